Context: an optimization exercise on an open-source flow, tuned for small area, a short achievable clock period and few clock cycles per item. The choices shown serve that exercise and are no tape-out recipe. Where RTL was checked, it was by simulation tests only, not by an equivalence proof against the original. The runs stand in the order in which they began. Some may have run side by side, so a run need not build on the results above it, and the first need not be the original design. Some runs may be left out. An edit can pass the tests and still lose a function that they never use. The RTL of runs 10, 11 and 14 was laid out without a check of its function.

==> flow/design.v <==
module fq_muldiv32 (
    input  wire        clk,
    input  wire        rst,
    input  wire        in_valid,
    output wire        in_ready,
    input  wire [2:0]  fn,
    input  wire [31:0] a,
    input  wire [31:0] b,
    output reg         out_valid,
    output reg  [31:0] out_result
);
    localparam FN_MUL    = 3'd0;
    localparam FN_MULH   = 3'd1;
    localparam FN_MULHU  = 3'd2;
    localparam FN_MULHSU = 3'd3;
    localparam FN_DIV    = 3'd4;
    localparam FN_DIVU   = 3'd5;
    localparam FN_REM    = 3'd6;
    localparam FN_REMU   = 3'd7;
    localparam ST_IDLE = 2'd0;
    localparam ST_DIV  = 2'd1;
    localparam ST_FIX  = 2'd2;
    reg [1:0] state;
    assign in_ready = (state == ST_IDLE);
    wire accept = in_valid && in_ready;
    wire is_div = fn[2];
    wire a_signed = (fn == FN_MULH) || (fn == FN_MULHSU);
    wire b_signed = (fn == FN_MULH);
    wire signed [32:0] ma = {a_signed & a[31], a};
    wire signed [32:0] mb = {b_signed & b[31], b};
    wire signed [65:0] prod = ma * mb;
    wire [31:0] mul_res = (fn == FN_MUL) ? prod[31:0] : prod[63:32];
    wire div_signed = (fn == FN_DIV) || (fn == FN_REM);
    wire a_neg = div_signed && a[31];
    wire b_neg = div_signed && b[31];
    wire [31:0] a_abs = a_neg ? (~a + 32'd1) : a;
    wire [31:0] b_abs = b_neg ? (~b + 32'd1) : b;
    reg [31:0] quo;         
    reg [32:0] rem;         
    reg [31:0] dvs;         
    reg [5:0]  count;
    reg        q_neg, r_neg, want_rem;
    wire [32:0] rem_sh = {rem[31:0], quo[31]};
    wire [32:0] trial  = rem_sh - {1'b0, dvs};
    wire        q_bit  = !trial[32];
    always @(posedge clk) begin
        if (rst) begin
            state     <= ST_IDLE;
            out_valid <= 1'b0;
        end else begin
            out_valid <= 1'b0;
            case (state)
                ST_IDLE: begin
                    if (accept) begin
                        if (is_div) begin
                            state <= ST_DIV;
                        end else begin
                            out_valid  <= 1'b1;
                            out_result <= mul_res;
                        end
                    end
                end
                ST_DIV: begin
                    if (count == 6'd31) state <= ST_FIX;
                end
                ST_FIX: begin
                    state      <= ST_IDLE;
                    out_valid  <= 1'b1;
                    if (want_rem)
                        out_result <= r_neg ? (~rem[31:0] + 32'd1) : rem[31:0];
                    else
                        out_result <= q_neg ? (~quo + 32'd1) : quo;
                end
                default: state <= ST_IDLE;
            endcase
        end
    end
    always @(posedge clk) begin
        if (state == ST_IDLE) begin
            if (accept && is_div) begin
                quo      <= a_abs;
                rem      <= 33'd0;
                dvs      <= b_abs;
                count    <= 6'd0;
                q_neg    <= (a_neg ^ b_neg) && (b != 32'd0);
                r_neg    <= a_neg;
                want_rem <= fn[1];
            end
        end else if (state == ST_DIV) begin
            rem   <= q_bit ? trial : rem_sh;
            quo   <= {quo[30:0], q_bit};
            count <= count + 6'd1;
        end
    end
endmodule
==> flow/run.sh <==
#!/bin/bash
# synth_recipe.tcl (not shown) runs the flow's synth.tcl, then flattens the netlist and writes it again
# the make line also repeats each setting of config.mk as NAME=value (left out here)
make -C /OpenROAD-flow-scripts/flow DESIGN_CONFIG=/design/flow/config.mk WORK_HOME=/design/flow/orfs CLKGATE_MAP_FILE= SYNTH_SCRIPT=/design/flow/synth_recipe.tcl finish
==> flow/config.mk <==
export PLATFORM = sky130hd
export DESIGN_NAME = fq_muldiv32
export DESIGN_NICKNAME = fq_muldiv32
export VERILOG_FILES = /design/flow/design.v
export SDC_FILE = /design/flow/constraint.sdc
export NUM_CORES = 4
export LEC_CHECK = 0
export CAP_MARGIN = 20
export CORE_MARGIN = 2
export CORE_UTILIZATION = 40
export SLEW_MARGIN = 20
==> flow/constraint.sdc <==
create_clock -name core_clock -period 15.0 [get_ports {clk}]
set_input_delay 3.0000 -clock core_clock [delete_from_list [all_inputs] [get_ports {clk}]]
set_output_delay 3.0000 -clock core_clock [all_outputs]
set_load 0.01 [all_outputs]
==> impl_metrics.prom, run 1 <==
# TYPE chip_impl_metric gauge
chip_impl_info{name="outcome",value="timing/DRC/antenna clean"} 1
chip_impl_metric{name="drcViolationCount",unit=""} 0
chip_impl_metric{name="gp_congestion",unit=""} 0.924
chip_impl_metric{name="placement_row_count",unit=""} 127
chip_impl_metric{name="cell_count_of_the_worst_reg_to_reg_path",unit=""} 13
chip_impl_metric{name="routed_wirelength",unit="mm"} 143
chip_impl_metric{name="floorplan.die.width",unit="um"} 353
chip_impl_metric{name="synthesis.nets",unit=""} 6942
chip_impl_metric{name="yosys_warnings",unit=""} 1
chip_impl_metric{name="violation_count_after_the_first_detailed_routing_iteration",unit=""} 2784
chip_impl_info{name="rsz0062_at_grt",value="false"} 1
chip_impl_metric{name="cp_max_fo",unit=""} 12
chip_impl_metric{name="syn_area_per_cell",unit="um^2"} 8.85
chip_impl_info{name="crit_path_end",value="out_result[29]$_DFFE_PP_"} 1
chip_impl_metric{name="via_count",unit=""} 36400
chip_impl_metric{name="final-max-slew-violation-count",unit=""} 0
chip_impl_info{name="most_numerous_cell_in_the_yosys_netlist",value="inv_1"} 1
chip_impl_metric{name="chipHeight",unit="um"} 353
chip_impl_metric{name="ys_ff_latch",unit=""} 140
chip_impl_info{name="r2r_start",value="quo[31]$_DFFE_PP_"} 1
chip_impl_metric{name="timing.final.crit_period",unit="ps"} 12080
chip_impl_info{name="clockRootBuffer",value="clkbuf_16"} 1
chip_impl_metric{name="globalRoute.totalOverflow",unit=""} 0
chip_impl_metric{name="port_buffers",unit=""} 103
chip_impl_metric{name="post_cts_hold_buffer_count",unit=""} 0
chip_impl_metric{name="avgRoutedWirePerCell",unit="um"} 20.4
chip_impl_metric{name="post_cts_resized",unit=""} 0
chip_impl_metric{name="seq_area_frac_synth",unit="%"} 8.58
chip_impl_metric{name="synthesis.area",unit="um^2"} 48700
chip_impl_metric{name="clk_transition_reported_paths",unit="ps"} 70
chip_impl_metric{name="fp.dieArea",unit="um^2"} 124000
chip_impl_info{name="main_flop_type_after_synthesis",value="edfxtp_1"} 1
chip_impl_metric{name="io_pins",unit=""} 104
chip_impl_metric{name="drive_gt1_share",unit="%"} 3.13
chip_impl_metric{name="fin_worst_skew",unit="ps"} 11.6
chip_impl_info{name="startpoint",value="fn[2]"} 1
chip_impl_metric{name="grt.total_usage",unit="%"} 23.5
chip_impl_metric{name="dp.final_hpwl",unit="mm"} 112
chip_impl_info{name="worstHoldPathType",value="flop to flop"} 1
chip_impl_metric{name="synth_largest_type_area_fraction",unit="%"} 46.3
chip_impl_metric{name="slack_of_the_worst_reg_to_reg_path",unit="ps"} 10480
chip_impl_metric{name="buffer_levels_on_the_longest_clock_path",unit=""} 2
chip_impl_info{name="path_class",value="primary input to flop"} 1
chip_impl_metric{name="cp_data_arrival_time",unit="ps"} 12280
chip_impl_metric{name="syn_to_final_growth",unit="%"} 5.77
chip_impl_metric{name="placedInstanceArea",unit="um^2"} 50900
chip_impl_metric{name="final_net_count",unit=""} 6804
chip_impl_info{name="worst_path_max_delay_cell",value="fa_1"} 1
chip_impl_metric{name="numCtsBuffers",unit=""} 17
chip_impl_info{name="critPathCaptureType",value="flop"} 1
chip_impl_metric{name="core_area",unit="um^2"} 120000
chip_impl_metric{name="grt_pass1_wl",unit="mm"} 228
chip_impl_metric{name="postSynthCellCount",unit=""} 5497
chip_impl_info{name="netlist.top_cell.by_area",value="fa_1"} 1
chip_impl_metric{name="hold_violations",unit=""} 0
chip_impl_metric{name="cts_htree_levels",unit=""} 4
chip_impl_metric{name="number_of_antenna_violations_at_the_first_check_in_global_routing",unit=""} 4
chip_impl_metric{name="synth_cell_types",unit=""} 75
chip_impl_metric{name="slew-limit-headroom",unit="%"} 24.8
chip_impl_info{name="synth_top_cells_by_count",value="inv_1 (1238), fa_1 (1126), nand2_1 (963)"} 1
chip_impl_metric{name="number_of_routed_nets_with_antenna_violations",unit=""} 0
chip_impl_info{name="tritoncts",value="done"} 1
chip_impl_metric{name="worst_pin_slew",unit="ps"} 1130
chip_impl_metric{name="critical_path_required",unit="ps"} 15200
chip_impl_metric{name="number_of_enable_flip_flop_cells_after_synthesis",unit=""} 137
chip_impl_metric{name="crit_path_max_incr_delay",unit="ps"} 740
chip_impl_info{name="crit_path_start_kind",value="primary input"} 1
chip_impl_metric{name="maximum_number_of_pins_on_one_net_before_global_route_repair",unit=""} 116
chip_impl_metric{name="floorplan.initialDensity",unit="%"} 40.5
chip_impl_metric{name="grt_pass1_vias",unit=""} 38800
chip_impl_metric{name="fin_hold_ws",unit="ps"} 589
chip_impl_metric{name="timing.max_cap.violations",unit=""} 0
chip_impl_metric{name="drt_pre_antenna_iters",unit=""} 6
chip_impl_metric{name="worst_skew_pair.late_latency",unit="ps"} 440
chip_impl_metric{name="tns",unit="ps"} 0
chip_impl_metric{name="async_flop_share",unit="%"} 0
chip_impl_metric{name="layout_worst_path_cycle_share",unit="%"} 80.6
chip_impl_metric{name="cts_num_sinks",unit=""} 140
chip_impl_info{name="post_synth_main_area_contributors",value="fa_1 (46%), inv_1 (9.5%), edfxtp_1 (8.5%), nand2_1 (7.4%), ha_1 (6.4%)"} 1
chip_impl_metric{name="postCtsSetupRepairBufs",unit=""} 0
chip_impl_info{name="worst_r2r_dst",value="rem[6]$_SDFFCE_PP0P_"} 1
chip_impl_metric{name="maxClockFrequency",unit="MHz"} 82.8
chip_impl_metric{name="avgViaCountPerCell",unit=""} 5.21
chip_impl_metric{name="fin_area",unit="um^2"} 51500
chip_impl_metric{name="finalSetupViolations",unit=""} 0
==> logic make-up after synthesis <==
kind of cell    after synthesis  share of synthesized area, %
compound gates              525                          6.73
fa+ha+maj                  1375                          52.7
mux                          40                         0.833
flops                       140                          8.58
simple gates               1642                          15.3
buf+inv                    1568                          12.1
xor+xnor                    207                          3.73
==> how the worst min path moves through the flow <==
stage	startpoint	endpoint	slack (ps)	cells after the start
after floorplan	state[0]$_SDFFE_PP0P_	out_valid$_SDFF_PP0_	470	1
after global placement	quo[20]$_DFFE_PP_	quo[21]$_DFFE_PP_	580	2
after detailed placement	count[0]$_SDFFCE_PP0P_	count[0]$_SDFFCE_PP0P_	590	1
after CTS	count[5]$_SDFFCE_PP0P_	state[1]$_SDFFE_PP0P_	600	2
after global routing	count[5]$_SDFFCE_PP0P_	state[1]$_SDFFE_PP0P_	610	2
final	count[5]$_SDFFCE_PP0P_	state[1]$_SDFFE_PP0P_	590	2
==> state kept, by name (all words and copies together) (netlist names) <==
name / cells
out_valid: 1
r_neg: 1
count: 6
q_neg: 1
state: 2
rem: 32
out_result: 32
dvs: 32
want_rem: 1
quo: 32
==> placed cells by master, fill, tap and decap left out, types with 9 or more instances in the layout <==
cell type,count
nand4_1,13
nand2_1,962
and2_1,312
fa_1,1126
clkdlybuf4s50_1,73
or3_1,14
xnor2_1,125
o21a_1,17
o211ai_1,18
o21bai_1,13
ha_1,249
clkbuf_16,17
or4_1,10
nand2b_1,21
xor2_1,82
and3_1,14
nor4_1,13
nor2b_1,9
nor3_1,40
inv_1,1238
or2_2,9
a211oi_1,25
nor2_1,153
o21ai_0,138
o31ai_1,36
mux2i_1,36
buf_4,68
a21oi_1,153
edfxtp_1,137
buf_2,29
a31oi_1,23
nand3_1,46
a21o_1,34
==> metrics by stage <==
| stage | setup slack, ps | utilization (%) | instances |
|---|---|---|---|
| 2_1_floorplan | 3840 | - | 5497 |
| 3_3_place_gp | 2520 | 42.3 | 6951 |
| 3_5_place_dp | 2370 | 42.3 | 6951 |
| 4_1_cts | 2850 | 42.8 | 6983 |
| 5_1_grt | 2280 | 42.8 | 6984 |
| 6_report | 2920 | 42.8 | 6987 |
==> per-layer routing <==
metal | track usage (%) | vias to the layer above | wire length, um
li1 | - | 16100 | -
met1 | 32.8 | 18900 | 61700
met2 | 39.2 | 1234 | 68000
met3 | 2.74 | 162 | 9040
met4 | 5.79 | 0 | 3870
met5 | 0 | - | 0
==> critical path, delay by kind of cell <==
kind / cells / cell delay [ps]
buffers and inverters: 9 / 1930
AOI/OAI and AO/OA: 8 / 1870
and+or+nand+nor: 2 / 610
adders and majority gates: 9 / 4880
==> final cells by class <==
| cell class | instances | area (um^2) |
|---|---|---|
| Antenna cell | 3 | 7.51 |
| Clock buffer | 17 | 425 |
| Clock inverter | 15 | 155 |
| Fill cell | 11900 | 68800 |
| Inverter | 1238 | 4650 |
| Multi-Input combinational cell | 3789 | 38600 |
| Sequential cell | 140 | 4170 |
| Tap cell | 1612 | 2020 |
| Timing Repair Buffer | 173 | 1430 |
Testbench counts, summed over its fixed seeds: cycles 168,824, items 12,000.
Power of run 1 is not shown: default switching activity piles up to over one toggle a cycle in this logic, so the estimate is an artifact.
==> run 2, diff against run 1 <==
==> flow/design.v (replaced) <==
module fq_muldiv32 (
    input  wire        clk,
    input  wire        rst,
    input  wire        in_valid,
    output wire        in_ready,
    input  wire [2:0]  fn,
    input  wire [31:0] a,
    input  wire [31:0] b,
    output reg         out_valid,
    output reg  [31:0] out_result
);
    reg        s_mul, s_divb, s_div, s_fix;
    reg [32:0] X;           
    reg [33:0] Y;           
    reg [33:0] R;           
    reg [4:0]  cnt;         
    reg [2:0]  mtot;        
    reg        hi;          
    reg        want_rem, dsgn, q_neg, r_neg;
    wire idle  = !(s_mul | s_divb | s_div | s_fix);
    wire last  = (cnt == 5'd1);
    wire res_neg = want_rem ? r_neg : q_neg;
    assign in_ready = idle | (s_mul & last) | (s_div & last & !res_neg) | s_fix;
    wire accept = in_valid & in_ready;
    wire a_sx = (fn == 3'd1) | (fn == 3'd3);
    wire b_sx = (fn == 3'd0) | (fn == 3'd1);
    wire e_b  = b_sx & b[31];
    wire f1 = (b[31:7]  == {25{e_b}});
    wire f2 = (b[31:15] == {17{e_b}});
    wire f3 = (b[31:23] == {9{e_b}});
    wire f4 = (b[31] == e_b);
    wire [2:0] m_in = f1 ? 3'd1 : f2 ? 3'd2 : f3 ? 3'd3 : f4 ? 3'd4 : 3'd5;
    wire       c5 = (mtot == 3'd5) & last;
    wire [8:0] yd = c5 ? 9'd1 : Y[8:0];
    wire [3:0] bneg, bone, btwo;
    wire [33:0] ppx [0:3];
    genvar j;
    generate
        for (j = 0; j < 4; j = j + 1) begin : g_booth
            wire [2:0] t = yd[2*j+2:2*j];
            assign bone[j] = t[1] ^ t[0];
            assign btwo[j] = (t[2] ^ t[1]) & ~(t[1] ^ t[0]);
            assign bneg[j] = t[2] & ~(t[1] & t[0]);
            wire [33:0] sel = ({34{bone[j]}} & {X[32], X}) | ({34{btwo[j]}} & {X, 1'b0});
            assign ppx[j] = sel ^ {34{bneg[j]}};
        end
    endgenerate
    wire [41:0] sum = {{8{R[33]}}, R}
                    + {{8{ppx[0][33]}}, ppx[0]}
                    + {{6{ppx[1][33]}}, ppx[1], 2'b0}
                    + {{4{ppx[2][33]}}, ppx[2], 4'b0}
                    + {{2{ppx[3][33]}}, ppx[3], 6'b0}
                    + {35'd0, bneg[3], 1'b0, bneg[2], 1'b0, bneg[1], 1'b0, bneg[0]};
    reg [31:0] mul_res;
    always @(*) begin
        if (!hi) begin
            case (mtot)
                3'd1:    mul_res = sum[31:0];
                3'd2:    mul_res = {sum[23:0], Y[33:26]};
                3'd3:    mul_res = {sum[15:0], Y[33:18]};
                default: mul_res = {sum[7:0], Y[33:10]};
            endcase
        end else begin
            case (mtot)
                3'd1:    mul_res = {{22{sum[41]}}, sum[41:32]};
                3'd2:    mul_res = {{14{sum[41]}}, sum[41:24]};
                3'd3:    mul_res = {{6{sum[41]}}, sum[41:16]};
                3'd4:    mul_res = sum[39:8];
                default: mul_res = sum[31:0];
            endcase
        end
    end
    function [5:0] clz32(input [31:0] v);
        reg [1:0] c2 [0:15];
        reg [2:0] c4 [0:7];
        reg [3:0] c8 [0:3];
        reg [4:0] c16 [0:1];
        reg [15:0] z2;
        reg [7:0] z4;
        reg [3:0] z8;
        reg [1:0] z16;
        integer i;
        begin
            for (i = 0; i < 16; i = i + 1) begin
                z2[i] = ~(v[2*i+1] | v[2*i]);
                c2[i] = {1'b0, ~v[2*i+1]};
            end
            for (i = 0; i < 8; i = i + 1) begin
                z4[i] = z2[2*i+1] & z2[2*i];
                c4[i] = z2[2*i+1] ? {2'b01, c2[2*i][0]} : {1'b0, c2[2*i+1]};
            end
            for (i = 0; i < 4; i = i + 1) begin
                z8[i] = z4[2*i+1] & z4[2*i];
                c8[i] = z4[2*i+1] ? {2'b01, c4[2*i][1:0]} : {1'b0, c4[2*i+1]};
            end
            for (i = 0; i < 2; i = i + 1) begin
                z16[i] = z8[2*i+1] & z8[2*i];
                c16[i] = z8[2*i+1] ? {2'b01, c8[2*i][2:0]} : {1'b0, c8[2*i+1]};
            end
            if (z16[1] & z16[0])
                clz32 = 6'd32;
            else
                clz32 = z16[1] ? {2'b01, c16[0][3:0]} : {1'b0, c16[1]};
        end
    endfunction
    wire [31:0] da = X[31:0];
    wire [31:0] db = Y[32:1];
    wire        an = dsgn & da[31];
    wire        bn = dsgn & db[31];
    wire [31:0] aa = an ? (~da + 32'd1) : da;
    wire [31:0] ab = bn ? (~db + 32'd1) : db;
    wire [5:0]  lza = clz32(aa);
    wire [5:0]  lzb = clz32(ab);
    wire        bz  = (db == 32'd0);
    wire        qz  = (lza > lzb);
    wire [5:0]  tsh = 6'd31 + lza - lzb;        
    wire [4:0]  sh  = {tsh[4:1], 1'b0};
    wire [63:0] ash = {32'd0, aa} << sh;
    wire [4:0]  kdiv = 5'd16 - {1'b0, sh[4:1]};
    wire [31:0] d   = X[31:0];
    wire [32:0] rs1 = {R[31:0], Y[31]};
    wire [33:0] t1  = {1'b0, rs1} - {2'b0, d};
    wire        q1  = ~t1[33];
    wire [31:0] r1  = q1 ? t1[31:0] : rs1[31:0];
    wire [32:0] rs2 = {r1, Y[30]};
    wire [33:0] t2  = {1'b0, rs2} - {2'b0, d};
    wire        q2  = ~t2[33];
    wire [31:0] r2  = q2 ? t2[31:0] : rs2[31:0];
    wire [31:0] qn  = {Y[29:0], q1, q2};
    wire [31:0] fixv = want_rem ? R[31:0] : Y[31:0];
    always @(posedge clk) begin
        if (rst) begin
            s_mul     <= 1'b0;
            s_divb    <= 1'b0;
            s_div     <= 1'b0;
            s_fix     <= 1'b0;
            out_valid <= 1'b0;
        end else begin
            out_valid <= 1'b0;
            if (s_mul & last) begin
                s_mul      <= 1'b0;
                out_valid  <= 1'b1;
                out_result <= mul_res;
            end
            if (s_divb) begin
                s_divb <= 1'b0;
                if (bz | qz) begin
                    out_valid  <= 1'b1;
                    out_result <= want_rem ? da : {32{bz}};
                end else begin
                    s_div <= 1'b1;
                end
            end
            if (s_div & last) begin
                s_div <= 1'b0;
                if (res_neg) begin
                    s_fix <= 1'b1;
                end else begin
                    out_valid  <= 1'b1;
                    out_result <= want_rem ? r2 : qn;
                end
            end
            if (s_fix) begin
                s_fix      <= 1'b0;
                out_valid  <= 1'b1;
                out_result <= ~fixv + 32'd1;
            end
            if (accept) begin
                s_mul  <= ~fn[2];
                s_divb <= fn[2];
            end
        end
    end
    always @(posedge clk) begin
        if (accept) begin
            X        <= {a_sx & a[31], a};
            Y        <= {e_b, b, 1'b0};
            R        <= 34'd0;
            cnt      <= {2'b00, m_in};
            mtot     <= m_in;
            hi       <= (fn[1:0] != 2'd0);
            want_rem <= fn[1];
            dsgn     <= ~fn[0];
        end else if (s_mul) begin
            R   <= sum[41:8];
            Y   <= {sum[7:0], Y[33:8]};
            cnt <= cnt - 5'd1;
        end else if (s_divb) begin
            X     <= {1'b0, ab};
            R     <= {2'b00, ash[63:32]};
            Y     <= {2'b00, ash[31:0]};
            cnt   <= kdiv;
            q_neg <= an ^ bn;
            r_neg <= an;
        end else if (s_div) begin
            R   <= {2'b00, r2};
            Y   <= {2'b00, qn};
            cnt <= cnt - 5'd1;
        end
    end
endmodule
==> impl_metrics.prom, run 2 <==
# TYPE chip_impl_metric gauge
chip_impl_info{name="outcome",value="timing/DRC/antenna clean"} 1
chip_impl_metric{name="maximum_number_of_pins_on_one_net_before_global_route_repair",unit=""} 88
chip_impl_metric{name="ys_ff_latch",unit=""} 151
chip_impl_metric{name="buffer_levels_on_the_longest_clock_path",unit=""} 2
chip_impl_metric{name="gp_congestion",unit=""} 1.07
chip_impl_metric{name="grt_pass1_vias",unit=""} 30700
chip_impl_metric{name="drcViolationCount",unit=""} 0
chip_impl_metric{name="finalSetupViolations",unit=""} 0
chip_impl_info{name="post_synth_main_area_contributors",value="edfxtp_1 (12%), fa_1 (7.8%), ha_1 (7.1%), xor2_1 (5.8%), a21oi_1 (5.6%)"} 1
chip_impl_metric{name="multi_input_comb_area",unit="um^2"} 22300
chip_impl_metric{name="synthSimpleGateAreaFrac",unit="%"} 17.6
chip_impl_metric{name="placement_row_count",unit=""} 97
chip_impl_metric{name="synthesis.nets",unit=""} 4175
chip_impl_info{name="most_numerous_cell_in_the_yosys_netlist",value="nor2_1"} 1
chip_impl_metric{name="floorplan.initialDensity",unit="%"} 40.5
chip_impl_metric{name="drt_pre_antenna_iters",unit=""} 8
chip_impl_metric{name="worst_skew_pair.late_latency",unit="ps"} 510
chip_impl_info{name="clockRootBuffer",value="clkbuf_16"} 1
chip_impl_metric{name="post_cts_hold_buffer_count",unit=""} 0
chip_impl_metric{name="chipHeight",unit="um"} 271
chip_impl_metric{name="tns",unit="ps"} 0
chip_impl_info{name="critPathCaptureType",value="flop"} 1
chip_impl_metric{name="final_net_count",unit=""} 4131
chip_impl_metric{name="synth_compound_gate_area_share",unit="%"} 30.8
chip_impl_metric{name="via_count",unit=""} 32400
chip_impl_metric{name="avgRoutedWirePerCell",unit="um"} 32.6
chip_impl_metric{name="clk_transition_reported_paths",unit="ps"} 80
chip_impl_metric{name="synth_cell_types",unit=""} 90
chip_impl_metric{name="number_of_antenna_violations_at_the_first_check_in_global_routing",unit=""} 7
chip_impl_metric{name="post_synthesis_share_of_cell_area_spent_on_xor_and_xnor_gates",unit="%"} 10.2
chip_impl_metric{name="placedInstanceArea",unit="um^2"} 30600
chip_impl_metric{name="numCtsBuffers",unit=""} 17
chip_impl_metric{name="crit_path_max_incr_delay",unit="ps"} 1030
chip_impl_metric{name="yosys_warnings",unit=""} 9
chip_impl_metric{name="number_of_enable_flip_flop_cells_after_synthesis",unit=""} 109
chip_impl_metric{name="core_area",unit="um^2"} 70100
chip_impl_metric{name="routed_wirelength",unit="mm"} 154
chip_impl_metric{name="slew-limit-headroom",unit="%"} 13.8
chip_impl_metric{name="synthesis.area",unit="um^2"} 28400
chip_impl_metric{name="cp_data_arrival_time",unit="ps"} 10800
chip_impl_metric{name="yosys-mux-area-fraction",unit="%"} 4.50
chip_impl_metric{name="syn_to_final_growth",unit="%"} 9.73
chip_impl_info{name="tritoncts",value="done"} 1
chip_impl_info{name="synth_top_cells_by_count",value="nor2_1 (321), a21oi_1 (320), nand2_1 (318)"} 1
chip_impl_info{name="netlist.top_cell.by_area",value="edfxtp_1"} 1
chip_impl_metric{name="post_cts_resized",unit=""} 0
chip_impl_metric{name="io_pins",unit=""} 104
chip_impl_metric{name="timing.hold.worst_path_depth",unit=""} 2
chip_impl_info{name="path_class",value="flop to flop"} 1
chip_impl_metric{name="drive_gt1_share",unit="%"} 6.45
chip_impl_metric{name="hold_violations",unit=""} 0
chip_impl_metric{name="dp.final_hpwl",unit="mm"} 117
chip_impl_metric{name="worst_pin_slew",unit="ps"} 1290
chip_impl_metric{name="grt_pass1_wl",unit="mm"} 218
chip_impl_metric{name="cp_max_fo",unit=""} 47
chip_impl_metric{name="fin_worst_skew",unit="ps"} 26.2
chip_impl_metric{name="fin_area",unit="um^2"} 31200
chip_impl_metric{name="synth-adder-area-share",unit="%"} 14.9
chip_impl_info{name="largest_family_of_logic_cells_by_synthesized_area",value="compound AO/OA/AOI/OAI gates"} 1
chip_impl_metric{name="postSynthCellCount",unit=""} 3832
chip_impl_metric{name="fp.dieArea",unit="um^2"} 73200
chip_impl_info{name="worstHoldPathType",value="flop to flop"} 1
chip_impl_metric{name="avgViaCountPerCell",unit=""} 6.83
chip_impl_metric{name="maxClockFrequency",unit="MHz"} 94.8
chip_impl_metric{name="final-max-slew-violation-count",unit=""} 0
chip_impl_metric{name="syn_area_per_cell",unit="um^2"} 7.42
chip_impl_metric{name="number_of_routed_nets_with_antenna_violations",unit=""} 0
chip_impl_metric{name="timing.final.crit_period",unit="ps"} 10550
chip_impl_metric{name="postCtsSetupRepairBufs",unit=""} 0
chip_impl_info{name="layout_common_cells",value="nor2_1 (320), a21oi_1 (320), nand2_1 (317)"} 1
chip_impl_metric{name="floorplan.die.width",unit="um"} 271
chip_impl_info{name="worst_path_max_delay_cell",value="o311ai_0"} 1
chip_impl_metric{name="cell_count_of_the_worst_reg_to_reg_path",unit=""} 27
chip_impl_metric{name="port_buffers",unit=""} 103
chip_impl_metric{name="violation_count_after_the_first_detailed_routing_iteration",unit=""} 4480
chip_impl_info{name="rsz0062_at_grt",value="false"} 1
chip_impl_info{name="crit_path_start_kind",value="flop"} 1
chip_impl_metric{name="cts_num_sinks",unit=""} 151
chip_impl_metric{name="layout_worst_path_cycle_share",unit="%"} 70.3
chip_impl_metric{name="grt.total_usage",unit="%"} 40.8
chip_impl_metric{name="globalRoute.totalOverflow",unit=""} 0
chip_impl_info{name="main_flop_type_after_synthesis",value="edfxtp_1"} 1
chip_impl_metric{name="seq_area_frac_synth",unit="%"} 14.5
chip_impl_metric{name="critical_path_required",unit="ps"} 15260
chip_impl_metric{name="timing.max_cap.violations",unit=""} 0
chip_impl_metric{name="async_flop_share",unit="%"} 0
chip_impl_metric{name="seq_area",unit="um^2"} 4120
chip_impl_metric{name="synth_largest_type_area_fraction",unit="%"} 11.5
chip_impl_info{name="reg.largest.list",value="R x34, Y x34, X x33"} 1
chip_impl_metric{name="cts_htree_levels",unit=""} 4
chip_impl_metric{name="n_fill_cell",unit=""} 7327
## run 2: cell types whose count changed in the layout (fill, tap and decap cells not counted), moves of 44 or more
cell      before  now
mux2i_1       36  102
inv_1       1238  263
a22oi_1        3  145
a21oi_1      153  320
o21ai_0      138  309
xor2_1        82  186
nor3_1        40   84
nand2_1      962  317
nor2_1       153  320
buf_4         68  119
and2_1       312   28
fa_1        1126  110
a221oi_1       1   49
ha_1         249  162
## run 2: critical path: cells and delay by family (launching register included)
family / cells / cell delay (ps)
buffers and inverters: 6 / 1800
AND/OR/NAND/NOR: 8 / 3170
XOR/XNOR: 1 / 190
AO/OA/AOI/OAI: 7 / 2410
flip-flops: 1 / 330
adder cells (fa/ha/maj): 5 / 2300
## run 2: cells by family (layout without fill, tap and decap cells)
logic type	Yosys count	in the layout
buffers and inverters	554	523
DFF	151	151
muxes	123	123
adders and majority gates	273	273
other	0	3
xor gates and xnor gates	330	330
and+or+nand+nor	1072	1072
AOI/OAI and AO/OA	1329	1329
## run 2: final cells by class
type / instances / area share [%]
Antenna cell: 3 / 0.0241
Clock buffer: 17 / 1.36
Clock inverter: 15 / 0.622
Inverter: 269 / 3.24
Multi-Input combinational cell: 3127 / 71.6
Sequential cell: 151 / 13.2
Tap cell: 940 / 3.77
Timing Repair Buffer: 222 / 6.17
## run 2: metal layers
metal	vias up	GRT usage [%]	wire length [um]
li1	13900	-	-
met1	15300	49.3	56300
met2	2464	60.4	64300
met3	717	11.8	18600
met4	2	32.9	15200
met5	-	0	10
## run 2: metrics by stage
step / utilization, % / hold slack [ps] / instances / setup slack (ps)
after floorplan: - / 464 / 3832 / 7180
after global placement: 43.5 / 495 / 4709 / 5210
after detailed placement: 43.6 / 510 / 4709 / 4850
after CTS: 44.4 / 525 / 4741 / 4880
after global routing: 44.5 / 579 / 4742 / 3980
final: 44.5 / 532 / 4744 / 4450
## run 2: final timing paths
path	startpoint	end	slack, ps
setup reg to reg	mtot[0]$_DFFE_PP_	out_result[10]$_DFFE_PN_	4450
hold reg to reg	cnt[4]$_SDFFE_PP0P_	cnt[4]$_SDFFE_PP0P_	530
setup / recovery	mtot[0]$_DFFE_PP_	out_result[10]$_DFFE_PN_	4450
hold / removal	cnt[4]$_SDFFE_PP0P_	cnt[4]$_SDFFE_PP0P_	530
Testbench counts for the RTL of run 2, summed over its fixed seeds: cycles 43,698, items 12,000.
Power of run 2 is left out for the same reason.
==> run 3, diff against run 2 <==
==> flow/design.v (replaced) <==
module fq_muldiv32 (
    input  wire        clk,
    input  wire        rst,
    input  wire        in_valid,
    output wire        in_ready,
    input  wire [2:0]  fn,
    input  wire [31:0] a,
    input  wire [31:0] b,
    output reg         out_valid,
    output reg  [31:0] out_result
);
    reg        s_mul, s_divb, s_div, rdy, first;
    reg [32:0] X;           
    reg [33:0] Y;           
    reg [33:0] R;           
    reg [31:0] L;           
    reg [4:0]  cnt;         
    reg [2:0]  mtot;        
    reg        hi;          
    reg        want_rem, dsgn, dneg;
    reg        o_mul, o_div, o_hi, o_rem, o_neg;
    reg [2:0]  o_mtot;
    assign in_ready = rdy;
    wire accept = in_valid & rdy;
    wire last   = (cnt == 5'd1);
    wire a_sx = (fn == 3'd1) | (fn == 3'd3);
    wire b_sx = (fn == 3'd0) | (fn == 3'd1);
    wire e_b  = b_sx & b[31];
    wire f1 = (b[31:7]  == {25{e_b}});
    wire f2 = (b[31:15] == {17{e_b}});
    wire f3 = (b[31:23] == {9{e_b}});
    wire f4 = (b[31] == e_b);
    wire [2:0] m_in = f1 ? 3'd1 : f2 ? 3'd2 : f3 ? 3'd3 : f4 ? 3'd4 : 3'd5;
    wire [8:0] yd = Y[8:0];
    wire [3:0] bneg, bone, btwo;
    wire [33:0] ppx [0:3];
    genvar j;
    generate
        for (j = 0; j < 4; j = j + 1) begin : g_booth
            wire [2:0] t = yd[2*j+2:2*j];
            assign bone[j] = t[1] ^ t[0];
            assign btwo[j] = (t[2] ^ t[1]) & ~(t[1] ^ t[0]);
            assign bneg[j] = t[2] & ~(t[1] & t[0]);
            wire [33:0] sel = ({34{bone[j]}} & {X[32], X}) | ({34{btwo[j]}} & {X, 1'b0});
            assign ppx[j] = sel ^ {34{bneg[j]}};
        end
    endgenerate
    wire [33:0] acc = first ? 34'd0 : R;
    wire [41:0] sum = {{8{acc[33]}}, acc}
                    + {{8{ppx[0][33]}}, ppx[0]}
                    + {{6{ppx[1][33]}}, ppx[1], 2'b0}
                    + {{4{ppx[2][33]}}, ppx[2], 4'b0}
                    + {{2{ppx[3][33]}}, ppx[3], 6'b0}
                    + {35'd0, bneg[3], 1'b0, bneg[2], 1'b0, bneg[1], 1'b0, bneg[0]};
    function [5:0] clz32(input [31:0] v);
        reg [1:0] c2 [0:15];
        reg [2:0] c4 [0:7];
        reg [3:0] c8 [0:3];
        reg [4:0] c16 [0:1];
        reg [15:0] z2;
        reg [7:0] z4;
        reg [3:0] z8;
        reg [1:0] z16;
        integer i;
        begin
            for (i = 0; i < 16; i = i + 1) begin
                z2[i] = ~(v[2*i+1] | v[2*i]);
                c2[i] = {1'b0, ~v[2*i+1]};
            end
            for (i = 0; i < 8; i = i + 1) begin
                z4[i] = z2[2*i+1] & z2[2*i];
                c4[i] = z2[2*i+1] ? {2'b01, c2[2*i][0]} : {1'b0, c2[2*i+1]};
            end
            for (i = 0; i < 4; i = i + 1) begin
                z8[i] = z4[2*i+1] & z4[2*i];
                c8[i] = z4[2*i+1] ? {2'b01, c4[2*i][1:0]} : {1'b0, c4[2*i+1]};
            end
            for (i = 0; i < 2; i = i + 1) begin
                z16[i] = z8[2*i+1] & z8[2*i];
                c16[i] = z8[2*i+1] ? {2'b01, c8[2*i][2:0]} : {1'b0, c8[2*i+1]};
            end
            if (z16[1] & z16[0])
                clz32 = 6'd32;
            else
                clz32 = z16[1] ? {2'b01, c16[0][3:0]} : {1'b0, c16[1]};
        end
    endfunction
    wire [31:0] da = X[31:0];
    wire [31:0] db = Y[32:1];
    wire        an = dsgn & da[31];
    wire        bn = dsgn & db[31];
    wire [31:0] aa = an ? (~da + 32'd1) : da;
    wire [31:0] ab = bn ? (~db + 32'd1) : db;
    wire [5:0]  lza = clz32(aa);
    wire [5:0]  lzb = clz32(ab);
    wire        bz  = (db == 32'd0);
    wire        fin = bz | (lza > lzb);        
    wire [5:0]  tsh = 6'd31 + lza - lzb;        
    wire [4:0]  sh  = {tsh[4:1], 1'b0};
    wire [63:0] ash = {32'd0, aa} << sh;
    wire [4:0]  kdiv = 5'd16 - {1'b0, sh[4:1]};
    wire [31:0] d   = X[31:0];
    wire [32:0] rs1 = {R[31:0], L[31]};
    wire [33:0] t1  = {1'b0, rs1} - {2'b0, d};
    wire        q1  = ~t1[33];
    wire [31:0] r1  = q1 ? t1[31:0] : rs1[31:0];
    wire [32:0] rs2 = {r1, L[30]};
    wire [33:0] t2  = {1'b0, rs2} - {2'b0, d};
    wire        q2  = ~t2[33];
    wire [31:0] r2  = q2 ? t2[31:0] : rs2[31:0];
    reg [31:0] mul_res;
    always @(*) begin
        if (!o_hi) begin
            case (o_mtot)
                3'd1:    mul_res = {R[23:0], L[31:24]};
                3'd2:    mul_res = {R[15:0], L[31:16]};
                3'd3:    mul_res = {R[7:0], L[31:8]};
                default: mul_res = L;
            endcase
        end else begin
            case (o_mtot)
                3'd1:    mul_res = {{22{R[33]}}, R[33:24]};
                3'd2:    mul_res = {{14{R[33]}}, R[33:16]};
                3'd3:    mul_res = {{6{R[33]}}, R[33:8]};
                3'd4:    mul_res = R[31:0];
                default: mul_res = {R[23:0], L[31:24]};
            endcase
        end
    end
    wire [31:0] dv      = o_rem ? R[31:0] : L;
    wire [31:0] div_res = o_neg ? (~dv + 32'd1) : dv;
    always @(posedge clk) begin
        if (rst) begin
            s_mul     <= 1'b0;
            s_divb    <= 1'b0;
            s_div     <= 1'b0;
            rdy       <= 1'b1;
            o_mul     <= 1'b0;
            o_div     <= 1'b0;
            out_valid <= 1'b0;
        end else begin
            out_valid <= o_mul | o_div;
            o_mul     <= s_mul & last;
            o_div     <= (s_div & last) | (s_divb & fin);
            if (s_mul & last)  s_mul  <= 1'b0;
            if (s_divb)        s_divb <= 1'b0;
            if (s_divb & !fin) s_div  <= 1'b1;
            if (s_div & last)  s_div  <= 1'b0;
            if (accept) begin
                s_mul  <= ~fn[2];
                s_divb <= fn[2];
            end
            if (accept)
                rdy <= ~fn[2] & (m_in == 3'd1);
            else if ((s_mul | s_div) & !last)
                rdy <= (cnt == 5'd2);
            else if (s_divb)
                rdy <= fin | (kdiv == 5'd1);
            else
                rdy <= 1'b1;
        end
    end
    always @(posedge clk) begin
        if (o_mul)
            out_result <= mul_res;
        else if (o_div)
            out_result <= div_res;
        if (s_mul & last) begin
            o_mtot <= mtot;
            o_hi   <= hi;
        end
        if ((s_div & last) | s_divb) begin
            o_rem <= want_rem;
            o_neg <= s_divb ? (want_rem ? an : (an ^ bn) & !bz) : dneg;
        end
        first <= accept;
        if (accept) begin
            X        <= {a_sx & a[31], a};
            Y        <= {e_b, b, 1'b0};
            cnt      <= {2'b00, m_in};
            mtot     <= m_in;
            hi       <= (fn[1:0] != 2'd0);
            want_rem <= fn[1];
            dsgn     <= ~fn[0];
        end else if (s_mul) begin
            Y   <= {{8{Y[33]}}, Y[33:8]};
            cnt <= cnt - 5'd1;
        end else if (s_divb) begin
            X    <= {1'b0, ab};
            cnt  <= kdiv;
            dneg <= want_rem ? an : (an ^ bn);
        end else if (s_div) begin
            cnt <= cnt - 5'd1;
        end
        if (s_mul) begin
            R <= sum[41:8];
            L <= {sum[7:0], L[31:8]};
        end else if (s_divb) begin
            R <= {2'b00, fin ? aa : ash[63:32]};
            L <= fin ? {32{bz}} : ash[31:0];
        end else if (s_div) begin
            R <= {2'b00, r2};
            L <= {L[29:0], q1, q2};
        end
    end
endmodule
==> impl_metrics.prom, run 3 <==
# TYPE chip_impl_metric gauge
chip_impl_info{name="outcome",value="timing/DRC/antenna clean"} 1
chip_impl_metric{name="seq_area_frac_synth",unit="%"} 19.3
chip_impl_info{name="startpoint",value="X[1]$_DFFE_PP_"} 1
chip_impl_metric{name="synth-adder-area-share",unit="%"} 14.9
chip_impl_metric{name="numCtsBuffers",unit=""} 17
chip_impl_metric{name="number_of_routed_nets_with_antenna_violations",unit=""} 0
chip_impl_metric{name="hold_violations",unit=""} 0
chip_impl_metric{name="grt.total_usage",unit="%"} 30.7
chip_impl_metric{name="gp_congestion",unit=""} 1.00
chip_impl_metric{name="avgRoutedWirePerCell",unit="um"} 24.6
chip_impl_info{name="worst_hold_startpoint",value="hi$_DFFE_PP_"} 1
chip_impl_info{name="cp_cell_sequence",value="buf_4 -> inv_1 -> ha_1 -> nor2b_1 -> a41oi_1 -> xnor2_1 -> nand3_1 -> nor2_1 -> and4_1 -> o21ai_0 -> a211oi_1 -> ha_1 -> nor2b_1 -> o21a_1 -> o21bai_1 -> a21oi_1 -> nor2_1 -> nand2_1 -> o311ai_0 -> o21ai_0 -> o21ai_0"} 1
chip_impl_info{name="clockRootBuffer",value="clkbuf_16"} 1
chip_impl_info{name="r2r_start",value="X[1]$_DFFE_PP_"} 1
chip_impl_metric{name="drcViolationCount",unit=""} 0
chip_impl_metric{name="cp_max_fo",unit=""} 15
chip_impl_info{name="path_class",value="flop to flop"} 1
chip_impl_metric{name="ys_ff_latch",unit=""} 191
chip_impl_metric{name="globalRoute.totalOverflow",unit=""} 0
chip_impl_metric{name="synthSimpleGateAreaFrac",unit="%"} 18.6
chip_impl_metric{name="cp_data_arrival_time",unit="ps"} 8550
chip_impl_info{name="netlist.top_cell.by_area",value="edfxtp_1"} 1
chip_impl_metric{name="synth_cell_types",unit=""} 87
chip_impl_info{name="reg.largest.list",value="R x34, Y x34, X x33"} 1
chip_impl_metric{name="layout_worst_path_cycle_share",unit="%"} 54.7
chip_impl_metric{name="tns",unit="ps"} 0
chip_impl_info{name="most_numerous_cell_in_the_yosys_netlist",value="nand2_1"} 1
chip_impl_metric{name="timing.hold.worst_path_depth",unit=""} 0
chip_impl_metric{name="crit_path_max_incr_delay",unit="ps"} 950
chip_impl_metric{name="chipHeight",unit="um"} 274
chip_impl_info{name="worst_path_max_delay_cell",value="o311ai_0"} 1
chip_impl_metric{name="synthesis.nets",unit=""} 4189
chip_impl_info{name="crit_path_start_kind",value="flop"} 1
chip_impl_metric{name="fin_worst_skew",unit="ps"} 20.9
chip_impl_metric{name="buffer_levels_on_the_longest_clock_path",unit=""} 2
chip_impl_info{name="rsz0062_at_grt",value="false"} 1
chip_impl_info{name="main_flop_type_after_synthesis",value="edfxtp_1"} 1
chip_impl_metric{name="routed_wirelength",unit="mm"} 116
chip_impl_metric{name="core_area",unit="um^2"} 71700
chip_impl_metric{name="fin_area",unit="um^2"} 31500
chip_impl_metric{name="cell_count_of_the_worst_reg_to_reg_path",unit=""} 21
chip_impl_metric{name="grt_pass1_vias",unit=""} 26900
chip_impl_metric{name="maxClockFrequency",unit="MHz"} 122
chip_impl_metric{name="fp.dieArea",unit="um^2"} 75000
chip_impl_metric{name="timing.max_cap.violations",unit=""} 0
chip_impl_metric{name="syn_area_per_cell",unit="um^2"} 7.58
chip_impl_metric{name="number_of_antenna_violations_at_the_first_check_in_global_routing",unit=""} 1
chip_impl_metric{name="worst_skew_pair.late_latency",unit="ps"} 510
chip_impl_info{name="layout_common_cells",value="nand2_1 (529), o21ai_0 (363), nor2_1 (311)"} 1
chip_impl_metric{name="slew-limit-headroom",unit="%"} 19.5
chip_impl_info{name="critical-path-top-cell-by-count",value="o21ai_0"} 1
chip_impl_metric{name="worst_pin_slew",unit="ps"} 1200
chip_impl_metric{name="synth_compound_gate_area_share",unit="%"} 24.2
chip_impl_metric{name="clk_transition_reported_paths",unit="ps"} 90
chip_impl_metric{name="port_buffers",unit=""} 103
chip_impl_metric{name="final_net_count",unit=""} 4109
chip_impl_metric{name="maximum_number_of_pins_on_one_net_before_global_route_repair",unit=""} 91
chip_impl_metric{name="post_cts_hold_buffer_count",unit=""} 0
chip_impl_metric{name="drt_pre_antenna_iters",unit=""} 6
chip_impl_info{name="post_synth_main_area_contributors",value="edfxtp_1 (19%), fa_1 (7.6%), ha_1 (7.2%), nand2_1 (6.8%), o21ai_0 (6.2%)"} 1
chip_impl_info{name="critPathCaptureType",value="flop"} 1
chip_impl_metric{name="yosys_warnings",unit=""} 9
chip_impl_metric{name="postCtsSetupRepairBufs",unit=""} 0
chip_impl_metric{name="dp.final_hpwl",unit="mm"} 89.1
chip_impl_metric{name="via_count",unit=""} 29200
chip_impl_metric{name="timing.final.crit_period",unit="ps"} 8210
chip_impl_metric{name="avgViaCountPerCell",unit=""} 6.19
chip_impl_metric{name="postSynthCellCount",unit=""} 3840
chip_impl_metric{name="async_flop_share",unit="%"} 0
chip_impl_metric{name="fin_hold_ws",unit="ps"} 426
chip_impl_metric{name="number_of_enable_flip_flop_cells_after_synthesis",unit=""} 180
chip_impl_metric{name="floorplan.die.width",unit="um"} 274
chip_impl_metric{name="final-max-slew-violation-count",unit=""} 0
chip_impl_metric{name="violation_count_after_the_first_detailed_routing_iteration",unit=""} 3757
chip_impl_metric{name="critical_path_required",unit="ps"} 15340
chip_impl_info{name="largest_family_of_logic_cells_by_synthesized_area",value="compound AO/OA/AOI/OAI gates"} 1
chip_impl_info{name="worst_r2r_dst",value="L[1]$_DFFE_PP_"} 1
chip_impl_metric{name="cp.buffers_inverters",unit=""} 2
chip_impl_metric{name="post_synthesis_share_of_cell_area_spent_on_xor_and_xnor_gates",unit="%"} 9.77
chip_impl_metric{name="slack_of_the_worst_reg_to_reg_path",unit="ps"} 6790
chip_impl_metric{name="yosys-mux-area-fraction",unit="%"} 6.07
chip_impl_metric{name="syn_to_final_growth",unit="%"} 8.18
chip_impl_metric{name="synth_largest_type_area_fraction",unit="%"} 18.6
chip_impl_info{name="layout.cells.most_common",value="nand2_1"} 1
chip_impl_metric{name="io_pins",unit=""} 104
chip_impl_metric{name="placement_row_count",unit=""} 98
chip_impl_metric{name="floorplan.initialDensity",unit="%"} 40.6
chip_impl_info{name="worstHoldPathType",value="flop to flop"} 1
chip_impl_info{name="tritoncts",value="done"} 1
chip_impl_metric{name="placedInstanceArea",unit="um^2"} 30900
chip_impl_metric{name="cts_htree_levels",unit=""} 4
chip_impl_metric{name="n_fill_cell",unit=""} 7313
chip_impl_metric{name="grt_pass1_wl",unit="mm"} 174
chip_impl_metric{name="drive_gt1_share",unit="%"} 5.41
chip_impl_info{name="hold_end",value="o_hi$_DFFE_PP_"} 1
chip_impl_metric{name="post_cts_resized",unit=""} 0
chip_impl_metric{name="cts_num_sinks",unit=""} 191
chip_impl_info{name="synth_top_cells_by_count",value="nand2_1 (530), o21ai_0 (363), nor2_1 (314)"} 1
chip_impl_info{name="critPathTopFamily",value="compound AO/OA/AOI/OAI gates"} 1
chip_impl_metric{name="synthesis.area",unit="um^2"} 29100
chip_impl_metric{name="finalSetupViolations",unit=""} 0
[run 3: changes by cell type in the layout (fill, tap and decap cells not counted), sizes merged, moves of 23 or more]
cell    change
nand2     +211
a22oi     -116
edfxtp     +71
xor2       -70
a21oi      -64
o21ai      +63
xnor2      +62
buf        -51
nor2b      +32
dfxtp      -31
a221oi     -28
a21o       +23
mux2       +23
[run 3: how the worst max path moves through the flow]
stage / endpoint / cells after the start / slack (ps)
floorplan: R[30]$_DFFE_PP_ / 21 / 8860
global placement: L[1]$_DFFE_PP_ / 19 / 6720
detailed placement: L[1]$_DFFE_PP_ / 19 / 7060
CTS: L[1]$_DFFE_PP_ / 19 / 7010
global route: L[1]$_DFFE_PP_ / 20 / 6290
finish: L[1]$_DFFE_PP_ / 21 / 6790
[run 3: area by class of cell]
class | instances | area (um^2) | share of cell area (%)
multi-input cells | 3099 | 21500 | 68.2
flip-flops and latches | 191 | 5630 | 17.9
repair buffers | 171 | 1540 | 4.89
well taps | 950 | 1190 | 3.77
inverters | 280 | 1050 | 3.34
clock buffers | 19 | 433 | 1.37
clock inverters | 13 | 170 | 0.540
diodes | 2 | 5.00 | 0.0159
[run 3: cell families after synthesis]
group / Yosys count
fa+ha+maj: 279
compound gates: 1115
xor+xnor: 322
mux: 161
simple gates: 1222
flops: 191
buf+inv: 550
[run 3: per-stage QoR]
step | worst slack, ps | std cells | utilization (%)
after floorplan | 8860 | 3840 | -
after global placement | 6720 | 4691 | 43.0
after detailed placement | 7060 | 4691 | 43.0
after CTS | 7010 | 4723 | 43.9
after global routing | 6290 | 4723 | 43.9
final | 6790 | 4725 | 43.9
[run 3: metal layers]
layer,vias to the layer above,GRT usage (%),part of all wire [%]
li1,13400,-,-
met3,232,6.19,11
met2,1753,46.0,42
met5,-,0,0.011
met1,13800,43.3,43
met4,2,11.3,4.1
Testbench counts for the RTL of run 3, summed over its fixed seeds: cycles 42,752, items 12,000.
Power of run 3 is left out for the same reason.
==> run 4, diff against run 3 <==
--- a/flow/design.v
+++ b/flow/design.v
@@ -31,16 +31,21 @@
     wire f3 = (b[31:23] == {9{e_b}});
     wire f4 = (b[31] == e_b);
     wire [2:0] m_in = f1 ? 3'd1 : f2 ? 3'd2 : f3 ? 3'd3 : f4 ? 3'd4 : 3'd5;
-    wire [8:0] yd = Y[8:0];
-    wire [3:0] bneg, bone, btwo;
+    reg  [3:0] bneg, bone, btwo;
+    wire [8:0] yd_n = accept ? {b[7:0], 1'b0} : Y[16:8];
+    reg  [3:0] bneg_n, bone_n, btwo_n;
+    integer k;
+    always @(*) begin
+        for (k = 0; k < 4; k = k + 1) begin
+            bone_n[k] = yd_n[2*k+1] ^ yd_n[2*k];
+            btwo_n[k] = (yd_n[2*k+2] ^ yd_n[2*k+1]) & ~(yd_n[2*k+1] ^ yd_n[2*k]);
+            bneg_n[k] = yd_n[2*k+2] & ~(yd_n[2*k+1] & yd_n[2*k]);
+        end
+    end
     wire [33:0] ppx [0:3];
     genvar j;
     generate
         for (j = 0; j < 4; j = j + 1) begin : g_booth
-            wire [2:0] t = yd[2*j+2:2*j];
-            assign bone[j] = t[1] ^ t[0];
-            assign btwo[j] = (t[2] ^ t[1]) & ~(t[1] ^ t[0]);
-            assign bneg[j] = t[2] & ~(t[1] & t[0]);
             wire [33:0] sel = ({34{bone[j]}} & {X[32], X}) | ({34{btwo[j]}} & {X, 1'b0});
             assign ppx[j] = sel ^ {34{bneg[j]}};
         end
@@ -91,12 +96,12 @@
     wire        bn = dsgn & db[31];
     wire [31:0] aa = an ? (~da + 32'd1) : da;
     wire [31:0] ab = bn ? (~db + 32'd1) : db;
-    wire [5:0]  lza = clz32(aa);
-    wire [5:0]  lzb = clz32(ab);
+    wire [5:0]  lza = clz32(da ^ {32{an}});
+    wire [5:0]  lzb = clz32(db ^ {32{bn}});
     wire        bz  = (db == 32'd0);
-    wire        fin = bz | (lza > lzb);        
-    wire [5:0]  tsh = 6'd31 + lza - lzb;        
-    wire [4:0]  sh  = {tsh[4:1], 1'b0};
+    wire [6:0]  tsh = 7'd31 + {1'b0, lza} - {6'd0, an} - {1'b0, lzb};    
+    wire        fin = bz | (tsh[6:5] == 2'b01);   
+    wire [4:0]  sh  = tsh[6] ? 5'd0 : {tsh[4:1], 1'b0};
     wire [63:0] ash = {32'd0, aa} << sh;
     wire [4:0]  kdiv = 5'd16 - {1'b0, sh[4:1]};
     wire [31:0] d   = X[31:0];
@@ -161,10 +166,7 @@
         end
     end
     always @(posedge clk) begin
-        if (o_mul)
-            out_result <= mul_res;
-        else if (o_div)
-            out_result <= div_res;
+        out_result <= o_mul ? mul_res : div_res;
         if (s_mul & last) begin
             o_mtot <= mtot;
             o_hi   <= hi;
@@ -174,16 +176,18 @@
             o_neg <= s_divb ? (want_rem ? an : (an ^ bn) & !bz) : dneg;
         end
         first <= accept;
+        Y     <= accept ? {e_b, b, 1'b0} : {{8{Y[33]}}, Y[33:8]};
+        bneg  <= bneg_n;
+        bone  <= bone_n;
+        btwo  <= btwo_n;
         if (accept) begin
             X        <= {a_sx & a[31], a};
-            Y        <= {e_b, b, 1'b0};
             cnt      <= {2'b00, m_in};
             mtot     <= m_in;
             hi       <= (fn[1:0] != 2'd0);
             want_rem <= fn[1];
             dsgn     <= ~fn[0];
         end else if (s_mul) begin
-            Y   <= {{8{Y[33]}}, Y[33:8]};
             cnt <= cnt - 5'd1;
         end else if (s_divb) begin
             X    <= {1'b0, ab};
@@ -198,7 +202,7 @@
         end else if (s_divb) begin
             R <= {2'b00, fin ? aa : ash[63:32]};
             L <= fin ? {32{bz}} : ash[31:0];
-        end else if (s_div) begin
+        end else begin
             R <= {2'b00, r2};
             L <= {L[29:0], q1, q2};
         end
--- a/flow/config.mk
+++ b/flow/config.mk
@@ -5,7 +5,7 @@
 export SDC_FILE = /design/flow/constraint.sdc
 export NUM_CORES = 4
 export LEC_CHECK = 0
-export CAP_MARGIN = 20
+export CAP_MARGIN = 70
 export CORE_MARGIN = 2
 export CORE_UTILIZATION = 40
-export SLEW_MARGIN = 20
+export SLEW_MARGIN = 70
==> impl_metrics.prom, run 4 <==
# TYPE chip_impl_metric gauge
chip_impl_info{name="outcome",value="timing/DRC/antenna clean"} 1
chip_impl_info{name="path_class",value="flop to flop"} 1
chip_impl_metric{name="final_net_count",unit=""} 3953
chip_impl_metric{name="crit_path_max_incr_delay",unit="ps"} 530
chip_impl_info{name="max_flop_register",value="R"} 1
chip_impl_info{name="worst_path_max_delay_cell",value="edfxtp_1"} 1
chip_impl_info{name="reg.largest.list",value="R x34, X x33, Y x33"} 1
chip_impl_metric{name="number_of_routed_nets_with_antenna_violations",unit=""} 0
chip_impl_info{name="post_synth_main_area_contributors",value="dfxtp_1 (11%), fa_1 (8.2%), xnor2_1 (8.1%), ha_1 (7.7%), edfxtp_1 (5.5%)"} 1
chip_impl_metric{name="routed_wirelength",unit="mm"} 108
chip_impl_metric{name="number_of_antenna_violations_at_the_first_check_in_global_routing",unit=""} 3
chip_impl_metric{name="cp_max_fo",unit=""} 25
chip_impl_metric{name="critical_path_required",unit="ps"} 15470
chip_impl_metric{name="finalSetupViolations",unit=""} 0
chip_impl_metric{name="fin_worst_skew",unit="ps"} 16.5
chip_impl_metric{name="chipHeight",unit="um"} 266
chip_impl_info{name="layout_common_cells",value="nand2_1 (328), nor2_1 (282), a21oi_1 (268)"} 1
chip_impl_metric{name="gp_congestion",unit=""} 0.998
chip_impl_metric{name="synth_largest_type_area_fraction",unit="%"} 11.1
chip_impl_metric{name="avgRoutedWirePerCell",unit="um"} 24.0
chip_impl_info{name="critPathTopFamily",value="compound AO/OA/AOI/OAI gates"} 1
chip_impl_metric{name="cts_num_sinks",unit=""} 202
chip_impl_metric{name="layout_worst_path_cycle_share",unit="%"} 48.2
chip_impl_info{name="netlist.top_cell.by_area",value="dfxtp_1"} 1
chip_impl_info{name="synth_top_cells_by_count",value="nand2_1 (335), nor2_1 (293), a21oi_1 (270)"} 1
chip_impl_metric{name="drcViolationCount",unit=""} 0
chip_impl_metric{name="tns",unit="ps"} 0
chip_impl_info{name="main_flop_type_after_synthesis",value="dfxtp_1"} 1
chip_impl_metric{name="timing.final.crit_period",unit="ps"} 7230
chip_impl_metric{name="cp.buffers_inverters",unit=""} 5
chip_impl_metric{name="via_count",unit=""} 28000
chip_impl_metric{name="cp_data_arrival_time",unit="ps"} 7710
chip_impl_metric{name="largest_register_ffs",unit=""} 34
chip_impl_metric{name="placement_row_count",unit=""} 96
chip_impl_metric{name="globalRoute.totalOverflow",unit=""} 0
chip_impl_metric{name="final-max-slew-violation-count",unit=""} 0
chip_impl_metric{name="fp.dieArea",unit="um^2"} 70800
chip_impl_metric{name="postSynthCellCount",unit=""} 3633
chip_impl_metric{name="grt_pass1_wl",unit="mm"} 162
chip_impl_info{name="rsz0062_at_grt",value="false"} 1
chip_impl_metric{name="syn_to_final_growth",unit="%"} 13.3
chip_impl_metric{name="number_of_enable_flip_flop_cells_after_synthesis",unit=""} 50
chip_impl_metric{name="drive_gt1_share",unit="%"} 11.3
chip_impl_metric{name="maximum_number_of_pins_on_one_net_before_global_route_repair",unit=""} 64
chip_impl_info{name="r2r_start",value="X[3]$_DFFE_PP_"} 1
chip_impl_metric{name="hold_violations",unit=""} 0
chip_impl_metric{name="dp.final_hpwl",unit="mm"} 82.6
chip_impl_metric{name="synthesis.area",unit="um^2"} 27500
chip_impl_metric{name="maxClockFrequency",unit="MHz"} 138
chip_impl_metric{name="drt_pre_antenna_iters",unit=""} 6
chip_impl_metric{name="port_buffers",unit=""} 103
chip_impl_metric{name="async_flop_share",unit="%"} 0
chip_impl_info{name="worstHoldPathType",value="flop to flop"} 1
chip_impl_metric{name="postCtsSetupRepairBufs",unit=""} 0
chip_impl_info{name="layout.cells.most_common",value="nand2_1"} 1
chip_impl_metric{name="post_cts_resized",unit=""} 0
chip_impl_metric{name="floorplan.initialDensity",unit="%"} 40.2
chip_impl_metric{name="avgViaCountPerCell",unit=""} 6.22
chip_impl_metric{name="ys_ff_latch",unit=""} 202
chip_impl_info{name="clockRootBuffer",value="clkbuf_16"} 1
chip_impl_metric{name="grt_pass1_vias",unit=""} 26100
chip_impl_metric{name="clk_transition_reported_paths",unit="ps"} 70
chip_impl_metric{name="grt.total_usage",unit="%"} 29.6
chip_impl_metric{name="violation_count_after_the_first_detailed_routing_iteration",unit=""} 3669
chip_impl_metric{name="synth_cell_types",unit=""} 98
chip_impl_metric{name="synthesis.nets",unit=""} 3984
chip_impl_metric{name="floorplan.die.width",unit="um"} 266
chip_impl_metric{name="yosys_warnings",unit=""} 9
chip_impl_info{name="most_numerous_cell_in_the_yosys_netlist",value="nand2_1"} 1
chip_impl_metric{name="seq_area_frac_synth",unit="%"} 16.5
chip_impl_metric{name="slew-limit-headroom",unit="%"} 66.2
chip_impl_info{name="crit_path_start_kind",value="flop"} 1
chip_impl_metric{name="worst_skew_pair.late_latency",unit="ps"} 580
chip_impl_metric{name="syn_area_per_cell",unit="um^2"} 7.56
chip_impl_metric{name="buffer_levels_on_the_longest_clock_path",unit=""} 3
chip_impl_metric{name="cts_htree_levels",unit=""} 1
chip_impl_metric{name="io_pins",unit=""} 104
chip_impl_metric{name="diodes",unit=""} 0
chip_impl_info{name="startpoint",value="X[3]$_DFFE_PP_"} 1
chip_impl_metric{name="numCtsBuffers",unit=""} 26
chip_impl_metric{name="timing.max_cap.violations",unit=""} 0
chip_impl_metric{name="worst_pin_slew",unit="ps"} 502
chip_impl_info{name="critPathCaptureType",value="flop"} 1
chip_impl_metric{name="post_cts_hold_buffer_count",unit=""} 0
chip_impl_info{name="worst_hold_startpoint",value="mtot[2]$_DFFE_PP_"} 1
chip_impl_metric{name="core_area",unit="um^2"} 68300
chip_impl_info{name="tritoncts",value="done"} 1
==> run 4: cell count changes in the layout (fill, tap and decap cells not counted), moves of 39 or more <==
cell,change
nand2_1,-201
dfxtp_2,+42
xnor2_1,+39
o21ai_0,-119
edfxtp_1,-130
dfxtp_1,+97
xor2_1,-53
a22oi_1,+121
==> run 4: cell type report <==
| type | instances | area, um^2 |
|---|---|---|
| Timing Repair Buffer | 221 | 2110 |
| Inverter | 261 | 991 |
| Clock buffer | 30 | 696 |
| Tap cell | 882 | 1100 |
| Fill cell | 6846 | 37200 |
| Multi-Input combinational cell | 2890 | 21400 |
| Sequential cell | 202 | 4610 |
| Clock inverter | 18 | 189 |
==> run 4: cells by family after synthesis <==
family                   share of synthesized area [%]
adder cells (fa/ha/maj)                           15.9
multiplexers                                      6.20
flip-flops                                        16.5
XOR/XNOR                                          10.2
AO/OA/AOI/OAI                                     26.8
buffers and inverters                             7.67
AND/OR/NAND/NOR                                   16.8
==> run 4: layer usage <==
| layer | vias to the layer above | track usage [%] | share of wire (%) |
|---|---|---|---|
| li1 | 12900 | - | - |
| met1 | 13300 | 39.6 | 42 |
| met2 | 1544 | 46.5 | 44 |
| met3 | 339 | 4.36 | 8.5 |
| met4 | 2 | 15.3 | 5.9 |
| met5 | - | 0 | 0.013 |
==> run 4: final timing paths <==
kind                                            end  slack [ps]  cells after the start
worst max register to register        R[20]$_DFF_P_        7770                     27
worst min register to register  o_mtot[2]$_DFFE_PP_         420                      0
worst min-delay path            o_mtot[2]$_DFFE_PP_         420                      0
worst max-delay path                  R[20]$_DFF_P_        7770                     27
==> run 4: through the flow <==
| stage | setup slack, ps | std cells | area, um^2 | utilization [%] | hold WS [ps] |
|---|---|---|---|---|---|
| 2_1_floorplan | 9190 | 3633 | 27500 | - | 400 |
| 3_3_place_gp | 7480 | 4405 | 29000 | 42.5 | 405 |
| 4_1_cts | 7770 | 4500 | 30900 | 45.2 | 420 |
| 5_1_grt | 7340 | 4504 | 31100 | 45.6 | 431 |
| 6_report | 7770 | 4504 | 31100 | 45.6 | 418 |
| 3_5_place_dp | 7800 | 4452 | 30000 | 43.9 | 407 |
Testbench counts for the RTL of run 4, summed over its fixed seeds: cycles 43,211, items 12,000.
Power of run 4 is left out for the same reason.
==> run 5, diff against run 4 <==
--- a/flow/config.mk
+++ b/flow/config.mk
@@ -5,7 +5,7 @@
 export SDC_FILE = /design/flow/constraint.sdc
 export NUM_CORES = 4
 export LEC_CHECK = 0
-export CAP_MARGIN = 70
+export CAP_MARGIN = 20
 export CORE_MARGIN = 2
 export CORE_UTILIZATION = 40
-export SLEW_MARGIN = 70
+export SLEW_MARGIN = 20
==> impl_metrics.prom, run 5 <==
# TYPE chip_impl_metric gauge
chip_impl_info{name="outcome",value="timing/DRC/antenna clean"} 1
chip_impl_metric{name="avgRoutedWirePerCell",unit="um"} 24.1
chip_impl_metric{name="worst_skew_pair.late_latency",unit="ps"} 580
chip_impl_info{name="largest_family_of_logic_cells_by_synthesized_area",value="compound AO/OA/AOI/OAI gates"} 1
chip_impl_metric{name="slew-limit-headroom",unit="%"} 29.7
chip_impl_metric{name="fp.dieArea",unit="um^2"} 70800
chip_impl_info{name="path_class",value="flop to flop"} 1
chip_impl_metric{name="layout_worst_path_cycle_share",unit="%"} 52.2
chip_impl_metric{name="async_flop_share",unit="%"} 0
chip_impl_metric{name="chipHeight",unit="um"} 266
chip_impl_metric{name="io_pins",unit=""} 104
chip_impl_info{name="layout.cells.most_common",value="nand2_1"} 1
chip_impl_metric{name="synth_largest_type_area_fraction",unit="%"} 11.1
chip_impl_info{name="post_synth_main_area_contributors",value="dfxtp_1 (11%), fa_1 (8.2%), xnor2_1 (8.1%), ha_1 (7.7%), edfxtp_1 (5.5%)"} 1
chip_impl_metric{name="post_cts_hold_buffer_count",unit=""} 0
chip_impl_info{name="crit_path_start_kind",value="flop"} 1
chip_impl_metric{name="routed_wirelength",unit="mm"} 108
chip_impl_metric{name="floorplan.die.width",unit="um"} 266
chip_impl_info{name="clockRootBuffer",value="clkbuf_16"} 1
chip_impl_metric{name="yosys-mux-area-fraction",unit="%"} 6.20
chip_impl_metric{name="diodes",unit=""} 0
chip_impl_metric{name="avgViaCountPerCell",unit=""} 6.22
chip_impl_metric{name="synth_cell_types",unit=""} 98
chip_impl_metric{name="number_of_routed_nets_with_antenna_violations",unit=""} 0
chip_impl_metric{name="gp_congestion",unit=""} 0.998
chip_impl_metric{name="grt_pass1_vias",unit=""} 25600
chip_impl_metric{name="fin_worst_skew",unit="ps"} 22.4
chip_impl_metric{name="drive_gt1_share",unit="%"} 6.50
chip_impl_metric{name="core_area",unit="um^2"} 68300
chip_impl_metric{name="postSynthCellCount",unit=""} 3633
chip_impl_metric{name="seq_area_frac_synth",unit="%"} 16.5
chip_impl_metric{name="post_cts_resized",unit=""} 0
chip_impl_metric{name="synthesis.area",unit="um^2"} 27500
chip_impl_info{name="most_numerous_cell_in_the_yosys_netlist",value="nand2_1"} 1
chip_impl_metric{name="clk_transition_reported_paths",unit="ps"} 70
chip_impl_metric{name="final_net_count",unit=""} 3902
chip_impl_metric{name="globalRoute.totalOverflow",unit=""} 0
chip_impl_metric{name="tns",unit="ps"} 0
chip_impl_metric{name="placement_row_count",unit=""} 96
chip_impl_metric{name="final-max-slew-violation-count",unit=""} 0
chip_impl_metric{name="timing.final.crit_period",unit="ps"} 7830
chip_impl_metric{name="largest_register_ffs",unit=""} 34
chip_impl_info{name="critPathCaptureType",value="flop"} 1
chip_impl_metric{name="timing.max_cap.violations",unit=""} 0
chip_impl_metric{name="cts_num_sinks",unit=""} 202
chip_impl_metric{name="dp.final_hpwl",unit="mm"} 81.0
chip_impl_metric{name="syn_to_final_growth",unit="%"} 9.26
chip_impl_metric{name="maxClockFrequency",unit="MHz"} 128
chip_impl_metric{name="finalSetupViolations",unit=""} 0
chip_impl_metric{name="maximum_number_of_pins_on_one_net_before_global_route_repair",unit=""} 91
chip_impl_metric{name="grt.total_usage",unit="%"} 29.4
chip_impl_metric{name="cp_max_fo",unit=""} 20
chip_impl_info{name="netlist.top_cell.by_area",value="dfxtp_1"} 1
chip_impl_metric{name="buffer_levels_on_the_longest_clock_path",unit=""} 3
chip_impl_metric{name="yosys_warnings",unit=""} 9
chip_impl_info{name="max_flop_register",value="R"} 1
chip_impl_metric{name="critical_path_required",unit="ps"} 15470
chip_impl_metric{name="worst_pin_slew",unit="ps"} 1050
chip_impl_metric{name="number_of_enable_flip_flop_cells_after_synthesis",unit=""} 50
chip_impl_metric{name="synthSimpleGateAreaFrac",unit="%"} 16.8
chip_impl_metric{name="floorplan.initialDensity",unit="%"} 40.2
chip_impl_metric{name="cts_htree_levels",unit=""} 1
chip_impl_info{name="reg.largest.list",value="R x34, X x33, Y x33"} 1
chip_impl_metric{name="violation_count_after_the_first_detailed_routing_iteration",unit=""} 3342
chip_impl_metric{name="synth_compound_gate_area_share",unit="%"} 26.8
chip_impl_metric{name="hold_violations",unit=""} 0
chip_impl_metric{name="port_buffers",unit=""} 103
chip_impl_info{name="layout_common_cells",value="nand2_1 (334), nor2_1 (290), a21oi_1 (270)"} 1
chip_impl_metric{name="synth-adder-area-share",unit="%"} 15.9
chip_impl_metric{name="number_of_antenna_violations_at_the_first_check_in_global_routing",unit=""} 3
chip_impl_metric{name="numCtsBuffers",unit=""} 26
chip_impl_metric{name="syn_area_per_cell",unit="um^2"} 7.56
chip_impl_metric{name="ys_ff_latch",unit=""} 202
chip_impl_metric{name="grt_pass1_wl",unit="mm"} 161
chip_impl_metric{name="drcViolationCount",unit=""} 0
chip_impl_metric{name="postCtsSetupRepairBufs",unit=""} 0
chip_impl_metric{name="post_synthesis_share_of_cell_area_spent_on_xor_and_xnor_gates",unit="%"} 10.2
chip_impl_info{name="worstHoldPathType",value="flop to flop"} 1
chip_impl_metric{name="via_count",unit=""} 27700
chip_impl_info{name="rsz0062_at_grt",value="false"} 1
chip_impl_metric{name="cp_data_arrival_time",unit="ps"} 8290
chip_impl_info{name="tritoncts",value="done"} 1
chip_impl_metric{name="drt_pre_antenna_iters",unit=""} 6
chip_impl_info{name="main_flop_type_after_synthesis",value="dfxtp_1"} 1
chip_impl_info{name="synth_top_cells_by_count",value="nand2_1 (335), nor2_1 (293), a21oi_1 (270)"} 1
chip_impl_metric{name="synthesis.nets",unit=""} 3984
run 5: cell count changes in the layout (fill, tap and decap cells not counted), moves of 14 or more:
cell / before / now
buf_4: 53 / 67
o21ai_1: 27 / 8
dfxtp_2: 44 / 11
xnor2_1: 238 / 253
o21ai_0: 244 / 266
buf_6: 14 / 0
dfxtp_1: 105 / 140
buf_2: 29 / 0
xnor2_2: 15 / 0
run 5: final timing paths:
path | startpoint | end | slack [ps] | depth (start not counted)
worst max-delay path | X[2]$_DFFE_PP_ | R[19]$_DFF_P_ | 7170 | 25
worst min-delay path | mtot[2]$_DFFE_PP_ | o_mtot[2]$_DFFE_PP_ | 420 | 0
worst max register to register | X[2]$_DFFE_PP_ | R[19]$_DFF_P_ | 7170 | 25
worst min register to register | mtot[2]$_DFFE_PP_ | o_mtot[2]$_DFFE_PP_ | 420 | 0
run 5: metrics by stage:
step | setup slack [ps] | cells | utilization (%) | hold WS [ps] | cell area, um^2
after floorplan | 9190 | 3633 | - | 400 | 27500
after CTS | 7300 | 4453 | 43.9 | 421 | 30000
after detailed placement | 7400 | 4405 | 42.5 | 407 | 29000
final | 7170 | 4453 | 43.9 | 418 | 30000
after global placement | 7480 | 4405 | 42.5 | 405 | 29000
after global routing | 6550 | 4453 | 43.9 | 425 | 30000
run 5: layout make-up:
type                       count  area, um^2
fill                        6955       38300
inverter                     261         980
clock buffer                  32         724
tap                          882        1100
clock inverter                16         274
timing repair buffer         170        1530
sequential                   202        4560
multi-input combinational   2890       20800
run 5: cells by family (layout without fill, tap and decap cells):
kind of cell	after synthesis	after routing
mux	163	163
compound gates	1135	1135
buf+inv	541	479
xor+xnor	320	320
flops	202	202
simple gates	991	991
fa+ha+maj	281	281
run 5: worst max-delay path, cell delays in order, from the launching register on:
cell	delay, ps
edfxtp_1	740
inv_1	320
ha_1	430
o21ai_1	70
a21oi_1	190
o21ai_1	100
a21oi_1	290
a21o_1	280
o21bai_2	150
o31ai_1	430
a21oi_1	130
buf_4	200
o31ai_1	440
ha_1	370
a21oi_1	270
nor2b_1	310
a31oi_1	190
nor3_1	350
o41a_1	290
o21a_1	180
nor2_1	80
a221oi_1	260
buf_4	240
nand2_1	570
mux2_2	520
a221o_1	290
run 5: metal layers:
| layer | track usage [%] | up-vias | share of wire, % |
|---|---|---|---|
| met1 | 39.4 | 13200 | 42 |
| met5 | 0 | - | 0.010 |
| met2 | 46.3 | 1463 | 44 |
| li1 | - | 12800 | - |
| met4 | 14.3 | 2 | 5.7 |
| met3 | 4.36 | 324 | 8.4 |
Power of run 5 is left out for the same reason.
==> run 6, diff against run 5 <==
--- a/flow/design.v
+++ b/flow/design.v
@@ -23,16 +23,34 @@
     assign in_ready = rdy;
     wire accept = in_valid & rdy;
     wire last   = (cnt == 5'd1);
-    wire a_sx = (fn == 3'd1) | (fn == 3'd3);
+    wire a_sx = (fn == 3'd0) | (fn == 3'd1) | (fn == 3'd3);
     wire b_sx = (fn == 3'd0) | (fn == 3'd1);
+    wire e_a  = a_sx & a[31];
     wire e_b  = b_sx & b[31];
     wire f1 = (b[31:7]  == {25{e_b}});
     wire f2 = (b[31:15] == {17{e_b}});
     wire f3 = (b[31:23] == {9{e_b}});
     wire f4 = (b[31] == e_b);
-    wire [2:0] m_in = f1 ? 3'd1 : f2 ? 3'd2 : f3 ? 3'd3 : f4 ? 3'd4 : 3'd5;
+    wire g1 = (a[31:7]  == {25{e_a}});
+    wire g2 = (a[31:15] == {17{e_a}});
+    wire swap = ~fn[2] & ((g1 & ~f1) | (g2 & ~f2));
+    wire [2:0] m_in = swap ? (g1 ? 3'd1 : 3'd2) :
+                      f1 ? 3'd1 : f2 ? 3'd2 : f3 ? 3'd3 : f4 ? 3'd4 : 3'd5;
+    wire [32:0] mx_in = swap ? {e_b, b} : {e_a, a};
+    wire [32:0] my_in = swap ? {e_a, a} : {e_b, b};
+    wire [31:0] a1 = a ^ {32{~fn[0] & a[31]}};
+    wire [31:0] b1 = b ^ {32{~fn[0] & b[31]}};
+    wire bz_in = (b == 32'd0);
+    wire fq_in = bz_in |
+                 ((a1[31:3]  == 29'd0) & (b1[31:4]  != 28'd0)) |
+                 ((a1[31:7]  == 25'd0) & (b1[31:8]  != 24'd0)) |
+                 ((a1[31:11] == 21'd0) & (b1[31:12] != 20'd0)) |
+                 ((a1[31:15] == 17'd0) & (b1[31:16] != 16'd0)) |
+                 ((a1[31:19] == 13'd0) & (b1[31:20] != 12'd0)) |
+                 ((a1[31:23] == 9'd0)  & (b1[31:24] != 8'd0))  |
+                 ((a1[31:27] == 5'd0)  & (b1[31:28] != 4'd0));
     reg  [3:0] bneg, bone, btwo;
-    wire [8:0] yd_n = accept ? {b[7:0], 1'b0} : Y[16:8];
+    wire [8:0] yd_n = accept ? {my_in[7:0], 1'b0} : Y[16:8];
     reg  [3:0] bneg_n, bone_n, btwo_n;
     integer k;
     always @(*) begin
@@ -156,7 +174,7 @@
                 s_divb <= fn[2];
             end
             if (accept)
-                rdy <= ~fn[2] & (m_in == 3'd1);
+                rdy <= fn[2] ? fq_in : (m_in == 3'd1);
             else if ((s_mul | s_div) & !last)
                 rdy <= (cnt == 5'd2);
             else if (s_divb)
@@ -176,12 +194,12 @@
             o_neg <= s_divb ? (want_rem ? an : (an ^ bn) & !bz) : dneg;
         end
         first <= accept;
-        Y     <= accept ? {e_b, b, 1'b0} : {{8{Y[33]}}, Y[33:8]};
+        Y     <= accept ? {my_in, 1'b0} : {{8{Y[33]}}, Y[33:8]};
         bneg  <= bneg_n;
         bone  <= bone_n;
         btwo  <= btwo_n;
         if (accept) begin
-            X        <= {a_sx & a[31], a};
+            X        <= mx_in;
             cnt      <= {2'b00, m_in};
             mtot     <= m_in;
             hi       <= (fn[1:0] != 2'd0);
==> flow/config.mk (replaced) <==
export PLATFORM = sky130hd
export DESIGN_NAME = fq_muldiv32
export DESIGN_NICKNAME = fq_muldiv32
export VERILOG_FILES = /design/flow/design.v
export SDC_FILE = /design/flow/constraint.sdc
export NUM_CORES = 4
export LEC_CHECK = 0
export CAP_MARGIN = 70
export CORE_MARGIN = 2
export CORE_UTILIZATION = 60
export SLEW_MARGIN = 70
==> impl_metrics.prom, run 6 <==
# TYPE chip_impl_metric gauge
chip_impl_info{name="layout.cells.most_common",value="nor2_1"} 1
chip_impl_info{name="most_numerous_cell_in_the_yosys_netlist",value="nor2_1"} 1
chip_impl_metric{name="violation_count_after_the_first_detailed_routing_iteration",unit=""} 4915
chip_impl_info{name="max_flop_register",value="R"} 1
chip_impl_metric{name="numCtsBuffers",unit=""} 26
chip_impl_info{name="worstHoldPathType",value="flop to flop"} 1
chip_impl_info{name="worst_path_max_delay_cell",value="fa_1"} 1
chip_impl_metric{name="post_cts_resized",unit=""} 0
chip_impl_metric{name="syn_to_final_growth",unit="%"} 13.6
chip_impl_metric{name="post_synthesis_share_of_cell_area_spent_on_xor_and_xnor_gates",unit="%"} 9.69
chip_impl_info{name="reg.largest.list",value="R x34, X x33, Y x33"} 1
chip_impl_metric{name="synth_largest_type_area_fraction",unit="%"} 10.6
chip_impl_metric{name="grt.total_usage",unit="%"} 46.1
chip_impl_metric{name="largest_register_ffs",unit=""} 34
chip_impl_info{name="path_class",value="flop to flop"} 1
chip_impl_metric{name="fp.dieArea",unit="um^2"} 49500
chip_impl_metric{name="synth-adder-area-share",unit="%"} 15.2
chip_impl_metric{name="gp_congestion",unit=""} 1.13
chip_impl_metric{name="number_of_routed_nets_with_antenna_violations",unit=""} 0
chip_impl_metric{name="fin_hold_ws",unit="ps"} 417
chip_impl_metric{name="critical_path_required",unit="ps"} 15510
chip_impl_metric{name="maximum_number_of_pins_on_one_net_before_global_route_repair",unit=""} 68
chip_impl_metric{name="chipHeight",unit="um"} 222
chip_impl_metric{name="timing.max_cap.violations",unit=""} 0
chip_impl_metric{name="syn_area_per_cell",unit="um^2"} 7.55
chip_impl_info{name="post_synth_main_area_contributors",value="dfxtp_1 (11%), xnor2_1 (8.2%), fa_1 (7.8%), ha_1 (7.4%), mux2i_1 (5.7%)"} 1
chip_impl_metric{name="final-max-slew-violation-count",unit=""} 0
chip_impl_metric{name="dp_worst_setup_slack",unit="ps"} 7740
chip_impl_metric{name="final_net_count",unit=""} 4109
chip_impl_metric{name="post_cts_hold_buffer_count",unit=""} 0
chip_impl_metric{name="fin_worst_skew",unit="ps"} 29.6
chip_impl_metric{name="buffer_levels_on_the_longest_clock_path",unit=""} 3
chip_impl_metric{name="synth_cell_types",unit=""} 88
chip_impl_metric{name="timing.final.crit_period",unit="ps"} 7760
chip_impl_info{name="synth_top_cells_by_count",value="nor2_1 (321), a21oi_1 (301), nand2_1 (277)"} 1
chip_impl_metric{name="seq_area_frac_synth",unit="%"} 15.9
chip_impl_metric{name="postCtsSetupRepairBufs",unit=""} 0
chip_impl_info{name="tritoncts",value="done"} 1
chip_impl_metric{name="io_pins",unit=""} 104
chip_impl_info{name="netlist.top_cell.by_area",value="dfxtp_1"} 1
chip_impl_metric{name="crit_path_max_incr_delay",unit="ps"} 780
chip_impl_info{name="critPathCaptureType",value="flop"} 1
chip_impl_metric{name="synthesis.nets",unit=""} 4145
chip_impl_metric{name="clk_transition_reported_paths",unit="ps"} 60
chip_impl_metric{name="via_count",unit=""} 31100
chip_impl_metric{name="core_area",unit="um^2"} 47400
chip_impl_metric{name="cp_data_arrival_time",unit="ps"} 8280
chip_impl_metric{name="globalRoute.totalOverflow",unit=""} 0
chip_impl_info{name="largest_family_of_logic_cells_by_synthesized_area",value="compound AO/OA/AOI/OAI gates"} 1
chip_impl_info{name="rsz0062_at_grt",value="false"} 1
chip_impl_metric{name="floorplan.die.width",unit="um"} 222
chip_impl_metric{name="floorplan.initialDensity",unit="%"} 60.4
chip_impl_metric{name="slack_of_the_worst_reg_to_reg_path",unit="ps"} 7240
chip_impl_metric{name="final_core_util",unit="%"} 68.5
chip_impl_metric{name="avgViaCountPerCell",unit=""} 7.07
chip_impl_info{name="main_flop_type_after_synthesis",value="dfxtp_1"} 1
chip_impl_metric{name="slew-limit-headroom",unit="%"} 63.7
chip_impl_metric{name="yosys_warnings",unit=""} 9
chip_impl_metric{name="grt_pass1_vias",unit=""} 29300
chip_impl_metric{name="hold_violations",unit=""} 0
chip_impl_metric{name="number_of_enable_flip_flop_cells_after_synthesis",unit=""} 50
chip_impl_metric{name="worst_pin_slew",unit="ps"} 542
chip_impl_info{name="critPathTopFamily",value="compound AO/OA/AOI/OAI gates"} 1
chip_impl_metric{name="synthSimpleGateAreaFrac",unit="%"} 16.6
chip_impl_metric{name="layout_worst_path_cycle_share",unit="%"} 51.8
chip_impl_metric{name="cts_htree_levels",unit=""} 1
chip_impl_metric{name="port_buffers",unit=""} 103
chip_impl_metric{name="cp_max_fo",unit=""} 38
chip_impl_metric{name="placement_row_count",unit=""} 80
chip_impl_metric{name="finalSetupViolations",unit=""} 0
chip_impl_metric{name="async_flop_share",unit="%"} 0
chip_impl_metric{name="number_of_antenna_violations_at_the_first_check_in_global_routing",unit=""} 4
chip_impl_metric{name="routed_wirelength",unit="mm"} 118
chip_impl_info{name="clockRootBuffer",value="clkbuf_16"} 1
chip_impl_metric{name="dp.final_hpwl",unit="mm"} 90.6
chip_impl_metric{name="synthesis.area",unit="um^2"} 28600
chip_impl_metric{name="worst_skew_pair.late_latency",unit="ps"} 590
chip_impl_info{name="outcome",value="timing/DRC/antenna clean"} 1
chip_impl_metric{name="grt_pass1_wl",unit="mm"} 177
chip_impl_metric{name="cp.buffers_inverters",unit=""} 7
chip_impl_info{name="layout_common_cells",value="nor2_1 (303), a21oi_1 (294), inv_1 (270)"} 1
chip_impl_info{name="crit_path_start_kind",value="flop"} 1
chip_impl_metric{name="drcViolationCount",unit=""} 0
chip_impl_metric{name="cts_num_sinks",unit=""} 202
chip_impl_metric{name="avgRoutedWirePerCell",unit="um"} 26.9
chip_impl_metric{name="postLayoutSetupSlackWorst",unit="ps"} 7240
chip_impl_metric{name="yosys-mux-area-fraction",unit="%"} 8.01
chip_impl_metric{name="synth_compound_gate_area_share",unit="%"} 26.9
chip_impl_metric{name="drive_gt1_share",unit="%"} 12.4
chip_impl_metric{name="ys_ff_latch",unit=""} 202
chip_impl_metric{name="drt_pre_antenna_iters",unit=""} 9
chip_impl_metric{name="tns",unit="ps"} 0
chip_impl_metric{name="maxClockFrequency",unit="MHz"} 129
chip_impl_metric{name="postSynthCellCount",unit=""} 3794
run 6: worst paths after layout:
path                startpoint                  end  depth (start not counted)
min reg2reg  mtot[0]$_DFFE_PP_  o_mtot[0]$_DFFE_PP_                          0
max             dsgn$_DFFE_PP_        R[17]$_DFF_P_                         29
min          mtot[0]$_DFFE_PP_  o_mtot[0]$_DFFE_PP_                          0
max reg2reg     dsgn$_DFFE_PP_        R[17]$_DFF_P_                         29
run 6: final cells by class:
type	instances	area, um^2
Fill cell	4030	14900
Timing Repair Buffer	238	2190
Inverter	275	1040
Clock inverter	12	159
Clock buffer	36	823
Antenna cell	1	2.50
Multi-Input combinational cell	3015	22900
Tap cell	615	769
Sequential cell	202	4600
run 6: kinds of logic after synthesis:
family,Yosys count
adder cells (fa/ha/maj),281
XOR/XNOR,317
AND/OR/NAND/NOR,1006
buffers and inverters,577
multiplexers,221
flip-flops,202
AO/OA/AOI/OAI,1190
run 6: metal layers:
| layer | vias up | wire length, um | part of all wire [%] | track usage [%] |
|---|---|---|---|---|
| met2 | 2427 | 50200 | 42 | 70.5 |
| met1 | 14400 | 43000 | 36 | 57.4 |
| li1 | 13600 | - | - | - |
| met5 | - | 31 | 0.026 | 0 |
| met3 | 612 | 15200 | 13 | 12.1 |
| met4 | 4 | 9750 | 8.2 | 30.2 |
run 6: through the flow:
step	area (um^2)	instances
5_1_grt	32500	4393
2_1_floorplan	28600	3794
6_report	32500	4394
3_5_place_dp	31000	4326
3_3_place_gp	29800	4275
4_1_cts	31900	4374
Testbench counts for the RTL of run 6, summed over its fixed seeds: cycles 39,819, items 12,000.
Power of run 6 is left out for the same reason.
==> run 7, diff against run 6 <==
==> flow/flow/run.sh (new file) <==
#!/bin/bash
# Standard layout, with the timing repair steps asked to leave extra setup slack.
set -euo pipefail
export SETUP_SLACK_MARGIN=10
bash standard.sh > standard_flow.log 2>&1
==> flow/standard.sh (new file) <==
#!/bin/bash
# synth_recipe.tcl (not shown) runs the flow's synth.tcl, then flattens the netlist and writes it again
# the make line also repeats each setting of config.mk as NAME=value (left out here)
make -C /OpenROAD-flow-scripts/flow DESIGN_CONFIG=/design/flow/config.mk WORK_HOME=/design/flow/orfs CLKGATE_MAP_FILE= SYNTH_SCRIPT=/design/flow/synth_recipe.tcl "${@:-finish}"
--- a/flow/config.mk
+++ b/flow/config.mk
@@ -7,5 +7,5 @@
 export LEC_CHECK = 0
 export CAP_MARGIN = 70
 export CORE_MARGIN = 2
-export CORE_UTILIZATION = 60
+export CORE_UTILIZATION = 40
 export SLEW_MARGIN = 70
removed: flow/run.sh
==> impl_metrics.prom, run 7 <==
# TYPE chip_impl_metric gauge
chip_impl_metric{name="final_net_count",unit=""} 4411
chip_impl_metric{name="via_count",unit=""} 31900
chip_impl_info{name="path_class",value="flop to flop"} 1
chip_impl_metric{name="seq_area_frac_synth",unit="%"} 15.9
chip_impl_metric{name="synthesis.area",unit="um^2"} 28600
chip_impl_info{name="rsz0062_at_grt",value="true"} 1
chip_impl_metric{name="numCtsBuffers",unit=""} 27
chip_impl_metric{name="crit_path_max_incr_delay",unit="ps"} 600
chip_impl_metric{name="ys_ff_latch",unit=""} 202
chip_impl_metric{name="postLayoutSetupSlackWorst",unit="ps"} 9100
chip_impl_metric{name="gp_congestion",unit=""} 1.03
chip_impl_metric{name="floorplan.die.width",unit="um"} 272
chip_impl_info{name="max_flop_register",value="R"} 1
chip_impl_metric{name="timing.final.crit_period",unit="ps"} 5900
chip_impl_metric{name="chipHeight",unit="um"} 272
chip_impl_metric{name="async_flop_share",unit="%"} 0
chip_impl_metric{name="largest_register_ffs",unit=""} 34
chip_impl_metric{name="number_of_antenna_violations_at_the_first_check_in_global_routing",unit=""} 6
chip_impl_metric{name="globalRoute.totalOverflow",unit=""} 0
chip_impl_metric{name="finalSetupViolations",unit=""} 0
chip_impl_metric{name="drcViolationCount",unit=""} 0
chip_impl_metric{name="violation_count_after_the_first_detailed_routing_iteration",unit=""} 3903
chip_impl_metric{name="dp_worst_setup_slack",unit="ps"} 8100
chip_impl_info{name="layout.cells.most_common",value="buf_4"} 1
chip_impl_metric{name="final-max-slew-violation-count",unit=""} 0
chip_impl_info{name="layout_common_cells",value="buf_4 (291), nor2_1 (282), a21oi_1 (253)"} 1
chip_impl_metric{name="layout_worst_path_cycle_share",unit="%"} 39.4
chip_impl_metric{name="slew-limit-headroom",unit="%"} 64.8
chip_impl_info{name="critPathCaptureType",value="flop"} 1
chip_impl_metric{name="synth_largest_type_area_fraction",unit="%"} 10.6
chip_impl_metric{name="floorplan.initialDensity",unit="%"} 40.2
chip_impl_metric{name="maximum_number_of_pins_on_one_net_before_global_route_repair",unit=""} 67
chip_impl_metric{name="number_of_routed_nets_with_antenna_violations",unit=""} 0
chip_impl_metric{name="syn_area_per_cell",unit="um^2"} 7.55
chip_impl_metric{name="grt_pass1_vias",unit=""} 29200
chip_impl_metric{name="synth_cell_types",unit=""} 88
chip_impl_info{name="post_synth_main_area_contributors",value="dfxtp_1 (11%), xnor2_1 (8.2%), fa_1 (7.8%), ha_1 (7.4%), mux2i_1 (5.7%)"} 1
chip_impl_metric{name="fp.dieArea",unit="um^2"} 73800
chip_impl_metric{name="port_buffers",unit=""} 103
chip_impl_metric{name="placement_row_count",unit=""} 98
chip_impl_metric{name="routed_wirelength",unit="mm"} 134
chip_impl_metric{name="cp_data_arrival_time",unit="ps"} 6350
chip_impl_info{name="worst_path_max_delay_cell",value="fa_2"} 1
chip_impl_metric{name="syn_to_final_growth",unit="%"} 35.7
chip_impl_metric{name="grt.total_usage",unit="%"} 33.8
chip_impl_metric{name="hold_violations",unit=""} 0
chip_impl_info{name="tritoncts",value="done"} 1
chip_impl_metric{name="buffer_levels_on_the_longest_clock_path",unit=""} 3
chip_impl_info{name="main_flop_type_after_synthesis",value="dfxtp_1"} 1
chip_impl_info{name="worstHoldPathType",value="flop to flop"} 1
chip_impl_metric{name="synthesis.nets",unit=""} 4145
chip_impl_metric{name="drt_pre_antenna_iters",unit=""} 7
chip_impl_info{name="reg.largest.list",value="R x34, X x33, Y x33"} 1
chip_impl_metric{name="cts_num_sinks",unit=""} 202
chip_impl_metric{name="cp_max_fo",unit=""} 5
chip_impl_metric{name="number_of_enable_flip_flop_cells_after_synthesis",unit=""} 50
chip_impl_metric{name="fin_worst_skew",unit="ps"} 23.0
chip_impl_metric{name="clk_transition_reported_paths",unit="ps"} 60
chip_impl_metric{name="timing.max_cap.violations",unit=""} 0
chip_impl_metric{name="grt_pass1_wl",unit="mm"} 190
chip_impl_info{name="crit_path_start_kind",value="flop"} 1
chip_impl_metric{name="worst_pin_slew",unit="ps"} 524
chip_impl_metric{name="core_area",unit="um^2"} 71200
chip_impl_metric{name="critical_path_required",unit="ps"} 15450
chip_impl_metric{name="maxClockFrequency",unit="MHz"} 169
chip_impl_info{name="most_numerous_cell_in_the_yosys_netlist",value="nor2_1"} 1
chip_impl_metric{name="dp.final_hpwl",unit="mm"} 95.6
chip_impl_metric{name="cts_htree_levels",unit=""} 1
chip_impl_metric{name="avgRoutedWirePerCell",unit="um"} 26.6
chip_impl_info{name="netlist.top_cell.by_area",value="dfxtp_1"} 1
chip_impl_metric{name="yosys_warnings",unit=""} 9
chip_impl_metric{name="postSynthCellCount",unit=""} 3794
chip_impl_metric{name="tns",unit="ps"} 0
chip_impl_metric{name="avgViaCountPerCell",unit=""} 6.34
chip_impl_info{name="clockRootBuffer",value="clkbuf_16"} 1
chip_impl_info{name="outcome",value="timing/DRC/antenna clean"} 1
chip_impl_metric{name="io_pins",unit=""} 104
chip_impl_info{name="synth_top_cells_by_count",value="nor2_1 (321), a21oi_1 (301), nand2_1 (277)"} 1
chip_impl_metric{name="drive_gt1_share",unit="%"} 28.1
chip_impl_metric{name="worst_skew_pair.late_latency",unit="ps"} 590
[run 7: changes by cell type in the layout (fill, tap and decap cells not counted), moves of 30 or more]
cell	change
buf_4	+238
ha_4	+40
a21oi_1	-41
clkdlybuf4s50_1	-50
mux2i_1	-38
ha_1	-56
buf_12	+30
o21ai_0	-58
a21oi_2	+31
mux2i_4	+32
[run 7: per-layer routing]
| metal | vias to the layer above | wire length (um) | GRT usage (%) |
|---|---|---|---|
| li1 | 14200 | - | - |
| met2 | 1965 | 59400 | 54.7 |
| met3 | 553 | 13000 | 6.01 |
| met1 | 15200 | 50800 | 42.1 |
| met5 | - | 26 | 0 |
| met4 | 4 | 10800 | 20.2 |
[run 7: critical path, delay by kind of cell (launching register included)]
kind            cells  cell delay (ps)
compound gates     12             2470
fa+ha+maj           4             1250
buf+inv             8              970
flops               1              400
simple gates        6              640
[run 7: path summary, 6_finish.rpt]
| kind | startpoint | end | slack (ps) | cells past startpoint |
|---|---|---|---|---|
| setup reg to reg | dsgn$_DFFE_PP_ | L[31]$_DFF_P_ | 9100 | 30 |
| hold / removal | mtot[2]$_DFFE_PP_ | o_mtot[2]$_DFFE_PP_ | 420 | 0 |
| hold reg to reg | mtot[2]$_DFFE_PP_ | o_mtot[2]$_DFFE_PP_ | 420 | 0 |
| setup / recovery | dsgn$_DFFE_PP_ | L[31]$_DFF_P_ | 9100 | 30 |
[run 7: stage by stage]
stage	util (%)	cells	hold slack (ps)	cell area, um^2
5_1_grt	54.5	5029	443	38800
4_1_cts	50.3	4881	417	35800
2_1_floorplan	-	3794	400	29400
3_3_place_gp	43.2	4624	404	30800
6_report	54.5	5033	422	38900
3_5_place_dp	45.0	4681	417	32100
[run 7: final cells by class]
class,count,area [um^2]
clock inverters,11,76.3
multi-input cells,3018,25500
diodes,4,10.0
clock buffers,37,806
repair buffers,536,5440
inverters,275,1190
fillers,6571,32400
well taps,950,1190
flip-flops and latches,202,4630
[run 7: repair_timing]
action	4_1_cts	5_1_grt
gates cloned	11	7
pin swaps	119	165
setup buffers	141	136
endpoints found under the setup margin	152	133
resized for setup	417	341
hold buffers	0	0
[run 7: kinds of logic after synthesis]
group	Yosys count	share of synthesized area, %
xor+xnor	317	9.69
mux	221	8.01
simple gates	1006	16.6
compound gates	1190	26.9
flops	202	15.9
fa+ha+maj	281	15.2
buf+inv	577	7.72
Power of run 7 is left out for the same reason.
==> run 8, diff against run 7 <==
==> flow/flow/run.sh (replaced) <==
#!/bin/bash
# Standard layout, with the timing repair steps asked to leave extra setup slack.
set -euo pipefail
export SETUP_SLACK_MARGIN=11.5
bash standard.sh > standard_flow.log 2>&1
==> impl_metrics.prom, run 8 <==
# TYPE chip_impl_metric gauge
chip_impl_metric{name="drive_gt1_share",unit="%"} 34.2
chip_impl_metric{name="synthesis.nets",unit=""} 4145
chip_impl_info{name="path_class",value="flop to flop"} 1
chip_impl_metric{name="async_flop_share",unit="%"} 0
chip_impl_metric{name="timing.final.crit_period",unit="ps"} 5740
chip_impl_info{name="critPathCaptureType",value="flop"} 1
chip_impl_metric{name="dp.final_hpwl",unit="mm"} 93.3
chip_impl_metric{name="finalSetupViolations",unit=""} 0
chip_impl_info{name="layout_common_cells",value="buf_4 (299), nor2_1 (279), inv_1 (235)"} 1
chip_impl_metric{name="postSynthCellCount",unit=""} 3794
chip_impl_metric{name="floorplan.initialDensity",unit="%"} 40.2
chip_impl_metric{name="grt.total_usage",unit="%"} 35.3
chip_impl_metric{name="drt_pre_antenna_iters",unit=""} 6
chip_impl_info{name="outcome",value="timing/DRC/antenna clean"} 1
chip_impl_metric{name="cp_data_arrival_time",unit="ps"} 6260
chip_impl_metric{name="syn_area_per_cell",unit="um^2"} 7.55
chip_impl_metric{name="yosys_warnings",unit=""} 9
chip_impl_metric{name="io_pins",unit=""} 104
chip_impl_metric{name="critical_path_required",unit="ps"} 15530
chip_impl_metric{name="buffer_levels_on_the_longest_clock_path",unit=""} 3
chip_impl_info{name="post_synth_main_area_contributors",value="dfxtp_1 (11%), xnor2_1 (8.2%), fa_1 (7.8%), ha_1 (7.4%), mux2i_1 (5.7%)"} 1
chip_impl_metric{name="floorplan.die.width",unit="um"} 272
chip_impl_metric{name="slew-limit-headroom",unit="%"} 64.0
chip_impl_metric{name="cell_count_of_the_worst_reg_to_reg_path",unit=""} 27
chip_impl_metric{name="final_core_util",unit="%"} 57.2
chip_impl_metric{name="fp.dieArea",unit="um^2"} 73800
chip_impl_metric{name="violation_count_after_the_first_detailed_routing_iteration",unit=""} 3856
chip_impl_info{name="most_numerous_cell_in_the_yosys_netlist",value="nor2_1"} 1
chip_impl_metric{name="placement_row_count",unit=""} 98
chip_impl_metric{name="maxClockFrequency",unit="MHz"} 174
chip_impl_info{name="synth_top_cells_by_count",value="nor2_1 (321), a21oi_1 (301), nand2_1 (277)"} 1
chip_impl_metric{name="cts_num_sinks",unit=""} 202
chip_impl_metric{name="timing.max_cap.violations",unit=""} 0
chip_impl_metric{name="largest_register_ffs",unit=""} 34
chip_impl_info{name="main_flop_type_after_synthesis",value="dfxtp_1"} 1
chip_impl_metric{name="final_net_count",unit=""} 4490
chip_impl_metric{name="drcViolationCount",unit=""} 0
chip_impl_metric{name="number_of_antenna_violations_at_the_first_check_in_global_routing",unit=""} 11
chip_impl_metric{name="fin_hold_ws",unit="ps"} 403
chip_impl_info{name="max_flop_register",value="R"} 1
chip_impl_info{name="netlist.top_cell.by_area",value="dfxtp_1"} 1
chip_impl_metric{name="tns",unit="ps"} 0
chip_impl_metric{name="worst_skew_pair.late_latency",unit="ps"} 600
chip_impl_metric{name="post_cts_hold_buffer_count",unit=""} 0
chip_impl_info{name="clockRootBuffer",value="clkbuf_16"} 1
chip_impl_metric{name="seq_area_frac_synth",unit="%"} 15.9
chip_impl_metric{name="core_area",unit="um^2"} 71200
chip_impl_metric{name="chipHeight",unit="um"} 272
chip_impl_metric{name="via_count",unit=""} 32800
chip_impl_metric{name="number_of_enable_flip_flop_cells_after_synthesis",unit=""} 50
chip_impl_metric{name="worst_pin_slew",unit="ps"} 541
chip_impl_metric{name="avgViaCountPerCell",unit=""} 6.42
chip_impl_info{name="crit_path_start_kind",value="flop"} 1
chip_impl_metric{name="grt_pass1_vias",unit=""} 30700
chip_impl_metric{name="maximum_number_of_pins_on_one_net_before_global_route_repair",unit=""} 64
chip_impl_metric{name="hold_violations",unit=""} 0
chip_impl_metric{name="cp_max_fo",unit=""} 13
chip_impl_metric{name="synth_largest_type_area_fraction",unit="%"} 10.6
chip_impl_metric{name="port_buffers",unit=""} 103
chip_impl_metric{name="number_of_routed_nets_with_antenna_violations",unit=""} 0
chip_impl_metric{name="clk_transition_reported_paths",unit="ps"} 70
chip_impl_metric{name="layout_worst_path_cycle_share",unit="%"} 38.3
chip_impl_metric{name="routed_wirelength",unit="mm"} 139
chip_impl_metric{name="grt_pass1_wl",unit="mm"} 199
chip_impl_metric{name="synth_cell_types",unit=""} 88
chip_impl_info{name="tritoncts",value="done"} 1
chip_impl_metric{name="timing.hold.worst_path_depth",unit=""} 0
chip_impl_metric{name="syn_to_final_growth",unit="%"} 42.4
chip_impl_info{name="worstHoldPathType",value="flop to flop"} 1
chip_impl_metric{name="cts_htree_levels",unit=""} 1
chip_impl_metric{name="avgRoutedWirePerCell",unit="um"} 27.2
chip_impl_metric{name="final-max-slew-violation-count",unit=""} 0
chip_impl_info{name="layout.cells.most_common",value="buf_4"} 1
chip_impl_info{name="reg.largest.list",value="R x34, X x33, Y x33"} 1
chip_impl_metric{name="globalRoute.totalOverflow",unit=""} 0
chip_impl_metric{name="ys_ff_latch",unit=""} 202
chip_impl_metric{name="fin_worst_skew",unit="ps"} 30.1
chip_impl_metric{name="gp_congestion",unit=""} 1.03
chip_impl_info{name="rsz0062_at_grt",value="true"} 1
chip_impl_metric{name="synthesis.area",unit="um^2"} 28600
chip_impl_metric{name="numCtsBuffers",unit=""} 27
[run 8: cell counts after synthesis]
No cell type changed its count.
[run 8: worst paths after layout]
check / start / to / slack, ps
worst max register to register: X[2]$_DFFE_PP_ / R[28]$_DFF_P_ / 9260
worst min-delay path: mtot[2]$_DFFE_PP_ / o_mtot[2]$_DFFE_PP_ / 400
worst max-delay path: X[2]$_DFFE_PP_ / R[28]$_DFF_P_ / 9260
worst min register to register: mtot[2]$_DFFE_PP_ / o_mtot[2]$_DFFE_PP_ / 400
[run 8: through the flow]
stage / setup slack [ps] / instance area [um^2] / std cells
floorplan: 9700 / 30000 / 3794
global placement: 7160 / 31100 / 4629
detailed placement: 8170 / 32200 / 4683
CTS: 9350 / 38100 / 4997
global route: 9090 / 40800 / 5109
finish: 9260 / 40800 / 5112
[run 8: layout make-up]
type / instances / area (um^2)
sequential: 202 / 4640
fill: 6201 / 30500
inverter: 275 / 1210
clock buffer: 35 / 766
tap: 950 / 1190
timing repair buffer: 610 / 6140
antenna: 3 / 7.51
multi-input combinational: 3023 / 26700
clock inverter: 14 / 125
[run 8: worst max-delay path, stage by stage (launching register included)]
cell and delay [ps]:
edfxtp_1 390, buf_4 200, inv_2 180, ha_4 240, o211ai_1 210, a21o_1 190, a211oi_4 90, o21ai_2 240
a21oi_2 100, o211ai_1 290, nand2_2 210, buf_12 190, buf_16 150, o311a_1 140, or2_2 330, ha_4 310
nand2_2 80, o21ai_1 250, o21bai_1 190, a31oi_2 140, a211oi_2 260, a311o_1 280, a211o_1 210, nor2_4 70
buf_6 130, buf_6 120, o311ai_1 310, a2bb2oi_1 190
[run 8: cells by family after synthesis]
group | synth area share [%]
adder cells (fa/ha/maj) | 15.2
XOR/XNOR | 9.69
AND/OR/NAND/NOR | 16.6
flip-flops | 15.9
AO/OA/AOI/OAI | 26.9
multiplexers | 8.01
buffers and inverters | 7.72
[run 8: timing repair]
action | in CTS | in global routing
setup buffers | 235 | 103
gates resized for setup | 850 | 355
setup endpoints to repair | 247 | 201
cloned | 30 | 3
pin swaps | 230 | 189
[run 8: routing by layer]
| layer | vias to the layer above | routed length, um | GRT usage [%] |
|---|---|---|---|
| li1 | 14300 | - | - |
| met3 | 666 | 14000 | 7.98 |
| met2 | 2150 | 60200 | 55.0 |
| met1 | 15700 | 52000 | 43.5 |
| met4 | 8 | 12700 | 23.9 |
| met5 | - | 55 | 0 |
Power of run 8 is left out for the same reason.
==> run 9, diff against run 8 <==
==> flow/flow/run.sh (replaced) <==
#!/bin/bash
# Standard layout, with the timing repair steps asked to leave extra setup slack.
set -euo pipefail
export SETUP_SLACK_MARGIN=9
bash standard.sh > standard_flow.log 2>&1
==> impl_metrics.prom, run 9 <==
# TYPE chip_impl_metric gauge
chip_impl_metric{name="floorplan.die.width",unit="um"} 272
chip_impl_metric{name="layout_worst_path_cycle_share",unit="%"} 40.2
chip_impl_metric{name="number_of_routed_nets_with_antenna_violations",unit=""} 0
chip_impl_metric{name="drive_gt1_share",unit="%"} 18.2
chip_impl_metric{name="synth-adder-area-share",unit="%"} 15.2
chip_impl_metric{name="drt_pre_antenna_iters",unit=""} 9
chip_impl_info{name="layout.cells.most_common",value="nor2_1"} 1
chip_impl_info{name="critPathTopFamily",value="compound AO/OA/AOI/OAI gates"} 1
chip_impl_metric{name="floorplan.initialDensity",unit="%"} 40.2
chip_impl_info{name="reg.largest.list",value="R x34, X x33, Y x33"} 1
chip_impl_metric{name="gp_congestion",unit=""} 1.07
chip_impl_metric{name="yosys-mux-area-fraction",unit="%"} 8.01
chip_impl_metric{name="maximum_number_of_pins_on_one_net_before_global_route_repair",unit=""} 68
chip_impl_info{name="synth_top_cells_by_count",value="nor2_1 (321), a21oi_1 (301), nand2_1 (277)"} 1
chip_impl_info{name="max_flop_register",value="R"} 1
chip_impl_metric{name="port_buffers",unit=""} 103
chip_impl_info{name="layout_common_cells",value="nor2_1 (298), a21oi_1 (282), nand2_1 (260)"} 1
chip_impl_metric{name="io_pins",unit=""} 104
chip_impl_metric{name="tns",unit="ps"} 0
chip_impl_info{name="most_numerous_cell_in_the_yosys_netlist",value="nor2_1"} 1
chip_impl_metric{name="globalRoute.totalOverflow",unit=""} 0
chip_impl_info{name="path_class",value="flop to flop"} 1
chip_impl_metric{name="synth_cell_types",unit=""} 88
chip_impl_metric{name="timing.max_cap.violations",unit=""} 0
chip_impl_info{name="largest_family_of_logic_cells_by_synthesized_area",value="compound AO/OA/AOI/OAI gates"} 1
chip_impl_metric{name="chipHeight",unit="um"} 272
chip_impl_metric{name="avgRoutedWirePerCell",unit="um"} 25.9
chip_impl_metric{name="syn_area_per_cell",unit="um^2"} 7.55
chip_impl_metric{name="grt_pass1_wl",unit="mm"} 183
chip_impl_info{name="netlist.top_cell.by_area",value="dfxtp_1"} 1
chip_impl_metric{name="critical_path_required",unit="ps"} 15460
chip_impl_metric{name="placement_row_count",unit=""} 98
chip_impl_metric{name="syn_to_final_growth",unit="%"} 22.5
chip_impl_metric{name="cts_htree_levels",unit=""} 1
chip_impl_info{name="rsz0062_at_grt",value="true"} 1
chip_impl_metric{name="crit_path_max_incr_delay",unit="ps"} 540
chip_impl_metric{name="final-max-slew-violation-count",unit=""} 0
chip_impl_metric{name="cp_data_arrival_time",unit="ps"} 6500
chip_impl_info{name="cp_cell_sequence",value="buf_4 -> or4_4 -> o22ai_4 -> o21ai_1 -> and4_1 -> a21oi_2 -> o21ai_0 -> a31oi_1 -> ha_1 -> inv_2 -> ha_4 -> ha_4 -> fa_2 -> nor4bb_4 -> a31o_2 -> a211o_4 -> buf_12 -> buf_6 -> mux2i_2 -> mux2_4 -> mux2_4 -> a221oi_4 -> a22o_1 -> a31oi_1"} 1
chip_impl_metric{name="violation_count_after_the_first_detailed_routing_iteration",unit=""} 3952
chip_impl_metric{name="synthesis.area",unit="um^2"} 28600
chip_impl_metric{name="grt.total_usage",unit="%"} 32.3
chip_impl_info{name="crit_path_start_kind",value="flop"} 1
chip_impl_metric{name="cts_num_sinks",unit=""} 202
chip_impl_metric{name="timing.final.crit_period",unit="ps"} 6030
chip_impl_metric{name="via_count",unit=""} 31000
chip_impl_info{name="post_synth_main_area_contributors",value="dfxtp_1 (11%), xnor2_1 (8.2%), fa_1 (7.8%), ha_1 (7.4%), mux2i_1 (5.7%)"} 1
chip_impl_metric{name="largest_register_ffs",unit=""} 34
chip_impl_metric{name="postSynthCellCount",unit=""} 3794
chip_impl_metric{name="synth_largest_type_area_fraction",unit="%"} 10.6
chip_impl_metric{name="cp_max_fo",unit=""} 7
chip_impl_metric{name="fp.dieArea",unit="um^2"} 73800
chip_impl_metric{name="worst_skew_pair.late_latency",unit="ps"} 590
chip_impl_metric{name="avgViaCountPerCell",unit=""} 6.36
chip_impl_info{name="worst_path_max_delay_cell",value="or4_4"} 1
chip_impl_info{name="tritoncts",value="done"} 1
chip_impl_metric{name="dp.final_hpwl",unit="mm"} 92.5
chip_impl_metric{name="number_of_enable_flip_flop_cells_after_synthesis",unit=""} 50
chip_impl_metric{name="numCtsBuffers",unit=""} 28
chip_impl_metric{name="fin_worst_skew",unit="ps"} 21.9
chip_impl_metric{name="post_synthesis_share_of_cell_area_spent_on_xor_and_xnor_gates",unit="%"} 9.69
chip_impl_info{name="main_flop_type_after_synthesis",value="dfxtp_1"} 1
chip_impl_metric{name="async_flop_share",unit="%"} 0
chip_impl_metric{name="seq_area_frac_synth",unit="%"} 15.9
chip_impl_metric{name="synth_compound_gate_area_share",unit="%"} 26.9
chip_impl_metric{name="synthesis.nets",unit=""} 4145
chip_impl_metric{name="grt_pass1_vias",unit=""} 28500
chip_impl_info{name="clockRootBuffer",value="clkbuf_16"} 1
chip_impl_metric{name="maxClockFrequency",unit="MHz"} 166
chip_impl_info{name="critPathCaptureType",value="flop"} 1
chip_impl_metric{name="buffer_levels_on_the_longest_clock_path",unit=""} 3
chip_impl_metric{name="cp.buffers_inverters",unit=""} 4
chip_impl_metric{name="hold_violations",unit=""} 0
chip_impl_metric{name="final_net_count",unit=""} 4243
chip_impl_metric{name="drcViolationCount",unit=""} 0
chip_impl_metric{name="yosys_warnings",unit=""} 9
chip_impl_metric{name="ys_ff_latch",unit=""} 202
chip_impl_info{name="outcome",value="timing/DRC/antenna clean"} 1
chip_impl_metric{name="finalSetupViolations",unit=""} 0
chip_impl_metric{name="number_of_antenna_violations_at_the_first_check_in_global_routing",unit=""} 3
chip_impl_metric{name="core_area",unit="um^2"} 71200
chip_impl_metric{name="synthSimpleGateAreaFrac",unit="%"} 16.6
chip_impl_metric{name="routed_wirelength",unit="mm"} 126
chip_impl_metric{name="worst_pin_slew",unit="ps"} 600
chip_impl_metric{name="slew-limit-headroom",unit="%"} 59.7
chip_impl_info{name="worstHoldPathType",value="flop to flop"} 1
chip_impl_metric{name="clk_transition_reported_paths",unit="ps"} 60
run 9: kinds of logic after synthesis:
logic type,count (synthesis)
AO/OA/AOI/OAI,1190
XOR/XNOR,317
adder cells (fa/ha/maj),281
buffers and inverters,577
flip-flops,202
multiplexers,221
AND/OR/NAND/NOR,1006
run 9: worst paths after layout:
path,slack (ps),start,depth (start not counted),to
worst min-delay path,490,o_div$_SDFF_PP0_,2,out_valid$_SDFF_PP0_
worst max-delay path,8970,X[20]$_DFFE_PP_,24,R[5]$_DFF_P_
worst min register to register,490,o_div$_SDFF_PP0_,2,out_valid$_SDFF_PP0_
worst max register to register,8970,X[20]$_DFFE_PP_,24,R[5]$_DFF_P_
run 9: worst min-delay path, stage by stage (launching register included):
cell	delay [ps]
dfxtp_1	320
nor2_1	70
nor2_1	80
run 9: final cells by class:
cell class	count	area, um^2
clock inverter	14	114
timing repair buffer	368	3540
clock buffer	38	790
fill	6837	36200
multi-input combinational	3017	23700
inverter	275	1130
tap	950	1190
sequential	202	4610
antenna	2	5.00
run 9: metal layers:
layer	share of wire, %	track usage, %
met1	39	41.1
met4	7.3	18.9
met5	0	0
met3	10	7.14
met2	44	50.1
run 9: timing repair:
action / in CTS / in global routing
resized for setup: 109 / 182
endpoints found under the setup margin: 70 / 71
hold buffers: 0 / 0
cloned: 6 / 6
setup buffers: 61 / 55
pin swaps: 21 / 62
run 9: metrics by stage:
step | setup slack, ps | area [um^2] | instances | hold WS (ps) | util [%]
2_1_floorplan | 9020 | 28700 | 3794 | 400 | -
3_3_place_gp | 6440 | 30300 | 4616 | 491 | 42.5
3_5_place_dp | 7720 | 31400 | 4678 | 498 | 44.1
4_1_cts | 9000 | 33400 | 4797 | 518 | 46.9
5_1_grt | 8840 | 35100 | 4864 | 533 | 49.2
6_report | 8970 | 35100 | 4866 | 492 | 49.2
Power of run 9 is left out for the same reason.
==> run 10, diff against run 9 <==
--- a/flow/design.v
+++ b/flow/design.v
@@ -17,7 +17,9 @@
     reg [4:0]  cnt;         
     reg [2:0]  mtot;        
     reg        hi;          
-    reg        want_rem, dsgn, dneg;
+    reg        want_rem, dneg;
+    reg        an, bn;      
+    reg [5:0]  lza, lzb;    
     reg        o_mul, o_div, o_hi, o_rem, o_neg;
     reg [2:0]  o_mtot;
     assign in_ready = rdy;
@@ -36,10 +38,12 @@
     wire swap = ~fn[2] & ((g1 & ~f1) | (g2 & ~f2));
     wire [2:0] m_in = swap ? (g1 ? 3'd1 : 3'd2) :
                       f1 ? 3'd1 : f2 ? 3'd2 : f3 ? 3'd3 : f4 ? 3'd4 : 3'd5;
-    wire [32:0] mx_in = swap ? {e_b, b} : {e_a, a};
-    wire [32:0] my_in = swap ? {e_a, a} : {e_b, b};
-    wire [31:0] a1 = a ^ {32{~fn[0] & a[31]}};
-    wire [31:0] b1 = b ^ {32{~fn[0] & b[31]}};
+    wire an_in = fn[2] & ~fn[0] & a[31];
+    wire bn_in = fn[2] & ~fn[0] & b[31];
+    wire [31:0] a1 = a ^ {32{an_in}};
+    wire [31:0] b1 = b ^ {32{bn_in}};
+    wire [32:0] mx_in = swap ? {e_b, b} : {e_a, a1};
+    wire [32:0] my_in = swap ? {e_a, a} : {e_b, b1};
     wire bz_in = (b == 32'd0);
     wire fq_in = bz_in |
                  ((a1[31:3]  == 29'd0) & (b1[31:4]  != 28'd0)) |
@@ -108,29 +112,23 @@
                 clz32 = z16[1] ? {2'b01, c16[0][3:0]} : {1'b0, c16[1]};
         end
     endfunction
-    wire [31:0] da = X[31:0];
-    wire [31:0] db = Y[32:1];
-    wire        an = dsgn & da[31];
-    wire        bn = dsgn & db[31];
-    wire [31:0] aa = an ? (~da + 32'd1) : da;
-    wire [31:0] ab = bn ? (~db + 32'd1) : db;
-    wire [5:0]  lza = clz32(da ^ {32{an}});
-    wire [5:0]  lzb = clz32(db ^ {32{bn}});
-    wire        bz  = (db == 32'd0);
+    wire [31:0] da = X[31:0];                   
+    wire [31:0] db = Y[32:1];                   
+    wire [31:0] aa = da + {31'd0, an};
+    wire [31:0] ab = db + {31'd0, bn};
+    wire        bz  = (db == 32'd0) & ~bn;
     wire [6:0]  tsh = 7'd31 + {1'b0, lza} - {6'd0, an} - {1'b0, lzb};    
     wire        fin = bz | (tsh[6:5] == 2'b01);   
     wire [4:0]  sh  = tsh[6] ? 5'd0 : {tsh[4:1], 1'b0};
     wire [63:0] ash = {32'd0, aa} << sh;
     wire [4:0]  kdiv = 5'd16 - {1'b0, sh[4:1]};
     wire [31:0] d   = X[31:0];
-    wire [32:0] rs1 = {R[31:0], L[31]};
-    wire [33:0] t1  = {1'b0, rs1} - {2'b0, d};
-    wire        q1  = ~t1[33];
-    wire [31:0] r1  = q1 ? t1[31:0] : rs1[31:0];
-    wire [32:0] rs2 = {r1, L[30]};
-    wire [33:0] t2  = {1'b0, rs2} - {2'b0, d};
-    wire        q2  = ~t2[33];
-    wire [31:0] r2  = q2 ? t2[31:0] : rs2[31:0];
+    wire [35:0] w   = {2'b00, R[31:0], L[31:30]};
+    wire [35:0] c1  = w - {4'd0, d};
+    wire [35:0] c2  = w - {3'd0, d, 1'b0};
+    wire [35:0] c3  = w - {2'd0, Y};
+    wire [1:0]  qd  = !c3[35] ? 2'd3 : !c2[35] ? 2'd2 : !c1[35] ? 2'd1 : 2'd0;
+    wire [31:0] r2  = !c3[35] ? c3[31:0] : !c2[35] ? c2[31:0] : !c1[35] ? c1[31:0] : w[31:0];
     reg [31:0] mul_res;
     always @(*) begin
         if (!o_hi) begin
@@ -194,7 +192,12 @@
             o_neg <= s_divb ? (want_rem ? an : (an ^ bn) & !bz) : dneg;
         end
         first <= accept;
-        Y     <= accept ? {my_in, 1'b0} : {{8{Y[33]}}, Y[33:8]};
+        if (accept)
+            Y <= {my_in, 1'b0};
+        else if (s_divb)
+            Y <= {2'b00, ab} + {1'b0, ab, 1'b0};
+        else if (!s_div)
+            Y <= {{8{Y[33]}}, Y[33:8]};
         bneg  <= bneg_n;
         bone  <= bone_n;
         btwo  <= btwo_n;
@@ -204,7 +207,10 @@
             mtot     <= m_in;
             hi       <= (fn[1:0] != 2'd0);
             want_rem <= fn[1];
-            dsgn     <= ~fn[0];
+            an       <= an_in;
+            lza      <= clz32(a1);
+            lzb      <= clz32(b1);
+            bn       <= bn_in;
         end else if (s_mul) begin
             cnt <= cnt - 5'd1;
         end else if (s_divb) begin
@@ -222,7 +228,7 @@
             L <= fin ? {32{bz}} : ash[31:0];
         end else begin
             R <= {2'b00, r2};
-            L <= {L[29:0], q1, q2};
+            L <= {L[29:0], qd};
         end
     end
 endmodule
==> impl_metrics.prom, run 10 <==
# TYPE chip_impl_metric gauge
chip_impl_metric{name="yosys_warnings",unit=""} 9
chip_impl_metric{name="chipHeight",unit="um"} 297
chip_impl_info{name="crit_path_start_kind",value="primary input"} 1
chip_impl_metric{name="final-max-slew-violation-count",unit=""} 0
chip_impl_info{name="clockRootBuffer",value="clkbuf_16"} 1
chip_impl_metric{name="finalSetupViolations",unit=""} 0
chip_impl_info{name="post_synth_main_area_contributors",value="xnor2_1 (8.9%), ha_1 (8.6%), edfxtp_1 (8.3%), dfxtp_1 (7.1%), fa_1 (6.6%)"} 1
chip_impl_metric{name="fp.dieArea",unit="um^2"} 88200
chip_impl_metric{name="cts_num_sinks",unit=""} 216
chip_impl_metric{name="hold_violations",unit=""} 0
chip_impl_info{name="synth_top_cells_by_count",value="nand2_1 (405), nor2_1 (359), inv_1 (347), xnor2_1 (347), a21oi_1 (327)"} 1
chip_impl_metric{name="placement_row_count",unit=""} 107
chip_impl_metric{name="met3_wirelength",unit="mm"} 17.4
chip_impl_metric{name="avgRoutedWirePerCell",unit="um"} 27.2
chip_impl_metric{name="maximum_number_of_pins_on_one_net_before_global_route_repair",unit=""} 82
chip_impl_metric{name="fin_worst_skew",unit="ps"} 30.3
chip_impl_info{name="most_numerous_cell_in_the_yosys_netlist",value="nand2_1"} 1
chip_impl_info{name="worstHoldPathType",value="flop to flop"} 1
chip_impl_info{name="top_signal_layer_used",value="met4"} 1
chip_impl_info{name="r2r_start",value="X[5]$_DFFE_PP_"} 1
chip_impl_metric{name="globalRoute.totalOverflow",unit=""} 0
chip_impl_metric{name="grt_pass1_wl",unit="mm"} 227
chip_impl_metric{name="syn_area_per_cell",unit="um^2"} 7.43
chip_impl_metric{name="fin_area",unit="um^2"} 39200
chip_impl_metric{name="drt_pre_antenna_iters",unit=""} 8
chip_impl_metric{name="buffer_levels_on_the_longest_clock_path",unit=""} 3
chip_impl_metric{name="layout_worst_path_cycle_share",unit="%"} 38.9
chip_impl_metric{name="grt.total_usage",unit="%"} 33.7
chip_impl_info{name="layout.cells.most_common",value="nand2_1"} 1
chip_impl_info{name="tritoncts",value="done"} 1
chip_impl_metric{name="maxClockFrequency",unit="MHz"} 171
chip_impl_metric{name="number_of_routed_nets_with_antenna_violations",unit=""} 0
chip_impl_metric{name="cts_htree_levels",unit=""} 1
chip_impl_info{name="layout_common_cells",value="nand2_1 (394), nor2_1 (346), inv_1 (343)"} 1
chip_impl_info{name="rsz0062_at_grt",value="false"} 1
chip_impl_metric{name="number_of_enable_flip_flop_cells_after_synthesis",unit=""} 95
chip_impl_info{name="main_flop_type_after_synthesis",value="dfxtp_1"} 1
chip_impl_info{name="critPathCaptureType",value="flop"} 1
chip_impl_metric{name="slack_of_the_worst_reg_to_reg_path",unit="ps"} 9180
chip_impl_metric{name="slew-limit-headroom",unit="%"} 62.7
chip_impl_metric{name="cell_count_of_the_worst_reg_to_reg_path",unit=""} 19
chip_impl_metric{name="detailroute.wirelength.met2",unit="mm"} 65.4
chip_impl_info{name="hold_end",value="o_mtot[0]$_DFFE_PP_"} 1
chip_impl_metric{name="tns",unit="ps"} 0
chip_impl_metric{name="numCtsBuffers",unit=""} 27
chip_impl_metric{name="syn_to_final_growth",unit="%"} 14.2
chip_impl_metric{name="post_cts_hold_buffer_count",unit=""} 0
chip_impl_metric{name="core_area",unit="um^2"} 85100
chip_impl_metric{name="placedInstanceArea",unit="um^2"} 37700
chip_impl_info{name="path_class",value="primary input to flop"} 1
chip_impl_metric{name="cp_data_arrival_time",unit="ps"} 6390
chip_impl_metric{name="timing.max_cap.violations",unit=""} 0
chip_impl_metric{name="drive_gt1_share",unit="%"} 11.3
chip_impl_metric{name="postSynthCellCount",unit=""} 4621
chip_impl_metric{name="clk_transition_reported_paths",unit="ps"} 70
chip_impl_metric{name="synth_cell_types",unit=""} 93
chip_impl_metric{name="timing.hold.worst_path_depth",unit=""} 0
chip_impl_info{name="worst_r2r_dst",value="R[31]$_DFF_P_"} 1
chip_impl_info{name="worst_hold_startpoint",value="mtot[0]$_DFFE_PP_"} 1
chip_impl_metric{name="ys_ff_latch",unit=""} 216
chip_impl_metric{name="async_flop_share",unit="%"} 0
chip_impl_metric{name="worst_skew_pair.late_latency",unit="ps"} 610
chip_impl_metric{name="number_of_antenna_violations_at_the_first_check_in_global_routing",unit=""} 5
chip_impl_metric{name="synthesis.nets",unit=""} 5042
chip_impl_metric{name="avgViaCountPerCell",unit=""} 6.38
chip_impl_info{name="netlist.top_cell.by_area",value="xnor2_1"} 1
chip_impl_metric{name="via_count",unit=""} 36700
chip_impl_metric{name="worst_pin_slew",unit="ps"} 553
chip_impl_metric{name="grt_pass1_vias",unit=""} 33900
chip_impl_metric{name="timing.final.crit_period",unit="ps"} 5840
chip_impl_metric{name="violation_count_after_the_first_detailed_routing_iteration",unit=""} 5035
chip_impl_metric{name="drt-met1-wl",unit="mm"} 63.6
chip_impl_metric{name="floorplan.die.width",unit="um"} 297
chip_impl_metric{name="synthesis.area",unit="um^2"} 34300
chip_impl_metric{name="final_net_count",unit=""} 5013
chip_impl_metric{name="port_buffers",unit=""} 103
chip_impl_metric{name="gp_congestion",unit=""} 1.07
chip_impl_metric{name="synth_largest_type_area_fraction",unit="%"} 8.85
chip_impl_metric{name="floorplan.initialDensity",unit="%"} 40.3
chip_impl_metric{name="routed_wirelength",unit="mm"} 156
chip_impl_info{name="outcome",value="timing/DRC/antenna clean"} 1
chip_impl_info{name="reg.largest.list",value="R x34, Y x34, X x33"} 1
chip_impl_metric{name="seq_area_frac_synth",unit="%"} 15.4
chip_impl_metric{name="cp_max_fo",unit=""} 26
chip_impl_metric{name="io_pins",unit=""} 104
chip_impl_metric{name="critical_path_required",unit="ps"} 15540
chip_impl_metric{name="drcViolationCount",unit=""} 0
chip_impl_metric{name="dp.final_hpwl",unit="mm"} 119
## run 10: cell count changes in the layout (fill, tap and decap cells not counted), moves of 45 or more
cell,before,now
edfxtp_1,50,95
o211ai_1,30,91
nor2_1,298,346
inv_1,247,343
nand3_1,60,107
xnor2_1,248,303
buf_4,159,88
o21ai_0,234,300
a21o_1,46,97
ha_1,133,237
nand2_1,260,394
## run 10: metal layers
layer / vias up / track usage (%)
met5: - / 0
met4: 0 / 17.2
met3: 422 / 7.79
met2: 2132 / 50.2
met1: 17600 / 45.4
li1: 16600 / -
## run 10: through the flow
step | hold WS (ps) | cells | setup WS [ps] | utilization [%]
after floorplan | 400 | 4621 | 9320 | -
after global placement | 403 | 5623 | 7790 | 42.6
after detailed placement | 415 | 5693 | 8000 | 44.3
after CTS | 431 | 5745 | 9020 | 45.6
after global routing | 440 | 5757 | 9020 | 46.1
final | 434 | 5759 | 9160 | 46.1
## run 10: kinds of logic after synthesis
logic type / synth area share, %
simple gates: 18.2
mux: 5.11
fa+ha+maj: 15.3
xor+xnor: 10.4
buf+inv: 7.81
flops: 15.4
compound gates: 27.8
## run 10: repair_timing
action	4_1_cts	5_1_grt
resized for setup	10	14
pin swaps	0	2
setup endpoints to repair	13	13
setup buffers	3	1
gates cloned	0	2
endpoints found under the hold margin	0	0
## run 10: critical path: stages
cell	delay, ps
clkdlybuf4s50_1	540
nand2_1	120
or4_1	420
or4_4	560
a21oi_4	180
o21ai_4	110
buf_8	180
buf_16	180
buf_16	170
o211ai_1	210
a21boi_2	220
inv_1	70
ha_1	300
nor2_1	100
## run 10: worst max path at each step
stage / from / end / slack, ps / depth (start not counted)
finish: a[20] / btwo[1]$_DFF_P_ / 9160 / 14
global route: a[20] / btwo[1]$_DFF_P_ / 9020 / 14
CTS: a[25] / btwo[2]$_DFF_P_ / 9020 / 14
detailed placement: a[23] / btwo[2]$_DFF_P_ / 8000 / 14
global placement: fn[2] / btwo[2]$_DFF_P_ / 7790 / 13
floorplan: a[23] / btwo[3]$_DFF_P_ / 9320 / 13
## run 10: layout make-up
| type | instances | area, um^2 |
|---|---|---|
| flip-flops and latches | 216 | 5300 |
| multi-input cells | 3709 | 27600 |
| fillers | 8649 | 45900 |
| inverters | 349 | 1320 |
| diodes | 3 | 7.51 |
| repair buffers | 289 | 2550 |
| clock inverters | 9 | 105 |
| well taps | 1144 | 1430 |
| clock buffers | 40 | 911 |
Power of run 10 is left out for the same reason.
==> run 11, diff against run 10 <==
==> flow/flow/run.sh (replaced) <==
#!/bin/bash
# Standard layout, with the timing repair steps asked to leave extra setup slack.
set -euo pipefail
export SETUP_SLACK_MARGIN=10
bash standard.sh > standard_flow.log 2>&1
==> impl_metrics.prom, run 11 <==
# TYPE chip_impl_metric gauge
chip_impl_metric{name="port_buffers",unit=""} 103
chip_impl_metric{name="drcViolationCount",unit=""} 0
chip_impl_metric{name="timing.max_cap.violations",unit=""} 0
chip_impl_info{name="critPathTopFamily",value="simple AND/OR/NAND/NOR gates"} 1
chip_impl_info{name="worst_path_max_delay_cell",value="or4_4"} 1
chip_impl_metric{name="synth_largest_type_area_fraction",unit="%"} 8.85
chip_impl_metric{name="finalSetupViolations",unit=""} 0
chip_impl_metric{name="seq_area_frac_synth",unit="%"} 15.4
chip_impl_metric{name="cp_data_arrival_time",unit="ps"} 5430
chip_impl_metric{name="drt_pre_antenna_iters",unit=""} 9
chip_impl_info{name="critical-path-top-cell-by-count",value="buf_12"} 1
chip_impl_metric{name="ys_ff_latch",unit=""} 216
chip_impl_metric{name="maxClockFrequency",unit="MHz"} 196
chip_impl_info{name="main_flop_type_after_synthesis",value="dfxtp_1"} 1
chip_impl_metric{name="cts_num_sinks",unit=""} 216
chip_impl_metric{name="number_of_routed_nets_with_antenna_violations",unit=""} 0
chip_impl_info{name="layout_common_cells",value="nand2_1 (384), nor2_1 (342), inv_1 (337)"} 1
chip_impl_metric{name="drive_gt1_share",unit="%"} 17.0
chip_impl_metric{name="cp_max_fo",unit=""} 9
chip_impl_metric{name="syn_area_per_cell",unit="um^2"} 7.43
chip_impl_metric{name="hold_violations",unit=""} 0
chip_impl_info{name="path_class",value="primary input to flop"} 1
chip_impl_info{name="netlist.top_cell.by_area",value="xnor2_1"} 1
chip_impl_metric{name="final_net_count",unit=""} 5103
chip_impl_metric{name="worst_pin_slew",unit="ps"} 495
chip_impl_metric{name="async_flop_share",unit="%"} 0
chip_impl_metric{name="crit_path_max_incr_delay",unit="ps"} 530
chip_impl_metric{name="core_area",unit="um^2"} 85100
chip_impl_metric{name="gr-usage-met2",unit="%"} 53.0
chip_impl_metric{name="fp.dieArea",unit="um^2"} 88200
chip_impl_metric{name="gp_congestion",unit=""} 1.06
chip_impl_metric{name="routed_wirelength",unit="mm"} 164
chip_impl_info{name="cp_cell_sequence",value="buf_12 -> nand2_4 -> or4_4 -> or4_4 -> a21oi_4 -> o21ai_4 -> buf_12 -> buf_12 -> buf_12 -> buf_16 -> o211ai_1 -> nand2_1"} 1
chip_impl_metric{name="worst_skew_pair.late_latency",unit="ps"} 610
chip_impl_metric{name="tns",unit="ps"} 0
chip_impl_metric{name="critical_path_required",unit="ps"} 15320
chip_impl_metric{name="buffer_levels_on_the_longest_clock_path",unit=""} 3
chip_impl_info{name="worstHoldPathType",value="flop to flop"} 1
chip_impl_info{name="clockRootBuffer",value="clkbuf_16"} 1
chip_impl_metric{name="cts_htree_levels",unit=""} 1
chip_impl_metric{name="numCtsBuffers",unit=""} 27
chip_impl_info{name="grt_most_used_layer",value="met2"} 1
chip_impl_metric{name="final-max-slew-violation-count",unit=""} 0
chip_impl_metric{name="io_pins",unit=""} 104
chip_impl_metric{name="number_of_antenna_violations_at_the_first_check_in_global_routing",unit=""} 4
chip_impl_metric{name="cp.buffers_inverters",unit=""} 5
chip_impl_metric{name="post_cts_hold_buffer_count",unit=""} 0
chip_impl_metric{name="via_count",unit=""} 37700
chip_impl_info{name="post_synth_main_area_contributors",value="xnor2_1 (8.9%), ha_1 (8.6%), edfxtp_1 (8.3%), dfxtp_1 (7.1%), fa_1 (6.6%)"} 1
chip_impl_metric{name="globalRoute.totalOverflow",unit=""} 0
chip_impl_info{name="synth_top_cells_by_count",value="nand2_1 (405), nor2_1 (359), inv_1 (347), xnor2_1 (347), a21oi_1 (327)"} 1
chip_impl_info{name="reg.largest.list",value="R x34, Y x34, X x33"} 1
chip_impl_metric{name="synthesis.nets",unit=""} 5042
chip_impl_metric{name="layout_worst_path_cycle_share",unit="%"} 34.1
chip_impl_metric{name="timing.final.crit_period",unit="ps"} 5110
chip_impl_metric{name="violation_count_after_the_first_detailed_routing_iteration",unit=""} 4548
chip_impl_metric{name="yosys_warnings",unit=""} 9
chip_impl_metric{name="dp_worst_setup_slack",unit="ps"} 8290
chip_impl_metric{name="grt_pass1_vias",unit=""} 35100
chip_impl_info{name="most_numerous_cell_in_the_yosys_netlist",value="nand2_1"} 1
chip_impl_info{name="crit_path_start_kind",value="primary input"} 1
chip_impl_info{name="tritoncts",value="done"} 1
chip_impl_metric{name="dp.final_hpwl",unit="mm"} 121
chip_impl_metric{name="grt.total_usage",unit="%"} 35.1
chip_impl_metric{name="synthesis.area",unit="um^2"} 34300
chip_impl_metric{name="avgViaCountPerCell",unit=""} 6.44
chip_impl_metric{name="synth_cell_types",unit=""} 93
chip_impl_info{name="outcome",value="timing/DRC/antenna clean"} 1
chip_impl_metric{name="placement_row_count",unit=""} 107
chip_impl_metric{name="grt_util_met1",unit="%"} 46.7
chip_impl_info{name="rsz0062_at_grt",value="true"} 1
chip_impl_metric{name="slew-limit-headroom",unit="%"} 66.8
chip_impl_metric{name="chipHeight",unit="um"} 297
chip_impl_metric{name="number_of_enable_flip_flop_cells_after_synthesis",unit=""} 95
chip_impl_metric{name="placedInstanceArea",unit="um^2"} 37700
chip_impl_metric{name="maximum_number_of_pins_on_one_net_before_global_route_repair",unit=""} 63
chip_impl_info{name="layout.cells.most_common",value="nand2_1"} 1
chip_impl_metric{name="floorplan.die.width",unit="um"} 297
chip_impl_metric{name="postLayoutSetupSlackWorst",unit="ps"} 9890
chip_impl_metric{name="avgRoutedWirePerCell",unit="um"} 28.0
chip_impl_metric{name="grt_pass1_wl",unit="mm"} 235
chip_impl_metric{name="global_route.usage.met3",unit="%"} 7.49
chip_impl_metric{name="fin_worst_skew",unit="ps"} 19.3
chip_impl_metric{name="fin_area",unit="um^2"} 41400
chip_impl_metric{name="clk_transition_reported_paths",unit="ps"} 60
chip_impl_info{name="critPathCaptureType",value="flop"} 1
chip_impl_metric{name="syn_to_final_growth",unit="%"} 20.6
chip_impl_metric{name="floorplan.initialDensity",unit="%"} 40.3
chip_impl_metric{name="postSynthCellCount",unit=""} 4621
## run 11: cell counts after synthesis
Identical to the previous run, type by type.
## run 11: logic make-up (layout without fill, tap and decap cells)
kind of cell	count (synthesis)	count (layout)	synth area share (%)
other	0	5	0
flip-flops	216	216	15.4
XOR/XNOR	408	408	10.4
buffers and inverters	696	778	7.81
AND/OR/NAND/NOR	1322	1322	18.2
AO/OA/AOI/OAI	1460	1460	27.8
multiplexers	168	168	5.11
adder cells (fa/ha/maj)	351	351	15.3
## run 11: area by class of cell
| type | instances | area (um^2) |
|---|---|---|
| fill | 8477 | 43700 |
| clock buffer | 32 | 747 |
| tap | 1144 | 1430 |
| antenna | 5 | 12.5 |
| sequential | 216 | 5320 |
| inverter | 349 | 1340 |
| multi-input combinational | 3709 | 28700 |
| timing repair buffer | 379 | 3680 |
| clock inverter | 18 | 161 |
## run 11: worst paths after layout
kind,startpoint,endpoint,slack [ps],cells past startpoint
hold reg to reg,mtot[0]$_DFFE_PP_,o_mtot[0]$_DFFE_PP_,410,0
setup reg to reg,X[6]$_DFFE_PP_,R[29]$_DFF_P_,9990,20
setup / recovery,a[22],X[25]$_DFFE_PP_,9890,12
hold / removal,mtot[0]$_DFFE_PP_,o_mtot[0]$_DFFE_PP_,410,0
## run 11: repair_timing
action | in CTS | in global routing
setup buffers | 55 | 32
gates resized for setup | 335 | 151
pin swaps | 73 | 100
cloned | 7 | 3
endpoints found under the setup margin | 116 | 86
## run 11: worst register-to-register path: stages (launching register included)
cell	delay, ps
edfxtp_1	470
buf_12	200
buf_4	170
a22oi_1	210
xor2_1	120
fa_1	410
inv_1	80
fa_1	460
fa_1	460
ha_4	330
o211a_1	210
nor2b_4	170
o31ai_4	100
a21oi_2	210
o21ai_2	130
a21boi_2	220
buf_4	160
mux2_4	310
a211oi_4	350
a211oi_4	110
nand4_1	90
## run 11: per-layer routing
metal	part of all wire [%]	wire, um
met1	40	65400
met2	42	69200
met4	6.8	11200
met5	0.0055	9
met3	11	18000
## run 11: stage by stage
step | utilization [%] | hold slack, ps | instances
3_3_place_gp | 42.6 | 405 | 5625
2_1_floorplan | - | 400 | 4621
5_1_grt | 48.6 | 426 | 5847
3_5_place_dp | 44.3 | 406 | 5695
6_report | 48.6 | 415 | 5852
4_1_cts | 47.3 | 420 | 5807
Power of run 11 is left out for the same reason.
==> run 12, diff against run 11 <==
==> flow/design.v: back to that of run 6 <==
==> flow/flow/run.sh (replaced) <==
#!/bin/bash
# Standard layout, with the timing repair steps asked to leave extra setup slack.
set -euo pipefail
export SETUP_SLACK_MARGIN=${MARGIN:-8.5}
bash standard.sh > standard_flow.log 2>&1
==> impl_metrics.prom, run 12 <==
# TYPE chip_impl_metric gauge
chip_impl_info{name="outcome",value="timing/DRC/antenna clean"} 1
chip_impl_metric{name="violation_count_after_the_first_detailed_routing_iteration",unit=""} 3625
chip_impl_metric{name="maxClockFrequency",unit="MHz"} 158
chip_impl_metric{name="number_of_antenna_violations_at_the_first_check_in_global_routing",unit=""} 3
chip_impl_info{name="netlist.top_cell.by_area",value="dfxtp_1"} 1
chip_impl_metric{name="routed_wirelength",unit="mm"} 121
chip_impl_info{name="r2r_start",value="Y[28]$_DFF_P_"} 1
chip_impl_metric{name="multi_input_comb_area",unit="um^2"} 22800
chip_impl_metric{name="synth_cell_types",unit=""} 88
chip_impl_metric{name="floorplan.die.width",unit="um"} 272
chip_impl_metric{name="cts_num_sinks",unit=""} 202
chip_impl_metric{name="layout_worst_path_cycle_share",unit="%"} 42.2
chip_impl_metric{name="worst_skew_pair.late_latency",unit="ps"} 610
chip_impl_metric{name="dp.final_hpwl",unit="mm"} 93.2
chip_impl_metric{name="synthesis.area",unit="um^2"} 28600
chip_impl_metric{name="syn_area_per_cell",unit="um^2"} 7.55
chip_impl_metric{name="avgViaCountPerCell",unit=""} 6.29
chip_impl_info{name="crit_path_end",value="R[18]$_DFF_P_"} 1
chip_impl_metric{name="slack_of_the_worst_reg_to_reg_path",unit="ps"} 8670
chip_impl_info{name="reg.largest.list",value="R x34, X x33, Y x33"} 1
chip_impl_info{name="critPathCaptureType",value="flop"} 1
chip_impl_metric{name="clk_transition_reported_paths",unit="ps"} 60
chip_impl_metric{name="worst_pin_slew",unit="ps"} 491
chip_impl_metric{name="hold_violations",unit=""} 0
chip_impl_metric{name="grt.total_usage",unit="%"} 31.7
chip_impl_info{name="path_class",value="flop to flop"} 1
chip_impl_metric{name="seq_area_frac_synth",unit="%"} 15.9
chip_impl_metric{name="final_net_count",unit=""} 4150
chip_impl_metric{name="number_of_routed_nets_with_antenna_violations",unit=""} 0
chip_impl_info{name="worst_r2r_dst",value="R[18]$_DFF_P_"} 1
chip_impl_metric{name="number_of_enable_flip_flop_cells_after_synthesis",unit=""} 50
chip_impl_info{name="tritoncts",value="done"} 1
chip_impl_metric{name="drcViolationCount",unit=""} 0
chip_impl_metric{name="globalRoute.totalOverflow",unit=""} 0
chip_impl_metric{name="cp_data_arrival_time",unit="ps"} 6810
chip_impl_metric{name="timing.max_cap.violations",unit=""} 0
chip_impl_metric{name="yosys_warnings",unit=""} 9
chip_impl_metric{name="numCtsBuffers",unit=""} 28
chip_impl_metric{name="final_core_util",unit="%"} 46.7
chip_impl_metric{name="placement_row_count",unit=""} 98
chip_impl_info{name="startpoint",value="Y[28]$_DFF_P_"} 1
chip_impl_metric{name="critical_path_required",unit="ps"} 15470
chip_impl_metric{name="syn_to_final_growth",unit="%"} 16.2
chip_impl_metric{name="n_fill_cell",unit=""} 7107
chip_impl_info{name="most_numerous_cell_in_the_yosys_netlist",value="nor2_1"} 1
chip_impl_metric{name="synth_largest_type_area_fraction",unit="%"} 10.6
chip_impl_metric{name="tns",unit="ps"} 0
chip_impl_metric{name="cell_count_of_the_worst_reg_to_reg_path",unit=""} 24
chip_impl_metric{name="async_flop_share",unit="%"} 0
chip_impl_info{name="layout.cells.most_common",value="nor2_1"} 1
chip_impl_metric{name="grt_pass1_vias",unit=""} 28000
chip_impl_metric{name="grt_pass1_wl",unit="mm"} 180
chip_impl_info{name="clockRootBuffer",value="clkbuf_16"} 1
chip_impl_metric{name="largest_register_ffs",unit=""} 34
chip_impl_metric{name="fp.dieArea",unit="um^2"} 73800
chip_impl_metric{name="gp_congestion",unit=""} 1.04
chip_impl_metric{name="slew-limit-headroom",unit="%"} 67.1
chip_impl_metric{name="drive_gt1_share",unit="%"} 12.7
chip_impl_metric{name="cp_max_fo",unit=""} 19
chip_impl_metric{name="synthesis.nets",unit=""} 4145
chip_impl_info{name="post_synth_main_area_contributors",value="dfxtp_1 (11%), xnor2_1 (8.2%), fa_1 (7.8%), ha_1 (7.4%), mux2i_1 (5.7%)"} 1
chip_impl_info{name="crit_path_start_kind",value="flop"} 1
chip_impl_metric{name="cts_htree_levels",unit=""} 1
chip_impl_info{name="max_flop_register",value="R"} 1
chip_impl_info{name="layout_common_cells",value="nor2_1 (305), a21oi_1 (293), nand2_1 (265)"} 1
chip_impl_metric{name="floorplan.initialDensity",unit="%"} 40.2
chip_impl_metric{name="timing.final.crit_period",unit="ps"} 6330
chip_impl_info{name="rsz0062_at_grt",value="false"} 1
chip_impl_metric{name="port_buffers",unit=""} 103
chip_impl_metric{name="io_pins",unit=""} 104
chip_impl_info{name="worstHoldPathType",value="flop to flop"} 1
chip_impl_metric{name="maximum_number_of_pins_on_one_net_before_global_route_repair",unit=""} 74
chip_impl_metric{name="buffer_levels_on_the_longest_clock_path",unit=""} 3
chip_impl_metric{name="finalSetupViolations",unit=""} 0
chip_impl_info{name="main_flop_type_after_synthesis",value="dfxtp_1"} 1
chip_impl_metric{name="fin_worst_skew",unit="ps"} 36.0
chip_impl_info{name="synth_top_cells_by_count",value="nor2_1 (321), a21oi_1 (301), nand2_1 (277)"} 1
chip_impl_metric{name="postSynthCellCount",unit=""} 3794
chip_impl_metric{name="drt_pre_antenna_iters",unit=""} 6
chip_impl_metric{name="avgRoutedWirePerCell",unit="um"} 25.5
chip_impl_metric{name="ys_ff_latch",unit=""} 202
chip_impl_metric{name="chipHeight",unit="um"} 272
chip_impl_metric{name="final-max-slew-violation-count",unit=""} 0
chip_impl_metric{name="seq_area",unit="um^2"} 4600
chip_impl_metric{name="core_area",unit="um^2"} 71200
chip_impl_metric{name="via_count",unit=""} 30000
-- run 12: cell count changes after synthesis, moves of 53 or more --
cell / previous run / this run
xnor2_1: 347 / 267
o211ai_1: 91 / 30
ha_1: 237 / 169
nand2_1: 405 / 277
o21ai_0: 322 / 269
inv_1: 347 / 273
-- run 12: area by class of cell --
class / count / area share [%]
Antenna cell: 1 / 0.00752
Clock buffer: 38 / 2.40
Clock inverter: 14 / 0.444
Inverter: 275 / 3.24
Multi-Input combinational cell: 3015 / 68.4
Sequential cell: 202 / 13.8
Tap cell: 950 / 3.57
Timing Repair Buffer: 277 / 8.08
-- run 12: logic make-up (layout without fill, tap and decap cells) --
family | Yosys count | after routing | share of synthesized area (%)
compound gates | 1190 | 1190 | 26.9
simple gates | 1006 | 1006 | 16.6
other cells | 0 | 1 | 0
mux | 221 | 221 | 8.01
buf+inv | 577 | 604 | 7.72
fa+ha+maj | 281 | 281 | 15.2
xor+xnor | 317 | 317 | 9.69
flops | 202 | 202 | 15.9
-- run 12: worst min-delay path by stage --
stage	startpoint	end	slack, ps	cells past startpoint
after global placement	o_div$_SDFF_PP0_	out_valid$_SDFF_PP0_	480	2
after floorplan	hi$_DFFE_PP_	o_hi$_DFFE_PP_	400	0
after detailed placement	o_div$_SDFF_PP0_	out_valid$_SDFF_PP0_	460	2
after global routing	o_div$_SDFF_PP0_	out_valid$_SDFF_PP0_	490	2
final	o_div$_SDFF_PP0_	out_valid$_SDFF_PP0_	460	2
after CTS	o_div$_SDFF_PP0_	out_valid$_SDFF_PP0_	470	2
-- run 12: metrics by stage --
stage                     std cells  setup slack [ps]  area (um^2)  hold WS (ps)
final                          4772              8670        33300           458
after global routing           4771              8490        33300           488
after CTS                      4749              8510        32700           474
after detailed placement       4685              7610        31500           460
after global placement         4623              6760        30300           476
after floorplan                3794              8580        28600           400
-- run 12: what timing repair did --
item | in CTS | in global routing
endpoints found under the setup margin | 61 | 51
setup buffers | 12 | 10
hold buffers | 0 | 0
endpoints found under the hold margin | 0 | 0
pin swaps | 1 | 8
resized for setup | 31 | 43
cloned | 0 | 2
-- run 12: worst max-delay path: stages, from the launching register on --
cell,delay (ps)
dfxtp_1,410
or4_4,620
o22ai_4,210
nand2_2,120
nor3_4,230
o21ai_0,150
o22ai_1,250
ha_1,290
a221o_1,280
a211oi_2,270
ha_2,270
fa_2,500
nor4bb_1,150
a31o_2,230
a211o_1,320
buf_12,190
inv_6,160
nor2_1,130
a32oi_1,180
o21ai_1,170
mux2_2,380
a221oi_1,300
buf_1,200
a22o_1,170
a31oi_1,40
-- run 12: routing by layer --
metal / track usage [%] / wire length (um) / up-vias
met5: 0 / 13 / -
met4: 17.5 / 8210 / 2
met3: 5.25 / 10700 / 353
met2: 50.1 / 53500 / 1705
met1: 41.3 / 49100 / 14300
li1: - / - / 13600
Testbench counts for the RTL of run 12, summed over its fixed seeds: cycles 39,819, items 12,000.
Power of run 12 is left out for the same reason.
==> run 13, diff against run 12 <==
==> flow/flow/run.sh (replaced) <==
#!/bin/bash
# Standard layout, with Yosys's own Brent-Kung carry-lookahead for adders
# (no Kogge-Stone extra map) and the timing repair steps asked to leave
# extra setup slack.
set -euo pipefail
export SYNTH_OPERATIONS_ARGS=-no-rw-check
export SETUP_SLACK_MARGIN=9
bash standard.sh > standard_flow.log 2>&1
==> impl_metrics.prom, run 13 <==
# TYPE chip_impl_metric gauge
chip_impl_info{name="outcome",value="timing/DRC/antenna clean"} 1
chip_impl_info{name="path_class",value="flop to flop"} 1
chip_impl_metric{name="postSynthCellCount",unit=""} 3464
chip_impl_metric{name="global_route.usage.met3",unit="%"} 4.25
chip_impl_metric{name="synth_cell_types",unit=""} 84
chip_impl_info{name="synth_top_cells_by_count",value="nor2_1 (290), inv_1 (284), nand2_1 (261)"} 1
chip_impl_metric{name="gp_congestion",unit=""} 1.01
chip_impl_metric{name="gr-usage-met2",unit="%"} 47.9
chip_impl_metric{name="fp.dieArea",unit="um^2"} 71700
chip_impl_metric{name="slew-limit-headroom",unit="%"} 62.2
chip_impl_metric{name="dp.final_hpwl",unit="mm"} 80.6
chip_impl_metric{name="grt_pass1_wl",unit="mm"} 160
chip_impl_info{name="worst_r2r_dst",value="R[12]$_DFF_P_"} 1
chip_impl_metric{name="floorplan.initialDensity",unit="%"} 40.5
chip_impl_metric{name="drive_gt1_share",unit="%"} 18.4
chip_impl_metric{name="diodes",unit=""} 0
chip_impl_info{name="layout_common_cells",value="nor2_1 (276), inv_1 (268), nand2_1 (250)"} 1
chip_impl_metric{name="globalRoute.totalOverflow",unit=""} 0
chip_impl_metric{name="cp.buffers_inverters",unit=""} 4
chip_impl_metric{name="finalSetupViolations",unit=""} 0
chip_impl_metric{name="timing.max_cap.violations",unit=""} 0
chip_impl_metric{name="routed_wirelength",unit="mm"} 109
chip_impl_metric{name="clk_transition_reported_paths",unit="ps"} 70
chip_impl_metric{name="avgRoutedWirePerCell",unit="um"} 23.9
chip_impl_metric{name="hold_violations",unit=""} 0
chip_impl_info{name="tritoncts",value="done"} 1
chip_impl_metric{name="final_net_count",unit=""} 4027
chip_impl_metric{name="fin_hold_ws",unit="ps"} 422
chip_impl_metric{name="synth_largest_type_area_fraction",unit="%"} 11.6
chip_impl_metric{name="violation_count_after_the_first_detailed_routing_iteration",unit=""} 3059
chip_impl_metric{name="cp_data_arrival_time",unit="ps"} 6420
chip_impl_info{name="netlist.top_cell.by_area",value="fa_1"} 1
chip_impl_metric{name="timing.final.crit_period",unit="ps"} 5950
chip_impl_info{name="grt_most_used_layer",value="met2"} 1
chip_impl_metric{name="drt_pre_antenna_iters",unit=""} 8
chip_impl_metric{name="maximum_number_of_pins_on_one_net_before_global_route_repair",unit=""} 67
chip_impl_metric{name="async_flop_share",unit="%"} 0
chip_impl_metric{name="via_count",unit=""} 27700
chip_impl_metric{name="number_of_antenna_violations_at_the_first_check_in_global_routing",unit=""} 0
chip_impl_metric{name="numCtsBuffers",unit=""} 26
chip_impl_metric{name="layout_worst_path_cycle_share",unit="%"} 39.7
chip_impl_info{name="main_flop_type_after_synthesis",value="dfxtp_1"} 1
chip_impl_metric{name="maxClockFrequency",unit="MHz"} 168
chip_impl_metric{name="core_area",unit="um^2"} 68700
chip_impl_info{name="reg.largest.list",value="R x34, X x33, Y x33"} 1
chip_impl_metric{name="worst_pin_slew",unit="ps"} 556
chip_impl_metric{name="syn_to_final_growth",unit="%"} 23.1
chip_impl_metric{name="cts_htree_levels",unit=""} 1
chip_impl_metric{name="placement_row_count",unit=""} 96
chip_impl_metric{name="cts_num_sinks",unit=""} 202
chip_impl_metric{name="crit_path_max_incr_delay",unit="ps"} 520
chip_impl_info{name="layout.cells.most_common",value="nor2_1"} 1
chip_impl_metric{name="worst_skew_pair.late_latency",unit="ps"} 590
chip_impl_info{name="critPathCaptureType",value="flop"} 1
chip_impl_info{name="critical-path-top-cell-by-count",value="ha_4"} 1
chip_impl_metric{name="avgViaCountPerCell",unit=""} 6.10
chip_impl_metric{name="largest_register_ffs",unit=""} 34
chip_impl_metric{name="number_of_routed_nets_with_antenna_violations",unit=""} 0
chip_impl_metric{name="synthesis.nets",unit=""} 3908
chip_impl_metric{name="ys_ff_latch",unit=""} 202
chip_impl_info{name="worst_path_max_delay_cell",value="a2111o_1"} 1
chip_impl_metric{name="grt.total_usage",unit="%"} 28.9
chip_impl_metric{name="yosys_warnings",unit=""} 9
chip_impl_info{name="hold_end",value="o_mtot[0]$_DFFE_PP_"} 1
chip_impl_info{name="most_numerous_cell_in_the_yosys_netlist",value="nor2_1"} 1
chip_impl_metric{name="slack_of_the_worst_reg_to_reg_path",unit="ps"} 9050
chip_impl_metric{name="critical_path_required",unit="ps"} 15470
chip_impl_metric{name="cell_count_of_the_worst_reg_to_reg_path",unit=""} 25
chip_impl_metric{name="synthesis.area",unit="um^2"} 27800
chip_impl_metric{name="drcViolationCount",unit=""} 0
chip_impl_info{name="rsz0062_at_grt",value="true"} 1
chip_impl_info{name="r2r_start",value="dsgn$_DFFE_PP_"} 1
chip_impl_metric{name="final-max-slew-violation-count",unit=""} 0
chip_impl_metric{name="number_of_enable_flip_flop_cells_after_synthesis",unit=""} 50
chip_impl_metric{name="grt_util_met1",unit="%"} 36.8
chip_impl_info{name="clockRootBuffer",value="clkbuf_16"} 1
chip_impl_metric{name="cp_max_fo",unit=""} 17
chip_impl_metric{name="syn_area_per_cell",unit="um^2"} 8.04
chip_impl_metric{name="chipHeight",unit="um"} 268
chip_impl_metric{name="dp_worst_setup_slack",unit="ps"} 7860
chip_impl_metric{name="io_pins",unit=""} 104
chip_impl_metric{name="port_buffers",unit=""} 103
chip_impl_info{name="worstHoldPathType",value="flop to flop"} 1
chip_impl_metric{name="seq_area_frac_synth",unit="%"} 16.3
chip_impl_metric{name="floorplan.die.width",unit="um"} 268
chip_impl_metric{name="grt_pass1_vias",unit=""} 25900
chip_impl_metric{name="tns",unit="ps"} 0
chip_impl_info{name="max_flop_register",value="R"} 1
chip_impl_metric{name="fin_worst_skew",unit="ps"} 25.4
chip_impl_metric{name="timing.hold.worst_path_depth",unit=""} 0
chip_impl_metric{name="postLayoutSetupSlackWorst",unit="ps"} 9050
chip_impl_info{name="worst_hold_startpoint",value="mtot[0]$_DFFE_PP_"} 1
chip_impl_info{name="critPathTopFamily",value="compound AO/OA/AOI/OAI gates"} 1
chip_impl_info{name="crit_path_start_kind",value="flop"} 1
chip_impl_metric{name="buffer_levels_on_the_longest_clock_path",unit=""} 3
chip_impl_info{name="post_synth_main_area_contributors",value="fa_1 (12%), dfxtp_1 (11%), ha_1 (9.6%), mux2i_1 (7.5%), xnor2_1 (6.4%)"} 1
run 13: final cells by class:
class,instances,area [um^2]
fill,6604,34400
inverter,288,1170
clock buffer,34,774
sequential,202,4630
clock inverter,13,143
timing repair buffer,359,3730
multi-input combinational,2706,22700
tap,931,1160
run 13: per-stage QoR:
| step | utilization [%] | instances | cell area (um^2) |
|---|---|---|---|
| floorplan | - | 3464 | 27800 |
| global placement | 42.8 | 4283 | 29400 |
| detailed placement | 44.7 | 4363 | 30700 |
| CTS | 47.2 | 4450 | 32400 |
| global route | 49.9 | 4533 | 34300 |
| finish | 49.9 | 4533 | 34300 |
run 13: kinds of logic after synthesis:
kind of cell    Yosys count  synth area share [%]
compound gates          945                  22.3
xor+xnor                249                  7.83
fa+ha+maj               374                  21.1
buf+inv                 558                  7.84
flops                   202                  16.3
mux                     274                  10.3
simple gates            862                  14.3
run 13: how the worst max path moves through the flow:
stage	to	from	slack [ps]	cells after the start
after global routing	R[0]$_DFF_P_	dsgn$_DFFE_PP_	8910	26
after CTS	R[30]$_DFF_P_	X[3]$_DFFE_PP_	9000	22
final	R[12]$_DFF_P_	dsgn$_DFFE_PP_	9050	25
after floorplan	R[31]$_DFF_P_	X[1]$_DFFE_PP_	9350	27
after detailed placement	R[9]$_DFF_P_	X[26]$_DFFE_PP_	7860	20
after global placement	R[2]$_DFF_P_	X[31]$_DFFE_PP_	7510	26
run 13: routing by layer:
layer | part of all wire [%] | routed length [um]
met5 | 0 | 0
met4 | 6.4 | 6960
met3 | 8.1 | 8780
met2 | 46 | 49500
met1 | 40 | 43300
run 13: what timing repair did:
action                     CTS  global route
hold buffers                 0             0
pin swaps                   20            86
setup buffers               36            65
gates cloned                 4            10
setup endpoints to repair   71            75
resized for setup           89           207
Power of run 13 is left out for the same reason.
==> run 14, diff against run 13 <==
==> flow/design.v: back to that of run 10 <==
--- a/flow/flow/run.sh
+++ b/flow/flow/run.sh
@@ -4,5 +4,5 @@
 # extra setup slack.
 set -euo pipefail
 export SYNTH_OPERATIONS_ARGS=-no-rw-check
-export SETUP_SLACK_MARGIN=9
+export SETUP_SLACK_MARGIN=10
 bash standard.sh > standard_flow.log 2>&1
==> impl_metrics.prom, run 14 <==
# TYPE chip_impl_metric gauge
chip_impl_info{name="crit_path_start_kind",value="flop"} 1
chip_impl_metric{name="seq_area_frac_synth",unit="%"} 16.4
chip_impl_metric{name="floorplan.initialDensity",unit="%"} 40.5
chip_impl_metric{name="cp.buffers_inverters",unit=""} 5
chip_impl_metric{name="worst_pin_slew",unit="ps"} 510
chip_impl_info{name="worstHoldPathType",value="flop to flop"} 1
chip_impl_metric{name="timing.max_cap.violations",unit=""} 0
chip_impl_metric{name="postLayoutSetupSlackWorst",unit="ps"} 9190
chip_impl_info{name="tritoncts",value="done"} 1
chip_impl_metric{name="cp_data_arrival_time",unit="ps"} 6280
chip_impl_metric{name="numCtsBuffers",unit=""} 28
chip_impl_info{name="cp_cell_sequence",value="buf_6 -> buf_8 -> a22oi_2 -> xnor2_2 -> fa_1 -> fa_1 -> inv_1 -> fa_1 -> inv_1 -> ha_4 -> nand4_1 -> nor4_4 -> a2111oi_4 -> buf_4 -> o22a_4 -> o31ai_4 -> a41oi_2 -> a21oi_2 -> fa_2 -> a221oi_2 -> nand2_1"} 1
chip_impl_metric{name="multi_input_comb_area",unit="um^2"} 26100
chip_impl_info{name="main_flop_type_after_synthesis",value="dfxtp_1"} 1
chip_impl_metric{name="cp_max_fo",unit=""} 7
chip_impl_metric{name="number_of_enable_flip_flop_cells_after_synthesis",unit=""} 95
chip_impl_metric{name="seq_area",unit="um^2"} 5310
chip_impl_metric{name="core_area",unit="um^2"} 79300
chip_impl_metric{name="final_net_count",unit=""} 4605
chip_impl_info{name="most_numerous_cell_in_the_yosys_netlist",value="inv_1"} 1
chip_impl_metric{name="number_of_antenna_violations_at_the_first_check_in_global_routing",unit=""} 6
chip_impl_metric{name="postSynthCellCount",unit=""} 3970
chip_impl_metric{name="dp_worst_setup_slack",unit="ps"} 8530
chip_impl_metric{name="n_fill_cell",unit=""} 7678
chip_impl_info{name="reg.largest.list",value="R x34, Y x34, X x33"} 1
chip_impl_metric{name="routed_wirelength",unit="mm"} 129
chip_impl_metric{name="timing.final.crit_period",unit="ps"} 5810
chip_impl_metric{name="synthesis.nets",unit=""} 4511
chip_impl_metric{name="drcViolationCount",unit=""} 0
chip_impl_metric{name="violation_count_after_the_first_detailed_routing_iteration",unit=""} 3723
chip_impl_info{name="critPathCaptureType",value="flop"} 1
chip_impl_info{name="layout.cells.most_common",value="inv_1"} 1
chip_impl_metric{name="io_pins",unit=""} 104
chip_impl_metric{name="grt.total_usage",unit="%"} 30.5
chip_impl_metric{name="worst_skew_pair.late_latency",unit="ps"} 590
chip_impl_metric{name="layout.cells.non_filler",unit=""} 5136
chip_impl_metric{name="final-max-slew-violation-count",unit=""} 0
chip_impl_metric{name="dp.final_hpwl",unit="mm"} 98.3
chip_impl_metric{name="gp_congestion",unit=""} 1.01
chip_impl_info{name="worst_path_max_delay_cell",value="edfxtp_1"} 1
chip_impl_metric{name="chipHeight",unit="um"} 287
chip_impl_info{name="layout_common_cells",value="inv_1 (338), nor2_1 (311), nand2_1 (301)"} 1
chip_impl_metric{name="grt_pass1_vias",unit=""} 29900
chip_impl_metric{name="floorplan.die.width",unit="um"} 287
chip_impl_metric{name="buffer_levels_on_the_longest_clock_path",unit=""} 3
chip_impl_metric{name="globalRoute.totalOverflow",unit=""} 0
chip_impl_metric{name="number_of_routed_nets_with_antenna_violations",unit=""} 0
chip_impl_info{name="netlist.top_cell.by_area",value="fa_1"} 1
chip_impl_metric{name="diodes",unit=""} 0
chip_impl_metric{name="grt_pass1_wl",unit="mm"} 193
chip_impl_metric{name="syn_area_per_cell",unit="um^2"} 8.09
chip_impl_info{name="post_synth_main_area_contributors",value="fa_1 (12%), ha_1 (11%), edfxtp_1 (8.9%), dfxtp_1 (7.5%), xnor2_1 (6.9%)"} 1
chip_impl_metric{name="placement_row_count",unit=""} 103
chip_impl_metric{name="tns",unit="ps"} 0
chip_impl_metric{name="crit_path_max_incr_delay",unit="ps"} 530
chip_impl_metric{name="fp.dieArea",unit="um^2"} 82500
chip_impl_metric{name="via_count",unit=""} 31800
chip_impl_metric{name="avgRoutedWirePerCell",unit="um"} 25.1
chip_impl_metric{name="synthesis.area",unit="um^2"} 32100
chip_impl_metric{name="fin_worst_skew",unit="ps"} 20.4
chip_impl_info{name="r2r_start",value="X[8]$_DFFE_PP_"} 1
chip_impl_metric{name="maximum_number_of_pins_on_one_net_before_global_route_repair",unit=""} 71
chip_impl_metric{name="syn_to_final_growth",unit="%"} 19.3
chip_impl_metric{name="post_cts_hold_buffer_count",unit=""} 0
chip_impl_metric{name="place.detailed.instances",unit=""} 4988
chip_impl_info{name="path_class",value="flop to flop"} 1
chip_impl_metric{name="synth_largest_type_area_fraction",unit="%"} 12.0
chip_impl_metric{name="hold_violations",unit=""} 0
chip_impl_metric{name="layout_worst_path_cycle_share",unit="%"} 38.7
chip_impl_info{name="worst_hold_startpoint",value="mtot[2]$_DFFE_PP_"} 1
chip_impl_metric{name="cts_num_sinks",unit=""} 216
chip_impl_metric{name="ys_ff_latch",unit=""} 216
chip_impl_info{name="outcome",value="timing/DRC/antenna clean"} 1
chip_impl_metric{name="port_buffers",unit=""} 103
chip_impl_info{name="clockRootBuffer",value="clkbuf_16"} 1
chip_impl_metric{name="drt_pre_antenna_iters",unit=""} 8
chip_impl_metric{name="synth_cell_types",unit=""} 110
chip_impl_info{name="synth_top_cells_by_count",value="inv_1 (357), nor2_1 (323), nand2_1 (311)"} 1
chip_impl_metric{name="maxClockFrequency",unit="MHz"} 172
chip_impl_metric{name="clk_transition_reported_paths",unit="ps"} 60
chip_impl_metric{name="fin_hold_ws",unit="ps"} 420
chip_impl_metric{name="critical_path_required",unit="ps"} 15460
chip_impl_metric{name="async_flop_share",unit="%"} 0
chip_impl_info{name="startpoint",value="X[8]$_DFFE_PP_"} 1
chip_impl_metric{name="avgViaCountPerCell",unit=""} 6.20
chip_impl_metric{name="yosys_warnings",unit=""} 9
chip_impl_metric{name="cts_htree_levels",unit=""} 1
chip_impl_info{name="rsz0062_at_grt",value="true"} 1
chip_impl_metric{name="slew-limit-headroom",unit="%"} 66.0
chip_impl_info{name="critPathTopFamily",value="adder cells"} 1
chip_impl_info{name="critical-path-top-cell-by-count",value="fa_1"} 1
chip_impl_metric{name="drive_gt1_share",unit="%"} 17.6
chip_impl_metric{name="finalSetupViolations",unit=""} 0
run 14: cell count changes after synthesis, sizes merged, moves of 33 or more:
cell	before	now
mux2	61	18
nor2	291	324
o21ai	206	284
edfxtp	50	95
inv	285	361
nand2	261	312
xnor2	204	253
ha	213	279
mux2i	210	155
a21oi	195	250
run 14: through the flow:
step | util, % | area (um^2)
floorplan | - | 32500
global placement | 43.0 | 34100
detailed placement | 44.4 | 35200
CTS | 47.2 | 37400
global route | 48.3 | 38300
finish | 48.3 | 38300
run 14: cell type report:
type	instances	area share [%]
repair inverters	1	0.0294
repair buffers	353	8.45
clock inverters	20	0.434
well taps	1050	3.43
clock buffers	32	1.95
flip-flops and latches	216	13.9
inverters	362	3.67
multi-input cells	3102	68.2
run 14: metal layers:
metal / share of wire (%) / up-vias / GRT usage, %
met4: 6.7 / 4 / 16.0
met1: 40 / 15400 / 40.1
li1: - / 14300 / -
met3: 9.2 / 413 / 5.37
met2: 44 / 1751 / 48.0
met5: 0.016 / - / 0
run 14: path summary, 6_finish.rpt:
| kind | to | slack (ps) | depth (start not counted) |
|---|---|---|---|
| setup / recovery | R[30]$_DFF_P_ | 9190 | 21 |
| hold / removal | o_mtot[2]$_DFFE_PP_ | 420 | 0 |
| setup reg to reg | R[30]$_DFF_P_ | 9190 | 21 |
| hold reg to reg | o_mtot[2]$_DFFE_PP_ | 420 | 0 |
run 14: cell families (layout without fill, tap and decap cells):
family	after synthesis	after routing	synth area share, %
muxes	173	173	5.65
xor gates and xnor gates	320	320	8.73
AOI/OAI and AO/OA	1174	1174	24.3
and+or+nand+nor	963	964	14.0
DFF	216	216	16.4
adders and majority gates	471	471	22.8
buffers and inverters	653	768	8.08
run 14: timing repair:
action	4_1_cts	5_1_grt
setup buffers	49	28
gates cloned	4	3
resized for setup	244	142
endpoints found under the setup margin	123	98
pin swaps	77	72
Power of run 14 is left out for the same reason.
==> run 15, diff against run 14 <==
==> flow/design.v: back to that of run 6 <==
--- a/flow/flow/run.sh
+++ b/flow/flow/run.sh
@@ -4,5 +4,5 @@
 # extra setup slack.
 set -euo pipefail
 export SYNTH_OPERATIONS_ARGS=-no-rw-check
-export SETUP_SLACK_MARGIN=10
+export SETUP_SLACK_MARGIN=9.5
 bash standard.sh > standard_flow.log 2>&1
--- a/flow/config.mk
+++ b/flow/config.mk
@@ -7,5 +7,5 @@
 export LEC_CHECK = 0
 export CAP_MARGIN = 70
 export CORE_MARGIN = 2
-export CORE_UTILIZATION = 40
+export CORE_UTILIZATION = 55
 export SLEW_MARGIN = 70
==> impl_metrics.prom, run 15 <==
# TYPE chip_impl_metric gauge
chip_impl_metric{name="drt_pre_antenna_iters",unit=""} 8
chip_impl_info{name="max_flop_register",value="R"} 1
chip_impl_metric{name="post_cts_hold_buffer_count",unit=""} 0
chip_impl_metric{name="synth_largest_type_area_fraction",unit="%"} 11.6
chip_impl_metric{name="grt_pass1_wl",unit="mm"} 175
chip_impl_metric{name="clk_transition_reported_paths",unit="ps"} 60
chip_impl_info{name="rsz0062_at_grt",value="true"} 1
chip_impl_metric{name="slack_of_the_worst_reg_to_reg_path",unit="ps"} 9120
chip_impl_info{name="post_synth_main_area_contributors",value="fa_1 (12%), dfxtp_1 (11%), ha_1 (9.6%), mux2i_1 (7.5%), xnor2_1 (6.4%)"} 1
chip_impl_info{name="layout.cells.most_common",value="nor2_1"} 1
chip_impl_metric{name="avgRoutedWirePerCell",unit="um"} 27.5
chip_impl_metric{name="multi_input_comb_area",unit="um^2"} 24100
chip_impl_info{name="reg.largest.list",value="R x34, X x33, Y x33"} 1
chip_impl_metric{name="finalSetupViolations",unit=""} 0
chip_impl_info{name="layout_common_cells",value="nor2_1 (262), inv_1 (246), nand2_1 (241)"} 1
chip_impl_metric{name="number_of_routed_nets_with_antenna_violations",unit=""} 0
chip_impl_metric{name="dp_worst_setup_slack",unit="ps"} 8210
chip_impl_metric{name="synthesis.area",unit="um^2"} 27800
chip_impl_info{name="outcome",value="timing/DRC/antenna clean"} 1
chip_impl_metric{name="grt.total_usage",unit="%"} 43.4
chip_impl_metric{name="worst_pin_slew",unit="ps"} 549
chip_impl_metric{name="port_buffers",unit=""} 103
chip_impl_metric{name="cts_htree_levels",unit=""} 1
chip_impl_metric{name="postSynthCellCount",unit=""} 3464
chip_impl_info{name="clockRootBuffer",value="clkbuf_16"} 1
chip_impl_metric{name="met3_wirelength",unit="mm"} 14.2
chip_impl_metric{name="yosys_warnings",unit=""} 9
chip_impl_metric{name="slew-limit-headroom",unit="%"} 62.9
chip_impl_info{name="main_flop_type_after_synthesis",value="dfxtp_1"} 1
chip_impl_metric{name="final_net_count",unit=""} 4123
chip_impl_metric{name="number_of_antenna_violations_at_the_first_check_in_global_routing",unit=""} 4
chip_impl_metric{name="buffer_levels_on_the_longest_clock_path",unit=""} 3
chip_impl_metric{name="detailroute.wirelength.met2",unit="mm"} 53.5
chip_impl_metric{name="cts_num_sinks",unit=""} 202
chip_impl_metric{name="cp_data_arrival_time",unit="ps"} 6320
chip_impl_metric{name="number_of_enable_flip_flop_cells_after_synthesis",unit=""} 50
chip_impl_metric{name="core_area",unit="um^2"} 50100
chip_impl_metric{name="maxClockFrequency",unit="MHz"} 170
chip_impl_metric{name="io_pins",unit=""} 104
chip_impl_metric{name="drcViolationCount",unit=""} 0
chip_impl_metric{name="globalRoute.totalOverflow",unit=""} 0
chip_impl_metric{name="synth_cell_types",unit=""} 84
chip_impl_metric{name="placement_row_count",unit=""} 82
chip_impl_metric{name="cp_max_fo",unit=""} 6
chip_impl_metric{name="via_count",unit=""} 29600
chip_impl_metric{name="grt_pass1_vias",unit=""} 28500
chip_impl_metric{name="final_core_util",unit="%"} 72.8
chip_impl_info{name="path_class",value="flop to flop"} 1
chip_impl_metric{name="floorplan.initialDensity",unit="%"} 55.6
chip_impl_metric{name="ys_ff_latch",unit=""} 202
chip_impl_info{name="crit_path_start_kind",value="flop"} 1
chip_impl_metric{name="critical_path_required",unit="ps"} 15440
chip_impl_metric{name="chipHeight",unit="um"} 229
chip_impl_metric{name="drive_gt1_share",unit="%"} 25.7
chip_impl_metric{name="gp_congestion",unit=""} 1.04
chip_impl_metric{name="syn_area_per_cell",unit="um^2"} 8.04
chip_impl_metric{name="syn_to_final_growth",unit="%"} 30.8
chip_impl_metric{name="final-max-slew-violation-count",unit=""} 0
chip_impl_info{name="worstHoldPathType",value="flop to flop"} 1
chip_impl_info{name="tritoncts",value="done"} 1
chip_impl_metric{name="synthesis.nets",unit=""} 3908
chip_impl_metric{name="floorplan.die.width",unit="um"} 229
chip_impl_metric{name="maximum_number_of_pins_on_one_net_before_global_route_repair",unit=""} 64
chip_impl_metric{name="worst_skew_pair.late_latency",unit="ps"} 580
chip_impl_metric{name="drt-met1-wl",unit="mm"} 42.7
chip_impl_info{name="most_numerous_cell_in_the_yosys_netlist",value="nor2_1"} 1
chip_impl_info{name="netlist.top_cell.by_area",value="fa_1"} 1
chip_impl_metric{name="hold_violations",unit=""} 0
chip_impl_metric{name="violation_count_after_the_first_detailed_routing_iteration",unit=""} 3840
chip_impl_metric{name="fp.dieArea",unit="um^2"} 52500
chip_impl_metric{name="seq_area",unit="um^2"} 4610
chip_impl_metric{name="layout_worst_path_cycle_share",unit="%"} 39.2
chip_impl_metric{name="tns",unit="ps"} 0
chip_impl_metric{name="routed_wirelength",unit="mm"} 120
chip_impl_metric{name="fin_worst_skew",unit="ps"} 20.4
chip_impl_metric{name="n_fill_cell",unit=""} 3815
chip_impl_metric{name="async_flop_share",unit="%"} 0
chip_impl_metric{name="avgViaCountPerCell",unit=""} 6.77
chip_impl_metric{name="timing.final.crit_period",unit="ps"} 5880
chip_impl_metric{name="largest_register_ffs",unit=""} 34
chip_impl_metric{name="numCtsBuffers",unit=""} 25
chip_impl_info{name="synth_top_cells_by_count",value="nor2_1 (290), inv_1 (284), nand2_1 (261)"} 1
chip_impl_metric{name="dp.final_hpwl",unit="mm"} 84.4
chip_impl_metric{name="postLayoutSetupSlackWorst",unit="ps"} 9120
chip_impl_info{name="top_signal_layer_used",value="met5"} 1
chip_impl_metric{name="timing.max_cap.violations",unit=""} 0
chip_impl_metric{name="seq_area_frac_synth",unit="%"} 16.3
chip_impl_info{name="critPathCaptureType",value="flop"} 1
==> run 15: changes by cell type in the layout (fill, tap and decap cells not counted), sizes merged, moves of 55 or more <==
cell	change
inv	-98
buf	+81
o21ai	-78
ha	-66
a21oi	-55
mux2i	+55
==> run 15: routing by layer <==
metal,track usage [%],vias to the layer above
met5,0,-
met4,28.2,2
met3,10.1,597
met2,68.8,2101
met1,53.0,14100
li1,-,12800
==> run 15: timing repair <==
action | CTS | global route
endpoints found under the setup margin | 132 | 101
setup buffers | 137 | 75
pin swaps | 92 | 126
gates cloned | 16 | 4
resized for setup | 347 | 298
==> run 15: worst paths after layout <==
kind	depth (start not counted)	startpoint	endpoint
min	0	mtot[0]$_DFFE_PP_	o_mtot[0]$_DFFE_PP_
max reg2reg	26	X[7]$_DFFE_PP_	R[27]$_DFF_P_
max	26	X[7]$_DFFE_PP_	R[27]$_DFF_P_
min reg2reg	0	mtot[0]$_DFFE_PP_	o_mtot[0]$_DFFE_PP_
==> run 15: layout make-up <==
| class | instances | share of cell area [%] |
|---|---|---|
| sequential | 202 | 12.7 |
| clock buffer | 31 | 1.83 |
| tap | 672 | 2.31 |
| clock inverter | 13 | 0.501 |
| antenna | 5 | 0.0343 |
| timing repair buffer | 454 | 13.1 |
| multi-input combinational | 2708 | 66.2 |
| inverter | 288 | 3.33 |
==> run 15: stage by stage <==
stage | hold WS [ps] | cells | area (um^2)
after floorplan | 400 | 3464 | 27900
after global placement | 410 | 4028 | 29100
after detailed placement | 408 | 4089 | 30100
after CTS | 422 | 4286 | 34100
after global routing | 428 | 4368 | 36400
final | 424 | 4373 | 36400
==> run 15: kinds of logic (layout without fill, tap and decap cells) <==
kind of cell	after synthesis	in the layout	share of synthesized area, %
other cells	0	5	0
simple gates	862	862	14.3
mux	274	278	10.3
xor+xnor	249	249	7.83
compound gates	945	945	22.3
buf+inv	558	786	7.84
fa+ha+maj	374	374	21.1
flops	202	202	16.3
==> run 15: worst max-delay path, cell delays in order (launching register included) <==
cell,delay [ps]
edfxtp_1,420
buf_6,170
buf_6,150
clkinvlp_4,130
ha_4,310
nor2_1,60
nor4_2,320
o21ai_2,100
o211a_4,200
buf_6,130
o21a_4,200
a21oi_4,170
buf_6,160
buf_16,160
mux2_2,390
ha_4,250
a21o_1,200
o211ai_1,310
a211o_1,260
nand3_4,120
buf_4,160
a21o_1,170
a21o_1,190
fa_1,400
xor2_1,160
mux2i_1,290
a21oi_1,140
Testbench counts for the RTL of run 15, summed over its fixed seeds: cycles 39,819, items 12,000.
Power of run 15 is left out for the same reason.
==> run 16, diff against run 15 <==
--- a/flow/flow/run.sh
+++ b/flow/flow/run.sh
@@ -4,5 +4,5 @@
 # extra setup slack.
 set -euo pipefail
 export SYNTH_OPERATIONS_ARGS=-no-rw-check
-export SETUP_SLACK_MARGIN=9.5
+export SETUP_SLACK_MARGIN=8.5
 bash standard.sh > standard_flow.log 2>&1
==> impl_metrics.prom, run 16 <==
# TYPE chip_impl_metric gauge
chip_impl_metric{name="slew-limit-headroom",unit="%"} 48.7
chip_impl_metric{name="globalRoute.totalOverflow",unit=""} 0
chip_impl_info{name="crit_path_start_kind",value="flop"} 1
chip_impl_metric{name="chipHeight",unit="um"} 229
chip_impl_metric{name="finalSetupViolations",unit=""} 0
chip_impl_metric{name="critical_path_required",unit="ps"} 15430
chip_impl_metric{name="worst_pin_slew",unit="ps"} 750
chip_impl_metric{name="maximum_number_of_pins_on_one_net_before_global_route_repair",unit=""} 67
chip_impl_metric{name="syn_area_per_cell",unit="um^2"} 8.04
chip_impl_metric{name="cts_htree_levels",unit=""} 1
chip_impl_metric{name="violation_count_after_the_first_detailed_routing_iteration",unit=""} 3613
chip_impl_metric{name="maxClockFrequency",unit="MHz"} 157
chip_impl_metric{name="hold_violations",unit=""} 0
chip_impl_metric{name="synthesis.nets",unit=""} 3908
chip_impl_info{name="synth_top_cells_by_count",value="nor2_1 (290), inv_1 (284), nand2_1 (261)"} 1
chip_impl_metric{name="grt_pass1_vias",unit=""} 27100
chip_impl_metric{name="port_buffers",unit=""} 103
chip_impl_metric{name="fin_worst_skew",unit="ps"} 23.0
chip_impl_metric{name="timing.max_cap.violations",unit=""} 0
chip_impl_metric{name="cp_data_arrival_time",unit="ps"} 6820
chip_impl_metric{name="synth_cell_types",unit=""} 84
chip_impl_info{name="post_synth_main_area_contributors",value="fa_1 (12%), dfxtp_1 (11%), ha_1 (9.6%), mux2i_1 (7.5%), xnor2_1 (6.4%)"} 1
chip_impl_metric{name="number_of_antenna_violations_at_the_first_check_in_global_routing",unit=""} 0
chip_impl_metric{name="timing.final.crit_period",unit="ps"} 6390
chip_impl_info{name="clockRootBuffer",value="clkbuf_16"} 1
chip_impl_info{name="rsz0062_at_grt",value="true"} 1
chip_impl_metric{name="final_net_count",unit=""} 3905
chip_impl_metric{name="postLayoutSetupSlackWorst",unit="ps"} 8610
chip_impl_metric{name="worst_skew_pair.late_latency",unit="ps"} 580
chip_impl_metric{name="grt_util_met1",unit="%"} 50.7
chip_impl_metric{name="crit_path_max_incr_delay",unit="ps"} 480
chip_impl_metric{name="core_area",unit="um^2"} 50100
chip_impl_metric{name="final-max-slew-violation-count",unit=""} 0
chip_impl_metric{name="syn_to_final_growth",unit="%"} 13.3
chip_impl_info{name="layout.cells.most_common",value="nor2_1"} 1
chip_impl_metric{name="async_flop_share",unit="%"} 0
chip_impl_metric{name="tns",unit="ps"} 0
chip_impl_metric{name="drcViolationCount",unit=""} 0
chip_impl_info{name="grt_most_used_layer",value="met2"} 1
chip_impl_metric{name="routed_wirelength",unit="mm"} 107
chip_impl_metric{name="drive_gt1_share",unit="%"} 12.2
chip_impl_metric{name="postSynthCellCount",unit=""} 3464
chip_impl_info{name="critPathTopFamily",value="compound AO/OA/AOI/OAI gates"} 1
chip_impl_metric{name="avgRoutedWirePerCell",unit="um"} 25.7
chip_impl_metric{name="fp.dieArea",unit="um^2"} 52500
chip_impl_info{name="path_class",value="flop to flop"} 1
chip_impl_metric{name="cp.buffers_inverters",unit=""} 3
chip_impl_metric{name="synthesis.area",unit="um^2"} 27800
chip_impl_info{name="netlist.top_cell.by_area",value="fa_1"} 1
chip_impl_metric{name="floorplan.initialDensity",unit="%"} 55.6
chip_impl_metric{name="diodes",unit=""} 0
chip_impl_info{name="critical-path-top-cell-by-count",value="o21ai_0"} 1
chip_impl_metric{name="floorplan.die.width",unit="um"} 229
chip_impl_info{name="reg.largest.list",value="R x34, X x33, Y x33"} 1
chip_impl_metric{name="gr-usage-met2",unit="%"} 63.7
chip_impl_metric{name="grt_pass1_wl",unit="mm"} 163
chip_impl_info{name="main_flop_type_after_synthesis",value="dfxtp_1"} 1
chip_impl_metric{name="dp_worst_setup_slack",unit="ps"} 8300
chip_impl_metric{name="synth_largest_type_area_fraction",unit="%"} 11.6
chip_impl_metric{name="drt_pre_antenna_iters",unit=""} 9
chip_impl_metric{name="final_core_util",unit="%"} 63.0
chip_impl_metric{name="number_of_enable_flip_flop_cells_after_synthesis",unit=""} 50
chip_impl_metric{name="via_count",unit=""} 27800
chip_impl_metric{name="dp.final_hpwl",unit="mm"} 82.4
chip_impl_metric{name="avgViaCountPerCell",unit=""} 6.69
chip_impl_metric{name="gp_congestion",unit=""} 1.05
chip_impl_info{name="critPathCaptureType",value="flop"} 1
chip_impl_metric{name="number_of_routed_nets_with_antenna_violations",unit=""} 0
chip_impl_metric{name="grt.total_usage",unit="%"} 39.8
chip_impl_metric{name="largest_register_ffs",unit=""} 34
chip_impl_metric{name="io_pins",unit=""} 104
chip_impl_metric{name="global_route.usage.met3",unit="%"} 7.15
chip_impl_info{name="most_numerous_cell_in_the_yosys_netlist",value="nor2_1"} 1
chip_impl_metric{name="buffer_levels_on_the_longest_clock_path",unit=""} 3
chip_impl_metric{name="numCtsBuffers",unit=""} 26
chip_impl_metric{name="ys_ff_latch",unit=""} 202
chip_impl_info{name="max_flop_register",value="R"} 1
chip_impl_metric{name="layout_worst_path_cycle_share",unit="%"} 42.6
chip_impl_info{name="worst_path_max_delay_cell",value="fa_1"} 1
chip_impl_info{name="layout_common_cells",value="nor2_1 (280), inv_1 (277), nand2_1 (254)"} 1
chip_impl_info{name="outcome",value="timing/DRC/antenna clean"} 1
chip_impl_info{name="tritoncts",value="done"} 1
chip_impl_metric{name="cp_max_fo",unit=""} 9
chip_impl_metric{name="cts_num_sinks",unit=""} 202
chip_impl_metric{name="seq_area_frac_synth",unit="%"} 16.3
chip_impl_metric{name="yosys_warnings",unit=""} 9
chip_impl_info{name="worstHoldPathType",value="flop to flop"} 1
chip_impl_metric{name="placement_row_count",unit=""} 82
chip_impl_metric{name="clk_transition_reported_paths",unit="ps"} 60
==> run 16: worst paths after layout <==
kind | from | end | slack (ps) | cells past startpoint
setup / recovery | X[1]$_DFFE_PP_ | R[31]$_DFF_P_ | 8610 | 27
hold / removal | mtot[0]$_DFFE_PP_ | o_mtot[0]$_DFFE_PP_ | 450 | 0
setup reg to reg | X[1]$_DFFE_PP_ | R[31]$_DFF_P_ | 8610 | 27
hold reg to reg | mtot[0]$_DFFE_PP_ | o_mtot[0]$_DFFE_PP_ | 450 | 0
==> run 16: stage by stage <==
| stage | area (um^2) | hold WS [ps] | std cells |
|---|---|---|---|
| 2_1_floorplan | 27800 | 400 | 3464 |
| 3_3_place_gp | 29100 | 429 | 4027 |
| 3_5_place_dp | 30200 | 432 | 4089 |
| 4_1_cts | 31100 | 446 | 4138 |
| 5_1_grt | 31500 | 456 | 4153 |
| 6_report | 31500 | 446 | 4153 |
==> run 16: final cells by class <==
| cell class | instances | area, um^2 |
|---|---|---|
| clock buffer | 36 | 772 |
| clock inverter | 12 | 131 |
| fill | 4519 | 18500 |
| inverter | 288 | 1110 |
| multi-input combinational | 2704 | 21800 |
| sequential | 202 | 4610 |
| tap | 672 | 841 |
| timing repair buffer | 239 | 2230 |
==> run 16: repair_timing <==
item                       4_1_cts  5_1_grt
pin swaps                        0        5
gates cloned                     0        1
setup buffers                    1       10
setup endpoints to repair       20       67
hold buffers                     0        0
resized for setup                3       35
==> run 16: cells by family after synthesis <==
group           Yosys count  synth area share, %
compound gates          945                 22.3
simple gates            862                 14.3
buf+inv                 558                 7.84
fa+ha+maj               374                 21.1
mux                     274                 10.3
xor+xnor                249                 7.83
flops                   202                 16.3
==> run 16: per-layer routing <==
metal / vias to the layer above / routed length [um]
met1: 13300 / 40300
met2: 1743 / 48000
li1: 12300 / -
met4: 0 / 7450
met3: 436 / 11000
met5: - / 0
==> run 16: worst register-to-register path, stage by stage (launching register included) <==
cell and delay [ps]:
edfxtp_1 460, buf_4 240, clkinvlp_4 140, fa_1 480, a211oi_2 280, o21ai_2 130
o21ai_0 220, o211a_2 310, nor2_1 70, nor2_1 160, nor2b_1 80, o21ai_0 160
nand2b_1 90, fa_1 380, xnor2_1 150, mux2i_2 270, ha_1 320, and4_1 260
a221oi_1 380, nand3_2 240, inv_1 100, o21ai_0 150, a21o_1 210, a21o_1 180
fa_1 400, xor2_1 150, mux2i_1 160, o21ai_0 90
Power of run 16 is left out for the same reason.
==> run 17, diff against run 16 <==
--- a/flow/flow/run.sh
+++ b/flow/flow/run.sh
@@ -4,5 +4,5 @@
 # extra setup slack.
 set -euo pipefail
 export SYNTH_OPERATIONS_ARGS=-no-rw-check
-export SETUP_SLACK_MARGIN=8.5
+export SETUP_SLACK_MARGIN=9
 bash standard.sh > standard_flow.log 2>&1
==> impl_metrics.prom, run 17 <==
# TYPE chip_impl_metric gauge
chip_impl_metric{name="ys_ff_latch",unit=""} 202
chip_impl_info{name="critPathCaptureType",value="flop"} 1
chip_impl_metric{name="post_cts_hold_buffer_count",unit=""} 0
chip_impl_metric{name="synth_cell_types",unit=""} 84
chip_impl_metric{name="hold_violations",unit=""} 0
chip_impl_metric{name="floorplan.initialDensity",unit="%"} 55.6
chip_impl_metric{name="cp_max_fo",unit=""} 11
chip_impl_metric{name="dp.final_hpwl",unit="mm"} 82.4
chip_impl_metric{name="drive_gt1_share",unit="%"} 16.4
chip_impl_metric{name="maxClockFrequency",unit="MHz"} 169
chip_impl_metric{name="synth_largest_type_area_fraction",unit="%"} 11.6
chip_impl_info{name="worst_path_max_delay_cell",value="edfxtp_1"} 1
chip_impl_metric{name="synthesis.area",unit="um^2"} 27800
chip_impl_info{name="post_synth_main_area_contributors",value="fa_1 (12%), dfxtp_1 (11%), ha_1 (9.6%), mux2i_1 (7.5%), xnor2_1 (6.4%)"} 1
chip_impl_metric{name="postSynthCellCount",unit=""} 3464
chip_impl_info{name="critical-path-top-cell-by-count",value="buf_4"} 1
chip_impl_metric{name="syn_area_per_cell",unit="um^2"} 8.04
chip_impl_metric{name="n_fill_cell",unit=""} 4381
chip_impl_metric{name="maximum_number_of_pins_on_one_net_before_global_route_repair",unit=""} 67
chip_impl_metric{name="numCtsBuffers",unit=""} 26
chip_impl_metric{name="slew-limit-headroom",unit="%"} 64.5
chip_impl_info{name="startpoint",value="X[1]$_DFFE_PP_"} 1
chip_impl_metric{name="fp.dieArea",unit="um^2"} 52500
chip_impl_metric{name="worst_skew_pair.late_latency",unit="ps"} 580
chip_impl_info{name="synth_top_cells_by_count",value="nor2_1 (290), inv_1 (284), nand2_1 (261)"} 1
chip_impl_metric{name="avgViaCountPerCell",unit=""} 6.71
chip_impl_info{name="tritoncts",value="done"} 1
chip_impl_metric{name="worst_pin_slew",unit="ps"} 523
chip_impl_metric{name="number_of_routed_nets_with_antenna_violations",unit=""} 0
chip_impl_metric{name="cts_htree_levels",unit=""} 1
chip_impl_metric{name="layout_worst_path_cycle_share",unit="%"} 39.4
chip_impl_info{name="r2r_start",value="X[1]$_DFFE_PP_"} 1
chip_impl_info{name="rsz0062_at_grt",value="true"} 1
chip_impl_metric{name="routed_wirelength",unit="mm"} 110
chip_impl_info{name="layout.cells.most_common",value="nor2_1"} 1
chip_impl_metric{name="tns",unit="ps"} 0
chip_impl_metric{name="cp_data_arrival_time",unit="ps"} 6350
chip_impl_metric{name="grt_pass1_wl",unit="mm"} 165
chip_impl_info{name="netlist.top_cell.by_area",value="fa_1"} 1
chip_impl_metric{name="crit_path_max_incr_delay",unit="ps"} 510
chip_impl_metric{name="chipHeight",unit="um"} 229
chip_impl_metric{name="grt_pass1_vias",unit=""} 27400
chip_impl_info{name="max_flop_register",value="R"} 1
chip_impl_info{name="worstHoldPathType",value="flop to flop"} 1
chip_impl_metric{name="largest_register_ffs",unit=""} 34
chip_impl_metric{name="finalSetupViolations",unit=""} 0
chip_impl_info{name="path_class",value="flop to flop"} 1
chip_impl_metric{name="buffer_levels_on_the_longest_clock_path",unit=""} 3
chip_impl_metric{name="clk_transition_reported_paths",unit="ps"} 60
chip_impl_metric{name="async_flop_share",unit="%"} 0
chip_impl_info{name="main_flop_type_after_synthesis",value="dfxtp_1"} 1
chip_impl_metric{name="port_buffers",unit=""} 103
chip_impl_metric{name="avgRoutedWirePerCell",unit="um"} 26.1
chip_impl_info{name="most_numerous_cell_in_the_yosys_netlist",value="nor2_1"} 1
chip_impl_info{name="worst_hold_startpoint",value="mtot[0]$_DFFE_PP_"} 1
chip_impl_metric{name="synthesis.nets",unit=""} 3908
chip_impl_metric{name="syn_to_final_growth",unit="%"} 18.1
chip_impl_info{name="clockRootBuffer",value="clkbuf_16"} 1
chip_impl_metric{name="final-max-slew-violation-count",unit=""} 0
chip_impl_metric{name="timing.max_cap.violations",unit=""} 0
chip_impl_metric{name="violation_count_after_the_first_detailed_routing_iteration",unit=""} 3909
chip_impl_metric{name="io_pins",unit=""} 104
chip_impl_metric{name="critical_path_required",unit="ps"} 15440
chip_impl_metric{name="yosys_warnings",unit=""} 9
chip_impl_metric{name="drt_pre_antenna_iters",unit=""} 7
chip_impl_info{name="outcome",value="timing/DRC/antenna clean"} 1
chip_impl_metric{name="seq_area_frac_synth",unit="%"} 16.3
chip_impl_metric{name="fin_worst_skew",unit="ps"} 23.7
chip_impl_info{name="reg.largest.list",value="R x34, X x33, Y x33"} 1
chip_impl_metric{name="placement_row_count",unit=""} 82
chip_impl_metric{name="gp_congestion",unit=""} 1.05
chip_impl_info{name="crit_path_start_kind",value="flop"} 1
chip_impl_metric{name="final_net_count",unit=""} 3967
chip_impl_metric{name="multi_input_comb_area",unit="um^2"} 22400
chip_impl_info{name="layout_common_cells",value="nor2_1 (277), inv_1 (265), nand2_1 (254)"} 1
chip_impl_metric{name="timing.final.crit_period",unit="ps"} 5910
chip_impl_metric{name="cts_num_sinks",unit=""} 202
chip_impl_metric{name="seq_area",unit="um^2"} 4610
chip_impl_metric{name="drcViolationCount",unit=""} 0
chip_impl_metric{name="via_count",unit=""} 28300
chip_impl_metric{name="core_area",unit="um^2"} 50100
chip_impl_metric{name="globalRoute.totalOverflow",unit=""} 0
chip_impl_metric{name="number_of_antenna_violations_at_the_first_check_in_global_routing",unit=""} 0
chip_impl_metric{name="number_of_enable_flip_flop_cells_after_synthesis",unit=""} 50
chip_impl_metric{name="grt.total_usage",unit="%"} 40.4
chip_impl_metric{name="floorplan.die.width",unit="um"} 229
[run 17: logic make-up (layout without fill, tap and decap cells)]
logic type               count (synthesis)  after routing  synth area share, %
AND/OR/NAND/NOR                        862            862                 14.3
XOR/XNOR                               249            249                 7.83
multiplexers                           274            277                 10.3
AO/OA/AOI/OAI                          945            945                 22.3
buffers and inverters                  558            634                 7.84
flip-flops                             202            202                 16.3
adder cells (fa/ha/maj)                374            374                 21.1
other                                    0              1                    0
[run 17: final cells by class]
| type | instances | share of cell area, % |
|---|---|---|
| repair buffers | 298 | 8.90 |
| multi-input cells | 2707 | 68.2 |
| flip-flops and latches | 202 | 14.0 |
| well taps | 672 | 2.56 |
| diodes | 1 | 0.00761 |
| clock inverters | 12 | 0.399 |
| clock buffers | 36 | 2.35 |
| inverters | 288 | 3.54 |
[run 17: worst max-delay path: cells and delay by family, from the launching register on]
family	cells	cell delay (ps)
flops	1	510
buf+inv	9	1370
mux	3	770
fa+ha+maj	2	650
simple gates	1	150
compound gates	12	2300
[run 17: timing repair]
item / in CTS / in global routing
setup endpoints to repair: 70 / 73
gates resized for setup: 50 / 167
setup buffers: 20 / 45
cloned: 4 / 6
endpoints found under the hold margin: 0 / 0
pin swaps: 10 / 32
[run 17: per-layer routing]
layer	vias up	wire, um	track usage [%]
met5	-	0	0
met1	13500	41000	51.4
met2	1838	49300	64.4
li1	12400	-	-
met3	500	11700	7.26
met4	0	8110	23.9
[run 17: worst paths after layout]
| check | endpoint | cells past startpoint | slack [ps] |
|---|---|---|---|
| worst max-delay path | R[5]$_DFF_P_ | 27 | 9090 |
| worst min-delay path | o_mtot[0]$_DFFE_PP_ | 0 | 450 |
| worst min register to register | o_mtot[0]$_DFFE_PP_ | 0 | 450 |
| worst max register to register | R[5]$_DFF_P_ | 27 | 9090 |
[run 17: through the flow]
stage               cells  utilization, %  setup WS, ps  hold WS, ps  instance area [um^2]
floorplan            3464               -          9350          400                 27800
global placement     4027            58.1          7570          429                 29100
detailed placement   4089            60.4          8300          432                 30200
CTS                  4161            63.1          9000          446                 31600
global route         4215            65.7          8920          456                 32900
finish               4216            65.7          9090          445                 32900
Power of run 17 is left out for the same reason.
==> run 18, diff against run 17 <==
--- a/flow/config.mk
+++ b/flow/config.mk
@@ -7,5 +7,5 @@
 export LEC_CHECK = 0
 export CAP_MARGIN = 70
 export CORE_MARGIN = 2
-export CORE_UTILIZATION = 55
+export CORE_UTILIZATION = 60
 export SLEW_MARGIN = 70
==> impl_metrics.prom, run 18 <==
# TYPE chip_impl_metric gauge
chip_impl_info{name="outcome",value="timing/DRC/antenna clean"} 1
chip_impl_info{name="reg.largest.list",value="R x34, X x33, Y x33"} 1
chip_impl_metric{name="grt.total_usage",unit="%"} 43.1
chip_impl_metric{name="number_of_enable_flip_flop_cells_after_synthesis",unit=""} 50
chip_impl_info{name="rsz0062_at_grt",value="true"} 1
chip_impl_metric{name="slack_of_the_worst_reg_to_reg_path",unit="ps"} 9040
chip_impl_metric{name="layout_worst_path_cycle_share",unit="%"} 39.7
chip_impl_metric{name="cp_max_fo",unit=""} 14
chip_impl_metric{name="cell_count_of_the_worst_reg_to_reg_path",unit=""} 24
chip_impl_metric{name="drive_gt1_share",unit="%"} 17.3
chip_impl_metric{name="largest_register_ffs",unit=""} 34
chip_impl_metric{name="postSynthCellCount",unit=""} 3464
chip_impl_metric{name="clk_transition_reported_paths",unit="ps"} 60
chip_impl_metric{name="n_fill_cell",unit=""} 3503
chip_impl_metric{name="syn_to_final_growth",unit="%"} 19.3
chip_impl_metric{name="floorplan.initialDensity",unit="%"} 61.1
chip_impl_metric{name="numCtsBuffers",unit=""} 25
chip_impl_metric{name="tns",unit="ps"} 0
chip_impl_info{name="synth_top_cells_by_count",value="nor2_1 (290), inv_1 (284), nand2_1 (261)"} 1
chip_impl_metric{name="synthesis.area",unit="um^2"} 27800
chip_impl_metric{name="buffer_levels_on_the_longest_clock_path",unit=""} 3
chip_impl_info{name="startpoint",value="X[11]$_DFFE_PP_"} 1
chip_impl_metric{name="via_count",unit=""} 28700
chip_impl_info{name="max_flop_register",value="R"} 1
chip_impl_metric{name="final-max-slew-violation-count",unit=""} 0
chip_impl_metric{name="critical_path_required",unit="ps"} 15500
chip_impl_metric{name="port_buffers",unit=""} 103
chip_impl_info{name="crit_path_start_kind",value="flop"} 1
chip_impl_metric{name="number_of_antenna_violations_at_the_first_check_in_global_routing",unit=""} 4
chip_impl_metric{name="slew-limit-headroom",unit="%"} 60.6
chip_impl_info{name="worstHoldPathType",value="flop to flop"} 1
chip_impl_metric{name="final_net_count",unit=""} 3987
chip_impl_metric{name="async_flop_share",unit="%"} 0
chip_impl_metric{name="synth_largest_type_area_fraction",unit="%"} 11.6
chip_impl_metric{name="placement_row_count",unit=""} 78
chip_impl_metric{name="cts_num_sinks",unit=""} 202
chip_impl_info{name="tritoncts",value="done"} 1
chip_impl_metric{name="core_area",unit="um^2"} 45600
chip_impl_metric{name="cts_htree_levels",unit=""} 1
chip_impl_metric{name="grt_pass1_wl",unit="mm"} 159
chip_impl_metric{name="seq_area_frac_synth",unit="%"} 16.3
chip_impl_metric{name="timing.final.crit_period",unit="ps"} 5960
chip_impl_metric{name="ys_ff_latch",unit=""} 202
chip_impl_metric{name="hold_violations",unit=""} 0
chip_impl_metric{name="postLayoutSetupSlackWorst",unit="ps"} 9040
chip_impl_info{name="post_synth_main_area_contributors",value="fa_1 (12%), dfxtp_1 (11%), ha_1 (9.6%), mux2i_1 (7.5%), xnor2_1 (6.4%)"} 1
chip_impl_metric{name="globalRoute.totalOverflow",unit=""} 0
chip_impl_metric{name="io_pins",unit=""} 104
chip_impl_info{name="main_flop_type_after_synthesis",value="dfxtp_1"} 1
chip_impl_info{name="netlist.top_cell.by_area",value="fa_1"} 1
chip_impl_metric{name="worst_skew_pair.late_latency",unit="ps"} 580
chip_impl_metric{name="violation_count_after_the_first_detailed_routing_iteration",unit=""} 4406
chip_impl_info{name="crit_path_end",value="R[22]$_DFF_P_"} 1
chip_impl_info{name="layout_common_cells",value="nor2_1 (272), inv_1 (261), nand2_1 (252)"} 1
chip_impl_metric{name="floorplan.die.width",unit="um"} 219
chip_impl_metric{name="synthesis.nets",unit=""} 3908
chip_impl_info{name="worst_hold_startpoint",value="mtot[0]$_DFFE_PP_"} 1
chip_impl_metric{name="avgViaCountPerCell",unit=""} 6.90
chip_impl_metric{name="gp_congestion",unit=""} 1.11
chip_impl_metric{name="fp.dieArea",unit="um^2"} 48200
chip_impl_metric{name="finalSetupViolations",unit=""} 0
chip_impl_metric{name="timing.max_cap.violations",unit=""} 0
chip_impl_metric{name="routed_wirelength",unit="mm"} 110
chip_impl_metric{name="chipHeight",unit="um"} 219
chip_impl_info{name="most_numerous_cell_in_the_yosys_netlist",value="nor2_1"} 1
chip_impl_metric{name="dp.final_hpwl",unit="mm"} 81.1
chip_impl_metric{name="worst_pin_slew",unit="ps"} 586
chip_impl_metric{name="maxClockFrequency",unit="MHz"} 168
chip_impl_metric{name="grt_pass1_vias",unit=""} 27100
chip_impl_metric{name="synth_cell_types",unit=""} 84
chip_impl_metric{name="dp_worst_setup_slack",unit="ps"} 7930
chip_impl_metric{name="number_of_routed_nets_with_antenna_violations",unit=""} 0
chip_impl_metric{name="avgRoutedWirePerCell",unit="um"} 26.4
chip_impl_info{name="critPathCaptureType",value="flop"} 1
chip_impl_metric{name="yosys_warnings",unit=""} 9
chip_impl_metric{name="maximum_number_of_pins_on_one_net_before_global_route_repair",unit=""} 71
chip_impl_info{name="worst_r2r_dst",value="R[22]$_DFF_P_"} 1
chip_impl_info{name="layout.cells.most_common",value="nor2_1"} 1
chip_impl_metric{name="fin_worst_skew",unit="ps"} 37.4
chip_impl_info{name="r2r_start",value="X[11]$_DFFE_PP_"} 1
chip_impl_metric{name="cp_data_arrival_time",unit="ps"} 6460
chip_impl_metric{name="syn_area_per_cell",unit="um^2"} 8.04
chip_impl_info{name="path_class",value="flop to flop"} 1
chip_impl_info{name="clockRootBuffer",value="clkbuf_16"} 1
chip_impl_metric{name="drt_pre_antenna_iters",unit=""} 10
chip_impl_metric{name="drcViolationCount",unit=""} 0
## run 18: cell types whose count changed in the layout (fill, tap and decap cells not counted), moves of 4 or more
cell	change
mux2i_4	-6
nor2_1	-5
clkbuf_8	+7
buf_16	+6
a21oi_1	+4
mux2i_2	+7
clkinvlp_4	+4
buf_4	+27
o21ai_1	-6
inv_1	-4
a21oi_2	-5
buf_6	-7
o21ai_0	+5
buf_2	-5
## run 18: worst max-delay path, cell delays in order, from the launching register on
cell	delay (ps)
edfxtp_1	340
buf_4	280
inv_1	210
ha_1	380
nand2_1	90
nor4_1	270
o21ai_1	110
o211a_2	210
o21a_1	270
a21oi_4	190
buf_12	150
clkbuf_16	160
mux2_2	360
ha_1	350
and2_1	210
a221oi_2	400
a21o_1	190
nand2_1	50
a21o_1	220
a21o_1	220
a21o_1	200
a21oi_2	160
fa_1	440
mux2_2	280
a21oi_1	110
## run 18: how the worst min path moves through the flow
| stage | end | slack, ps | cells past startpoint |
|---|---|---|---|
| after floorplan | o_hi$_DFFE_PP_ | 400 | 0 |
| after global placement | o_hi$_DFFE_PP_ | 410 | 0 |
| after detailed placement | o_mtot[0]$_DFFE_PP_ | 420 | 0 |
| after CTS | o_mtot[0]$_DFFE_PP_ | 430 | 0 |
| after global routing | o_mtot[0]$_DFFE_PP_ | 450 | 0 |
| final | o_mtot[0]$_DFFE_PP_ | 430 | 0 |
## run 18: layout make-up
type | instances | area, um^2 | share of cell area, %
inverter | 288 | 1190 | 3.57
multi-input combinational | 2706 | 22500 | 67.9
timing repair buffer | 320 | 3240 | 9.75
clock buffer | 35 | 766 | 2.30
antenna | 2 | 5.00 | 0.0151
tap | 600 | 751 | 2.26
sequential | 202 | 4610 | 13.9
clock inverter | 11 | 123 | 0.369
## run 18: repair_timing
| item | CTS | global route |
|---|---|---|
| setup buffers | 16 | 75 |
| gates resized for setup | 61 | 179 |
| setup endpoints to repair | 76 | 75 |
| pin swaps | 14 | 40 |
| cloned | 3 | 11 |
| hold buffers | 0 | 0 |
## run 18: routing by layer
metal	share of wire [%]	GRT usage, %
met1	36	52.4
met2	44	67.2
met3	12	10.1
met4	8.8	30.7
met5	0.18	0
## run 18: kinds of logic (layout without fill, tap and decap cells)
| logic type | Yosys count | after routing | synth area share [%] |
|---|---|---|---|
| flip-flops | 202 | 202 | 16.3 |
| AO/OA/AOI/OAI | 945 | 945 | 22.3 |
| AND/OR/NAND/NOR | 862 | 862 | 14.3 |
| buffers and inverters | 558 | 654 | 7.84 |
| multiplexers | 274 | 276 | 10.3 |
| XOR/XNOR | 249 | 249 | 7.83 |
| adder cells (fa/ha/maj) | 374 | 374 | 21.1 |
| other | 0 | 2 | 0 |
## run 18: per-stage QoR
stage / utilization, % / hold slack (ps) / instances / cell area, um^2
finish: 72.9 / 430 / 4164 / 33200
global route: 72.9 / 445 / 4164 / 33200
CTS: 68.8 / 431 / 4072 / 31400
detailed placement: 65.9 / 416 / 4007 / 30000
global placement: 63.7 / 409 / 3955 / 29000
floorplan: - / 400 / 3464 / 27800
Power of run 18 is left out for the same reason.
==> run 19, diff against run 18 <==
==> flow/config.mk (replaced) <==
export PLATFORM = sky130hd
export DESIGN_NAME = fq_muldiv32
export DESIGN_NICKNAME = fq_muldiv32
export VERILOG_FILES = /design/flow/design.v
export SDC_FILE = /design/flow/constraint.sdc
export NUM_CORES = 4
export LEC_CHECK = 0
export CAP_MARGIN = 20
export CORE_MARGIN = 2
export CORE_UTILIZATION = 55
export SLEW_MARGIN = 20
==> impl_metrics.prom, run 19 <==
# TYPE chip_impl_metric gauge
chip_impl_metric{name="numCtsBuffers",unit=""} 26
chip_impl_metric{name="syn_to_final_growth",unit="%"} 14.4
chip_impl_metric{name="synth_largest_type_area_fraction",unit="%"} 11.6
chip_impl_metric{name="avgViaCountPerCell",unit=""} 6.72
chip_impl_metric{name="slack_of_the_worst_reg_to_reg_path",unit="ps"} 9060
chip_impl_metric{name="cell_count_of_the_worst_reg_to_reg_path",unit=""} 22
chip_impl_info{name="tritoncts",value="done"} 1
chip_impl_metric{name="core_area",unit="um^2"} 50100
chip_impl_metric{name="timing.hold.worst_path_depth",unit=""} 0
chip_impl_metric{name="cp_data_arrival_time",unit="ps"} 6360
chip_impl_metric{name="number_of_enable_flip_flop_cells_after_synthesis",unit=""} 50
chip_impl_metric{name="chipHeight",unit="um"} 229
chip_impl_info{name="r2r_start",value="X[26]$_DFFE_PP_"} 1
chip_impl_info{name="netlist.top_cell.by_area",value="fa_1"} 1
chip_impl_metric{name="synth-adder-area-share",unit="%"} 21.1
chip_impl_info{name="path_class",value="flop to flop"} 1
chip_impl_metric{name="detailroute.wirelength.met2",unit="mm"} 49.1
chip_impl_metric{name="cp_max_fo",unit=""} 10
chip_impl_info{name="top_signal_layer_used",value="met5"} 1
chip_impl_info{name="reg.largest.list",value="R x34, X x33, Y x33"} 1
chip_impl_metric{name="postSynthCellCount",unit=""} 3464
chip_impl_metric{name="number_of_antenna_violations_at_the_first_check_in_global_routing",unit=""} 4
chip_impl_metric{name="seq_area_frac_synth",unit="%"} 16.3
chip_impl_metric{name="finalSetupViolations",unit=""} 0
chip_impl_metric{name="grt_pass1_vias",unit=""} 27000
chip_impl_metric{name="synth_compound_gate_area_share",unit="%"} 22.3
chip_impl_info{name="worstHoldPathType",value="flop to flop"} 1
chip_impl_metric{name="post_synthesis_share_of_cell_area_spent_on_xor_and_xnor_gates",unit="%"} 7.83
chip_impl_metric{name="violation_count_after_the_first_detailed_routing_iteration",unit=""} 3692
chip_impl_info{name="layout_common_cells",value="nor2_1 (283), inv_1 (270), nand2_1 (258)"} 1
chip_impl_info{name="outcome",value="timing/DRC/antenna clean"} 1
chip_impl_metric{name="final_net_count",unit=""} 3938
chip_impl_info{name="most_numerous_cell_in_the_yosys_netlist",value="nor2_1"} 1
chip_impl_metric{name="timing.final.crit_period",unit="ps"} 5940
chip_impl_info{name="main_flop_type_after_synthesis",value="dfxtp_1"} 1
chip_impl_metric{name="synth_cell_types",unit=""} 84
chip_impl_metric{name="buffer_levels_on_the_longest_clock_path",unit=""} 3
chip_impl_metric{name="synthesis.area",unit="um^2"} 27800
chip_impl_metric{name="tns",unit="ps"} 0
chip_impl_metric{name="syn_area_per_cell",unit="um^2"} 8.04
chip_impl_metric{name="grt_pass1_wl",unit="mm"} 165
chip_impl_metric{name="fp.dieArea",unit="um^2"} 52500
chip_impl_info{name="rsz0062_at_grt",value="true"} 1
chip_impl_metric{name="port_buffers",unit=""} 103
chip_impl_metric{name="slew-limit-headroom",unit="%"} 28.4
chip_impl_metric{name="avgRoutedWirePerCell",unit="um"} 26.5
chip_impl_metric{name="floorplan.initialDensity",unit="%"} 55.6
chip_impl_info{name="crit_path_start_kind",value="flop"} 1
chip_impl_metric{name="crit_path_max_incr_delay",unit="ps"} 550
chip_impl_info{name="synth_top_cells_by_count",value="nor2_1 (290), inv_1 (284), nand2_1 (261)"} 1
chip_impl_metric{name="synthSimpleGateAreaFrac",unit="%"} 14.3
chip_impl_metric{name="cts_htree_levels",unit=""} 1
chip_impl_info{name="layout.cells.most_common",value="nor2_1"} 1
chip_impl_metric{name="globalRoute.totalOverflow",unit=""} 0
chip_impl_metric{name="ys_ff_latch",unit=""} 202
chip_impl_metric{name="dp.final_hpwl",unit="mm"} 81.2
chip_impl_metric{name="post_cts_hold_buffer_count",unit=""} 0
chip_impl_metric{name="met3_wirelength",unit="mm"} 12.2
chip_impl_info{name="post_synth_main_area_contributors",value="fa_1 (12%), dfxtp_1 (11%), ha_1 (9.6%), mux2i_1 (7.5%), xnor2_1 (6.4%)"} 1
chip_impl_metric{name="number_of_routed_nets_with_antenna_violations",unit=""} 0
chip_impl_metric{name="drcViolationCount",unit=""} 0
chip_impl_info{name="hold_end",value="o_mtot[0]$_DFFE_PP_"} 1
chip_impl_metric{name="final_core_util",unit="%"} 63.6
chip_impl_metric{name="timing.max_cap.violations",unit=""} 0
chip_impl_metric{name="gp_congestion",unit=""} 1.05
chip_impl_metric{name="critical_path_required",unit="ps"} 15420
chip_impl_metric{name="maxClockFrequency",unit="MHz"} 168
chip_impl_metric{name="drt-met1-wl",unit="mm"} 41.5
chip_impl_metric{name="via_count",unit=""} 28200
chip_impl_metric{name="async_flop_share",unit="%"} 0
chip_impl_metric{name="dp_worst_setup_slack",unit="ps"} 7470
chip_impl_metric{name="routed_wirelength",unit="mm"} 111
chip_impl_metric{name="layout_worst_path_cycle_share",unit="%"} 39.6
chip_impl_metric{name="hold_violations",unit=""} 0
chip_impl_metric{name="drive_gt1_share",unit="%"} 12.4
chip_impl_info{name="worst_path_max_delay_cell",value="edfxtp_1"} 1
chip_impl_info{name="cp_cell_sequence",value="buf_4 -> or4_1 -> o22ai_2 -> nand2b_1 -> nor2_2 -> nand2_1 -> or2_4 -> ha_1 -> fa_1 -> inv_1 -> ha_1 -> nor2b_1 -> a221oi_4 -> buf_4 -> nand4_4 -> clkbuf_16 -> mux2i_4 -> mux2i_2 -> mux2_2 -> o22ai_1 -> a211oi_2 -> o22ai_1"} 1
chip_impl_metric{name="maximum_number_of_pins_on_one_net_before_global_route_repair",unit=""} 94
chip_impl_metric{name="worst_skew_pair.late_latency",unit="ps"} 580
chip_impl_metric{name="io_pins",unit=""} 104
chip_impl_metric{name="drt_pre_antenna_iters",unit=""} 9
chip_impl_metric{name="placement_row_count",unit=""} 82
chip_impl_metric{name="synthesis.nets",unit=""} 3908
chip_impl_info{name="max_flop_register",value="R"} 1
chip_impl_metric{name="cts_num_sinks",unit=""} 202
chip_impl_metric{name="final-max-slew-violation-count",unit=""} 0
chip_impl_metric{name="grt.total_usage",unit="%"} 40.6
chip_impl_info{name="clockRootBuffer",value="clkbuf_16"} 1
chip_impl_metric{name="fin_worst_skew",unit="ps"} 28.9
chip_impl_metric{name="yosys-mux-area-fraction",unit="%"} 10.3
chip_impl_metric{name="postLayoutSetupSlackWorst",unit="ps"} 9060
chip_impl_info{name="worst_r2r_dst",value="R[6]$_DFF_P_"} 1
chip_impl_info{name="largest_family_of_logic_cells_by_synthesized_area",value="compound AO/OA/AOI/OAI gates"} 1
chip_impl_metric{name="largest_register_ffs",unit=""} 34
chip_impl_metric{name="yosys_warnings",unit=""} 9
chip_impl_metric{name="floorplan.die.width",unit="um"} 229
chip_impl_info{name="critPathCaptureType",value="flop"} 1
chip_impl_metric{name="clk_transition_reported_paths",unit="ps"} 60
chip_impl_metric{name="worst_pin_slew",unit="ps"} 1070
chip_impl_info{name="worst_hold_startpoint",value="mtot[0]$_DFFE_PP_"} 1
## run 19: logic make-up (layout without fill, tap and decap cells)
family	count (synthesis)	after routing
AOI/OAI and AO/OA	945	945
xor gates and xnor gates	249	249
adders and majority gates	374	374
buffers and inverters	558	607
DFF	202	202
muxes	274	275
other	0	2
and+or+nand+nor	862	862
## run 19: final cells by class
type                       instances  area (um^2)
antenna                            2         5.00
clock buffer                      31          721
clock inverter                    17          171
fill                            4502        18200
inverter                         288         1130
multi-input combinational       2705        21800
sequential                       202         4560
tap                              672          841
timing repair buffer             269         2620
timing repair inverter             2         15.0
## run 19: worst max-delay path by stage
stage	slack [ps]	from	to
after floorplan	9350	X[1]$_DFFE_PP_	R[31]$_DFF_P_
after global placement	7570	X[31]$_DFFE_PP_	R[18]$_DFF_P_
after detailed placement	7470	X[31]$_DFFE_PP_	R[8]$_DFF_P_
after CTS	9000	dsgn$_DFFE_PP_	R[13]$_DFF_P_
after global routing	8890	X[26]$_DFFE_PP_	R[4]$_DFF_P_
final	9060	X[26]$_DFFE_PP_	R[6]$_DFF_P_
## run 19: critical path, delay by kind of cell (launching register included)
kind                     cells  cell delay, ps
AO/OA/AOI/OAI                5            1120
flip-flops                   1             550
buffers and inverters        4             710
multiplexers                 3             720
AND/OR/NAND/NOR              7            1570
adder cells (fa/ha/maj)      3            1100
## run 19: what timing repair did
action                                  in CTS  in global routing
gates resized for setup                     92                128
cloned                                       5                  6
setup buffers                               48                 52
endpoints found under the setup margin     124                109
endpoints found under the hold margin        0                  0
pin swaps                                   12                 28
## run 19: metal layers
| layer | global-route usage (%) | vias to the layer above |
|---|---|---|
| li1 | - | 12400 |
| met1 | 51.2 | 13400 |
| met2 | 63.7 | 1898 |
| met3 | 8.79 | 502 |
| met4 | 24.6 | 4 |
| met5 | 0 | - |
## run 19: through the flow
step                std cells  hold slack (ps)  area, um^2
floorplan                3464              400       27800
finish                   4188              446       31900
CTS                      4128              450       30800
global placement         4027              429       29100
global route             4186              451       31900
detailed placement       4027              432       29100
Power of run 19 is left out for the same reason.
==> run 20, diff against run 19 <==
--- a/flow/design.v
+++ b/flow/design.v
@@ -17,7 +17,9 @@
     reg [4:0]  cnt;         
     reg [2:0]  mtot;        
     reg        hi;          
-    reg        want_rem, dsgn, dneg;
+    reg        want_rem, dneg;
+    reg        an, bn;      
+    reg [5:0]  lza, lzb;    
     reg        o_mul, o_div, o_hi, o_rem, o_neg;
     reg [2:0]  o_mtot;
     assign in_ready = rdy;
@@ -36,10 +38,12 @@
     wire swap = ~fn[2] & ((g1 & ~f1) | (g2 & ~f2));
     wire [2:0] m_in = swap ? (g1 ? 3'd1 : 3'd2) :
                       f1 ? 3'd1 : f2 ? 3'd2 : f3 ? 3'd3 : f4 ? 3'd4 : 3'd5;
-    wire [32:0] mx_in = swap ? {e_b, b} : {e_a, a};
-    wire [32:0] my_in = swap ? {e_a, a} : {e_b, b};
-    wire [31:0] a1 = a ^ {32{~fn[0] & a[31]}};
-    wire [31:0] b1 = b ^ {32{~fn[0] & b[31]}};
+    wire an_in = fn[2] & ~fn[0] & a[31];
+    wire bn_in = fn[2] & ~fn[0] & b[31];
+    wire [31:0] a1 = a ^ {32{an_in}};
+    wire [31:0] b1 = b ^ {32{bn_in}};
+    wire [32:0] mx_in = swap ? {e_b, b} : {e_a, a1};
+    wire [32:0] my_in = swap ? {e_a, a} : {e_b, b1};
     wire bz_in = (b == 32'd0);
     wire fq_in = bz_in |
                  ((a1[31:3]  == 29'd0) & (b1[31:4]  != 28'd0)) |
@@ -108,15 +112,11 @@
                 clz32 = z16[1] ? {2'b01, c16[0][3:0]} : {1'b0, c16[1]};
         end
     endfunction
-    wire [31:0] da = X[31:0];
-    wire [31:0] db = Y[32:1];
-    wire        an = dsgn & da[31];
-    wire        bn = dsgn & db[31];
-    wire [31:0] aa = an ? (~da + 32'd1) : da;
-    wire [31:0] ab = bn ? (~db + 32'd1) : db;
-    wire [5:0]  lza = clz32(da ^ {32{an}});
-    wire [5:0]  lzb = clz32(db ^ {32{bn}});
-    wire        bz  = (db == 32'd0);
+    wire [31:0] da = X[31:0];                   
+    wire [31:0] db = Y[32:1];                   
+    wire [31:0] aa = da + {31'd0, an};
+    wire [31:0] ab = db + {31'd0, bn};
+    wire        bz  = (db == 32'd0) & ~bn;
     wire [6:0]  tsh = 7'd31 + {1'b0, lza} - {6'd0, an} - {1'b0, lzb};    
     wire        fin = bz | (tsh[6:5] == 2'b01);   
     wire [4:0]  sh  = tsh[6] ? 5'd0 : {tsh[4:1], 1'b0};
@@ -131,6 +131,7 @@
     wire [33:0] t2  = {1'b0, rs2} - {2'b0, d};
     wire        q2  = ~t2[33];
     wire [31:0] r2  = q2 ? t2[31:0] : rs2[31:0];
+    wire [1:0]  qd  = {q1, q2};
     reg [31:0] mul_res;
     always @(*) begin
         if (!o_hi) begin
@@ -204,7 +205,10 @@
             mtot     <= m_in;
             hi       <= (fn[1:0] != 2'd0);
             want_rem <= fn[1];
-            dsgn     <= ~fn[0];
+            an       <= an_in;
+            lza      <= clz32(a1);
+            lzb      <= clz32(b1);
+            bn       <= bn_in;
         end else if (s_mul) begin
             cnt <= cnt - 5'd1;
         end else if (s_divb) begin
@@ -222,7 +226,7 @@
             L <= fin ? {32{bz}} : ash[31:0];
         end else begin
             R <= {2'b00, r2};
-            L <= {L[29:0], q1, q2};
+            L <= {L[29:0], qd};
         end
     end
 endmodule
--- a/flow/config.mk
+++ b/flow/config.mk
@@ -5,7 +5,7 @@
 export SDC_FILE = /design/flow/constraint.sdc
 export NUM_CORES = 4
 export LEC_CHECK = 0
-export CAP_MARGIN = 20
+export CAP_MARGIN = 70
 export CORE_MARGIN = 2
 export CORE_UTILIZATION = 55
-export SLEW_MARGIN = 20
+export SLEW_MARGIN = 70
==> impl_metrics.prom, run 20 <==
# TYPE chip_impl_metric gauge
chip_impl_info{name="synth_top_cells_by_count",value="inv_1 (276), xnor2_1 (262), nor2_1 (259)"} 1
chip_impl_metric{name="post_cts_hold_buffer_count",unit=""} 0
chip_impl_info{name="reg.largest.list",value="R x34, X x33, Y x33"} 1
chip_impl_metric{name="layout_worst_path_cycle_share",unit="%"} 39.3
chip_impl_metric{name="grt_pass1_wl",unit="mm"} 160
chip_impl_metric{name="placement_row_count",unit=""} 82
chip_impl_metric{name="synth_cell_types",unit=""} 97
chip_impl_metric{name="drt_pre_antenna_iters",unit=""} 7
chip_impl_metric{name="n_fill_cell",unit=""} 4395
chip_impl_metric{name="critical_path_required",unit="ps"} 15480
chip_impl_metric{name="routed_wirelength",unit="mm"} 106
chip_impl_metric{name="synthesis.nets",unit=""} 3884
chip_impl_metric{name="dp.final_hpwl",unit="mm"} 80.0
chip_impl_info{name="max_flop_register",value="R"} 1
chip_impl_metric{name="postSynthCellCount",unit=""} 3438
chip_impl_info{name="largest_family_of_logic_cells_by_synthesized_area",value="compound AO/OA/AOI/OAI gates"} 1
chip_impl_metric{name="largest_register_ffs",unit=""} 34
chip_impl_info{name="critPathCaptureType",value="flop"} 1
chip_impl_metric{name="gr-usage-met2",unit="%"} 62.5
chip_impl_metric{name="ys_ff_latch",unit=""} 215
chip_impl_metric{name="drcViolationCount",unit=""} 0
chip_impl_metric{name="grt_util_met1",unit="%"} 50.4
chip_impl_metric{name="fp.dieArea",unit="um^2"} 53100
chip_impl_metric{name="synth_compound_gate_area_share",unit="%"} 23.5
chip_impl_metric{name="floorplan.initialDensity",unit="%"} 56.0
chip_impl_metric{name="final_net_count",unit=""} 3895
chip_impl_metric{name="via_count",unit=""} 27500
chip_impl_info{name="path_class",value="flop to flop"} 1
chip_impl_metric{name="final-max-slew-violation-count",unit=""} 0
chip_impl_metric{name="finalSetupViolations",unit=""} 0
chip_impl_info{name="outcome",value="timing/DRC/antenna clean"} 1
chip_impl_metric{name="syn_area_per_cell",unit="um^2"} 8.20
chip_impl_metric{name="violation_count_after_the_first_detailed_routing_iteration",unit=""} 3276
chip_impl_metric{name="cp_data_arrival_time",unit="ps"} 6370
chip_impl_metric{name="number_of_routed_nets_with_antenna_violations",unit=""} 0
chip_impl_metric{name="maxClockFrequency",unit="MHz"} 170
chip_impl_info{name="tritoncts",value="done"} 1
chip_impl_metric{name="io_pins",unit=""} 104
chip_impl_metric{name="yosys_warnings",unit=""} 9
chip_impl_metric{name="clk_transition_reported_paths",unit="ps"} 60
chip_impl_metric{name="timing.final.crit_period",unit="ps"} 5890
chip_impl_metric{name="chipHeight",unit="um"} 230
chip_impl_metric{name="seq_area",unit="um^2"} 4990
chip_impl_metric{name="timing.max_cap.violations",unit=""} 0
chip_impl_metric{name="maximum_number_of_pins_on_one_net_before_global_route_repair",unit=""} 65
chip_impl_info{name="netlist.top_cell.by_area",value="fa_1"} 1
chip_impl_metric{name="number_of_enable_flip_flop_cells_after_synthesis",unit=""} 63
chip_impl_metric{name="multi_input_comb_area",unit="um^2"} 21900
chip_impl_info{name="post_synth_main_area_contributors",value="fa_1 (11%), dfxtp_1 (11%), ha_1 (9.5%), xnor2_1 (8.1%), edfxtp_1 (6.7%)"} 1
chip_impl_metric{name="synthSimpleGateAreaFrac",unit="%"} 13.7
chip_impl_metric{name="number_of_antenna_violations_at_the_first_check_in_global_routing",unit=""} 2
chip_impl_metric{name="tns",unit="ps"} 0
chip_impl_metric{name="avgViaCountPerCell",unit=""} 6.63
chip_impl_metric{name="grt_pass1_vias",unit=""} 26500
chip_impl_metric{name="fin_worst_skew",unit="ps"} 35.2
chip_impl_metric{name="cts_htree_levels",unit=""} 1
chip_impl_info{name="grt_most_used_layer",value="met2"} 1
chip_impl_metric{name="post_synthesis_share_of_cell_area_spent_on_xor_and_xnor_gates",unit="%"} 9.16
chip_impl_metric{name="buffer_levels_on_the_longest_clock_path",unit=""} 3
chip_impl_metric{name="seq_area_frac_synth",unit="%"} 17.5
chip_impl_metric{name="numCtsBuffers",unit=""} 27
chip_impl_info{name="worstHoldPathType",value="flop to flop"} 1
chip_impl_metric{name="avgRoutedWirePerCell",unit="um"} 25.7
chip_impl_metric{name="syn_to_final_growth",unit="%"} 13.8
chip_impl_metric{name="globalRoute.totalOverflow",unit=""} 0
chip_impl_metric{name="slew-limit-headroom",unit="%"} 66.7
chip_impl_metric{name="cts_num_sinks",unit=""} 215
chip_impl_info{name="main_flop_type_after_synthesis",value="dfxtp_1"} 1
chip_impl_metric{name="synth_largest_type_area_fraction",unit="%"} 11.4
chip_impl_metric{name="hold_violations",unit=""} 0
chip_impl_metric{name="synth-adder-area-share",unit="%"} 21.0
chip_impl_metric{name="synthesis.area",unit="um^2"} 28200
chip_impl_metric{name="floorplan.die.width",unit="um"} 230
chip_impl_metric{name="worst_skew_pair.late_latency",unit="ps"} 590
chip_impl_metric{name="worst_pin_slew",unit="ps"} 496
chip_impl_info{name="crit_path_start_kind",value="flop"} 1
chip_impl_info{name="layout_common_cells",value="inv_1 (267), xnor2_1 (254), nand2_1 (250)"} 1
chip_impl_info{name="layout.cells.most_common",value="inv_1"} 1
chip_impl_metric{name="core_area",unit="um^2"} 50400
chip_impl_metric{name="global_route.usage.met3",unit="%"} 7.07
chip_impl_metric{name="drive_gt1_share",unit="%"} 13.4
chip_impl_metric{name="async_flop_share",unit="%"} 0
chip_impl_info{name="rsz0062_at_grt",value="true"} 1
chip_impl_metric{name="cp_max_fo",unit=""} 6
chip_impl_metric{name="yosys-mux-area-fraction",unit="%"} 7.39
chip_impl_metric{name="grt.total_usage",unit="%"} 38.9
chip_impl_info{name="most_numerous_cell_in_the_yosys_netlist",value="inv_1"} 1
chip_impl_metric{name="port_buffers",unit=""} 103
chip_impl_info{name="clockRootBuffer",value="clkbuf_16"} 1
chip_impl_metric{name="gp_congestion",unit=""} 1.02
==> run 20: cell count changes after synthesis, moves of 17 or more <==
cell / change
mux2i_1: -59
xnor2_1: +58
o21ai_1: +38
nor2_1: -31
o21ai_0: -29
mux2_2: -27
a21oi_1: +22
nand3_1: -22
a211oi_1: -17
a22oi_1: +17
a31oi_1: -17
==> run 20: repair_timing <==
item                                    CTS  global route
pin swaps                                11            35
endpoints found under the setup margin   45            43
resized for setup                        32            80
setup buffers                             9            16
cloned                                    1             3
==> run 20: final timing paths <==
| check | start | to | slack [ps] | depth (start not counted) |
|---|---|---|---|---|
| hold / removal | mtot[0]$_DFFE_PP_ | o_mtot[0]$_DFFE_PP_ | 410 | 0 |
| setup reg to reg | X[0]$_DFFE_PP_ | R[30]$_DFF_P_ | 9110 | 25 |
| setup / recovery | X[0]$_DFFE_PP_ | R[30]$_DFF_P_ | 9110 | 25 |
| hold reg to reg | mtot[0]$_DFFE_PP_ | o_mtot[0]$_DFFE_PP_ | 410 | 0 |
==> run 20: cell type report <==
cell class,count,area share (%)
timing repair buffer,253,7.45
tap,672,2.62
inverter,282,3.35
clock inverter,12,0.355
clock buffer,37,2.32
sequential,215,15.6
multi-input combinational,2670,68.3
antenna,2,0.0156
==> run 20: worst max-delay path: stages (launching register included) <==
cell and delay (ps):
edfxtp_1 480, buf_6 170, ha_2 160, inv_2 50
fa_2 230, a211oi_2 90, o211ai_1 310, a31oi_2 180
o31a_1 310, buf_6 140, o31a_4 400, buf_12 160
mux2_4 320, ha_4 290, a2111oi_4 310, o21ai_1 130
nand2_1 140, o21a_4 180, o21ai_4 70, a211o_1 310
a21bo_2 250, a21o_1 160, a21o_1 170, fa_2 530
mux2i_1 80, o221ai_1 200
==> run 20: through the flow <==
stage | instance area (um^2) | utilization, % | setup slack (ps) | hold WS, ps | instances
5_1_grt | 32100 | 63.7 | 8920 | 434 | 4142
4_1_cts | 31300 | 62.2 | 8990 | 405 | 4116
3_3_place_gp | 29300 | 58.1 | 7560 | 405 | 3982
3_5_place_dp | 30200 | 60.0 | 7920 | 413 | 4057
2_1_floorplan | 28200 | - | 9260 | 400 | 3438
6_report | 32100 | 63.7 | 9110 | 408 | 4143
==> run 20: logic make-up after synthesis <==
| logic type | Yosys count |
|---|---|
| AOI/OAI and AO/OA | 988 |
| xor gates and xnor gates | 295 |
| and+or+nand+nor | 814 |
| muxes | 197 |
| buffers and inverters | 553 |
| adders and majority gates | 376 |
| DFF | 215 |
==> run 20: layer usage <==
layer | part of all wire (%) | up-vias
met5 | 0 | -
met4 | 5.6 | 0
met3 | 10 | 335
met2 | 45 | 1612
met1 | 39 | 13300
li1 | - | 12200
Testbench counts for the RTL of run 20, summed over its fixed seeds: cycles 39,819, items 12,000.
Power of run 20 is left out for the same reason.
==> run 21, diff against run 20 <==
--- a/flow/config.mk
+++ b/flow/config.mk
@@ -5,7 +5,7 @@
 export SDC_FILE = /design/flow/constraint.sdc
 export NUM_CORES = 4
 export LEC_CHECK = 0
-export CAP_MARGIN = 70
+export CAP_MARGIN = 20
 export CORE_MARGIN = 2
 export CORE_UTILIZATION = 55
-export SLEW_MARGIN = 70
+export SLEW_MARGIN = 20
==> impl_metrics.prom, run 21 <==
# TYPE chip_impl_metric gauge
chip_impl_metric{name="worst_pin_slew",unit="ps"} 1070
chip_impl_info{name="worst_path_max_delay_cell",value="fa_1"} 1
chip_impl_metric{name="placedInstanceArea",unit="um^2"} 29300
chip_impl_metric{name="maxClockFrequency",unit="MHz"} 169
chip_impl_metric{name="synthesis.area",unit="um^2"} 28200
chip_impl_metric{name="postSynthCellCount",unit=""} 3438
chip_impl_metric{name="crit_path_max_incr_delay",unit="ps"} 560
chip_impl_metric{name="synth_largest_type_area_fraction",unit="%"} 11.4
chip_impl_info{name="reg.largest.list",value="R x34, X x33, Y x33"} 1
chip_impl_info{name="crit_path_start_kind",value="flop"} 1
chip_impl_metric{name="core_area",unit="um^2"} 50400
chip_impl_metric{name="synth-adder-area-share",unit="%"} 21.0
chip_impl_info{name="largest_family_of_logic_cells_by_synthesized_area",value="compound AO/OA/AOI/OAI gates"} 1
chip_impl_metric{name="cts_num_sinks",unit=""} 215
chip_impl_metric{name="drt_pre_antenna_iters",unit=""} 9
chip_impl_metric{name="post_synthesis_share_of_cell_area_spent_on_xor_and_xnor_gates",unit="%"} 9.16
chip_impl_metric{name="place.detailed.instances",unit=""} 3983
chip_impl_info{name="clockRootBuffer",value="clkbuf_16"} 1
chip_impl_metric{name="layout_worst_path_cycle_share",unit="%"} 39.3
chip_impl_metric{name="floorplan.die.width",unit="um"} 230
chip_impl_metric{name="tns",unit="ps"} 0
chip_impl_metric{name="timing.hold.worst_path_depth",unit=""} 0
chip_impl_info{name="path_class",value="flop to flop"} 1
chip_impl_metric{name="grt_pass1_vias",unit=""} 26700
chip_impl_metric{name="layout.cells.non_filler",unit=""} 4109
chip_impl_metric{name="fp.dieArea",unit="um^2"} 53100
chip_impl_metric{name="cp.buffers_inverters",unit=""} 5
chip_impl_metric{name="grt_pass1_wl",unit="mm"} 161
chip_impl_metric{name="fin_worst_skew",unit="ps"} 15.6
chip_impl_metric{name="violation_count_after_the_first_detailed_routing_iteration",unit=""} 3167
chip_impl_metric{name="synth_cell_types",unit=""} 97
chip_impl_metric{name="gp_congestion",unit=""} 1.02
chip_impl_metric{name="maximum_number_of_pins_on_one_net_before_global_route_repair",unit=""} 82
chip_impl_metric{name="buffer_levels_on_the_longest_clock_path",unit=""} 3
chip_impl_metric{name="number_of_enable_flip_flop_cells_after_synthesis",unit=""} 63
chip_impl_metric{name="io_pins",unit=""} 104
chip_impl_metric{name="grt.total_usage",unit="%"} 39.3
chip_impl_info{name="layout.cells.most_common",value="inv_1"} 1
chip_impl_info{name="critPathCaptureType",value="flop"} 1
chip_impl_info{name="max_flop_register",value="R"} 1
chip_impl_metric{name="number_of_routed_nets_with_antenna_violations",unit=""} 0
chip_impl_info{name="critPathTopFamily",value="compound AO/OA/AOI/OAI gates"} 1
chip_impl_info{name="outcome",value="timing/DRC/antenna clean"} 1
chip_impl_metric{name="slew-limit-headroom",unit="%"} 28.6
chip_impl_info{name="critical-path-top-cell-by-count",value="a21o_1"} 1
chip_impl_metric{name="clk_transition_reported_paths",unit="ps"} 70
chip_impl_metric{name="ys_ff_latch",unit=""} 215
chip_impl_metric{name="slack_of_the_worst_reg_to_reg_path",unit="ps"} 9100
chip_impl_info{name="hold_end",value="o_mtot[0]$_DFFE_PP_"} 1
chip_impl_metric{name="placement_row_count",unit=""} 82
chip_impl_metric{name="finalSetupViolations",unit=""} 0
chip_impl_info{name="synth_top_cells_by_count",value="inv_1 (276), xnor2_1 (262), nor2_1 (259)"} 1
chip_impl_metric{name="floorplan.initialDensity",unit="%"} 56.0
chip_impl_metric{name="cp_data_arrival_time",unit="ps"} 6330
chip_impl_info{name="worst_r2r_dst",value="R[27]$_DFF_P_"} 1
chip_impl_metric{name="timing.max_cap.violations",unit=""} 0
chip_impl_metric{name="routed_wirelength",unit="mm"} 107
chip_impl_metric{name="async_flop_share",unit="%"} 0
chip_impl_info{name="worst_hold_startpoint",value="mtot[0]$_DFFE_PP_"} 1
chip_impl_metric{name="chipHeight",unit="um"} 230
chip_impl_metric{name="globalRoute.totalOverflow",unit=""} 0
chip_impl_metric{name="syn_to_final_growth",unit="%"} 11.5
chip_impl_metric{name="final-max-slew-violation-count",unit=""} 0
chip_impl_metric{name="numCtsBuffers",unit=""} 26
chip_impl_metric{name="number_of_antenna_violations_at_the_first_check_in_global_routing",unit=""} 3
chip_impl_metric{name="port_buffers",unit=""} 103
chip_impl_metric{name="via_count",unit=""} 27500
chip_impl_metric{name="final_net_count",unit=""} 3862
chip_impl_info{name="rsz0062_at_grt",value="false"} 1
chip_impl_metric{name="synthesis.nets",unit=""} 3884
chip_impl_metric{name="cell_count_of_the_worst_reg_to_reg_path",unit=""} 23
chip_impl_metric{name="largest_register_ffs",unit=""} 34
chip_impl_metric{name="hold_violations",unit=""} 0
chip_impl_metric{name="seq_area_frac_synth",unit="%"} 17.5
chip_impl_metric{name="drive_gt1_share",unit="%"} 9.75
chip_impl_metric{name="fin_area",unit="um^2"} 31400
chip_impl_metric{name="syn_area_per_cell",unit="um^2"} 8.20
chip_impl_metric{name="synthSimpleGateAreaFrac",unit="%"} 13.7
chip_impl_metric{name="synth_compound_gate_area_share",unit="%"} 23.5
chip_impl_metric{name="avgViaCountPerCell",unit=""} 6.68
chip_impl_metric{name="yosys_warnings",unit=""} 9
chip_impl_metric{name="cts_htree_levels",unit=""} 1
chip_impl_info{name="most_numerous_cell_in_the_yosys_netlist",value="inv_1"} 1
chip_impl_metric{name="drcViolationCount",unit=""} 0
chip_impl_info{name="r2r_start",value="X[4]$_DFFE_PP_"} 1
chip_impl_info{name="tritoncts",value="done"} 1
chip_impl_metric{name="worst_skew_pair.late_latency",unit="ps"} 560
chip_impl_info{name="layout_common_cells",value="inv_1 (271), xnor2_1 (259), nor2_1 (257)"} 1
chip_impl_metric{name="avgRoutedWirePerCell",unit="um"} 26.1
chip_impl_info{name="post_synth_main_area_contributors",value="fa_1 (11%), dfxtp_1 (11%), ha_1 (9.5%), xnor2_1 (8.1%), edfxtp_1 (6.7%)"} 1
chip_impl_metric{name="timing.final.crit_period",unit="ps"} 5900
chip_impl_info{name="worstHoldPathType",value="flop to flop"} 1
chip_impl_info{name="main_flop_type_after_synthesis",value="dfxtp_1"} 1
chip_impl_metric{name="yosys-mux-area-fraction",unit="%"} 7.39
chip_impl_metric{name="dp.final_hpwl",unit="mm"} 78.3
chip_impl_metric{name="cp_max_fo",unit=""} 5
chip_impl_metric{name="critical_path_required",unit="ps"} 15430
chip_impl_info{name="cp_cell_sequence",value="buf_6 -> buf_4 -> buf_4 -> a22oi_1 -> xnor2_1 -> ha_1 -> inv_1 -> fa_1 -> inv_1 -> fa_1 -> ha_4 -> a21o_1 -> a21oi_2 -> a31oi_1 -> a211o_1 -> a211o_4 -> a21o_1 -> a21o_1 -> a21o_1 -> fa_1 -> xnor2_2 -> a22o_1 -> a21oi_1"} 1
chip_impl_info{name="netlist.top_cell.by_area",value="fa_1"} 1
-- run 21: per-stage QoR --
step,util [%],setup slack [ps],hold WS [ps]
after floorplan,-,9260,400
after global placement,58.1,7560,405
after detailed placement,58.1,7460,413
after CTS,61.2,9010,424
after global routing,62.4,8970,435
final,62.4,9100,421
-- run 21: worst reg2reg max path, cell delays in order, from the launching register on --
cell,delay [ps]
edfxtp_1,520
buf_6,200
buf_4,140
buf_4,150
a22oi_1,170
xnor2_1,110
ha_1,310
inv_1,60
fa_1,530
inv_1,50
fa_1,560
ha_4,230
a21o_1,180
a21oi_2,150
a31oi_1,130
a211o_1,370
a211o_4,420
a21o_1,200
a21o_1,180
a21o_1,190
fa_1,460
xnor2_2,250
a22o_1,180
a21oi_1,40
-- run 21: logic make-up after synthesis --
logic type,count (synthesis)
XOR/XNOR,295
AO/OA/AOI/OAI,988
AND/OR/NAND/NOR,814
adder cells (fa/ha/maj),376
multiplexers,197
flip-flops,215
buffers and inverters,553
-- run 21: layout make-up --
type	instances	area (um^2)
Timing Repair Buffer	218	2170
Antenna cell	1	2.50
Clock buffer	35	798
Inverter	282	1070
Fill cell	4481	18900
Sequential cell	215	4960
Multi-Input combinational cell	2673	21500
Tap cell	672	841
Clock inverter	13	100
-- run 21: worst max-delay path by stage --
stage	slack (ps)	to	cells past startpoint	from
floorplan	9260	R[31]$_DFF_P_	25	X[1]$_DFFE_PP_
global placement	7560	btwo[1]$_DFF_P_	12	a[10]
detailed placement	7460	btwo[3]$_DFF_P_	12	fn[2]
CTS	9010	R[31]$_DFF_P_	26	L[31]$_DFF_P_
global route	8970	R[30]$_DFF_P_	24	X[0]$_DFFE_PP_
finish	9100	R[27]$_DFF_P_	23	X[4]$_DFFE_PP_
-- run 21: routing by layer --
metal | up-vias | global-route usage, % | routed length [um]
met5 | - | 0 | 8
met4 | 2 | 19.5 | 5960
met3 | 352 | 7.70 | 10700
met2 | 1676 | 63.1 | 48700
met1 | 13300 | 50.6 | 42100
li1 | 12100 | - | -
-- run 21: repair_timing --
| action | CTS | global route |
|---|---|---|
| hold buffers | 0 | 0 |
| pin swaps | 9 | 15 |
| setup buffers | 49 | 23 |
| setup endpoints to repair | 111 | 51 |
| gates resized for setup | 36 | 88 |
| cloned | 4 | 1 |
Power of run 21 is left out for the same reason.
==> run 22, diff against run 21 <==
--- a/flow/flow/run.sh
+++ b/flow/flow/run.sh
@@ -4,5 +4,5 @@
 # extra setup slack.
 set -euo pipefail
 export SYNTH_OPERATIONS_ARGS=-no-rw-check
-export SETUP_SLACK_MARGIN=9
+export SETUP_SLACK_MARGIN=9.5
 bash standard.sh > standard_flow.log 2>&1
==> impl_metrics.prom, run 22 <==
# TYPE chip_impl_metric gauge
chip_impl_metric{name="seq_area_frac_synth",unit="%"} 17.5
chip_impl_info{name="hold_end",value="o_mtot[0]$_DFFE_PP_"} 1
chip_impl_metric{name="syn_to_final_growth",unit="%"} 15.5
chip_impl_info{name="outcome",value="timing/DRC/antenna clean"} 1
chip_impl_metric{name="timing.hold.worst_path_depth",unit=""} 0
chip_impl_metric{name="worst_pin_slew",unit="ps"} 1140
chip_impl_metric{name="yosys_warnings",unit=""} 9
chip_impl_info{name="layout.cells.most_common",value="inv_1"} 1
chip_impl_metric{name="io_pins",unit=""} 104
chip_impl_metric{name="slack_of_the_worst_reg_to_reg_path",unit="ps"} 9200
chip_impl_metric{name="gp_congestion",unit=""} 1.03
chip_impl_metric{name="hold_violations",unit=""} 0
chip_impl_metric{name="final-max-slew-violation-count",unit=""} 0
chip_impl_metric{name="n_fill_cell",unit=""} 4312
chip_impl_metric{name="maxClockFrequency",unit="MHz"} 172
chip_impl_metric{name="routed_wirelength",unit="mm"} 112
chip_impl_info{name="reg.largest.list",value="R x34, X x33, Y x33"} 1
chip_impl_metric{name="grt_pass1_wl",unit="mm"} 166
chip_impl_info{name="post_synth_main_area_contributors",value="fa_1 (11%), dfxtp_1 (11%), ha_1 (9.5%), xnor2_1 (8.1%), edfxtp_1 (6.7%)"} 1
chip_impl_metric{name="timing.max_cap.violations",unit=""} 0
chip_impl_metric{name="worst_skew_pair.late_latency",unit="ps"} 580
chip_impl_metric{name="diodes",unit=""} 0
chip_impl_info{name="max_flop_register",value="R"} 1
chip_impl_metric{name="dp_worst_setup_slack",unit="ps"} 7980
chip_impl_metric{name="number_of_enable_flip_flop_cells_after_synthesis",unit=""} 63
chip_impl_metric{name="floorplan.die.width",unit="um"} 230
chip_impl_metric{name="syn_area_per_cell",unit="um^2"} 8.20
chip_impl_metric{name="cts_num_sinks",unit=""} 215
chip_impl_metric{name="seq_area",unit="um^2"} 4990
chip_impl_info{name="tritoncts",value="done"} 1
chip_impl_info{name="layout_common_cells",value="inv_1 (267), nor2_1 (256), xnor2_1 (251)"} 1
chip_impl_info{name="main_flop_type_after_synthesis",value="dfxtp_1"} 1
chip_impl_metric{name="number_of_routed_nets_with_antenna_violations",unit=""} 0
chip_impl_metric{name="chipHeight",unit="um"} 230
chip_impl_metric{name="final_core_util",unit="%"} 64.7
chip_impl_metric{name="grt.total_usage",unit="%"} 40.8
chip_impl_metric{name="cp_max_fo",unit=""} 12
chip_impl_info{name="synth_top_cells_by_count",value="inv_1 (276), xnor2_1 (262), nor2_1 (259)"} 1
chip_impl_info{name="netlist.top_cell.by_area",value="fa_1"} 1
chip_impl_metric{name="ys_ff_latch",unit=""} 215
chip_impl_metric{name="avgViaCountPerCell",unit=""} 6.73
chip_impl_metric{name="drive_gt1_share",unit="%"} 13.6
chip_impl_info{name="path_class",value="flop to flop"} 1
chip_impl_metric{name="cts_htree_levels",unit=""} 1
chip_impl_metric{name="globalRoute.totalOverflow",unit=""} 0
chip_impl_metric{name="synthesis.area",unit="um^2"} 28200
chip_impl_metric{name="postSynthCellCount",unit=""} 3438
chip_impl_metric{name="slew-limit-headroom",unit="%"} 23.4
chip_impl_info{name="clockRootBuffer",value="clkbuf_16"} 1
chip_impl_metric{name="dp.final_hpwl",unit="mm"} 79.1
chip_impl_info{name="critPathCaptureType",value="flop"} 1
chip_impl_metric{name="critical_path_required",unit="ps"} 15450
chip_impl_metric{name="core_area",unit="um^2"} 50400
chip_impl_metric{name="layout_worst_path_cycle_share",unit="%"} 38.7
chip_impl_metric{name="final_net_count",unit=""} 3901
chip_impl_metric{name="maximum_number_of_pins_on_one_net_before_global_route_repair",unit=""} 92
chip_impl_metric{name="floorplan.initialDensity",unit="%"} 56.0
chip_impl_metric{name="synth_largest_type_area_fraction",unit="%"} 11.4
chip_impl_metric{name="drcViolationCount",unit=""} 0
chip_impl_metric{name="avgRoutedWirePerCell",unit="um"} 27.0
chip_impl_info{name="r2r_start",value="R[30]$_DFF_P_"} 1
chip_impl_metric{name="port_buffers",unit=""} 103
chip_impl_metric{name="clk_transition_reported_paths",unit="ps"} 70
chip_impl_metric{name="via_count",unit=""} 27900
chip_impl_info{name="worstHoldPathType",value="flop to flop"} 1
chip_impl_metric{name="multi_input_comb_area",unit="um^2"} 22100
chip_impl_metric{name="finalSetupViolations",unit=""} 0
chip_impl_metric{name="placement_row_count",unit=""} 82
chip_impl_metric{name="synthesis.nets",unit=""} 3884
chip_impl_metric{name="numCtsBuffers",unit=""} 26
chip_impl_metric{name="postLayoutSetupSlackWorst",unit="ps"} 9200
chip_impl_info{name="rsz0062_at_grt",value="true"} 1
chip_impl_metric{name="number_of_antenna_violations_at_the_first_check_in_global_routing",unit=""} 2
chip_impl_metric{name="violation_count_after_the_first_detailed_routing_iteration",unit=""} 3818
chip_impl_metric{name="fp.dieArea",unit="um^2"} 53100
chip_impl_metric{name="grt_pass1_vias",unit=""} 27300
chip_impl_metric{name="post_cts_hold_buffer_count",unit=""} 0
chip_impl_info{name="worst_hold_startpoint",value="mtot[0]$_DFFE_PP_"} 1
chip_impl_metric{name="async_flop_share",unit="%"} 0
chip_impl_metric{name="buffer_levels_on_the_longest_clock_path",unit=""} 3
chip_impl_metric{name="synth_cell_types",unit=""} 97
chip_impl_metric{name="largest_register_ffs",unit=""} 34
chip_impl_metric{name="fin_worst_skew",unit="ps"} 28.4
chip_impl_info{name="most_numerous_cell_in_the_yosys_netlist",value="inv_1"} 1
chip_impl_metric{name="cp_data_arrival_time",unit="ps"} 6250
chip_impl_metric{name="drt_pre_antenna_iters",unit=""} 7
chip_impl_metric{name="tns",unit="ps"} 0
chip_impl_info{name="crit_path_start_kind",value="flop"} 1
chip_impl_metric{name="cell_count_of_the_worst_reg_to_reg_path",unit=""} 21
chip_impl_metric{name="timing.final.crit_period",unit="ps"} 5800
chip_impl_info{name="worst_r2r_dst",value="R[26]$_DFF_P_"} 1
[run 22: stage by stage]
step	area (um^2)	hold slack (ps)	std cells
after floorplan	28200	400	3438
after global placement	29300	406	3985
after detailed placement	29300	408	3985
after CTS	31800	418	4117
after global routing	32600	421	4144
final	32600	402	4144
[run 22: logic make-up after synthesis]
group	share of synthesized area, %
AO/OA/AOI/OAI	23.5
flip-flops	17.5
buffers and inverters	7.78
XOR/XNOR	9.16
AND/OR/NAND/NOR	13.7
adder cells (fa/ha/maj)	21.0
multiplexers	7.39
[run 22: final cells by class]
type | count | share of cell area [%]
Multi-Input combinational cell | 2671 | 68.0
Sequential cell | 215 | 15.3
Timing Repair Buffer | 259 | 8.29
Inverter | 282 | 3.29
Tap cell | 672 | 2.58
Clock buffer | 34 | 2.25
Clock inverter | 11 | 0.288
[run 22: worst max path at each step]
stage,from,endpoint,cells after the start
finish,R[30]$_DFF_P_,R[26]$_DFF_P_,21
detailed placement,fn[2],lza[2]$_SDFFCE_PP0P_,11
floorplan,X[1]$_DFFE_PP_,R[31]$_DFF_P_,25
global route,X[7]$_DFFE_PP_,R[26]$_DFF_P_,24
global placement,fn[2],lza[2]$_SDFFCE_PP0P_,11
CTS,X[0]$_DFFE_PP_,R[31]$_DFF_P_,24
[run 22: repair_timing]
item                                    CTS  global route
gates resized for setup                 189           148
gates cloned                              8             4
pin swaps                                42            53
endpoints found under the setup margin  111            91
setup buffers                            79            22
[run 22: routing by layer]
metal	global-route usage [%]	up-vias	routed length [um]
met5	0	-	9
met4	24.3	2	7840
met3	8.14	449	12700
met2	64.1	1854	49300
met1	51.9	13400	41900
li1	-	12200	-
[run 22: worst max-delay path, stage by stage (launching register included)]
cell      delay [ps]
dfxtp_1          820
ha_1             350
nand4_1          270
or2_2            420
o221a_2          270
o31a_4           140
buf_12           170
mux2i_1          200
fa_1             470
a211oi_2         310
o21ai_1          150
nand2_2          150
o21a_4           170
o21ai_4           70
a211o_1          320
buf_6            140
buf_6            110
a21o_1           170
a21o_1           170
fa_2             530
mux2i_1           70
o221ai_1         190
Power of run 22 is left out for the same reason.
==> run 23, diff against run 22 <==
--- a/flow/flow/run.sh
+++ b/flow/flow/run.sh
@@ -4,5 +4,5 @@
 # extra setup slack.
 set -euo pipefail
 export SYNTH_OPERATIONS_ARGS=-no-rw-check
-export SETUP_SLACK_MARGIN=9.5
+export SETUP_SLACK_MARGIN=9
 bash standard.sh > standard_flow.log 2>&1
--- a/flow/config.mk
+++ b/flow/config.mk
@@ -7,5 +7,5 @@
 export LEC_CHECK = 0
 export CAP_MARGIN = 20
 export CORE_MARGIN = 2
-export CORE_UTILIZATION = 55
+export CORE_UTILIZATION = 50
 export SLEW_MARGIN = 20
==> impl_metrics.prom, run 23 <==
# TYPE chip_impl_metric gauge
chip_impl_metric{name="cts_num_sinks",unit=""} 215
chip_impl_info{name="worst_path_max_delay_cell",value="clkdlybuf4s50_1"} 1
chip_impl_metric{name="crit_path_max_incr_delay",unit="ps"} 610
chip_impl_metric{name="port_buffers",unit=""} 103
chip_impl_metric{name="largest_register_ffs",unit=""} 34
chip_impl_metric{name="number_of_routed_nets_with_antenna_violations",unit=""} 0
chip_impl_info{name="rsz0062_at_grt",value="true"} 1
chip_impl_metric{name="grt.total_usage",unit="%"} 38.0
chip_impl_metric{name="final-max-slew-violation-count",unit=""} 0
chip_impl_metric{name="clk_transition_reported_paths",unit="ps"} 60
chip_impl_info{name="layout.cells.most_common",value="inv_1"} 1
chip_impl_metric{name="timing.max_cap.violations",unit=""} 0
chip_impl_metric{name="grt_pass1_vias",unit=""} 25900
chip_impl_metric{name="postSynthCellCount",unit=""} 3438
chip_impl_info{name="main_flop_type_after_synthesis",value="dfxtp_1"} 1
chip_impl_info{name="critPathCaptureType",value="flop"} 1
chip_impl_info{name="clockRootBuffer",value="clkbuf_16"} 1
chip_impl_info{name="tritoncts",value="done"} 1
chip_impl_metric{name="ys_ff_latch",unit=""} 215
chip_impl_metric{name="hold_violations",unit=""} 0
chip_impl_metric{name="fin_worst_skew",unit="ps"} 36.5
chip_impl_metric{name="final_net_count",unit=""} 3889
chip_impl_metric{name="io_pins",unit=""} 104
chip_impl_metric{name="syn_to_final_growth",unit="%"} 13.0
chip_impl_metric{name="tns",unit="ps"} 0
chip_impl_metric{name="core_area",unit="um^2"} 56100
chip_impl_metric{name="slew-limit-headroom",unit="%"} 25.2
chip_impl_metric{name="number_of_enable_flip_flop_cells_after_synthesis",unit=""} 63
chip_impl_metric{name="finalSetupViolations",unit=""} 0
chip_impl_info{name="reg.largest.list",value="R x34, X x33, Y x33"} 1
chip_impl_info{name="netlist.top_cell.by_area",value="fa_1"} 1
chip_impl_metric{name="floorplan.die.width",unit="um"} 241
chip_impl_info{name="outcome",value="timing/DRC/antenna clean"} 1
chip_impl_metric{name="maxClockFrequency",unit="MHz"} 169
chip_impl_metric{name="dp.final_hpwl",unit="mm"} 83.4
chip_impl_info{name="path_class",value="primary input to flop"} 1
chip_impl_metric{name="synth_largest_type_area_fraction",unit="%"} 11.4
chip_impl_info{name="synth_top_cells_by_count",value="inv_1 (276), xnor2_1 (262), nor2_1 (259)"} 1
chip_impl_metric{name="post_synthesis_share_of_cell_area_spent_on_xor_and_xnor_gates",unit="%"} 9.16
chip_impl_metric{name="worst_skew_pair.late_latency",unit="ps"} 580
chip_impl_metric{name="avgRoutedWirePerCell",unit="um"} 26.9
chip_impl_metric{name="synthSimpleGateAreaFrac",unit="%"} 13.7
chip_impl_metric{name="gp_congestion",unit=""} 1.01
chip_impl_metric{name="async_flop_share",unit="%"} 0
chip_impl_metric{name="drcViolationCount",unit=""} 0
chip_impl_metric{name="placement_row_count",unit=""} 87
chip_impl_info{name="crit_path_start_kind",value="primary input"} 1
chip_impl_metric{name="number_of_antenna_violations_at_the_first_check_in_global_routing",unit=""} 7
chip_impl_metric{name="yosys_warnings",unit=""} 9
chip_impl_info{name="critical-path-top-cell-by-count",value="buf_4"} 1
chip_impl_metric{name="yosys-mux-area-fraction",unit="%"} 7.39
chip_impl_metric{name="synthesis.nets",unit=""} 3884
chip_impl_metric{name="synth_cell_types",unit=""} 97
chip_impl_info{name="post_synth_main_area_contributors",value="fa_1 (11%), dfxtp_1 (11%), ha_1 (9.5%), xnor2_1 (8.1%), edfxtp_1 (6.7%)"} 1
chip_impl_metric{name="layout_worst_path_cycle_share",unit="%"} 39.4
chip_impl_info{name="layout_common_cells",value="inv_1 (271), xnor2_1 (259), nor2_1 (256)"} 1
chip_impl_metric{name="synth_compound_gate_area_share",unit="%"} 23.5
chip_impl_metric{name="routed_wirelength",unit="mm"} 114
chip_impl_metric{name="violation_count_after_the_first_detailed_routing_iteration",unit=""} 3205
chip_impl_metric{name="avgViaCountPerCell",unit=""} 6.47
chip_impl_info{name="cp_cell_sequence",value="clkdlybuf4s50_1 -> nand3b_1 -> buf_4 -> clkinvlp_4 -> buf_4 -> o21ai_0 -> and2_1 -> nand2b_1 -> a31oi_1 -> o2bb2ai_1"} 1
chip_impl_metric{name="cts_htree_levels",unit=""} 1
chip_impl_metric{name="worst_pin_slew",unit="ps"} 1120
chip_impl_metric{name="chipHeight",unit="um"} 241
chip_impl_metric{name="numCtsBuffers",unit=""} 27
chip_impl_metric{name="fp.dieArea",unit="um^2"} 58300
chip_impl_metric{name="drive_gt1_share",unit="%"} 10.3
chip_impl_metric{name="seq_area_frac_synth",unit="%"} 17.5
chip_impl_metric{name="synthesis.area",unit="um^2"} 28200
chip_impl_metric{name="floorplan.initialDensity",unit="%"} 50.3
chip_impl_metric{name="fin_area",unit="um^2"} 31900
chip_impl_info{name="most_numerous_cell_in_the_yosys_netlist",value="inv_1"} 1
chip_impl_metric{name="cp.buffers_inverters",unit=""} 4
chip_impl_info{name="worstHoldPathType",value="flop to flop"} 1
chip_impl_metric{name="via_count",unit=""} 27300
chip_impl_metric{name="grt_pass1_wl",unit="mm"} 165
chip_impl_metric{name="synth-adder-area-share",unit="%"} 21.0
chip_impl_info{name="critPathTopFamily",value="buffers and inverters"} 1
chip_impl_metric{name="cp_max_fo",unit=""} 33
chip_impl_metric{name="cp_data_arrival_time",unit="ps"} 6290
chip_impl_metric{name="buffer_levels_on_the_longest_clock_path",unit=""} 3
chip_impl_metric{name="syn_area_per_cell",unit="um^2"} 8.20
chip_impl_info{name="largest_family_of_logic_cells_by_synthesized_area",value="compound AO/OA/AOI/OAI gates"} 1
chip_impl_metric{name="globalRoute.totalOverflow",unit=""} 0
chip_impl_metric{name="critical_path_required",unit="ps"} 15370
chip_impl_info{name="max_flop_register",value="R"} 1
chip_impl_metric{name="placedInstanceArea",unit="um^2"} 29500
chip_impl_metric{name="maximum_number_of_pins_on_one_net_before_global_route_repair",unit=""} 76
chip_impl_metric{name="timing.final.crit_period",unit="ps"} 5920
chip_impl_metric{name="drt_pre_antenna_iters",unit=""} 6
run 23: final timing paths:
kind	startpoint	to	slack [ps]	cells past startpoint
max	fn[0]	lzb[0]$_SDFFCE_PP0P_	9080	10
min	mtot[1]$_DFFE_PP_	o_mtot[1]$_DFFE_PP_	420	0
max reg2reg	R[0]$_DFF_P_	R[26]$_DFF_P_	9090	22
min reg2reg	mtot[1]$_DFFE_PP_	o_mtot[1]$_DFFE_PP_	420	0
run 23: layer usage:
metal / track usage, % / share of wire (%)
met2: 57.4 / 43
met1: 51.5 / 40
met3: 6.79 / 10
met4: 20.8 / 6.4
met5: 0 / 0.0097
run 23: cell type report:
type	instances	area, um^2
Antenna cell	2	5.00
Sequential cell	215	4960
Multi-Input combinational cell	2672	21500
Clock buffer	36	761
Fill cell	5244	24200
Tap cell	756	946
Inverter	282	1070
Clock inverter	13	174
Timing Repair Buffer	245	2430
run 23: cells by family (layout without fill, tap and decap cells):
group	Yosys count	count (layout)
AOI/OAI and AO/OA	988	989
xor gates and xnor gates	295	295
adders and majority gates	376	376
buffers and inverters	553	576
DFF	215	215
muxes	197	197
other	0	2
and+or+nand+nor	814	815
run 23: metrics by stage:
stage | cells | hold slack [ps] | util (%) | setup WS (ps)
after floorplan | 3438 | 400 | - | 9260
after global placement | 4087 | 410 | 52.7 | 7780
after detailed placement | 4087 | 405 | 52.7 | 7650
after CTS | 4205 | 419 | 56.0 | 8990
after global routing | 4220 | 443 | 56.8 | 8950
final | 4221 | 419 | 56.8 | 9080
run 23: what timing repair did:
action	4_1_cts	5_1_grt
cloned	4	1
resized for setup	49	83
endpoints found under the setup margin	106	59
setup buffers	65	13
hold buffers	0	0
pin swaps	10	13
Power of run 23 is left out for the same reason.

==> port drivers added, routing unchanged <==
No port has a modelled driver above. Below, the same layouts with a new extraction and two added sets of constraints.
Step 1: set_driving_cell puts a clkbuf_16 on clk and a buf_2 on each other input, an assumption about the parent block.
Step 2 also shifts input and output timing later by t, the mid clock arrival at the registers, as if the neighbouring blocks saw the same clock.
Slacks: ideal ports / drivers / drivers and shift; pairs: ideal ports / drivers.
run | shift t [ns] | setup slack, ns | worst hold slack (ns)
run 1 | 0.477 | 2.917 / 2.928 / 2.451 | 0.589 / 0.589 / 0.589
run 2 | 0.560 | 4.452 / 4.452 / 4.452 | 0.532 / 0.532 / 0.532
run 3 | 0.565 | 6.790 / 6.790 / 6.790 | 0.426 / 0.426 / 0.426
run 4 | 0.638 | 7.766 / 7.766 / 7.766 | 0.418 / 0.418 / 0.418
run 5 | 0.635 | 7.174 / 7.174 / 7.174 | 0.418 / 0.418 / 0.418
run 6 | 0.635 | 7.236 / 7.236 / 7.236 | 0.417 / 0.417 / 0.417
run 7 | 0.649 | 9.097 / 9.097 / 8.843 | 0.422 / 0.422 / 0.422
run 8 | 0.653 | 9.262 / 9.262 / 8.858 | 0.403 / 0.403 / 0.403
run 9 | 0.648 | 8.969 / 8.969 / 8.664 | 0.492 / 0.492 / 0.492
run 10 | 0.649 | 9.160 / 9.176 / 8.546 | 0.434 / 0.434 / 0.434
run 11 | 0.661 | 9.887 / 9.884 / 9.223 | 0.415 / 0.415 / 0.415
run 12 | 0.653 | 8.665 / 8.665 / 8.162 | 0.458 / 0.458 / 0.458
run 13 | 0.648 | 9.047 / 9.047 / 8.525 | 0.422 / 0.422 / 0.422
run 14 | 0.640 | 9.188 / 9.188 / 9.188 | 0.420 / 0.420 / 0.420
run 15 | 0.631 | 9.116 / 9.116 / 8.922 | 0.424 / 0.424 / 0.424
run 16 | 0.627 | 8.613 / 8.613 / 8.487 | 0.446 / 0.446 / 0.446
run 17 | 0.630 | 9.091 / 9.091 / 8.645 | 0.445 / 0.445 / 0.445
run 18 | 0.623 | 9.043 / 9.043 / 8.591 | 0.430 / 0.430 / 0.430
run 19 | 0.626 | 9.056 / 9.056 / 8.500 | 0.446 / 0.446 / 0.446
run 20 | 0.639 | 9.108 / 9.108 / 8.543 | 0.408 / 0.408 / 0.408
run 21 | 0.623 | 9.100 / 9.100 / 8.590 | 0.421 / 0.421 / 0.421
run 22 | 0.630 | 9.201 / 9.201 / 8.951 | 0.402 / 0.402 / 0.402
run 23 | 0.623 | 9.083 / 9.088 / 8.494 | 0.419 / 0.419 / 0.419
After both steps every run listed still meets setup and hold. For run 11, which loses most, drivers alone change the setup slack by -0.003 ns; drivers and shift together by -0.664 ns.
